From an optimization exercise on the open Yosys and OpenROAD flow, aimed at small area, a short achievable clock period and few clock cycles per item; shortcuts taken in it are not production practice. At most, simulation tests tie the RTL to the original design; equivalence was not proved. The runs stand in the order in which they began. Some may have run side by side, so a run need not build on the results above it, and the first need not be the original design. Some runs may be left out. An edit can pass the tests and still lose a function that they never use. Function not checked in runs 3 to 6 and 13 to 16: the RTL went through the layout flow alone. Power figures rest on the tool's default switching activity, not on a simulated workload.

[config.mk]
export PLATFORM = sky130hd
export DESIGN_NAME = pdec_unit
export DESIGN_NICKNAME = pdec_unit
export VERILOG_FILES = /design/flow/design.v
export SDC_FILE = /design/flow/constraint.sdc
export NUM_CORES = 4
export LEC_CHECK = 0
export CAP_MARGIN = 20
export CORE_MARGIN = 2
export CORE_UTILIZATION = 40
export PLACE_DENSITY = 0.6
export SLEW_MARGIN = 20
[constraint.sdc]
create_clock -name core_clock -period 30.0 [get_ports {clk}]
set_input_delay 6.0000 -clock core_clock [delete_from_list [all_inputs] [get_ports {clk}]]
set_output_delay 6.0000 -clock core_clock [all_outputs]
set_load 0.01 [all_outputs]
[design.v]
module bcd_add #(
    parameter N = 16
) (
    input  wire [4*N-1:0] x,
    input  wire [4*N-1:0] y,
    input  wire           cin,
    output reg  [4*N-1:0] s,
    output reg            cout
);
    integer i;
    reg [4:0] t;
    reg       c;
    always @* begin
        c = cin;
        s = {4*N{1'b0}};
        for (i = 0; i < N; i = i + 1) begin
            t = {1'b0, x[4*i +: 4]} + {1'b0, y[4*i +: 4]} + {4'd0, c};
            if (t > 5'd9) begin
                s[4*i +: 4] = t[3:0] + 4'd6;
                c = 1'b1;
            end else begin
                s[4*i +: 4] = t[3:0];
                c = 1'b0;
            end
        end
        cout = c;
    end
endmodule
module pdec_unit (
    input  wire        clk,
    input  wire        rst,        
    input  wire        start,      
    input  wire [2:0]  op,
    input  wire [2:0]  rel,        
    input  wire [63:0] s,
    input  wire [63:0] u,
    input  wire [4:0]  smap,       
    input  wire [3:0]  oplus,      
    input  wire [3:0]  ominus,     
    output wire        ready,
    output reg         done,       
    output reg  [63:0] result,
    output reg         dx,         
    output reg         ovf         
);
    localparam [2:0] OP_ADD = 3'd0, OP_SUB = 3'd1, OP_CMP = 3'd2, OP_CVB = 3'd3, OP_CVD = 3'd4;
    localparam [2:0] S_IDLE = 3'd0, S_CHK = 3'd1, S_ADD = 3'd2, S_NEG = 3'd3,
                     S_CVB = 3'd4, S_CVD = 3'd5, S_FIN = 3'd6;
    reg [2:0] state;
    reg [2:0]  r_op, r_rel;
    reg [63:0] r_s, r_u;
    reg [4:0]  r_smap;
    reg [3:0]  r_oplus, r_ominus;
    reg        sa, sb, eff_sub;    
    reg [63:0] sum;                
    reg        sum_neg;
    reg [63:0] acc;                
    reg [79:0] bcd;                
    reg [6:0]  cnt;
    assign ready = (state == S_IDLE);
    reg s_bad_digit, u_bad_digit;
    integer i;
    always @* begin
        s_bad_digit = 1'b0;
        u_bad_digit = 1'b0;
        for (i = 1; i < 16; i = i + 1) begin
            if (r_s[4*i +: 4] > 4'd9) s_bad_digit = 1'b1;
            if (r_u[4*i +: 4] > 4'd9) u_bad_digit = 1'b1;
        end
    end
    reg [1:0] s_sign, u_sign;
    wire [3:0] s_code = r_s[3:0] - 4'hA;
    wire [3:0] u_code = r_u[3:0] - 4'hA;
    always @* begin
        if (r_s[3:0] < 4'hA)       s_sign = 2'b10;
        else if (r_s[3:0] == 4'hF) s_sign = 2'b00;
        else                       s_sign = {1'b0, r_smap[s_code[2:0]]};
        if (r_u[3:0] < 4'hA)       u_sign = 2'b10;
        else if (r_u[3:0] == 4'hF) u_sign = 2'b00;
        else                       u_sign = {1'b0, r_smap[u_code[2:0]]};
    end
    wire       two_ops = (r_op == OP_ADD) || (r_op == OP_SUB) || (r_op == OP_CMP);
    wire       bad = (r_op != OP_CVD) &&
                     (s_bad_digit || s_sign[1] || (two_ops && (u_bad_digit || u_sign[1])));
    reg [59:0] u_nines, sum_nines;
    always @* begin
        for (i = 0; i < 15; i = i + 1) begin
            u_nines[4*i +: 4]   = 4'd9 - r_u[4*i+4 +: 4];
            sum_nines[4*i +: 4] = 4'd9 - sum[4*i +: 4];
        end
    end
    wire [63:0] add_s;
    wire        add_c;
    bcd_add #(.N(16)) u_add (
        .x({4'd0, r_s[63:4]}),
        .y(eff_sub ? {4'd0, u_nines} : {4'd0, r_u[63:4]}),
        .cin(eff_sub),
        .s(add_s),
        .cout(add_c)
    );
    wire [59:0] neg_s;
    wire        neg_c;
    bcd_add #(.N(15)) u_neg (.x(sum_nines), .y(60'd0), .cin(1'b1), .s(neg_s), .cout(neg_c));
    reg [79:0] bcd_adj;
    always @* begin
        for (i = 0; i < 20; i = i + 1)
            bcd_adj[4*i +: 4] = (bcd[4*i +: 4] >= 4'd5) ? bcd[4*i +: 4] + 4'd3 : bcd[4*i +: 4];
    end
    wire        sum_zero = (sum == 64'd0);
    wire        rel_eq = sum_zero;
    wire        rel_lt = !sum_zero && sum_neg;
    reg         rel_true;
    always @* begin
        case (r_rel)
            3'd0: rel_true = rel_eq;
            3'd1: rel_true = !rel_eq;
            3'd2: rel_true = rel_lt;
            3'd3: rel_true = rel_lt || rel_eq;
            3'd4: rel_true = !rel_lt && !rel_eq;
            3'd5: rel_true = !rel_lt;
            default: rel_true = 1'b0;
        endcase
    end
    always @(posedge clk) begin
        if (rst) begin
            state <= S_IDLE;
            done  <= 1'b0;
        end else begin
            done <= 1'b0;
            case (state)
                S_IDLE: begin
                    if (start) begin
                        r_op     <= op;
                        r_rel    <= rel;
                        r_s      <= s;
                        r_u      <= u;
                        r_smap   <= smap;
                        r_oplus  <= oplus;
                        r_ominus <= ominus;
                        state    <= S_CHK;
                    end
                end
                S_CHK: begin
                    if (bad) begin
                        result <= 64'd0;
                        dx     <= 1'b1;
                        ovf    <= 1'b0;
                        done   <= 1'b1;
                        state  <= S_IDLE;
                    end else begin
                        sa      <= s_sign[0];
                        sb      <= u_sign[0] ^ (r_op != OP_ADD);
                        eff_sub <= s_sign[0] ^ u_sign[0] ^ (r_op != OP_ADD);
                        acc     <= 64'd0;
                        bcd     <= 80'd0;
                        cnt     <= 7'd0;
                        case (r_op)
                            OP_CVB: state <= S_CVB;
                            OP_CVD: begin
                                acc   <= r_s[63] ? -r_s : r_s;
                                state <= S_CVD;
                            end
                            default: state <= S_ADD;
                        endcase
                    end
                end
                S_ADD: begin
                    if (!eff_sub) begin
                        sum     <= add_s;
                        sum_neg <= sa;
                        state   <= S_FIN;
                    end else if (add_s[63:60] != 4'd0) begin
                        sum     <= {4'd0, add_s[59:0]};
                        sum_neg <= sa;
                        state   <= S_FIN;
                    end else begin
                        sum     <= add_s;
                        sum_neg <= sb;
                        state   <= S_NEG;
                    end
                end
                S_NEG: begin
                    sum   <= {4'd0, neg_s};
                    state <= S_FIN;
                end
                S_CVB: begin
                    acc <= acc * 64'd10 + {60'd0, r_s[63 - 4*cnt -: 4]};
                    cnt <= cnt + 7'd1;
                    if (cnt == 7'd14)
                        state <= S_FIN;
                end
                S_CVD: begin
                    bcd <= {bcd_adj[78:0], acc[63]};
                    acc <= {acc[62:0], 1'b0};
                    cnt <= cnt + 7'd1;
                    if (cnt == 7'd63)
                        state <= S_FIN;
                end
                S_FIN: begin
                    dx <= 1'b0;
                    case (r_op)
                        OP_CMP: begin
                            result <= {63'd0, rel_true};
                            ovf    <= 1'b0;
                        end
                        OP_CVB: begin
                            result <= sa ? -acc : acc;
                            ovf    <= 1'b0;
                        end
                        OP_CVD: begin
                            result <= {bcd[59:0], r_s[63] ? r_ominus : r_oplus};
                            ovf    <= (bcd[79:60] != 20'd0);
                        end
                        default: begin
                            result <= {sum[59:0], (sum_neg && !sum_zero) ? r_ominus : r_oplus};
                            ovf    <= (sum[63:60] != 4'd0);
                        end
                    endcase
                    done  <= 1'b1;
                    state <= S_IDLE;
                end
                default: state <= S_IDLE;
            endcase
        end
    end
endmodule
[run.sh]
#!/bin/bash
# synth_recipe.tcl (not shown) runs the flow's synth.tcl, then flattens the netlist and writes it again
# the make line also repeats each setting of config.mk as NAME=value (left out here)
make -C /OpenROAD-flow-scripts/flow DESIGN_CONFIG=/design/flow/config.mk WORK_HOME=/design/flow/orfs CLKGATE_MAP_FILE= SYNTH_SCRIPT=/design/flow/synth_recipe.tcl finish
==> results.py, run 1 <==
metrics = {
    "worst_setup_path": {
        "crit_path_top_delay_cell": "fa_1",
        "required_ns": 30.52,
        "rrSetupSlack_ns": 1.36,
        "path_max_fanout": 4,
        "path_class": "flip-flop to flip-flop",
        "r2r_cells": 102,
        "crit_path_end_kind": "flip-flop",
        "cpPeakStageDelay_ns": 0.45,
        "arrival_ns": 29.16,
        "crit_top_cell": "fa_1",
        "r2r_start": "r_u[5]",
        "worstSetupStartpointType": "flip-flop",
        "worstReg2RegEnd": "state[0]",
    },
    "status": {
        "outcome": "finished clean",
    },
    "sta": {
        "slew_headroom": 0.276,
        "hold_slack_ns": 0.551,
        "maxSlewViolCount": 0,
        "hold_viol_final": 0,
        "fin_crit_ns": 28.64,
        "setup_ws_ns": 1.36,
        "worst_pin_slew_ns": 1.08,
        "clock_skew_ns": 0.0303,
        "clock.fmax_ghz": 0.0349,
        "setup-tns-final_ns": 0,
        "setup_viol": 0,
        "period_share": 0.955,
    },
    "synthesis": {
        "yosysWarnings": 3,
        "synth-simple-area-share": 0.157,
        "synth_fa_ha_area_frac": 0.142,
        "avgSynthCellArea_um2": 9.46,
        "netlist-cell-type-count": 106,
        "syn-instance-count": 3792,
        "synth_async_sr_flop_share": 0,
        "ys_seq_elements": 433,
        "synth-edff-count": 429,
        "synth.cell_area_um2": 35900,
        "seq_area_frac_synth": 0.361,
        "synth_comb_area_leader": "compound AO/OA/AOI/OAI gates",
        "synthMuxAreaShare": 0.0248,
        "synth_flop_cell": "edfxtp_1",
        "synth_xor_area_frac": 0.105,
        "synth_compound_gate_area_share": 0.170,
    },
    "final_layout": {
        "drive_above_1_share": 0.0638,
        "nNetsFinal": 4470,
        "diodes": 0,
        "n_fill_cell": 8482,
        "syn_to_final_growth_pct": 14.0,
        "postLayoutCoreUtil": 0.461,
    },
    "detailed_routing": {
        "met1_length_um": 52300,
        "wire_per_inst_um": 23.0,
        "wl_um": 118000,
        "drt_iter0_drc": 3079,
        "dr.pass1.iters": 6,
        "viasPerCell": 5.85,
        "drc": 0,
        "met2_length_um": 50800,
        "met3_length_um": 10500,
        "ant_nets": 0,
        "num_vias": 30032,
        "highest_layer": "met5",
    },
    "grt": {
        "grt_util_all_layers": 0.251,
        "grt-ovfl-total": 0,
        "antenna_found_initial": 2,
        "grt_pass1_vias": 28049,
        "grt_max_degree": 75,
        "grt_pass1_wl_um": 175000,
    },
    "min_path": {
        "hold_depth": 1,
        "holdPathEnd": "sum_neg",
        "hold_start": "sb",
        "hp-class": "flip-flop to flip-flop",
    },
    "clock_tree": {
        "cts.root.buffer_cell": "clkbuf_16",
        "cts_hold_buf": 0,
        "cts_buffer_depth": 3,
        "cts_sinks": 433,
        "cts_tree": "built",
        "cts_inserted_buffers": 49,
        "clk-insertion-delay-late_ns": 0.60,
        "clkTransAtPathRegs_ns": 0.07,
        "cts_max_level": 2,
    },
    "floorplanning": {
        "die_area_um2": 92100,
        "num_rows": 109,
        "start_util": 0.405,
        "fp.dieW_um": 303,
        "core-area_um2": 88600,
        "fp.dieH_um": 303,
        "ios": 218,
    },
    "pwr": {
        "powerDensity_nw_per_um2": 48.2,
        "peakVddDrop_v": 0.0000369,
        "p_leak_nw": 15.3,
    },
    "placement": {
        "hpwlAfterDp_um": 92900,
        "port_buffers": 217,
        "gp_congestion": 0.931,
        "preCtsSetupSlack_ns": -0.239,
    },
    "job": {
        "drv_cap": 0,
    },
}
-- how the worst max path moves through the flow --
stage,slack (ns),depth (start not counted),endpoint,start
finish,1.36,102,state[0],r_u[5]
global route,-0.10,102,state[0],r_u[5]
CTS,0.1,96,state[0],eff_sub
detailed placement,-0.24,96,state[0],eff_sub
global placement,0.59,96,state[0],eff_sub
floorplan,2.41,97,state[0],r_s[4]
-- layout make-up --
type | instances | area (um2) | area share
Clock buffer | 52 | 1240 | 0.0303
Clock inverter | 34 | 389 | 0.00952
Inverter | 198 | 743 | 0.0182
Multi-Input combinational cell | 3000 | 21700 | 0.530
Sequential cell | 433 | 13000 | 0.317
Tap cell | 1165 | 1460 | 0.0357
Timing Repair Buffer | 250 | 2420 | 0.0592
-- power by group --
part | internal [mW] | switching (mW)
Combinational | 0.244 | 0.349
Clock | 0.361 | 0.263
Sequential | 0.711 | 0.0407
-- metrics by stage --
step / area, um2 / cells / power (mW)
after floorplan: 35900 / 3792 / 1.16
after global placement: 39100 / 5041 / 1.33
after detailed placement: 39100 / 5041 / 1.33
after CTS: 40700 / 5127 / 1.96
after global routing: 40900 / 5132 / 2.06
final: 40900 / 5132 / 1.97
-- cell usage after synthesis, types with 22 or more instances --
master    number  area share
a22oi_1       58       0.012
a31oi_1       40      0.0070
nand3_1       86       0.012
a21oi_1      288       0.040
fa_1          31       0.017
nor2_1       299       0.031
nor3_1        72       0.010
o221ai_1      34      0.0083
inv_1        196       0.021
o21a_1        22      0.0046
edfxtp_1     429        0.36
a21o_1        51       0.011
ha_1         357        0.12
nand2b_1      67       0.012
nand2_1      381       0.040
o22ai_1       36      0.0063
o21ai_0      210       0.029
nand4_1       49      0.0085
o31ai_1       39      0.0082
clkbuf_1     120       0.013
or3_1         30      0.0052
xor2_1       159       0.039
xnor2_1      271       0.066
mux2_2        38       0.012
nor4_1        36      0.0063
-- layout by cell type, fill, tap and decap left out, types with 34 or more instances in the layout --
cell,netlist,final
a31oi_1,40,40
nor2_1,299,294
o22ai_1,36,36
a22oi_1,58,58
xnor2_1,271,257
nand2_1,381,379
clkbuf_16,0,49
nand4_1,49,49
a21o_1,51,51
o221ai_1,34,34
nor4_1,36,36
inv_1,196,196
ha_1,357,357
edfxtp_1,429,429
nand2b_1,67,66
clkdlybuf4s50_1,0,217
mux2_2,38,38
xor2_1,159,159
o31ai_1,39,39
a21oi_1,288,287
o21ai_0,210,210
nand3_1,86,86
nor3_1,72,70
-- cell families (layout without fill, tap and decap cells) --
logic type               count (synthesis)  count (layout)
flip-flops                             433             433
AO/OA/AOI/OAI                          945             945
XOR/XNOR                               431             431
buffers and inverters                  359             534
adder cells (fa/ha/maj)                388             388
multiplexers                            68              68
AND/OR/NAND/NOR                       1168            1168
-- worst max-delay path: cells and delay by family, from the launching register on --
family / cells / cell delay [ns]
flip-flops: 1 / 0.44
XOR/XNOR: 15 / 3.75
AO/OA/AOI/OAI: 33 / 7.51
adder cells (fa/ha/maj): 45 / 15.95
AND/OR/NAND/NOR: 6 / 0.47
buffers and inverters: 2 / 0.16
multiplexers: 1 / 0.28
-- registers in the layout, summed over array words and instances (netlist names), 3 cells and up --
register and flops:
r_ominus 4, r_s 64, acc 64, r_oplus 4, state 3, r_op 3
cnt 7, bcd 80, result 64, r_rel 3, sum 61, r_u 64
r_smap 5
-- metal layers --
metal / vias to the layer above / global-route usage
li1: 14190 / -
met2: 1232 / 0.381
met1: 14409 / 0.354
met4: 4 / 0.0847
met5: - / 0.00518
met3: 197 / 0.0545
-- repair_timing --
item                                    4_1_cts  5_1_grt
cloned                                        0        0
setup buffers                                 0        5
pin swaps                                     0        2
resized for setup                             2       14
endpoints found under the setup margin        6        7
Testbench counts, summed over its fixed seeds: cycles 154,916, ops 8,000.
==> run 2, diff against run 1 <==
==> design.v (replaced) <==
module bcd_dbl #(
    parameter S = 17
) (
    input  wire [59:0]  din,
    input  wire [S-1:0] bits,
    output reg  [59:0]  dout
);
    integer k, i;
    reg [59:0] d, n;
    reg [2:0]  e;
    reg        c;
    always @* begin
        d = din;
        for (k = S - 1; k >= 0; k = k - 1) begin
            for (i = 0; i < 15; i = i + 1) begin
                e = d[4*i +: 3];
                c = (i == 0) ? bits[k] : d[4*i - 1];
                n[4*i + 3] = e[2] | (e[1] & c);
                n[4*i + 0] = (~e[0] & c) | (e[0] & ~e[2] & ~c) | e[1];
                n[4*i + 1] = (e[2] & c) | (~e[0] & ~c);
                n[4*i + 2] = (e[0] & e[1]) | (e[1] & ~c) | (~e[0] & ~e[1] & c);
            end
            d = n;
        end
        dout = d;
    end
endmodule
module bcd_hlv #(
    parameter S = 17
) (
    input  wire [59:0]  din,
    output reg  [S-1:0] bits,
    output reg  [59:0]  dout
);
    integer k, i;
    reg [59:0] d, n;
    reg [2:0]  e;
    reg        f;
    always @* begin
        d = din;
        for (k = 0; k < S; k = k + 1) begin
            bits[k] = d[3];
            for (i = 0; i < 15; i = i + 1) begin
                e = d[4*i +: 3];
                f = (i == 14) ? 1'b0 : d[4*i + 7];
                n[4*i + 3] = (e[1] & f) | (e[2] & f) | (~e[1] & ~e[2] & ~f);
                n[4*i + 0] = ~e[2] & ~f;
                n[4*i + 1] = (e[0] & e[1]) | (e[2] & ~f) | (e[0] & ~f);
                n[4*i + 2] = ~e[0] & ~e[1] & f;
            end
            d = n;
        end
        dout = d;
    end
endmodule
module hlv_enc (input wire [3:0] d, output wire [3:0] c);
    assign c = {d[0], d[3], ~(d[1] ^ d[3]), ~(d[2] ^ d[3])};
endmodule
module hlv_dec (input wire [3:0] c, output wire [3:0] d);
    assign d = {c[2], ~(c[0] ^ c[2]), ~(c[1] ^ c[2]), c[3]};
endmodule
module dbl_dec (input wire [3:0] c, output reg [3:0] d);
    always @* begin
        case (c[2:0])
            3'b001: d = c[3] ? 4'd5 : 4'd0;
            3'b000: d = c[3] ? 4'd6 : 4'd1;
            3'b010: d = c[3] ? 4'd7 : 4'd2;
            3'b101: d = c[3] ? 4'd8 : 4'd3;
            default: d = c[3] ? 4'd9 : 4'd4;
        endcase
    end
endmodule
module pdec_unit (
    input  wire        clk,
    input  wire        rst,        
    input  wire        start,      
    input  wire [2:0]  op,
    input  wire [2:0]  rel,        
    input  wire [63:0] s,
    input  wire [63:0] u,
    input  wire [4:0]  smap,       
    input  wire [3:0]  oplus,      
    input  wire [3:0]  ominus,     
    output wire        ready,
    output reg         done,       
    output wire [63:0] result,
    output wire        dx,         
    output wire        ovf         
);
    localparam integer S = 17;     
    integer i;
    function sign_minus(input [3:0] c, input [4:0] m);
        case (c)
            4'hA: sign_minus = m[0];
            4'hB: sign_minus = m[1];
            4'hC: sign_minus = m[2];
            4'hD: sign_minus = m[3];
            4'hE: sign_minus = m[4];
            default: sign_minus = 1'b0;
        endcase
    endfunction
    wire in_sa = sign_minus(s[3:0], smap);
    wire in_ub = sign_minus(u[3:0], smap);
    wire in_sb = in_ub ^ (op != 3'd0);
    wire in_es = in_sa ^ in_sb;           
    reg in_s_bad, in_u_bad;
    always @* begin
        in_s_bad = (s[3:0] < 4'hA);
        in_u_bad = (u[3:0] < 4'hA);
        for (i = 1; i < 16; i = i + 1) begin
            if (s[4*i +: 4] > 4'd9) in_s_bad = 1'b1;
            if (u[4*i +: 4] > 4'd9) in_u_bad = 1'b1;
        end
    end
    wire in_two = (op == 3'd0) || (op == 3'd1) || (op == 3'd2);
    wire in_dx  = (op != 3'd4) && (in_s_bad || (in_two && in_u_bad));
    reg [14:0] in_g, in_p;
    reg [59:0] in_m;
    reg [3:0]  da, db;
    reg [4:0]  ta, ts, t;
    always @* begin
        for (i = 0; i < 15; i = i + 1) begin
            da = s[4*i+4 +: 4];
            db = u[4*i+4 +: 4];
            ta = {1'b0, da} + {1'b0, db};
            ts = {1'b0, da} + {1'b0, 4'd9 - db};
            t  = in_es ? ts : ta;
            in_g[i] = (t >= 5'd10);
            in_p[i] = (t == 5'd9);
            in_m[4*i +: 4] = in_g[i] ? (t[3:0] - 4'd10) : t[3:0];
        end
    end
    wire [63:0] in_x = s ^ {64{s[63]}};
    wire [1:0]  in_top = (|in_x[62:3*S]) ? 2'd3 : (|in_x[3*S-1:2*S]) ? 2'd2 :
                         (|in_x[2*S-1:S]) ? 2'd1 : 2'd0;
    wire [59:0] in_sc;
    genvar gi;
    generate
        for (gi = 0; gi < 15; gi = gi + 1) begin : g_enc
            hlv_enc u_enc (.d(s[4*gi+4 +: 4]), .c(in_sc[4*gi +: 4]));
        end
    endgenerate
    reg        busy;
    assign ready = !busy;
    reg [14:0] r_g, r_p;
    reg [59:0] r_m;
    reg        r_sa, r_sb, r_es, r_cmp;
    reg [2:0]  r_rel;
    reg [63:0] r_s;                        
    reg [3:0]  r_oplus, r_ominus;
    reg        r_dx, r_multi, r_cvd, r_neg;
    reg [1:0]  cnt;
    reg [63:0] acc;
    reg        r_ovf;
    reg        seen;                       
    reg [14:0] G [0:4];
    reg [14:0] P [0:4];
    integer l;
    always @* begin
        G[0] = r_g;
        P[0] = r_p;
        for (l = 0; l < 4; l = l + 1) begin
            for (i = 0; i < 15; i = i + 1) begin
                if (i >= (1 << l)) begin
                    G[l+1][i] = G[l][i] | (P[l][i] & G[l][i - (1 << l)]);
                    P[l+1][i] = P[l][i] & P[l][i - (1 << l)];
                end else begin
                    G[l+1][i] = G[l][i];
                    P[l+1][i] = P[l][i];
                end
            end
        end
    end
    wire        gall = G[4][14];               
    wire        pall = P[4][14];               
    wire        cin  = r_es & gall;            
    wire        comp = r_es & !gall;           
    reg [59:0] f_dig;
    reg        c;
    reg [3:0]  d0, d1;
    always @* begin
        for (i = 0; i < 15; i = i + 1) begin
            c  = (i == 0) ? cin : (G[4][i-1] | (P[4][i-1] & cin));
            d0 = r_m[4*i +: 4];
            d1 = (d0 == 4'd9) ? 4'd0 : d0 + 4'd1;
            case ({comp, c})
                2'b00: f_dig[4*i +: 4] = d0;
                2'b01: f_dig[4*i +: 4] = d1;
                2'b10: f_dig[4*i +: 4] = 4'd9 - d0;
                default: f_dig[4*i +: 4] = 4'd9 - d1;
            endcase
        end
    end
    wire f_zero = r_es ? pall : ((r_g == 15'd0) && (r_m == 60'd0));
    wire f_neg  = !f_zero && (comp ? r_sb : r_sa);
    reg f_rel;
    always @* begin
        case (r_rel)
            3'd0: f_rel = f_zero;
            3'd1: f_rel = !f_zero;
            3'd2: f_rel = f_neg;
            3'd3: f_rel = f_neg || f_zero;
            3'd4: f_rel = !f_neg && !f_zero;
            3'd5: f_rel = !f_neg;
            default: f_rel = 1'b0;
        endcase
    end
    wire [63:0] f_res = r_cmp ? {63'd0, f_rel} : {f_dig, f_neg ? r_ominus : r_oplus};
    wire        f_ovf = !r_cmp && !r_es && gall;
    wire [63:0] s_raw;
    assign s_raw[3:0] = r_s[3:0];
    generate
        for (gi = 0; gi < 15; gi = gi + 1) begin : g_dec
            hlv_dec u_dec (.c(r_s[4*gi+4 +: 4]), .d(s_raw[4*gi+4 +: 4]));
        end
    endgenerate
    wire [67:0] x = {4'd0, s_raw ^ {64{s_raw[63]}}};
    wire [S-1:0] chunk = x[S*cnt +: S];
    wire [59:0] dbl;
    bcd_dbl #(.S(S)) u_dbl (.din(acc[63:4]), .bits(chunk), .dout(dbl));
    wire cvd_ovf = r_neg ? (x[62:0] >= 63'd999999999999999) : (x[62:0] >= 63'd1000000000000000);
    wire [59:0] cvd_bcd;
    generate
        for (gi = 0; gi < 15; gi = gi + 1) begin : g_ddec
            dbl_dec u_ddec (.c(dbl[4*gi +: 4]), .d(cvd_bcd[4*gi +: 4]));
        end
    endgenerate
    reg [14:0] nine, ci;
    reg [59:0] cvd_dig;
    always @* begin
        for (i = 0; i < 15; i = i + 1)
            nine[i] = (cvd_bcd[4*i +: 4] == 4'd9);
        for (i = 0; i < 15; i = i + 1) begin
            ci[i] = r_neg;
            for (l = 0; l < i; l = l + 1)
                ci[i] = ci[i] & nine[l];
            cvd_dig[4*i +: 4] = ci[i] ? (nine[i] ? 4'd0 : cvd_bcd[4*i +: 4] + 4'd1) : cvd_bcd[4*i +: 4];
        end
    end
    wire [S-1:0] hbits;
    wire [59:0]  hlv;
    bcd_hlv #(.S(S)) u_hlv (.din(r_s[63:4]), .bits(hbits), .dout(hlv));
    reg [S-1:0] nbits;
    reg         sn;
    always @* begin
        sn = seen;
        for (i = 0; i < S; i = i + 1) begin
            nbits[i] = hbits[i] ^ (r_neg & sn);
            sn = sn | hbits[i];
        end
    end
    wire cvb_last = (cnt == 2'd2) || (r_s[63:24] == {10{4'b0011}});
    wire fill     = r_neg & sn;
    wire last = r_cvd ? (cnt == 2'd0) : cvb_last;
    always @(posedge clk) begin
        r_g   <= in_g;
        r_p   <= in_p;
        r_m   <= in_m;
        r_sa  <= in_sa;
        r_sb  <= in_sb;
        r_es  <= in_es;
        r_cmp <= (op == 3'd2);
        r_rel <= rel;
        if (rst) begin
            busy <= 1'b0;
            done <= 1'b0;
        end else if (!busy) begin
            busy <= start && (op == 3'd3 || op == 3'd4);
            done <= start && !(op == 3'd3 || op == 3'd4);
        end else begin
            busy <= !last;
            done <= last;
        end
        if (!busy) begin
            r_s      <= {in_sc, s[3:0]};
            r_oplus  <= oplus;
            r_ominus <= ominus;
            r_dx     <= in_dx;
            r_multi  <= (op == 3'd3 || op == 3'd4);
            r_cvd    <= (op == 3'd4);
            r_neg    <= (op == 3'd4) ? s[63] : in_sa;
            cnt      <= (op == 3'd4) ? in_top : 2'd0;
            acc      <= {60'h111111111111111, 4'd0};    
            r_ovf    <= 1'b0;
            seen     <= 1'b0;
        end else if (r_cvd) begin
            cnt   <= cnt - 2'd1;
            r_ovf <= cvd_ovf;
            if (cnt == 2'd0)
                acc <= {cvd_dig, r_neg ? r_ominus : r_oplus};
            else
                acc[63:4] <= dbl;
        end else begin
            cnt  <= cnt + 2'd1;
            seen <= sn;
            r_s[63:4] <= hlv;
            case (cnt)
                2'd0: acc[S-1:0]   <= nbits;
                2'd1: acc[2*S-1:S] <= nbits;
                default: acc[3*S-1:2*S] <= nbits;
            endcase
            if (cvb_last) begin
                case (cnt)
                    2'd0: acc[63:S]   <= {(64-S){fill}};
                    2'd1: acc[63:2*S] <= {(64-2*S){fill}};
                    default: acc[63:3*S] <= {(64-3*S){fill}};
                endcase
            end
        end
    end
    assign result = r_multi ? acc : f_res;
    assign ovf    = r_multi ? r_ovf : f_ovf;
    assign dx     = r_dx;
endmodule
--- a/config.mk
+++ b/config.mk
@@ -6,7 +6,8 @@
 export NUM_CORES = 4
 export LEC_CHECK = 0
+export ABC_AREA = 1
 export CAP_MARGIN = 20
 export CORE_MARGIN = 2
-export CORE_UTILIZATION = 40
-export PLACE_DENSITY = 0.6
+export CORE_UTILIZATION = 50
+export PLACE_DENSITY = 0.65
 export SLEW_MARGIN = 20
==> results.py, run 2 <==
metrics = {
    "status": {
        "outcome": "finished clean",
    },
    "worst_setup_path": {
        "worstReg2RegEnd": "r_s[15]",
        "arrival_ns": 8.27,
        "path_max_fanout": 6,
        "r2r_start": "r_s[62]",
        "crit_path_top_delay_cell": "clkdlybuf4s50_1",
        "required_ns": 24.00,
        "cpPeakStageDelay_ns": 0.59,
        "r2r_cells": 35,
        "rrSetupSlack_ns": 21.57,
        "path_class": "flip-flop to primary output",
        "worstSetupStartpointType": "flip-flop",
        "crit_path_end_kind": "primary output",
    },
    "detailed_routing": {
        "ant_nets": 0,
        "drc": 0,
        "wire_per_inst_um": 16.1,
        "num_vias": 49095,
        "wl_um": 147000,
        "highest_layer": "met5",
        "drt_iter0_drc": 3771,
        "dr.pass1.iters": 6,
        "met2_length_um": 65700,
        "viasPerCell": 5.38,
        "met1_length_um": 65000,
        "met3_length_um": 8770,
    },
    "final_layout": {
        "drive_above_1_share": 0.0669,
        "n_fill_cell": 9125,
        "nNetsFinal": 8310,
        "syn_to_final_growth_pct": 9.97,
        "layout_commonest_cell": "nand2_1",
        "design_area_um2": 48200,
        "layout_common_cells": "nand2_1, inv_1, nor2_1, o21ai_0, nand3_1",
        "reg.largest.list": "acc x64, r_s x64, r_m x60",
    },
    "sta": {
        "hold_viol_final": 0,
        "fin_crit_ns": 14.27,
        "clock_skew_ns": 0.0200,
        "setup-tns-final_ns": 0,
        "worst_pin_slew_ns": 1.09,
        "clock.fmax_ghz": 0.0701,
        "rsz0062_at_grt": "false",
        "period_share": 0.476,
        "setup_viol": 0,
        "slew_headroom": 0.274,
        "maxSlewViolCount": 0,
    },
    "placement": {
        "gp_congestion": 1.01,
        "hpwlAfterDp_um": 124000,
        "port_buffers": 217,
        "placed_cell_area_um2": 47200,
    },
    "clock_tree": {
        "cts_setup_buffers": 0,
        "cts_inserted_buffers": 30,
        "cts_sinks": 243,
        "clkTransAtPathRegs_ns": 0.06,
        "clk-insertion-delay-late_ns": 0.61,
        "cts_hold_buf": 0,
        "cts_resized": 0,
        "cts_max_level": 1,
        "cts.root.buffer_cell": "clkbuf_16",
        "cts_tree": "built",
        "cts_buffer_depth": 3,
    },
    "grt": {
        "grt_pass1_vias": 43801,
        "antenna_found_initial": 11,
        "grt_max_degree": 75,
        "grt_pass1_wl_um": 228000,
        "grt_util_all_layers": 0.316,
        "grt-ovfl-total": 0,
    },
    "floorplanning": {
        "die_area_um2": 90000,
        "num_rows": 108,
        "ios": 218,
        "fp.dieH_um": 300,
        "core-area_um2": 86800,
        "fp.dieW_um": 300,
        "start_util": 0.505,
    },
    "synthesis": {
        "synthTopCellsByArea": "nand2_1, inv_1, nor2_1, dfxtp_1, o21ai_0",
        "ys_seq_elements": 243,
        "synth_async_sr_flop_share": 0,
        "synth_flop_cell": "dfxtp_1",
        "avgSynthCellArea_um2": 5.65,
        "syn-instance-count": 7761,
        "synth.cell_area_um2": 43800,
        "synthTopCellsByCount": "nand2_1, inv_1, nor2_1",
        "netlist-cell-type-count": 92,
        "seq_area_frac_synth": 0.128,
        "yosys.area.top_type": "nand2_1",
        "yosysTopAreaCellShare": 0.159,
        "yosysWarnings": 6,
        "synth-edff-count": 76,
        "synth.most_common_cell": "nand2_1",
    },
    "min_path": {
        "hold_depth": 2,
        "holdPathEnd": "acc[10]",
        "hold_start": "acc[10]",
        "hp-class": "flip-flop to flip-flop",
    },
    "job": {
        "drv_cap": 0,
    },
}
run 2: cell count changes in the layout (fill, tap and decap cells not counted), moves of 66 or more:
cell	before	now
nand2_1	379	1854
o21ai_0	210	549
nand3_1	86	466
o21ai_1	14	256
inv_1	196	1238
inv_2	0	167
edfxtp_1	429	76
xnor2_1	257	120
xor2_1	159	269
ha_1	357	212
nor2_1	294	920
dfxtp_1	4	166
nand2b_1	66	0
nor3_1	70	153
run 2: stage by stage:
| stage | utilization | worst slack [ns] | hold WS [ns] | instances |
|---|---|---|---|---|
| CTS | 0.555 | 15.95 | 0.466 | 9110 |
| global placement | 0.544 | 17.09 | 0.454 | 9055 |
| detailed placement | 0.544 | 16.61 | 0.457 | 9055 |
| finish | 0.555 | 15.73 | 0.468 | 9119 |
| global route | 0.555 | 14.59 | 0.494 | 9116 |
| floorplan | - | 18.80 | 0.445 | 7761 |
run 2: logic make-up (layout without fill, tap and decap cells):
logic type | after synthesis | count (layout) | synth area share
fa+ha+maj | 228 | 228 | 0.0677
other cells | 0 | 9 | 0
flops | 243 | 243 | 0.128
buf+inv | 1511 | 1705 | 0.130
xor+xnor | 418 | 418 | 0.0885
compound gates | 1585 | 1585 | 0.215
mux | 7 | 7 | 0.00160
simple gates | 3769 | 3769 | 0.369
run 2: worst max-delay path, delay by kind of cell (launching register included):
| family | cells | cell delay, ns |
|---|---|---|
| simple gates | 5 | 0.70 |
| buf+inv | 11 | 2.03 |
| flops | 1 | 0.38 |
| compound gates | 13 | 4.54 |
run 2: routing by layer:
layer | up-vias | track usage
li1 | 25570 | -
met3 | 305 | 0.0311
met5 | - | 0
met1 | 21801 | 0.411
met4 | 6 | 0.147
met2 | 1413 | 0.525
run 2: worst max-delay path by stage:
stage	from	to	slack [ns]
CTS	r_p[2]	result[54]	15.95
global route	r_p[2]	result[54]	14.59
floorplan	r_p[2]	result[54]	18.80
detailed placement	r_p[2]	result[54]	16.61
finish	r_p[2]	result[54]	15.73
global placement	r_p[2]	result[54]	17.09
run 2: layout make-up:
type	count	area, um2	area share
flip-flops and latches	243	5630	0.117
well taps	1155	1450	0.0300
multi-input cells	6007	32500	0.674
repair buffers	232	2280	0.0474
clock buffers	37	838	0.0174
clock inverters	18	145	0.00301
inverters	1418	5330	0.111
diodes	9	22.5	0.000467
Testbench counts for the RTL of run 2, summed over its fixed seeds: cycles 15,174, ops 8,000.
Power of run 2 is left out: the tool's default activity adds up to more than one toggle a clock period on the data nets, which glitch-free logic cannot reach.
==> run 3, diff against run 2 <==
==> design.v (replaced) <==
module bcd_dbl #(
    parameter S = 17
) (
    input  wire [59:0]  din,
    input  wire [S-1:0] bits,
    output reg  [59:0]  dout
);
    integer k, i;
    reg [59:0] d, n;
    reg [2:0]  e;
    reg        c;
    always @* begin
        d = din;
        for (k = S - 1; k >= 0; k = k - 1) begin
            for (i = 0; i < 15; i = i + 1) begin
                e = d[4*i +: 3];
                c = (i == 0) ? bits[k] : d[4*i - 1];
                n[4*i + 3] = e[2] | (e[1] & c);
                n[4*i + 0] = (~e[0] & c) | (e[0] & ~e[2] & ~c) | e[1];
                n[4*i + 1] = (e[2] & c) | (~e[0] & ~c);
                n[4*i + 2] = (e[0] & e[1]) | (e[1] & ~c) | (~e[0] & ~e[1] & c);
            end
            d = n;
        end
        dout = d;
    end
endmodule
module bcd_hlv #(
    parameter S = 17
) (
    input  wire [59:0]  din,
    output reg  [S-1:0] bits,
    output reg  [59:0]  dout
);
    integer k, i;
    reg [59:0] d, n;
    reg [2:0]  e;
    reg        f;
    always @* begin
        d = din;
        for (k = 0; k < S; k = k + 1) begin
            bits[k] = d[3];
            for (i = 0; i < 15; i = i + 1) begin
                e = d[4*i +: 3];
                f = (i == 14) ? 1'b0 : d[4*i + 7];
                n[4*i + 3] = (e[1] & f) | (e[2] & f) | (~e[1] & ~e[2] & ~f);
                n[4*i + 0] = ~e[2] & ~f;
                n[4*i + 1] = (e[0] & e[1]) | (e[2] & ~f) | (e[0] & ~f);
                n[4*i + 2] = ~e[0] & ~e[1] & f;
            end
            d = n;
        end
        dout = d;
    end
endmodule
module pd_in #(
    parameter S  = 17,
    parameter ND = 4,
    parameter W  = 2
) (
    input  wire [2:0]  op,
    input  wire [63:0] s,
    input  wire [63:0] u,
    input  wire [4:0]  smap,
    output wire        sa,         
    output wire        sb,         
    output wire        es,         
    output wire        dx,
    output reg  [14:0] g,          
    output reg  [14:0] p,          
    output reg  [59:0] m,          
    output reg  [59:0] sc,         
    output reg  [W-1:0] top        
);
    integer i;
    function sign_minus(input [3:0] c, input [4:0] mp);
        case (c)
            4'hA: sign_minus = mp[0];
            4'hB: sign_minus = mp[1];
            4'hC: sign_minus = mp[2];
            4'hD: sign_minus = mp[3];
            4'hE: sign_minus = mp[4];
            default: sign_minus = 1'b0;
        endcase
    endfunction
    assign sa = sign_minus(s[3:0], smap);
    assign sb = sign_minus(u[3:0], smap) ^ (op != 3'd0);
    assign es = sa ^ sb;
    reg s_bad, u_bad;
    always @* begin
        s_bad = (s[3:0] < 4'hA);
        u_bad = (u[3:0] < 4'hA);
        for (i = 1; i < 16; i = i + 1) begin
            if (s[4*i +: 4] > 4'd9) s_bad = 1'b1;
            if (u[4*i +: 4] > 4'd9) u_bad = 1'b1;
        end
    end
    wire two = (op == 3'd0) || (op == 3'd1) || (op == 3'd2);
    assign dx = (op != 3'd4) && (s_bad || (two && u_bad));
    reg [3:0] da, db;
    reg [4:0] ta, ts, t;
    always @* begin
        for (i = 0; i < 15; i = i + 1) begin
            da = s[4*i+4 +: 4];
            db = u[4*i+4 +: 4];
            ta = {1'b0, da} + {1'b0, db};
            ts = {1'b0, da} + {1'b0, 4'd9 - db};
            t  = es ? ts : ta;
            g[i] = (t >= 5'd10);
            p[i] = (t == 5'd9);
            m[4*i +: 4] = g[i] ? (t[3:0] - 4'd10) : t[3:0];
            sc[4*i +: 4] = {da[0], da[3], ~(da[1] ^ da[3]), ~(da[2] ^ da[3])};
        end
    end
    wire [63:0] x = s ^ {64{s[63]}};
    reg [ND-1:0] nz;
    integer j;
    always @* begin
        nz = {ND{1'b0}};
        for (i = 0; i < 63; i = i + 1)
            if (x[i]) nz[i / S] = 1'b1;
        top = {W{1'b0}};
        for (j = 1; j < ND; j = j + 1)
            if (nz[j]) top = j;
    end
endmodule
module pd_out (
    input  wire [14:0] g,
    input  wire [14:0] p,
    input  wire [59:0] m,
    input  wire        es,
    input  wire        sa,
    input  wire        sb,
    input  wire        cmp,
    input  wire [2:0]  rel,
    input  wire [3:0]  oplus,
    input  wire [3:0]  ominus,
    input  wire        multi,      
    input  wire [63:0] acc,
    input  wire        acc_ovf,
    output wire [63:0] result,
    output wire        ovf
);
    integer i, l;
    reg [14:0] G [0:4];
    reg [14:0] P [0:4];
    always @* begin
        G[0] = g;
        P[0] = p;
        for (l = 0; l < 4; l = l + 1) begin
            for (i = 0; i < 15; i = i + 1) begin
                if (i >= (1 << l)) begin
                    G[l+1][i] = G[l][i] | (P[l][i] & G[l][i - (1 << l)]);
                    P[l+1][i] = P[l][i] & P[l][i - (1 << l)];
                end else begin
                    G[l+1][i] = G[l][i];
                    P[l+1][i] = P[l][i];
                end
            end
        end
    end
    wire gall = G[4][14];               
    wire pall = P[4][14];               
    wire cin  = es & gall;              
    wire comp = es & !gall;             
    reg [59:0] dig;
    reg        c;
    reg [3:0]  d0, d1;
    always @* begin
        for (i = 0; i < 15; i = i + 1) begin
            c  = (i == 0) ? cin : (G[4][i-1] | (P[4][i-1] & cin));
            d0 = m[4*i +: 4];
            d1 = (d0 == 4'd9) ? 4'd0 : d0 + 4'd1;
            case ({comp, c})
                2'b00: dig[4*i +: 4] = d0;
                2'b01: dig[4*i +: 4] = d1;
                2'b10: dig[4*i +: 4] = 4'd9 - d0;
                default: dig[4*i +: 4] = 4'd9 - d1;
            endcase
        end
    end
    wire zero = es ? pall : ((g == 15'd0) && (m == 60'd0));
    wire neg  = !zero && (comp ? sb : sa);
    reg rt;
    always @* begin
        case (rel)
            3'd0: rt = zero;
            3'd1: rt = !zero;
            3'd2: rt = neg;
            3'd3: rt = neg || zero;
            3'd4: rt = !neg && !zero;
            3'd5: rt = !neg;
            default: rt = 1'b0;
        endcase
    end
    wire [63:0] f_res = cmp ? {63'd0, rt} : {dig, neg ? ominus : oplus};
    wire        f_ovf = !cmp && !es && gall;
    assign result = multi ? acc : f_res;
    assign ovf    = multi ? acc_ovf : f_ovf;
endmodule
module pd_cvd #(
    parameter S  = 17,
    parameter ND = 4,
    parameter W  = 2
) (
    input  wire [59:0] acc,        
    input  wire [63:0] rs,         
    input  wire [W-1:0] cnt,
    output wire [59:0] dbl,
    output reg  [59:0] fin,
    output wire        neg,
    output wire        ovf
);
    integer i, l;
    reg [63:0] sr;
    always @* begin
        sr[3:0] = rs[3:0];
        for (i = 0; i < 15; i = i + 1)
            sr[4*i+4 +: 4] = {rs[4*i+6], ~(rs[4*i+4] ^ rs[4*i+6]), ~(rs[4*i+5] ^ rs[4*i+6]), rs[4*i+7]};
    end
    assign neg = sr[63];
    wire [S*ND-1:0] x = {{(S*ND-63){1'b0}}, sr[62:0] ^ {63{sr[63]}}};
    wire [S-1:0] chunk = x[S*cnt +: S];
    bcd_dbl #(.S(S)) u_dbl (.din(acc), .bits(chunk), .dout(dbl));
    assign ovf = neg ? (x[62:0] >= 63'd999999999999999) : (x[62:0] >= 63'd1000000000000000);
    reg [59:0] bcd;
    reg [14:0] nine, ci;
    reg [3:0]  d;
    always @* begin
        for (i = 0; i < 15; i = i + 1) begin
            case (dbl[4*i +: 3])
                3'b001: d = dbl[4*i+3] ? 4'd5 : 4'd0;
                3'b000: d = dbl[4*i+3] ? 4'd6 : 4'd1;
                3'b010: d = dbl[4*i+3] ? 4'd7 : 4'd2;
                3'b101: d = dbl[4*i+3] ? 4'd8 : 4'd3;
                default: d = dbl[4*i+3] ? 4'd9 : 4'd4;
            endcase
            bcd[4*i +: 4] = d;
            nine[i] = (d == 4'd9);
        end
        for (i = 0; i < 15; i = i + 1) begin
            ci[i] = neg;
            for (l = 0; l < i; l = l + 1)
                ci[i] = ci[i] & nine[l];
            fin[4*i +: 4] = ci[i] ? (nine[i] ? 4'd0 : bcd[4*i +: 4] + 4'd1) : bcd[4*i +: 4];
        end
    end
endmodule
module pd_cvb #(
    parameter S = 17
) (
    input  wire [59:0]  rs,        
    input  wire         seen,      
    input  wire         neg,
    output wire [59:0]  hlv,
    output reg  [S-1:0] bits,
    output reg          sn,        
    output wire         rest0      
);
    integer i;
    wire [S-1:0] hb;
    bcd_hlv #(.S(S)) u_hlv (.din(rs), .bits(hb), .dout(hlv));
    always @* begin
        sn = seen;
        for (i = 0; i < S; i = i + 1) begin
            bits[i] = hb[i] ^ (neg & sn);
            sn = sn | hb[i];
        end
    end
    localparam integer K = (S >= 20) ? 6 : (S >= 17) ? 5 : (S >= 14) ? 4 : (S >= 10) ? 3 : (S >= 7) ? 2 : 1;
    assign rest0 = (rs[59:4*K] == {(15-K){4'b0011}});
endmodule
module pdec_unit (
    input  wire        clk,
    input  wire        rst,        
    input  wire        start,      
    input  wire [2:0]  op,
    input  wire [2:0]  rel,        
    input  wire [63:0] s,
    input  wire [63:0] u,
    input  wire [4:0]  smap,       
    input  wire [3:0]  oplus,      
    input  wire [3:0]  ominus,     
    output wire        ready,
    output reg         done,       
    output wire [63:0] result,
    output wire        dx,         
    output wire        ovf         
);
    localparam integer S  = 17;                  
    localparam integer ND = (63 + S - 1) / S;    
    localparam integer NB = (50 + S - 1) / S;    
    localparam integer W  = (ND > 4 || NB > 4) ? 3 : 2;
    wire        in_sa, in_sb, in_es, in_dx;
    wire [14:0] in_g, in_p;
    wire [59:0] in_m, in_sc;
    wire [W-1:0] in_top;
    pd_in #(.S(S), .ND(ND), .W(W)) u_in (
        .op(op), .s(s), .u(u), .smap(smap),
        .sa(in_sa), .sb(in_sb), .es(in_es), .dx(in_dx),
        .g(in_g), .p(in_p), .m(in_m), .sc(in_sc), .top(in_top)
    );
    reg        busy;
    assign ready = !busy;
    reg [14:0] r_g, r_p;
    reg [59:0] r_m;
    reg        r_sa, r_sb, r_es, r_cmp;
    reg [2:0]  r_rel;
    reg [63:0] r_s;                        
    reg [3:0]  r_oplus, r_ominus;
    reg        r_dx, r_multi, r_cvd, r_neg;
    reg [W-1:0] cnt;
    reg [63:0] acc;
    reg        r_ovf;
    reg        seen;                       
    pd_out u_out (
        .g(r_g), .p(r_p), .m(r_m), .es(r_es), .sa(r_sa), .sb(r_sb),
        .cmp(r_cmp), .rel(r_rel), .oplus(r_oplus), .ominus(r_ominus),
        .multi(r_multi), .acc(acc), .acc_ovf(r_ovf),
        .result(result), .ovf(ovf)
    );
    assign dx = r_dx;
    wire [59:0] dbl, fin;
    wire        cvd_neg, cvd_ovf;
    pd_cvd #(.S(S), .ND(ND), .W(W)) u_cvd (
        .acc(acc[63:4]), .rs(r_s), .cnt(cnt),
        .dbl(dbl), .fin(fin), .neg(cvd_neg), .ovf(cvd_ovf)
    );
    wire [59:0]  hlv;
    wire [S-1:0] nbits;
    wire         sn, rest0;
    pd_cvb #(.S(S)) u_cvb (
        .rs(r_s[63:4]), .seen(seen), .neg(r_neg),
        .hlv(hlv), .bits(nbits), .sn(sn), .rest0(rest0)
    );
    wire cvb_last = (cnt == NB - 1) || rest0;
    wire fill     = r_neg & sn;
    wire last = r_cvd ? (cnt == 0) : cvb_last;
    integer b;
    always @(posedge clk) begin
        r_g   <= in_g;
        r_p   <= in_p;
        r_m   <= in_m;
        r_sa  <= in_sa;
        r_sb  <= in_sb;
        r_es  <= in_es;
        r_cmp <= (op == 3'd2);
        r_rel <= rel;
        if (rst) begin
            busy <= 1'b0;
            done <= 1'b0;
        end else if (!busy) begin
            busy <= start && (op == 3'd3 || op == 3'd4);
            done <= start && !(op == 3'd3 || op == 3'd4);
        end else begin
            busy <= !last;
            done <= last;
        end
        if (!busy) begin
            r_s      <= {in_sc, s[3:0]};
            r_oplus  <= oplus;
            r_ominus <= ominus;
            r_dx     <= in_dx;
            r_multi  <= (op == 3'd3 || op == 3'd4);
            r_cvd    <= (op == 3'd4);
            r_neg    <= in_sa;
            cnt      <= (op == 3'd4) ? in_top : {W{1'b0}};
            acc      <= {60'h111111111111111, 4'd0};    
            r_ovf    <= 1'b0;
            seen     <= 1'b0;
        end else if (r_cvd) begin
            cnt   <= cnt - 1'b1;
            r_ovf <= cvd_ovf;
            if (cnt == 0)
                acc <= {fin, cvd_neg ? r_ominus : r_oplus};
            else
                acc[63:4] <= dbl;
        end else begin
            cnt  <= cnt + 1'b1;
            seen <= sn;
            r_s[63:4] <= hlv;
            for (b = 0; b < 64; b = b + 1) begin
                if (b / S == cnt)
                    acc[b] <= nbits[b % S];
                else if (b / S > cnt && cvb_last)
                    acc[b] <= fill;
            end
        end
    end
endmodule
==> flow/run.sh (new file) <==
#!/bin/bash
# Own layout flow: the standard layout (standard.sh), with the resizer's
# repair_timing asked to leave a setup margin, so that it sizes the paths for
# a short period instead of stopping at the 30 ns clock. The clock, the SDC
# and every other step are the standard flow's. All tool output goes to flow_make.log.
set -euo pipefail
MARGIN=$(cat flow/margin.txt)
bash standard.sh SETUP_SLACK_MARGIN="$MARGIN" finish > flow_make.log 2>&1
==> flow/margin.txt (new file) <==
21
==> standard.sh (new file) <==
#!/bin/bash
# synth_recipe.tcl (not shown) runs the flow's synth.tcl, then flattens the netlist and writes it again
# the make line also repeats each setting of config.mk as NAME=value (left out here)
make -C /OpenROAD-flow-scripts/flow DESIGN_CONFIG=/design/flow/config.mk WORK_HOME=/design/flow/orfs CLKGATE_MAP_FILE= SYNTH_SCRIPT=/design/flow/synth_recipe.tcl "${@:-finish}"
removed: run.sh
==> results.py, run 3 <==
metrics = {
    "synthesis": {
        "synth-edff-count": 76,
        "syn-instance-count": 7663,
        "yosysTopAreaCellShare": 0.147,
        "synth_flop_cell": "dfxtp_1",
        "netlist-cell-type-count": 94,
        "synthTopCellsByCount": "nand2_1, inv_1, nor2_1",
        "synthTopCellsByArea": "nand2_1, inv_1, dfxtp_1, nor2_1, ha_1",
        "yosysWarnings": 9,
        "synth.cell_area_um2": 44200,
        "synth_async_sr_flop_share": 0,
        "yosys.area.top_type": "nand2_1",
        "ys_seq_elements": 243,
        "avgSynthCellArea_um2": 5.77,
        "seq_area_frac_synth": 0.127,
        "synth.most_common_cell": "nand2_1",
    },
    "final_layout": {
        "multi_input_area_um2": 33300,
        "layout_common_cells": "nand2_1, inv_1, nor2_1, nand3_1, o21ai_0",
        "postLayoutCoreUtil": 0.572,
        "nNetsFinal": 8316,
        "layout_commonest_cell": "nand2_1",
        "design_area_um2": 50300,
        "register_area_um2": 5660,
        "reg.largest.list": "acc x64, r_s x64, r_m x60",
        "n_fill_cell": 8929,
        "drive_above_1_share": 0.122,
        "syn_to_final_growth_pct": 13.7,
    },
    "floorplanning": {
        "die_area_um2": 90900,
        "ios": 218,
        "fp.dieW_um": 301,
        "start_util": 0.503,
        "num_rows": 109,
        "fp.dieH_um": 301,
        "core-area_um2": 88000,
    },
    "worst_setup_path": {
        "cp_num_buf_inv": 4,
        "crit_top_cell": "nor2_4",
        "crit_path_top_delay_cell": "clkdlybuf4s50_1",
        "crit_path_cell_trace": "a21oi_4 > o21a_1 > nor2_4 > a2111oi_4 > nand2_2 > inv_2 > nor2_4 > buf_4 > inv_4 > o21ai_4 > nor2_1 > nand2_1 > o311ai_0 > o211ai_1 > o21ai_1 > clkdlybuf4s50_1",
        "worstSetupStartpointType": "flip-flop",
        "path_class": "flip-flop to primary output",
        "crit_path_end_kind": "primary output",
        "arrival_ns": 3.73,
        "required_ns": 24.00,
        "cpPeakStageDelay_ns": 0.63,
        "path_max_fanout": 5,
        "crit_family": "compound AO/OA/AOI/OAI gates",
    },
    "placement": {
        "placed_cell_area_um2": 47500,
        "port_buffers": 217,
        "gp_congestion": 0.994,
        "hpwlAfterDp_um": 125000,
    },
    "detailed_routing": {
        "wire_per_inst_um": 16.8,
        "viasPerCell": 5.45,
        "num_vias": 49737,
        "ant_nets": 0,
        "drc": 0,
        "dr.pass1.iters": 6,
        "wl_um": 153000,
        "drt_iter0_drc": 3548,
    },
    "clock_tree": {
        "cts_tree": "built",
        "cts_inserted_buffers": 31,
        "clkTransAtPathRegs_ns": 0.06,
        "cts.root.buffer_cell": "clkbuf_16",
        "cts_max_level": 1,
        "cts_buffer_depth": 3,
        "cts_sinks": 243,
        "clk-insertion-delay-late_ns": 0.63,
    },
    "sta": {
        "slew_headroom": 0.236,
        "rsz0062_at_grt": "true",
        "clock_skew_ns": 0.0355,
        "maxSlewViolCount": 0,
        "worst_pin_slew_ns": 1.14,
        "hold_viol_final": 0,
        "setup_viol": 0,
        "setup-tns-final_ns": 0,
        "period_share": 0.324,
        "fin_crit_ns": 9.73,
        "clock.fmax_ghz": 0.103,
    },
    "grt": {
        "grt-ovfl-total": 0,
        "grt_pass1_wl_um": 234000,
        "grt_max_degree": 83,
        "antenna_found_initial": 1,
        "grt_util_all_layers": 0.321,
        "grt_pass1_vias": 44200,
    },
    "job": {
        "drv_cap": 0,
    },
    "min_path": {
        "hp-class": "flip-flop to flip-flop",
    },
    "status": {
        "outcome": "finished clean",
    },
}
==> run 3: changes by cell type after synthesis, sizes merged, moves of 31 or more <==
cell	before	now
nor2	985	861
nand2	1900	1805
nand3	479	544
inv	1408	1467
o21ai	874	836
o211ai	49	80
==> run 3: area by class of cell <==
cell class | count | share of cell area
antenna | 1 | 0.0000498
clock buffer | 40 | 0.0175
clock inverter | 18 | 0.00475
inverter | 1482 | 0.112
multi-input combinational | 5849 | 0.662
sequential | 243 | 0.113
tap | 1165 | 0.0290
timing repair buffer | 326 | 0.0610
timing repair inverter | 4 | 0.00109
==> run 3: timing repair <==
action	in CTS	in global routing
setup endpoints to repair	134	168
cloned	5	3
setup buffers	55	39
pin swaps	45	72
hold buffers	0	0
gates resized for setup	293	161
==> run 3: routing by layer <==
layer	up-vias	track usage	part of all wire
met5	-	0	0
met3	339	0.0317	0.065
met2	1605	0.532	0.45
met4	0	0.166	0.059
met1	22284	0.412	0.43
li1	25509	-	-
==> run 3: kinds of logic (layout without fill, tap and decap cells) <==
kind of cell,count (synthesis),after routing,share of synthesized area
xor gates and xnor gates,427,427,0.0921
DFF,243,243,0.127
adders and majority gates,229,229,0.0673
and+or+nand+nor,3610,3611,0.357
AOI/OAI and AO/OA,1576,1576,0.216
muxes,6,6,0.00136
buffers and inverters,1572,1870,0.139
other,0,1,0
==> run 3: per-stage QoR <==
step	setup slack, ns	hold WS [ns]	cells
CTS	20.31	0.476	9085
floorplan	21.00	0.452	7663
finish	20.27	0.474	9128
global placement	19.86	0.452	8967
global route	20.16	0.507	9127
detailed placement	19.66	0.467	8967
==> run 3: path summary, 6_finish.rpt <==
check | startpoint | end | slack [ns] | cells past startpoint
min reg2reg | cnt[0] | cnt[0] | 0.47 | 1
max reg2reg | r_s[62] | acc[57] | 21.83 | 44
min | cnt[0] | cnt[0] | 0.47 | 1
max | r_g[9] | result[10] | 20.27 | 16
Power of run 3 is left out for the same reason.
==> run 4, diff against run 3 <==
--- a/config.mk
+++ b/config.mk
@@ -12,2 +12,3 @@
 export PLACE_DENSITY = 0.65
 export SLEW_MARGIN = 20
+export SYNTH_HIERARCHICAL = 1
==> results.py, run 4 <==
metrics = {
    "worst_setup_path": {
        "rrSetupSlack_ns": 21.28,
        "arrival_ns": 3.04,
        "path_class": "flip-flop to primary output",
        "path_max_fanout": 11,
        "worstReg2RegEnd": "acc[55]",
        "r2r_start": "r_s[62]",
        "endpoint": "result[5]",
        "crit_path_start": "r_p[5]",
        "worstSetupStartpointType": "flip-flop",
        "r2r_cells": 61,
        "required_ns": 24.00,
        "crit_path_end_kind": "primary output",
    },
    "sta": {
        "period_share": 0.301,
        "slew_headroom": 0.0965,
        "setup-tns-final_ns": 0,
        "clock.fmax_ghz": 0.111,
        "worst_pin_slew_ns": 1.34,
        "hold_slack_ns": 0.524,
        "hold_viol_final": 0,
        "rsz0062_at_grt": "true",
        "setup_viol": 0,
        "maxSlewViolCount": 0,
        "fin_crit_ns": 9.04,
        "clock_skew_ns": 0.0313,
        "setup_ws_ns": 20.96,
    },
    "floorplanning": {
        "num_rows": 118,
        "start_util": 0.506,
        "fp.dieH_um": 328,
        "core-area_um2": 104000,
        "ios": 218,
        "fp.dieW_um": 328,
        "die_area_um2": 108000,
    },
    "detailed_routing": {
        "wire_per_inst_um": 15.8,
        "ant_nets": 0,
        "wl_um": 183000,
        "drt_iter0_drc": 4598,
        "dr.pass1.iters": 9,
        "num_vias": 62314,
        "viasPerCell": 5.37,
        "drc": 0,
    },
    "synthesis": {
        "synth.most_common_cell": "nand2_1",
        "yosysTopAreaCellShare": 0.272,
        "synth_comb_area_leader": "simple AND/OR/NAND/NOR gates",
        "synth.cell_area_um2": 52600,
        "synthMuxAreaShare": 0.000405,
        "synth_flop_cell": "dfxtp_1",
        "avgSynthCellArea_um2": 5.28,
        "netlist-cell-type-count": 78,
        "ys_seq_elements": 243,
        "syn-instance-count": 9946,
        "synth_fa_ha_area_frac": 0.0531,
        "synthTopCellsByCount": "nand2_1, inv_1, nand3_1",
        "yosysWarnings": 15,
        "synth_async_sr_flop_share": 0,
        "synth-edff-count": 76,
        "synthTopCellsByArea": "nand2_1, nand3_1, inv_1, dfxtp_1, nor2_1",
        "seq_area_frac_synth": 0.107,
        "yosys.area.top_type": "nand2_1",
        "synth-simple-area-share": 0.542,
        "synth_compound_gate_area_share": 0.122,
        "synth_xor_area_frac": 0.0464,
    },
    "final_layout": {
        "n_fill_cell": 10869,
        "syn_to_final_growth_pct": 14.3,
        "diodes": 0,
        "nNetsFinal": 10557,
        "layout_commonest_cell": "nand2_1",
        "reg.largest.list": "acc x64, r_s x64, r_m x60",
        "layout_common_cells": "nand2_1, inv_1, nand3_1, nor2_1, inv_2",
        "drive_above_1_share": 0.160,
    },
    "grt": {
        "grt-ovfl-total": 0,
        "grt_pass1_vias": 54203,
        "antenna_found_initial": 5,
        "grt_util_all_layers": 0.318,
        "grt_max_degree": 104,
        "grt_pass1_wl_um": 279000,
    },
    "clock_tree": {
        "cts.root.buffer_cell": "clkbuf_16",
        "cts_buffer_depth": 3,
        "cts_max_level": 1,
        "cts_sinks": 243,
        "cts_hold_buf": 0,
        "clkTransAtPathRegs_ns": 0.07,
        "cts_inserted_buffers": 30,
        "clk-insertion-delay-late_ns": 0.61,
        "cts_tree": "built",
    },
    "placement": {
        "port_buffers": 217,
        "preCtsSetupSlack_ns": 19.84,
        "hpwlAfterDp_um": 149000,
        "gp_congestion": 0.979,
    },
    "job": {
        "drv_cap": 0,
    },
    "status": {
        "outcome": "finished clean",
    },
    "min_path": {
        "hp-class": "flip-flop to flip-flop",
    },
}
run 4: cell types whose count changed after synthesis, sizes merged, moves of 105 or more:
cell   previous run  this run
nand4           103       235
o21ai           836       639
xor2            291       158
buf              24       129
nand2          1805      4091
nand3           544      1142
nor2            861       750
run 4: cell type report:
class / count / area, um2 / area share
sequential: 243 / 5670 / 0.0945
timing repair buffer: 358 / 3340 / 0.0556
tap: 1380 / 1730 / 0.0288
inverter: 1528 / 5790 / 0.0965
clock buffer: 42 / 878 / 0.0146
timing repair inverter: 3 / 36.3 / 0.000604
multi-input combinational: 8029 / 42500 / 0.707
clock inverter: 12 / 126 / 0.00210
run 4: timing repair:
| action | CTS | global route |
|---|---|---|
| gates resized for setup | 176 | 548 |
| endpoints found under the setup margin | 181 | 174 |
| setup buffers | 27 | 97 |
| gates cloned | 10 | 5 |
| pin swaps | 27 | 152 |
run 4: per-layer routing:
layer  track usage  vias up  part of all wire
met1         0.403    28108              0.43
met3        0.0249      371             0.054
met5             0        -           0.00022
met2         0.548     1689              0.47
met4         0.141        6             0.053
li1              -    32140                 -
run 4: Yosys stat by module (local to each module, per instance), excerpt:
module	area [um2]	flip-flops and latches	cells
pdec_unit	9630	243	1201
pd_out	5220	0	996
run 4: how the worst min path moves through the flow:
stage | from | end | slack [ns] | depth (start not counted)
after detailed placement | r_ovf | r_ovf | 0.51 | 2
after global routing | r_ovf | r_ovf | 0.55 | 2
after floorplan | r_ovf | r_ovf | 0.46 | 2
final | r_ovf | r_ovf | 0.52 | 2
after CTS | r_ovf | r_ovf | 0.52 | 2
after global placement | r_ovf | r_ovf | 0.49 | 2
run 4: metrics by stage:
| step | cell area, um2 | std cells | utilization |
|---|---|---|---|
| detailed placement | 55600 | 11402 | 0.535 |
| CTS | 57300 | 11493 | 0.551 |
| floorplan | 52600 | 9965 | - |
| global placement | 55600 | 11402 | 0.535 |
| global route | 60000 | 11595 | 0.578 |
| finish | 60000 | 11595 | 0.578 |
run 4: worst max-delay path, stage by stage (launching register included):
cell	delay (ns)
dfxtp_2	0.34
nand2_1	0.12
inv_1	0.06
a21oi_2	0.17
nand2_2	0.13
nand2_8	0.14
nand2_4	0.10
nand2_8	0.10
clkinv_8	0.09
buf_4	0.15
nand2_1	0.06
a32o_1	0.36
clkdlybuf4s50_1	0.61
run 4: cell families (layout without fill, tap and decap cells):
logic type,after synthesis,after routing
other,2,21
AND/OR/NAND/NOR,6437,6446
multiplexers,2,2
AO/OA/AOI/OAI,1077,1077
buffers and inverters,1702,1943
adder cells (fa/ha/maj),214,214
flip-flops,243,243
XOR/XNOR,269,269
Power of run 4 is left out for the same reason.
==> run 5, diff against run 4 <==
==> flow/run.sh (replaced) <==
#!/bin/bash
# Own layout flow: the standard layout (standard.sh) with three resizer
# settings changed, nothing else:
#  - repair_timing is asked to leave a setup margin (flow/margin.txt), so it
#    sizes the paths for a short period instead of stopping at the 30 ns clock;
#  - gates may be resized across cell footprints;
#  - the port buffers are buf_2 cells instead of the delay cell buffer_ports
#    picks by default (every input and output port still gets a buffer).
# The clock, the SDC and every other step are the standard flow's. All tool output goes
# to flow_make.log in this folder.
set -euo pipefail
MARGIN=$(cat flow/margin.txt)
bash standard.sh SETUP_SLACK_MARGIN="$MARGIN" MATCH_CELL_FOOTPRINT=0 \
    BUFFER_PORTS_ARGS="-buffer_cell sky130_fd_sc_hd__buf_2" finish > flow_make.log 2>&1
==> flow/margin.txt (replaced) <==
21.3
--- a/config.mk
+++ b/config.mk
@@ -12,3 +12,2 @@
 export PLACE_DENSITY = 0.65
 export SLEW_MARGIN = 20
-export SYNTH_HIERARCHICAL = 1
==> results.py, run 5 <==
metrics = {
    "clock_tree": {
        "cts_buffer_depth": 3,
        "clk-insertion-delay-late_ns": 0.64,
        "cts.root.buffer_cell": "clkbuf_16",
        "clkTransAtPathRegs_ns": 0.06,
        "cts_inserted_buffers": 30,
        "cts_tree": "built",
        "cts_max_level": 1,
        "cts_sinks": 243,
    },
    "sta": {
        "fin_crit_ns": 9.77,
        "clock.fmax_ghz": 0.102,
        "rsz0062_at_grt": "true",
        "setup-tns-final_ns": 0,
        "slew_headroom": 0.294,
        "maxSlewViolCount": 0,
        "setup_ws_ns": 20.23,
        "hold_viol_final": 0,
        "period_share": 0.326,
        "clock_skew_ns": 0.0565,
        "setup_viol": 0,
        "worst_pin_slew_ns": 1.05,
    },
    "detailed_routing": {
        "num_vias": 49489,
        "dr.pass1.iters": 6,
        "drt_iter0_drc": 3937,
        "wl_um": 150000,
        "viasPerCell": 5.43,
        "wire_per_inst_um": 16.4,
        "ant_nets": 0,
        "drc": 0,
    },
    "final_layout": {
        "final_cells": 9116,
        "syn_to_final_growth_pct": 11.4,
        "drive_above_1_share": 0.147,
        "diodes": 0,
        "nNetsFinal": 8308,
        "layout_commonest_cell": "nand2_1",
        "layout_common_cells": "nand2_1, inv_1, nor2_1, nand3_1, o21ai_0",
        "n_fill_cell": 8978,
        "reg.largest.list": "acc x64, r_s x64, r_m x60",
    },
    "worst_setup_path": {
        "path_class": "flip-flop to primary output",
        "worstSetupStartpointType": "flip-flop",
        "arrival_ns": 3.77,
        "crit_path_end_kind": "primary output",
        "path_max_fanout": 5,
        "required_ns": 24.00,
    },
    "synthesis": {
        "synth_async_sr_flop_share": 0,
        "netlist-cell-type-count": 94,
        "seq_area_frac_synth": 0.127,
        "syn-instance-count": 7663,
        "synthTopCellsByArea": "nand2_1, inv_1, dfxtp_1, nor2_1, ha_1",
        "synth_compound_gate_area_share": 0.216,
        "yosys.area.top_type": "nand2_1",
        "synth.most_common_cell": "nand2_1",
        "synth_fa_ha_area_frac": 0.0673,
        "synth-edff-count": 76,
        "synth_xor_area_frac": 0.0921,
        "synthTopCellsByCount": "nand2_1, inv_1, nor2_1",
        "synth-simple-area-share": 0.357,
        "yosysWarnings": 9,
        "synth_flop_cell": "dfxtp_1",
        "yosysTopAreaCellShare": 0.147,
        "synthMuxAreaShare": 0.00136,
        "avgSynthCellArea_um2": 5.77,
        "synth.cell_area_um2": 44200,
        "synth_comb_area_leader": "simple AND/OR/NAND/NOR gates",
        "ys_seq_elements": 243,
    },
    "floorplanning": {
        "die_area_um2": 90900,
        "core-area_um2": 88000,
        "fp.dieH_um": 301,
        "num_rows": 109,
        "fp.dieW_um": 301,
        "start_util": 0.503,
        "ios": 218,
    },
    "grt": {
        "grt_pass1_wl_um": 230000,
        "grt-ovfl-total": 0,
        "grt_util_all_layers": 0.315,
        "grt_pass1_vias": 44079,
        "antenna_found_initial": 6,
        "grt_max_degree": 77,
    },
    "placement": {
        "dp.cells": 8966,
        "gp_congestion": 0.989,
        "hpwlAfterDp_um": 123000,
        "preCtsSetupSlack_ns": 20.19,
        "port_buffers": 217,
    },
    "status": {
        "outcome": "finished clean",
    },
    "min_path": {
        "hp-class": "flip-flop to flip-flop",
    },
    "job": {
        "drv_cap": 0,
    },
}
-- run 5: cell types whose count changed in the layout (fill, tap and decap cells not counted), moves of 81 or more --
cell	change
nand4_1	-124
xor2_1	+110
o21ai_1	+130
clkdlybuf4s50_1	-152
nand3_1	-503
inv_2	-129
inv_1	+89
nor2_1	+155
nand3_2	-81
buf_2	+209
o21ai_0	+158
nand2_2	-287
nand2_1	-1944
-- run 5: layout make-up --
cell class | instances | area, um2 | share of cell area
tap | 1165 | 1460 | 0.0296
clock buffer | 38 | 803 | 0.0163
multi-input combinational | 5848 | 33400 | 0.678
inverter | 1482 | 5610 | 0.114
timing repair buffer | 324 | 2120 | 0.0430
clock inverter | 16 | 199 | 0.00404
sequential | 243 | 5660 | 0.115
-- run 5: repair_timing --
item	in CTS	in global routing
setup buffers	50	38
gates resized for setup	141	130
pin swaps	29	56
endpoints found under the setup margin	73	172
hold buffers	0	0
cloned	6	1
-- run 5: worst max-delay path, cell delays in order (launching register included) --
cell and delay, ns:
dfxtp_4 0.37, inv_2 0.08, o21ai_2 0.18, a21oi_2 0.09, inv_1 0.07, nand2_2 0.05
nand2_2 0.07, inv_2 0.04, nor2_4 0.14, nand2_2 0.08, nand2_2 0.09, inv_2 0.05
o21ai_4 0.15, inv_2 0.07, o21ai_4 0.18, inv_2 0.08, o21ai_4 0.18, nand3_4 0.12
o21ai_4 0.22, inv_2 0.08, buf_4 0.15, o311ai_4 0.24, inv_1 0.09, o22ai_2 0.08
buf_2 0.16
-- run 5: cells by family after synthesis --
family,Yosys count
and+or+nand+nor,3610
xor gates and xnor gates,427
muxes,6
buffers and inverters,1572
AOI/OAI and AO/OA,1576
DFF,243
adders and majority gates,229
-- run 5: worst paths after layout --
kind / start / endpoint / slack, ns / depth (start not counted)
worst max register to register: r_s[62] / r_s[21] / 22.16 / 40
worst max-delay path: r_g[0] / result[62] / 20.23 / 24
worst min-delay path: acc[20] / acc[20] / 0.49 / 2
worst min register to register: acc[20] / acc[20] / 0.49 / 2
-- run 5: metrics by stage --
| stage | area [um2] | util | hold WS, ns |
|---|---|---|---|
| 2_1_floorplan | 44500 | - | 0.452 |
| 3_3_place_gp | 46500 | 0.529 | 0.464 |
| 3_5_place_dp | 46500 | 0.529 | 0.475 |
| 4_1_cts | 48400 | 0.551 | 0.489 |
| 5_1_grt | 49200 | 0.560 | 0.518 |
| 6_report | 49200 | 0.560 | 0.488 |
-- run 5: layer usage --
layer | vias up | share of wire | track usage
met5 | - | 0.00041 | 0
met4 | 10 | 0.063 | 0.175
met3 | 360 | 0.067 | 0.0377
met2 | 1496 | 0.44 | 0.515
met1 | 22089 | 0.43 | 0.403
li1 | 25534 | - | -
Power of run 5 is left out for the same reason.
==> run 6, diff against run 5 <==
--- a/design.v
+++ b/design.v
@@ -98,13 +98,12 @@
     wire two = (op == 3'd0) || (op == 3'd1) || (op == 3'd2);
     assign dx = (op != 3'd4) && (s_bad || (two && u_bad));
-    reg [3:0] da, db;
-    reg [4:0] ta, ts, t;
+    reg [3:0] da, db, nb;
+    reg [4:0] t;
     always @* begin
         for (i = 0; i < 15; i = i + 1) begin
             da = s[4*i+4 +: 4];
             db = u[4*i+4 +: 4];
-            ta = {1'b0, da} + {1'b0, db};
-            ts = {1'b0, da} + {1'b0, 4'd9 - db};
-            t  = es ? ts : ta;
+            nb = es ? {~(db[3] | db[2] | db[1]), db[2] ^ db[1], db[1], ~db[0]} : db;
+            t  = {1'b0, da} + {1'b0, nb};
             g[i] = (t >= 5'd10);
             p[i] = (t == 5'd9);
@@ -301,8 +300,7 @@
         .g(in_g), .p(in_p), .m(in_m), .sc(in_sc), .top(in_top)
     );
+    wire in_fast = !(op == 3'd3 || op == 3'd4);
     reg        busy;
     assign ready = !busy;
-    reg [14:0] r_g, r_p;
-    reg [59:0] r_m;
     reg        r_sa, r_sb, r_es, r_cmp;
     reg [2:0]  r_rel;
@@ -315,5 +313,5 @@
     reg        seen;                       
     pd_out u_out (
-        .g(r_g), .p(r_p), .m(r_m), .es(r_es), .sa(r_sa), .sb(r_sb),
+        .g(r_s[33:19]), .p(r_s[18:4]), .m(acc[63:4]), .es(r_es), .sa(r_sa), .sb(r_sb),
         .cmp(r_cmp), .rel(r_rel), .oplus(r_oplus), .ominus(r_ominus),
         .multi(r_multi), .acc(acc), .acc_ovf(r_ovf),
@@ -339,7 +337,4 @@
     integer b;
     always @(posedge clk) begin
-        r_g   <= in_g;
-        r_p   <= in_p;
-        r_m   <= in_m;
         r_sa  <= in_sa;
         r_sb  <= in_sb;
@@ -358,5 +353,5 @@
         end
         if (!busy) begin
-            r_s      <= {in_sc, s[3:0]};
+            r_s      <= {in_sc[59:30], in_fast ? {in_g, in_p} : in_sc[29:0], s[3:0]};
             r_oplus  <= oplus;
             r_ominus <= ominus;
@@ -366,5 +361,5 @@
             r_neg    <= in_sa;
             cnt      <= (op == 3'd4) ? in_top : {W{1'b0}};
-            acc      <= {60'h111111111111111, 4'd0};    
+            acc      <= {(op == 3'd4) ? 60'h111111111111111 : in_m, 4'd0};    
             r_ovf    <= 1'b0;
             seen     <= 1'b0;
==> results.py, run 6 <==
metrics = {
    "status": {
        "outcome": "finished clean",
    },
    "synthesis": {
        "synth_compound_gate_area_share": 0.207,
        "synth-edff-count": 136,
        "seq_area_frac_synth": 0.102,
        "synthTopCellsByCount": "nand2_1, inv_1, nor2_1",
        "netlist-cell-type-count": 98,
        "yosysWarnings": 9,
        "synth_xor_area_frac": 0.0923,
        "syn-instance-count": 7669,
        "synth-simple-area-share": 0.395,
        "ys_seq_elements": 153,
        "avgSynthCellArea_um2": 5.65,
        "synth_fa_ha_area_frac": 0.0655,
        "synth_comb_area_leader": "simple AND/OR/NAND/NOR gates",
        "synth.most_common_cell": "nand2_1",
        "synth.cell_area_um2": 43300,
        "yosys.area.top_type": "nand2_1",
        "synth_flop_cell": "edfxtp_1",
        "yosysTopAreaCellShare": 0.157,
        "synthTopCellsByArea": "nand2_1, edfxtp_1, inv_1, nor2_1, nand3_1",
        "synthMuxAreaShare": 0.000231,
        "synth_async_sr_flop_share": 0,
    },
    "sta": {
        "maxSlewViolCount": 0,
        "worst_pin_slew_ns": 1.20,
        "hold_viol_final": 0,
        "clock_skew_ns": 0.0334,
        "hold_slack_ns": 0.535,
        "rsz0062_at_grt": "true",
        "period_share": 0.335,
        "setup_viol": 0,
        "fin_crit_ns": 10.04,
        "setup-tns-final_ns": 0,
        "slew_headroom": 0.195,
        "clock.fmax_ghz": 0.0996,
    },
    "final_layout": {
        "nNetsFinal": 8478,
        "syn_to_final_growth_pct": 20.5,
        "multi_input_area_um2": 36200,
        "register_area_um2": 4430,
        "design_area_um2": 52200,
        "layout_common_cells": "nand2_1, inv_1, nor2_1, nand3_1, inv_2",
        "n_fill_cell": 8210,
        "reg.largest.list": "acc x64, r_s x64",
        "layout_commonest_cell": "nand2_1",
        "drive_above_1_share": 0.231,
    },
    "clock_tree": {
        "cts_inserted_buffers": 17,
        "cts_buffer_depth": 2,
        "cts_sinks": 153,
        "cts.root.buffer_cell": "clkbuf_16",
        "cts_max_level": 4,
        "clk-insertion-delay-late_ns": 0.53,
        "cts_tree": "built",
        "clkTransAtPathRegs_ns": 0.08,
    },
    "job": {
        "drv_cap": 0,
    },
    "detailed_routing": {
        "drc": 0,
        "wire_per_inst_um": 20.2,
        "wl_um": 187000,
        "ant_nets": 0,
        "viasPerCell": 5.75,
        "num_vias": 53280,
        "drt_iter0_drc": 5639,
        "dr.pass1.iters": 7,
    },
    "placement": {
        "gp_congestion": 1.06,
        "port_buffers": 217,
        "placed_cell_area_um2": 46300,
        "hpwlAfterDp_um": 147000,
    },
    "floorplanning": {
        "start_util": 0.507,
        "fp.dieW_um": 298,
        "core-area_um2": 85500,
        "die_area_um2": 89100,
        "num_rows": 107,
        "fp.dieH_um": 298,
        "ios": 218,
    },
    "worst_setup_path": {
        "required_ns": 24.00,
        "arrival_ns": 4.04,
        "crit_path_end_kind": "primary output",
        "rrSetupSlack_ns": 21.79,
        "worstSetupStartpointType": "flip-flop",
        "path_class": "flip-flop to primary output",
        "crit_top_cell": "inv_2",
        "crit_path_top_delay_cell": "edfxtp_1",
        "r2r_cells": 46,
        "cpPeakStageDelay_ns": 0.49,
        "path_max_fanout": 4,
    },
    "grt": {
        "met2_usage": 0.614,
        "grt-ovfl-total": 0,
        "busiest_layer": "met2",
        "grtUsageMet3": 0.0640,
        "met1_usage": 0.489,
        "grt_pass1_vias": 46855,
        "grt_pass1_wl_um": 272000,
        "grt_max_degree": 68,
        "antenna_found_initial": 4,
        "grt_util_all_layers": 0.392,
    },
    "min_path": {
        "hp-class": "flip-flop to flip-flop",
        "hold_depth": 2,
    },
}
run 6: cell count changes in the layout (fill, tap and decap cells not counted), sizes merged, moves of 42 or more:
cell,change
dfxtp,-150
inv,-65
nand2,+98
xor2,-68
o21ai,+44
a21oi,-44
buf,+223
nor2,+50
edfxtp,+60
nand4,+42
run 6: final timing paths:
path | from | to
max reg2reg | r_s[33] | acc[47]
min reg2reg | acc[2] | acc[2]
min | acc[2] | acc[2]
max | r_s[5] | result[58]
run 6: per-layer routing:
metal / share of wire / up-vias
li1: - / 25963
met1: 0.39 / 24048
met2: 0.42 / 2551
met3: 0.094 / 714
met4: 0.092 / 4
met5: 0.00014 / -
run 6: cell type report:
type	instances	area share
Antenna cell	1	0.0000479
Clock buffer	17	0.00815
Clock inverter	15	0.00295
Inverter	1422	0.104
Multi-Input combinational cell	5969	0.693
Sequential cell	153	0.0848
Tap cell	1144	0.0274
Timing Repair Buffer	545	0.0791
Timing Repair inverter	2	0.000240
run 6: kinds of logic (layout without fill, tap and decap cells):
| logic type | after synthesis | count (layout) |
|---|---|---|
| fa+ha+maj | 218 | 218 |
| xor+xnor | 394 | 394 |
| other cells | 0 | 1 |
| flops | 153 | 153 |
| simple gates | 3850 | 3852 |
| mux | 1 | 1 |
| buf+inv | 1549 | 2001 |
| compound gates | 1504 | 1504 |
run 6: timing repair:
| action | 4_1_cts | 5_1_grt |
|---|---|---|
| pin swaps | 192 | 216 |
| hold buffers | 0 | 0 |
| setup buffers | 189 | 105 |
| gates cloned | 4 | 2 |
| setup endpoints to repair | 146 | 154 |
| gates resized for setup | 364 | 324 |
run 6: through the flow:
stage                      util  setup WS (ns)  std cells
after floorplan               -          20.67       7669
after global placement    0.541          19.22       8935
after detailed placement  0.541          19.12       8935
after CTS                 0.584          20.08       9160
after global routing      0.610          19.82       9267
final                     0.611          19.96       9268
run 6: critical path, delay by kind of cell (launching register included):
kind                     cells  cell delay (ns)
adder cells (fa/ha/maj)      1             0.23
flip-flops                   1             0.49
buffers and inverters       11             0.89
AND/OR/NAND/NOR              7             0.54
AO/OA/AOI/OAI                9             1.33
Power of run 6 is left out for the same reason.
==> run 7, diff against run 6 <==
--- a/design.v
+++ b/design.v
@@ -1,57 +1,2 @@
-module bcd_dbl #(
-    parameter S = 17
-) (
-    input  wire [59:0]  din,
-    input  wire [S-1:0] bits,
-    output reg  [59:0]  dout
-);
-    integer k, i;
-    reg [59:0] d, n;
-    reg [2:0]  e;
-    reg        c;
-    always @* begin
-        d = din;
-        for (k = S - 1; k >= 0; k = k - 1) begin
-            for (i = 0; i < 15; i = i + 1) begin
-                e = d[4*i +: 3];
-                c = (i == 0) ? bits[k] : d[4*i - 1];
-                n[4*i + 3] = e[2] | (e[1] & c);
-                n[4*i + 0] = (~e[0] & c) | (e[0] & ~e[2] & ~c) | e[1];
-                n[4*i + 1] = (e[2] & c) | (~e[0] & ~c);
-                n[4*i + 2] = (e[0] & e[1]) | (e[1] & ~c) | (~e[0] & ~e[1] & c);
-            end
-            d = n;
-        end
-        dout = d;
-    end
-endmodule
-module bcd_hlv #(
-    parameter S = 17
-) (
-    input  wire [59:0]  din,
-    output reg  [S-1:0] bits,
-    output reg  [59:0]  dout
-);
-    integer k, i;
-    reg [59:0] d, n;
-    reg [2:0]  e;
-    reg        f;
-    always @* begin
-        d = din;
-        for (k = 0; k < S; k = k + 1) begin
-            bits[k] = d[3];
-            for (i = 0; i < 15; i = i + 1) begin
-                e = d[4*i +: 3];
-                f = (i == 14) ? 1'b0 : d[4*i + 7];
-                n[4*i + 3] = (e[1] & f) | (e[2] & f) | (~e[1] & ~e[2] & ~f);
-                n[4*i + 0] = ~e[2] & ~f;
-                n[4*i + 1] = (e[0] & e[1]) | (e[2] & ~f) | (e[0] & ~f);
-                n[4*i + 2] = ~e[0] & ~e[1] & f;
-            end
-            d = n;
-        end
-        dout = d;
-    end
-endmodule
 module pd_in #(
     parameter S  = 17,
@@ -71,5 +16,8 @@
     output reg  [59:0] m,          
     output reg  [59:0] sc,         
-    output reg  [W-1:0] top        
+    output reg  [W-1:0] top,       
+    output wire        gt,         
+    output wire        eq,         
+    output wire        z           
 );
     integer i;
@@ -112,4 +60,7 @@
         end
     end
+    assign gt = (s[63:4] > u[63:4]);
+    assign eq = (s[63:4] == u[63:4]);
+    assign z  = ((s[63:4] | u[63:4]) == 60'd0);
     wire [63:0] x = s ^ {64{s[63]}};
     reg [ND-1:0] nz;
@@ -129,4 +80,7 @@
     input  wire [59:0] m,
     input  wire        es,
+    input  wire        gt,         
+    input  wire        eq,         
+    input  wire        z,          
     input  wire        sa,
     input  wire        sb,
@@ -160,7 +114,6 @@
     end
     wire gall = G[4][14];               
-    wire pall = P[4][14];               
-    wire cin  = es & gall;              
-    wire comp = es & !gall;             
+    wire cin  = es & gt;                
+    wire comp = es & !gt;               
     reg [59:0] dig;
     reg        c;
@@ -179,5 +132,5 @@
         end
     end
-    wire zero = es ? pall : ((g == 15'd0) && (m == 60'd0));
+    wire zero = es ? eq : z;
     wire neg  = !zero && (comp ? sb : sa);
     reg rt;
@@ -198,76 +151,4 @@
     assign ovf    = multi ? acc_ovf : f_ovf;
 endmodule
-module pd_cvd #(
-    parameter S  = 17,
-    parameter ND = 4,
-    parameter W  = 2
-) (
-    input  wire [59:0] acc,        
-    input  wire [63:0] rs,         
-    input  wire [W-1:0] cnt,
-    output wire [59:0] dbl,
-    output reg  [59:0] fin,
-    output wire        neg,
-    output wire        ovf
-);
-    integer i, l;
-    reg [63:0] sr;
-    always @* begin
-        sr[3:0] = rs[3:0];
-        for (i = 0; i < 15; i = i + 1)
-            sr[4*i+4 +: 4] = {rs[4*i+6], ~(rs[4*i+4] ^ rs[4*i+6]), ~(rs[4*i+5] ^ rs[4*i+6]), rs[4*i+7]};
-    end
-    assign neg = sr[63];
-    wire [S*ND-1:0] x = {{(S*ND-63){1'b0}}, sr[62:0] ^ {63{sr[63]}}};
-    wire [S-1:0] chunk = x[S*cnt +: S];
-    bcd_dbl #(.S(S)) u_dbl (.din(acc), .bits(chunk), .dout(dbl));
-    assign ovf = neg ? (x[62:0] >= 63'd999999999999999) : (x[62:0] >= 63'd1000000000000000);
-    reg [59:0] bcd;
-    reg [14:0] nine, ci;
-    reg [3:0]  d;
-    always @* begin
-        for (i = 0; i < 15; i = i + 1) begin
-            case (dbl[4*i +: 3])
-                3'b001: d = dbl[4*i+3] ? 4'd5 : 4'd0;
-                3'b000: d = dbl[4*i+3] ? 4'd6 : 4'd1;
-                3'b010: d = dbl[4*i+3] ? 4'd7 : 4'd2;
-                3'b101: d = dbl[4*i+3] ? 4'd8 : 4'd3;
-                default: d = dbl[4*i+3] ? 4'd9 : 4'd4;
-            endcase
-            bcd[4*i +: 4] = d;
-            nine[i] = (d == 4'd9);
-        end
-        for (i = 0; i < 15; i = i + 1) begin
-            ci[i] = neg;
-            for (l = 0; l < i; l = l + 1)
-                ci[i] = ci[i] & nine[l];
-            fin[4*i +: 4] = ci[i] ? (nine[i] ? 4'd0 : bcd[4*i +: 4] + 4'd1) : bcd[4*i +: 4];
-        end
-    end
-endmodule
-module pd_cvb #(
-    parameter S = 17
-) (
-    input  wire [59:0]  rs,        
-    input  wire         seen,      
-    input  wire         neg,
-    output wire [59:0]  hlv,
-    output reg  [S-1:0] bits,
-    output reg          sn,        
-    output wire         rest0      
-);
-    integer i;
-    wire [S-1:0] hb;
-    bcd_hlv #(.S(S)) u_hlv (.din(rs), .bits(hb), .dout(hlv));
-    always @* begin
-        sn = seen;
-        for (i = 0; i < S; i = i + 1) begin
-            bits[i] = hb[i] ^ (neg & sn);
-            sn = sn | hb[i];
-        end
-    end
-    localparam integer K = (S >= 20) ? 6 : (S >= 17) ? 5 : (S >= 14) ? 4 : (S >= 10) ? 3 : (S >= 7) ? 2 : 1;
-    assign rest0 = (rs[59:4*K] == {(15-K){4'b0011}});
-endmodule
 module pdec_unit (
     input  wire        clk,
@@ -291,5 +172,5 @@
     localparam integer NB = (50 + S - 1) / S;    
     localparam integer W  = (ND > 4 || NB > 4) ? 3 : 2;
-    wire        in_sa, in_sb, in_es, in_dx;
+    wire        in_sa, in_sb, in_es, in_dx, in_gt, in_eq, in_z;
     wire [14:0] in_g, in_p;
     wire [59:0] in_m, in_sc;
@@ -298,10 +179,11 @@
         .op(op), .s(s), .u(u), .smap(smap),
         .sa(in_sa), .sb(in_sb), .es(in_es), .dx(in_dx),
-        .g(in_g), .p(in_p), .m(in_m), .sc(in_sc), .top(in_top)
+        .g(in_g), .p(in_p), .m(in_m), .sc(in_sc), .top(in_top),
+        .gt(in_gt), .eq(in_eq), .z(in_z)
     );
     wire in_fast = !(op == 3'd3 || op == 3'd4);
     reg        busy;
     assign ready = !busy;
-    reg        r_sa, r_sb, r_es, r_cmp;
+    reg        r_sa, r_sb, r_es, r_cmp, r_gt, r_eq, r_z;
     reg [2:0]  r_rel;
     reg [63:0] r_s;                        
@@ -313,5 +195,5 @@
     reg        seen;                       
     pd_out u_out (
-        .g(r_s[33:19]), .p(r_s[18:4]), .m(acc[63:4]), .es(r_es), .sa(r_sa), .sb(r_sb),
+        .g(r_s[33:19]), .p(r_s[18:4]), .m(acc[63:4]), .es(r_es), .gt(r_gt), .eq(r_eq), .z(r_z), .sa(r_sa), .sb(r_sb),
         .cmp(r_cmp), .rel(r_rel), .oplus(r_oplus), .ominus(r_ominus),
         .multi(r_multi), .acc(acc), .acc_ovf(r_ovf),
@@ -319,17 +201,81 @@
     );
     assign dx = r_dx;
-    wire [59:0] dbl, fin;
-    wire        cvd_neg, cvd_ovf;
-    pd_cvd #(.S(S), .ND(ND), .W(W)) u_cvd (
-        .acc(acc[63:4]), .rs(r_s), .cnt(cnt),
-        .dbl(dbl), .fin(fin), .neg(cvd_neg), .ovf(cvd_ovf)
-    );
-    wire [59:0]  hlv;
-    wire [S-1:0] nbits;
-    wire         sn, rest0;
-    pd_cvb #(.S(S)) u_cvb (
-        .rs(r_s[63:4]), .seen(seen), .neg(r_neg),
-        .hlv(hlv), .bits(nbits), .sn(sn), .rest0(rest0)
-    );
+    reg [63:0] sr;
+    integer i1;
+    always @* begin
+        sr[3:0] = r_s[3:0];
+        for (i1 = 0; i1 < 15; i1 = i1 + 1)
+            sr[4*i1+4 +: 4] = {r_s[4*i1+6], ~(r_s[4*i1+4] ^ r_s[4*i1+6]),
+                               ~(r_s[4*i1+5] ^ r_s[4*i1+6]), r_s[4*i1+7]};
+    end
+    wire cvd_neg = sr[63];
+    wire [S*ND-1:0] x = {{(S*ND-63){1'b0}}, sr[62:0] ^ {63{sr[63]}}};
+    wire [S-1:0] chunk = x[S*cnt +: S];
+    wire cvd_ovf = cvd_neg ? (x[62:0] >= 63'd999999999999999) : (x[62:0] >= 63'd1000000000000000);
+    reg [59:0] dbl, dn;
+    reg [2:0]  e2;
+    reg        c;
+    integer    i2, k2;
+    always @* begin
+        dbl = acc[63:4];
+        for (k2 = S - 1; k2 >= 0; k2 = k2 - 1) begin
+            for (i2 = 0; i2 < 15; i2 = i2 + 1) begin
+                e2 = dbl[4*i2 +: 3];
+                c = (i2 == 0) ? chunk[k2] : dbl[4*i2 - 1];
+                dn[4*i2 + 3] = e2[2] | (e2[1] & c);
+                dn[4*i2 + 0] = (~e2[0] & c) | (e2[0] & ~e2[2] & ~c) | e2[1];
+                dn[4*i2 + 1] = (e2[2] & c) | (~e2[0] & ~c);
+                dn[4*i2 + 2] = (e2[0] & e2[1]) | (e2[1] & ~c) | (~e2[0] & ~e2[1] & c);
+            end
+            dbl = dn;
+        end
+    end
+    reg [59:0] bcd, fin;
+    reg [14:0] nine, ci;
+    reg [3:0]  d;
+    integer    i3, k3;
+    always @* begin
+        for (i3 = 0; i3 < 15; i3 = i3 + 1) begin
+            case (dbl[4*i3 +: 3])
+                3'b001: d = dbl[4*i3+3] ? 4'd5 : 4'd0;
+                3'b000: d = dbl[4*i3+3] ? 4'd6 : 4'd1;
+                3'b010: d = dbl[4*i3+3] ? 4'd7 : 4'd2;
+                3'b101: d = dbl[4*i3+3] ? 4'd8 : 4'd3;
+                default: d = dbl[4*i3+3] ? 4'd9 : 4'd4;
+            endcase
+            bcd[4*i3 +: 4] = d;
+            nine[i3] = (d == 4'd9);
+        end
+        for (i3 = 0; i3 < 15; i3 = i3 + 1) begin
+            ci[i3] = cvd_neg;
+            for (k3 = 0; k3 < i3; k3 = k3 + 1)
+                ci[i3] = ci[i3] & nine[k3];
+            fin[4*i3 +: 4] = ci[i3] ? (nine[i3] ? 4'd0 : bcd[4*i3 +: 4] + 4'd1) : bcd[4*i3 +: 4];
+        end
+    end
+    reg [59:0]  hlv, hn;
+    reg [S-1:0] nbits;
+    reg         sn, f;
+    reg [2:0]   e4;
+    integer     i4, k4;
+    always @* begin
+        hlv = r_s[63:4];
+        sn  = seen;
+        for (k4 = 0; k4 < S; k4 = k4 + 1) begin
+            nbits[k4] = hlv[3] ^ (r_neg & sn);
+            sn = sn | hlv[3];
+            for (i4 = 0; i4 < 15; i4 = i4 + 1) begin
+                e4 = hlv[4*i4 +: 3];
+                f = (i4 == 14) ? 1'b0 : hlv[4*i4 + 7];
+                hn[4*i4 + 3] = (e4[1] & f) | (e4[2] & f) | (~e4[1] & ~e4[2] & ~f);
+                hn[4*i4 + 0] = ~e4[2] & ~f;
+                hn[4*i4 + 1] = (e4[0] & e4[1]) | (e4[2] & ~f) | (e4[0] & ~f);
+                hn[4*i4 + 2] = ~e4[0] & ~e4[1] & f;
+            end
+            hlv = hn;
+        end
+    end
+    localparam integer K = (S >= 20) ? 6 : (S >= 17) ? 5 : (S >= 14) ? 4 : (S >= 10) ? 3 : (S >= 7) ? 2 : 1;
+    wire rest0 = (r_s[63:4*K+4] == {(15-K){4'b0011}});
     wire cvb_last = (cnt == NB - 1) || rest0;
     wire fill     = r_neg & sn;
@@ -340,4 +286,7 @@
         r_sb  <= in_sb;
         r_es  <= in_es;
+        r_gt  <= in_gt;
+        r_eq  <= in_eq;
+        r_z   <= in_z;
         r_cmp <= (op == 3'd2);
         r_rel <= rel;
--- a/config.mk
+++ b/config.mk
@@ -12,2 +12,3 @@
 export PLACE_DENSITY = 0.65
 export SLEW_MARGIN = 20
+export SYNTH_HIERARCHICAL = 1
==> results.py, run 7 <==
metrics = {
    "sta": {
        "hold_viol_final": 0,
        "setup-tns-final_ns": 0,
        "rsz0062_at_grt": "true",
        "slew_headroom": 0.268,
        "fin_crit_ns": 8.79,
        "maxSlewViolCount": 0,
        "period_share": 0.293,
        "clock_skew_ns": 0.0256,
        "worst_pin_slew_ns": 1.09,
        "clock.fmax_ghz": 0.114,
        "setup_viol": 0,
    },
    "synthesis": {
        "synth_flop_cell": "edfxtp_1",
        "synthTopCellsByCount": "nand2_1, inv_1, nor2_1",
        "seq_area_frac_synth": 0.0940,
        "synth-simple-area-share": 0.426,
        "synth.cell_area_um2": 47700,
        "netlist-cell-type-count": 95,
        "synth.most_common_cell": "nand2_1",
        "syn-instance-count": 8509,
        "yosysTopAreaCellShare": 0.178,
        "yosys.area.top_type": "nand2_1",
        "avgSynthCellArea_um2": 5.61,
        "ys_seq_elements": 156,
        "synth_comb_area_leader": "simple AND/OR/NAND/NOR gates",
        "yosysWarnings": 11,
        "synth-edff-count": 136,
        "synth_async_sr_flop_share": 0,
        "synthMuxAreaShare": 0,
        "synthTopCellsByArea": "nand2_1, inv_1, edfxtp_1, ha_1, nor2_1",
        "synth_compound_gate_area_share": 0.180,
        "synth_xor_area_frac": 0.0705,
        "synth_fa_ha_area_frac": 0.0860,
    },
    "final_layout": {
        "register_area_um2": 4490,
        "drive_above_1_share": 0.171,
        "nNetsFinal": 9307,
        "reg.largest.list": "acc x64, r_s x64",
        "n_fill_cell": 9778,
        "layout_common_cells": "nand2_1, inv_1, nor2_1, nand3_1, o21ai_0",
        "multi_input_area_um2": 38000,
        "syn_to_final_growth_pct": 12.7,
        "layout_commonest_cell": "nand2_1",
    },
    "clock_tree": {
        "cts_sinks": 156,
        "clkTransAtPathRegs_ns": 0.08,
        "cts_inserted_buffers": 17,
        "cts.root.buffer_cell": "clkbuf_16",
        "cts_max_level": 4,
        "cts_buffer_depth": 2,
        "clk-insertion-delay-late_ns": 0.52,
        "cts_hold_buf": 0,
        "cts_tree": "built",
    },
    "worst_setup_path": {
        "r2r_start": "r_s[46]",
        "arrival_ns": 9.05,
        "path_class": "input port to flip-flop",
        "required_ns": 30.26,
        "worstSetupStartpointType": "input port",
        "path_max_fanout": 8,
        "worstReg2RegEnd": "acc[31]",
        "crit_path_end_kind": "flip-flop",
        "r2r_cells": 41,
        "rrSetupSlack_ns": 21.87,
    },
    "floorplanning": {
        "num_rows": 113,
        "ios": 218,
        "start_util": 0.504,
        "fp.dieW_um": 313,
        "die_area_um2": 97900,
        "fp.dieH_um": 313,
        "core-area_um2": 94700,
    },
    "detailed_routing": {
        "drt_iter0_drc": 5327,
        "viasPerCell": 5.57,
        "num_vias": 56384,
        "wl_um": 195000,
        "wire_per_inst_um": 19.3,
        "dr.pass1.iters": 6,
        "drc": 0,
        "ant_nets": 0,
    },
    "min_path": {
        "hold_start": "cnt[0]",
        "hold_depth": 1,
        "holdPathEnd": "cnt[0]",
        "hp-class": "flip-flop to flip-flop",
    },
    "placement": {
        "gp_congestion": 1.07,
        "port_buffers": 217,
        "hpwlAfterDp_um": 158000,
    },
    "grt": {
        "grt_pass1_wl_um": 290000,
        "grt-ovfl-total": 0,
        "grt_util_all_layers": 0.383,
        "grt_pass1_vias": 50040,
        "antenna_found_initial": 11,
        "grt_max_degree": 71,
    },
    "job": {
        "drv_cap": 0,
    },
    "status": {
        "outcome": "finished clean",
    },
}
==> run 7: cell count changes after synthesis, moves of 28 or more <==
| cell | change |
|---|---|
| nand2_1 | +446 |
| inv_1 | +247 |
| inv_2 | -111 |
| ha_1 | +101 |
| o21ai_0 | +64 |
| nand3b_1 | +53 |
| nand2_2 | +52 |
| nand3_1 | +48 |
| nand3_2 | +36 |
| o22ai_1 | -34 |
| buf_4 | +29 |
| o21ai_1 | -28 |
==> run 7: stage by stage <==
stage               hold WS [ns]  setup slack [ns]  cells  utilization  area (um2)
finish                     0.457             21.21  10123        0.568       53800
global placement           0.430             20.31   9872        0.526       49800
global route               0.489             21.09  10116        0.567       53700
floorplan                  0.445             21.10   8509            -       47900
detailed placement         0.439             20.32   9872        0.526       49800
CTS                        0.448             21.29   9986        0.543       51400
==> run 7: cell type report <==
cell class | instances | share of cell area
Antenna cell | 7 | 0.000326
Clock buffer | 19 | 0.00824
Clock inverter | 13 | 0.00272
Inverter | 1557 | 0.109
Multi-Input combinational cell | 6654 | 0.706
Sequential cell | 156 | 0.0835
Tap cell | 1265 | 0.0294
Timing Repair Buffer | 452 | 0.0603
==> run 7: critical path, cell delays in order <==
cell      delay [ns]
buf_12          0.10
clkinv_8        0.04
nand3_4         0.06
nand2_2         0.05
nand2_2         0.07
nand3b_4        0.11
nand3_4         0.16
nand2_8         0.15
nand2_8         0.17
buf_4           0.15
nand3_2         0.07
nand2_2         0.07
inv_2           0.05
ha_4            0.16
fa_2            0.38
xor2_2          0.20
inv_2           0.07
ha_2            0.18
o211ai_1        0.35
buf_4           0.19
a21oi_2         0.05
a22oi_2         0.15
nand2_1         0.06
==> run 7: per-layer routing <==
metal / up-vias / global-route usage / wire length (um)
li1: 28091 / - / -
met1: 25416 / 0.497 / 80600
met2: 2370 / 0.597 / 82600
met3: 495 / 0.0750 / 18700
met4: 12 / 0.206 / 13300
met5: - / 0 / 233
==> run 7: worst max path at each step <==
stage	startpoint	to	slack (ns)	depth (start not counted)
after floorplan	u[2]	acc[34]	21.10	26
after global placement	s[1]	acc[55]	20.31	21
after detailed placement	u[2]	acc[10]	20.32	25
after CTS	u[1]	acc[38]	21.29	25
after global routing	s[2]	acc[50]	21.09	23
final	u[2]	acc[50]	21.21	23
==> run 7: modules after synthesis (local to each module, per instance), excerpt <==
module	cell area (um2)	copies in the design	cells inside
pdec_unit	34000	1	6081
pd_out	4740	1	929
==> run 7: cells by family after synthesis <==
family | count (synthesis)
compound gates | 1462
xor+xnor | 352
fa+ha+maj | 319
buf+inv | 1703
flops | 156
simple gates | 4517
==> run 7: what timing repair did <==
| item | 4_1_cts | 5_1_grt |
|---|---|---|
| setup buffers | 76 | 127 |
| endpoints found under the setup margin | 99 | 118 |
| pin swaps | 39 | 107 |
| resized for setup | 84 | 304 |
| cloned | 6 | 2 |
| hold endpoints to repair | 0 | 0 |
Testbench counts for the RTL of run 7, summed over its fixed seeds: cycles 15,174, ops 8,000.
Power of run 7 is left out for the same reason.
==> run 8, diff against run 7 <==
==> flow/margin.txt (replaced) <==
21.7
==> results.py, run 8 <==
metrics = {
    "grt": {
        "grt_max_degree": 77,
        "grtUsageMet3": 0.0718,
        "grt_util_all_layers": 0.379,
        "grt-ovfl-total": 0,
        "met2_usage": 0.587,
        "grt_pass1_vias": 50917,
        "antenna_found_initial": 12,
        "grt_pass1_wl_um": 291000,
        "busiest_layer": "met2",
        "met1_usage": 0.491,
    },
    "synthesis": {
        "synth-edff-count": 136,
        "avgSynthCellArea_um2": 5.61,
        "synth_flop_cell": "edfxtp_1",
        "synthTopCellsByArea": "nand2_1, inv_1, edfxtp_1, ha_1, nor2_1",
        "yosysWarnings": 11,
        "netlist-cell-type-count": 95,
        "seq_area_frac_synth": 0.0940,
        "syn-instance-count": 8509,
        "synthTopCellsByCount": "nand2_1, inv_1, nor2_1",
        "synth.cell_area_um2": 47700,
        "ys_seq_elements": 156,
        "yosysTopAreaCellShare": 0.178,
        "synth_async_sr_flop_share": 0,
        "yosys.area.top_type": "nand2_1",
        "synth.most_common_cell": "nand2_1",
    },
    "floorplanning": {
        "fp.dieH_um": 313,
        "die_area_um2": 97900,
        "num_rows": 113,
        "core-area_um2": 94700,
        "start_util": 0.504,
        "fp.dieW_um": 313,
        "ios": 218,
    },
    "final_layout": {
        "nNetsFinal": 9482,
        "layout_commonest_cell": "nand2_1",
        "register_area_um2": 4490,
        "multi_input_area_um2": 40800,
        "drive_above_1_share": 0.242,
        "reg.largest.list": "acc x64, r_s x64",
        "n_fill_cell": 8990,
        "syn_to_final_growth_pct": 22.8,
        "layout_common_cells": "nand2_1, inv_1, nor2_1, nand3_1, o21ai_0",
        "postLayoutCoreUtil": 0.619,
    },
    "sta": {
        "period_share": 0.295,
        "clock.fmax_ghz": 0.113,
        "fin_crit_ns": 8.84,
        "hold_viol_final": 0,
        "maxSlewViolCount": 0,
        "setup_viol": 0,
        "worst_pin_slew_ns": 1.14,
        "setup_ws_ns": 21.16,
        "setup-tns-final_ns": 0,
        "clock_skew_ns": 0.0238,
        "rsz0062_at_grt": "true",
        "slew_headroom": 0.240,
    },
    "placement": {
        "preCtsSetupSlack_ns": 20.30,
        "gp_congestion": 1.08,
        "hpwlAfterDp_um": 153000,
        "port_buffers": 217,
    },
    "worst_setup_path": {
        "cpPeakStageDelay_ns": 0.38,
        "crit_path_end_kind": "flip-flop",
        "crit_path_top_delay_cell": "fa_2",
        "arrival_ns": 9.07,
        "r2r_start": "r_s[62]",
        "rrSetupSlack_ns": 21.93,
        "path_max_fanout": 7,
        "required_ns": 30.23,
        "r2r_cells": 37,
        "path_class": "input port to flip-flop",
        "worstSetupStartpointType": "input port",
        "worstReg2RegEnd": "r_s[27]",
    },
    "min_path": {
        "hold_depth": 2,
        "hold_start": "r_ovf",
        "hp-class": "flip-flop to flip-flop",
        "holdPathEnd": "r_ovf",
    },
    "job": {
        "drv_cap": 0,
    },
    "detailed_routing": {
        "ant_nets": 0,
        "num_vias": 58162,
        "drt_iter0_drc": 5923,
        "wire_per_inst_um": 19.6,
        "drc": 0,
        "dr.pass1.iters": 9,
        "wl_um": 202000,
        "viasPerCell": 5.65,
    },
    "status": {
        "outcome": "finished clean",
    },
    "clock_tree": {
        "cts_buffer_depth": 2,
        "cts.root.buffer_cell": "clkbuf_16",
        "cts_tree": "built",
        "clk-insertion-delay-late_ns": 0.49,
        "cts_inserted_buffers": 17,
        "cts_sinks": 156,
        "clkTransAtPathRegs_ns": 0.09,
        "cts_max_level": 4,
    },
}
run 8: layout make-up:
class / instances / area share
Multi-Input combinational cell: 6655 / 0.697
Sequential cell: 156 / 0.0767
Inverter: 1557 / 0.101
Timing Repair Buffer: 626 / 0.0882
Antenna cell: 3 / 0.000128
Tap cell: 1265 / 0.0270
Clock buffer: 18 / 0.00732
Clock inverter: 14 / 0.00235
run 8: worst max-delay path by stage:
| stage | end | slack [ns] | from | cells after the start |
|---|---|---|---|---|
| 3_5_place_dp | acc[10] | 20.30 | s[2] | 25 |
| 6_report | acc[61] | 21.16 | u[2] | 28 |
| 4_1_cts | acc[10] | 21.32 | u[2] | 25 |
| 2_1_floorplan | acc[34] | 21.10 | u[2] | 26 |
| 5_1_grt | acc[61] | 21.00 | u[2] | 28 |
| 3_3_place_gp | acc[45] | 20.40 | u[2] | 21 |
run 8: layer usage:
layer,vias to the layer above,wire length (um)
met2,2786,84500
met5,-,305
met1,26162,79300
li1,28437,-
met3,761,21600
met4,16,16100
run 8: kinds of logic after synthesis:
| family | synth area share |
|---|---|
| buffers and inverters | 0.143 |
| adders and majority gates | 0.0860 |
| and+or+nand+nor | 0.426 |
| DFF | 0.0940 |
| AOI/OAI and AO/OA | 0.180 |
| xor gates and xnor gates | 0.0705 |
run 8: worst max-delay path: cells and delay by family:
family	cells	cell delay [ns]
fa+ha+maj	3	0.73
xor+xnor	1	0.15
compound gates	1	0.19
buf+inv	7	0.58
simple gates	16	1.39
run 8: metrics by stage:
step	std cells	hold WS (ns)	cell area, um2
floorplan	8509	0.445	47900
global placement	9870	0.496	49800
detailed placement	9870	0.504	49800
CTS	10134	0.517	54200
global route	10292	0.533	58600
finish	10294	0.514	58600
run 8: modules after synthesis (local to each module, per instance), a selection:
module,cells,area [um2]
pd_out,929,4740
pdec_unit,6081,34000
run 8: what timing repair did:
action / CTS / global route
setup buffers: 219 / 150
endpoints found under the setup margin: 146 / 152
resized for setup: 523 / 711
hold buffers: 0 / 0
gates cloned: 13 / 6
pin swaps: 244 / 344
Power of run 8 is left out for the same reason.
==> run 9, diff against run 8 <==
--- a/design.v
+++ b/design.v
@@ -78,5 +78,4 @@
     input  wire [14:0] g,
     input  wire [14:0] p,
-    input  wire [59:0] m,
     input  wire        es,
     input  wire        gt,         
@@ -90,4 +89,5 @@
     input  wire [3:0]  ominus,
     input  wire        multi,      
+    input  wire        fe,         
     input  wire [63:0] acc,
     input  wire        acc_ovf,
@@ -122,7 +122,8 @@
         for (i = 0; i < 15; i = i + 1) begin
             c  = (i == 0) ? cin : (G[4][i-1] | (P[4][i-1] & cin));
-            d0 = m[4*i +: 4];
+            c  = c & fe;
+            d0 = acc[4*i+4 +: 4];
             d1 = (d0 == 4'd9) ? 4'd0 : d0 + 4'd1;
-            case ({comp, c})
+            case ({comp & fe, c})
                 2'b00: dig[4*i +: 4] = d0;
                 2'b01: dig[4*i +: 4] = d1;
@@ -146,7 +147,7 @@
         endcase
     end
-    wire [63:0] f_res = cmp ? {63'd0, rt} : {dig, neg ? ominus : oplus};
     wire        f_ovf = !cmp && !es && gall;
-    assign result = multi ? acc : f_res;
+    assign result[63:4] = dig;
+    assign result[3:0]  = multi ? acc[3:0] : cmp ? {3'd0, rt} : (neg ? ominus : oplus);
     assign ovf    = multi ? acc_ovf : f_ovf;
 endmodule
@@ -189,5 +190,5 @@
     reg [63:0] r_s;                        
     reg [3:0]  r_oplus, r_ominus;
-    reg        r_dx, r_multi, r_cvd, r_neg;
+    reg        r_dx, r_multi, r_cvd, r_neg, r_fe;
     reg [W-1:0] cnt;
     reg [63:0] acc;
@@ -195,7 +196,7 @@
     reg        seen;                       
     pd_out u_out (
-        .g(r_s[33:19]), .p(r_s[18:4]), .m(acc[63:4]), .es(r_es), .gt(r_gt), .eq(r_eq), .z(r_z), .sa(r_sa), .sb(r_sb),
+        .g(r_s[33:19]), .p(r_s[18:4]), .es(r_es), .gt(r_gt), .eq(r_eq), .z(r_z), .sa(r_sa), .sb(r_sb),
         .cmp(r_cmp), .rel(r_rel), .oplus(r_oplus), .ominus(r_ominus),
-        .multi(r_multi), .acc(acc), .acc_ovf(r_ovf),
+        .multi(r_multi), .fe(r_fe), .acc(acc), .acc_ovf(r_ovf),
         .result(result), .ovf(ovf)
     );
@@ -310,5 +311,6 @@
             r_neg    <= in_sa;
             cnt      <= (op == 3'd4) ? in_top : {W{1'b0}};
-            acc      <= {(op == 3'd4) ? 60'h111111111111111 : in_m, 4'd0};    
+            r_fe     <= in_fast && (op != 3'd2);
+            acc      <= {(op == 3'd4) ? 60'h111111111111111 : (op == 3'd2) ? 60'd0 : in_m, 4'd0};
             r_ovf    <= 1'b0;
             seen     <= 1'b0;
--- a/flow/run.sh
+++ b/flow/run.sh
@@ -1,5 +1,8 @@
 #!/bin/bash
-# Own layout flow: the standard layout (standard.sh) with three resizer
-# settings changed, nothing else:
+# Own layout flow: the standard layout (standard.sh) with these changes,
+# nothing else:
+#  - synthesis maps with flow/abc_area.script (ABC's &nf mapper, no sizing or
+#    buffering: the resizer sizes the gates later); everything else in
+#    synthesis is the standard script, so the registers are the same;
 #  - repair_timing is asked to leave a setup margin (flow/margin.txt), so it
 #    sizes the paths for a short period instead of stopping at the 30 ns clock;
@@ -11,4 +14,11 @@
 set -euo pipefail
 MARGIN=$(cat flow/margin.txt)
-bash standard.sh SETUP_SLACK_MARGIN="$MARGIN" MATCH_CELL_FOOTPRINT=0 \
+rm -rf scripts_local
+mkdir scripts_local
+for f in "$FLOW_HOME"/scripts/*; do
+    ln -s "$f" scripts_local/
+done
+rm scripts_local/abc_area.script
+cp flow/abc_area.script scripts_local/abc_area.script
+bash standard.sh SCRIPTS_DIR="$PWD/scripts_local" SETUP_SLACK_MARGIN="$MARGIN" MATCH_CELL_FOOTPRINT=0 \
     BUFFER_PORTS_ARGS="-buffer_cell sky130_fd_sc_hd__buf_2" finish > flow_make.log 2>&1
==> flow/abc_area.script (new file) <==
&get -n
&st
&dch
&nf
&put
topo
==> flow/margin.txt (replaced) <==
21.3
==> results.py, run 9 <==
metrics = {
    "status": {
        "outcome": "finished clean",
    },
    "floorplanning": {
        "core-area_um2": 85100,
        "die_area_um2": 88300,
        "ios": 218,
        "num_rows": 107,
        "fp.dieW_um": 297,
        "start_util": 0.505,
        "fp.dieH_um": 297,
    },
    "sta": {
        "slew_headroom": 0.232,
        "setup_viol": 0,
        "setup-tns-final_ns": 0,
        "period_share": 0.345,
        "worst_pin_slew_ns": 1.15,
        "fin_crit_ns": 10.35,
        "clock.fmax_ghz": 0.0966,
        "maxSlewViolCount": 0,
        "clock_skew_ns": 0.0212,
        "rsz0062_at_grt": "true",
        "hold_viol_final": 0,
    },
    "clock_tree": {
        "cts.root.buffer_cell": "clkbuf_16",
        "cts_max_level": 4,
        "cts_buffer_depth": 2,
        "cts_sinks": 157,
        "clkTransAtPathRegs_ns": 0.09,
        "cts_inserted_buffers": 17,
        "clk-insertion-delay-late_ns": 0.51,
        "cts_hold_buf": 0,
        "cts_tree": "built",
    },
    "final_layout": {
        "layout_common_cells": "nand2_1, nor2_1, a21oi_1, clkinv_1, buf_4",
        "reg.largest.list": "acc x64, r_s x64",
        "nNetsFinal": 7182,
        "postLayoutCoreUtil": 0.670,
        "layout_commonest_cell": "nand2_1",
        "drive_above_1_share": 0.248,
        "syn_to_final_growth_pct": 32.8,
    },
    "detailed_routing": {
        "ant_nets": 0,
        "drt_iter0_drc": 4894,
        "num_vias": 51024,
        "drc": 0,
        "wl_um": 178000,
        "viasPerCell": 6.48,
        "dr.pass1.iters": 6,
        "wire_per_inst_um": 22.6,
    },
    "worst_setup_path": {
        "arrival_ns": 10.59,
        "r2r_cells": 39,
        "worstReg2RegEnd": "acc[58]",
        "rrSetupSlack_ns": 19.65,
        "path_class": "flip-flop to flip-flop",
        "crit_top_cell": "or3_4",
        "path_max_fanout": 6,
        "r2r_start": "r_s[34]",
        "crit_path_top_delay_cell": "or4_4",
        "worstSetupStartpointType": "flip-flop",
        "crit_path_end_kind": "flip-flop",
        "cpPeakStageDelay_ns": 0.59,
        "required_ns": 30.24,
    },
    "synthesis": {
        "synth_flop_cell": "edfxtp_1",
        "syn-instance-count": 6061,
        "synth-edff-count": 137,
        "yosys.area.top_type": "edfxtp_1",
        "ys_seq_elements": 157,
        "synthTopCellsByArea": "edfxtp_1, ha_1, xnor2_1, a21oi_1, nand2_1",
        "synth_async_sr_flop_share": 0,
        "avgSynthCellArea_um2": 7.09,
        "yosysTopAreaCellShare": 0.0958,
        "netlist-cell-type-count": 79,
        "yosysWarnings": 11,
        "synthTopCellsByCount": "nand2_1, nor2_1, a21oi_1",
        "synth.most_common_cell": "nand2_1",
        "synth.cell_area_um2": 43000,
        "seq_area_frac_synth": 0.105,
    },
    "grt": {
        "grt_max_degree": 97,
        "grt_pass1_wl_um": 260000,
        "grt_util_all_layers": 0.370,
        "grt-ovfl-total": 0,
        "grt_pass1_vias": 45620,
        "antenna_found_initial": 5,
    },
    "job": {
        "drv_cap": 0,
    },
    "min_path": {
        "hp-class": "flip-flop to flip-flop",
        "hold_depth": 1,
        "holdPathEnd": "acc[3]",
        "hold_start": "acc[3]",
    },
    "placement": {
        "hpwlAfterDp_um": 131000,
        "port_buffers": 217,
        "gp_congestion": 1.02,
    },
}
run 9: cell count changes after synthesis, sizes merged, moves of 89 or more:
cell,before,now
inv,1541,0
o21ai,924,425
clkinv,16,362
mux2i,0,142
nand3,664,212
nor2b,0,89
nor2,925,512
xnor2,137,376
nand2b,2,92
nand2,2412,580
a21oi,243,499
a21o,5,163
run 9: routing by layer:
metal | GRT usage | up-vias | wire, um
met4 | 0.219 | 6 | 12400
li1 | - | 24072 | -
met5 | 0 | - | 44
met1 | 0.484 | 24109 | 73200
met3 | 0.0682 | 544 | 15500
met2 | 0.569 | 2293 | 77200
run 9: cell type report:
type                    count  area (um2)
clock buffers              18         439
well taps                1144        1430
multi-input cells        5514       43900
inverters                 362        1360
clock inverters            14         140
diodes                      3        7.51
repair buffers            661        5220
flip-flops and latches    157        4520
fillers                  7228       28100
run 9: kinds of logic after synthesis:
logic type,count (synthesis),synth area share
simple gates,2281,0.265
compound gates,2090,0.321
xor+xnor,608,0.124
buf+inv,392,0.0369
fa+ha+maj,319,0.0955
mux,214,0.0520
flops,157,0.105
run 9: worst max-delay path: cells and delay by family (launching register included):
kind | cells | cell delay, ns
XOR/XNOR | 4 | 0.78
AND/OR/NAND/NOR | 12 | 3.67
flip-flops | 1 | 0.47
AO/OA/AOI/OAI | 14 | 3.48
adder cells (fa/ha/maj) | 1 | 0.22
buffers and inverters | 5 | 0.73
multiplexers | 3 | 0.72
run 9: how the worst max path moves through the flow:
stage,cells after the start,startpoint,endpoint
final,39,r_s[34],acc[58]
after global routing,41,r_s[34],acc[58]
after CTS,37,r_s[62],acc[58]
after detailed placement,36,r_s[34],acc[58]
after global placement,36,r_s[34],acc[58]
after floorplan,34,r_s[62],acc[58]
run 9: modules after synthesis (local to each module, per instance), a selection:
module | flops+latches | copies in the design | area [um2] | cells inside
pd_out | 0 | 1 | 3590 | 559
pdec_unit | 157 | 1 | 31900 | 4507
run 9: through the flow:
stage                     worst slack [ns]  cell area [um2]  hold slack [ns]  cells
after floorplan                      18.62            44200            0.456   6061
after global placement               18.62            46800            0.475   7423
after detailed placement             18.34            46800            0.482   7423
after CTS                            20.22            52900            0.503   7719
after global routing                 19.27            57000            0.528   7872
final                                19.65            57100            0.502   7873
run 9: what timing repair did:
item / CTS / global route
gates cloned: 7 / 2
endpoints found under the setup margin: 151 / 144
hold endpoints to repair: 0 / 0
pin swaps: 241 / 213
resized for setup: 766 / 576
setup buffers: 257 / 149
Testbench counts for the RTL of run 9, summed over its fixed seeds: cycles 15,174, ops 8,000.
Power of run 9 is left out for the same reason.
==> run 10, diff against run 9 <==
==> flow/run.sh (replaced) <==
#!/bin/bash
# Own layout flow: the standard layout (standard.sh) with three resizer
# settings changed, nothing else:
#  - repair_timing is asked to leave a setup margin (flow/margin.txt), so it
#    sizes the paths for a short period instead of stopping at the 30 ns clock;
#  - gates may be resized across cell footprints;
#  - the port buffers are buf_2 cells instead of the delay cell buffer_ports
#    picks by default (every input and output port still gets a buffer).
# The clock, the SDC and every other step are the standard flow's. All tool output goes
# to flow_make.log in this folder.
set -euo pipefail
MARGIN=$(cat flow/margin.txt)
bash standard.sh SETUP_SLACK_MARGIN="$MARGIN" MATCH_CELL_FOOTPRINT=0 \
    BUFFER_PORTS_ARGS="-buffer_cell sky130_fd_sc_hd__buf_2" finish > flow_make.log 2>&1
removed: flow/abc_area.script
==> results.py, run 10 <==
metrics = {
    "status": {
        "outcome": "finished clean",
    },
    "floorplanning": {
        "fp.dieH_um": 310,
        "num_rows": 112,
        "ios": 218,
        "die_area_um2": 96100,
        "fp.dieW_um": 310,
        "start_util": 0.503,
        "core-area_um2": 93000,
    },
    "synthesis": {
        "yosys.area.top_type": "nand2_1",
        "synth_flop_cell": "edfxtp_1",
        "yosysTopAreaCellShare": 0.178,
        "synthTopCellsByCount": "nand2_1, inv_1, nor2_1",
        "synth_async_sr_flop_share": 0,
        "yosysWarnings": 11,
        "synthTopCellsByArea": "nand2_1, inv_1, edfxtp_1, ha_1, nor2_1",
        "avgSynthCellArea_um2": 5.62,
        "synth-edff-count": 137,
        "synth.cell_area_um2": 46800,
        "synth.most_common_cell": "nand2_1",
        "netlist-cell-type-count": 96,
        "seq_area_frac_synth": 0.0964,
        "syn-instance-count": 8331,
        "ys_seq_elements": 157,
    },
    "final_layout": {
        "reg.largest.list": "acc x64, r_s x64",
        "layout_commonest_cell": "nand2_1",
        "syn_to_final_growth_pct": 12.7,
        "nNetsFinal": 9105,
        "drive_above_1_share": 0.162,
        "final_cells": 9906,
        "layout_common_cells": "nand2_1, inv_1, nor2_1, nand3_1, o21ai_0",
    },
    "sta": {
        "setup-tns-final_ns": 0,
        "setup_viol": 0,
        "clock.fmax_ghz": 0.114,
        "hold_viol_final": 0,
        "maxSlewViolCount": 0,
        "worst_pin_slew_ns": 1.20,
        "fin_crit_ns": 8.78,
        "clock_skew_ns": 0.0177,
        "rsz0062_at_grt": "true",
        "period_share": 0.293,
        "slew_headroom": 0.201,
    },
    "grt": {
        "grtUsageMet3": 0.0522,
        "grt_pass1_wl_um": 268000,
        "met1_usage": 0.469,
        "grt_util_all_layers": 0.358,
        "grt-ovfl-total": 0,
        "grt_max_degree": 71,
        "busiest_layer": "met2",
        "met2_usage": 0.566,
        "grt_pass1_vias": 47588,
        "antenna_found_initial": 4,
    },
    "worst_setup_path": {
        "worstSetupStartpointType": "input port",
        "worstReg2RegEnd": "r_s[27]",
        "path_max_fanout": 7,
        "r2r_cells": 40,
        "path_class": "input port to flip-flop",
        "r2r_start": "r_s[62]",
        "crit_top_cell": "nand2_1",
        "crit_path_top_delay_cell": "fa_2",
        "crit_path_end_kind": "flip-flop",
        "rrSetupSlack_ns": 21.89,
        "required_ns": 30.35,
        "crit_path_cell_trace": "buf_2 > nor3_4 > inv_2 > nand3_4 > nand2_8 > nand2_8 > buf_12 > buf_6 > nand3_2 > nand2_1 > inv_1 > ha_2 > fa_2 > xor2_2 > inv_2 > ha_4 > o211ai_1 > buf_4 > nand2_1 > a21oi_2 > nand2_1 > nand3_1",
        "cpPeakStageDelay_ns": 0.38,
        "arrival_ns": 9.13,
    },
    "clock_tree": {
        "cts_buffer_depth": 2,
        "cts_max_level": 4,
        "cts.root.buffer_cell": "clkbuf_16",
        "clk-insertion-delay-late_ns": 0.50,
        "cts_tree": "built",
        "clkTransAtPathRegs_ns": 0.08,
        "cts_hold_buf": 0,
        "cts_sinks": 157,
        "cts_inserted_buffers": 17,
    },
    "min_path": {
        "hold_start": "r_ovf",
        "hold_depth": 2,
        "holdPathEnd": "r_ovf",
        "hp-class": "flip-flop to flip-flop",
    },
    "detailed_routing": {
        "viasPerCell": 5.52,
        "dr.pass1.iters": 6,
        "drc": 0,
        "wl_um": 181000,
        "drt_iter0_drc": 5544,
        "ant_nets": 0,
        "wire_per_inst_um": 18.3,
        "num_vias": 54730,
    },
    "placement": {
        "gp_congestion": 1.03,
        "dp.cells": 9682,
        "port_buffers": 217,
        "hpwlAfterDp_um": 147000,
    },
    "job": {
        "drv_cap": 0,
    },
}
run 10: cell count changes in the layout (fill, tap and decap cells not counted), sizes merged, moves of 307 or more:
cell and change:
nand2 +1721, nor2 +487, clkinv -307, inv +1455, o21ai +398, nand3 +432
run 10: worst max-delay path, delay by kind of cell:
family                   cells  cell delay [ns]
adder cells (fa/ha/maj)      3             0.73
XOR/XNOR                     1             0.19
AO/OA/AOI/OAI                2             0.36
buffers and inverters        7             0.72
AND/OR/NAND/NOR              9             1.08
run 10: modules after synthesis (local to each module, per instance), a selection:
module | cells | area, um2 | flops+latches | times used
pdec_unit | 6095 | 33700 | 157 | 1
pd_out | 737 | 4200 | 0 | 1
run 10: kinds of logic (layout without fill, tap and decap cells):
logic type	after synthesis	after routing	synth area share
simple gates	4459	4466	0.420
buf+inv	1647	1958	0.140
compound gates	1371	1371	0.175
xor+xnor	378	378	0.0811
fa+ha+maj	319	319	0.0876
flops	157	157	0.0964
other cells	0	3	0
run 10: stage by stage:
step	cell area, um2	hold slack (ns)	utilization	setup slack, ns
finish	52800	0.480	0.567	21.22
global route	52800	0.517	0.567	21.06
CTS	50700	0.482	0.545	21.30
detailed placement	48900	0.469	0.526	19.86
global placement	48900	0.461	0.526	19.86
floorplan	47000	0.445	-	21.15
run 10: area by class of cell:
class	count	area, um2
flip-flops and latches	157	4520
diodes	3	7.51
clock buffers	18	429
multi-input cells	6534	37300
clock inverters	14	150
inverters	1510	5730
fillers	9731	40200
repair buffers	416	3110
well taps	1254	1570
run 10: worst max path at each step:
stage | from | to
floorplan | u[2] | acc[53]
global placement | s[2] | acc[47]
detailed placement | u[2] | acc[46]
finish | op[2] | acc[51]
CTS | u[3] | acc[30]
global route | s[2] | acc[51]
run 10: timing repair:
action                     CTS  global route
gates cloned                 6             5
pin swaps                   47           140
setup buffers               85            92
resized for setup           89           290
setup endpoints to repair  123            99
run 10: routing by layer:
metal	vias up	part of all wire
li1	27470	-
met1	24671	0.43
met2	2128	0.43
met3	459	0.080
met4	2	0.067
met5	-	0.000050
Power of run 10 is left out for the same reason.
==> run 11, diff against run 10 <==
--- a/config.mk
+++ b/config.mk
@@ -9,6 +9,6 @@
 export CAP_MARGIN = 20
 export CORE_MARGIN = 2
-export CORE_UTILIZATION = 50
-export PLACE_DENSITY = 0.65
+export CORE_UTILIZATION = 60
+export PLACE_DENSITY = 0.75
 export SLEW_MARGIN = 20
 export SYNTH_HIERARCHICAL = 1
==> results.py, run 11 <==
metrics = {
    "status": {
        "outcome": "finished clean",
    },
    "floorplanning": {
        "start_util": 0.606,
        "ios": 218,
        "die_area_um2": 80300,
        "num_rows": 102,
        "fp.dieW_um": 283,
        "core-area_um2": 77300,
        "fp.dieH_um": 283,
    },
    "detailed_routing": {
        "drc": 0,
        "num_vias": 56493,
        "drt_iter0_drc": 6360,
        "dr.pass1.iters": 8,
        "wl_um": 182000,
        "viasPerCell": 5.85,
        "wire_per_inst_um": 18.8,
        "ant_nets": 0,
    },
    "synthesis": {
        "synth_xor_area_frac": 0.0811,
        "synth_fa_ha_area_frac": 0.0876,
        "synthTopCellsByCount": "nand2_1, inv_1, nor2_1",
        "synth.cell_area_um2": 46800,
        "synth_comb_area_leader": "simple AND/OR/NAND/NOR gates",
        "synthTopCellsByArea": "nand2_1, inv_1, edfxtp_1, ha_1, nor2_1",
        "syn-instance-count": 8331,
        "synthMuxAreaShare": 0,
        "yosys.area.top_type": "nand2_1",
        "netlist-cell-type-count": 96,
        "ys_seq_elements": 157,
        "yosysTopAreaCellShare": 0.178,
        "synth_async_sr_flop_share": 0,
        "avgSynthCellArea_um2": 5.62,
        "synth_flop_cell": "edfxtp_1",
        "yosysWarnings": 11,
        "seq_area_frac_synth": 0.0964,
        "synth_compound_gate_area_share": 0.175,
        "synth.most_common_cell": "nand2_1",
        "synth-edff-count": 137,
        "synth-simple-area-share": 0.420,
    },
    "worst_setup_path": {
        "path_class": "input port to flip-flop",
        "crit_path_cell_trace": "buf_12 > nand3_2 > nand2_2 > nand2_2 > nand3b_4 > nand3_4 > nand2_8 > nand2_8 > buf_6 > nand3_2 > nand2_2 > inv_2 > ha_4 > fa_2 > inv_2 > ha_4 > or2_4 > nand2_2 > inv_2 > nand2_4 > o21ai_2 > nand2_1 > o311ai_2",
        "crit_path_end_kind": "flip-flop",
        "cpPeakStageDelay_ns": 0.58,
        "crit_family": "simple AND/OR/NAND/NOR gates",
        "crit_top_cell": "nand2_2",
        "cp_num_buf_inv": 5,
        "worstSetupStartpointType": "input port",
        "required_ns": 30.22,
        "path_max_fanout": 7,
        "arrival_ns": 8.98,
        "crit_path_top_delay_cell": "fa_2",
    },
    "sta": {
        "maxSlewViolCount": 0,
        "fin_crit_ns": 8.77,
        "slew_headroom": 0.240,
        "worst_pin_slew_ns": 1.14,
        "clock.fmax_ghz": 0.114,
        "rsz0062_at_grt": "true",
        "period_share": 0.292,
        "hold_viol_final": 0,
        "setup-tns-final_ns": 0,
        "setup_viol": 0,
        "clock_skew_ns": 0.0180,
    },
    "clock_tree": {
        "cts_max_level": 4,
        "clk-insertion-delay-late_ns": 0.50,
        "cts_buffer_depth": 2,
        "cts_sinks": 157,
        "cts_hold_buf": 0,
        "cts_tree": "built",
        "cts_inserted_buffers": 17,
        "clkTransAtPathRegs_ns": 0.07,
        "cts.root.buffer_cell": "clkbuf_16",
    },
    "grt": {
        "antenna_found_initial": 9,
        "grt_max_degree": 71,
        "grt_pass1_wl_um": 271000,
        "grt_util_all_layers": 0.427,
        "grt-ovfl-total": 0,
        "grt_pass1_vias": 49358,
    },
    "final_layout": {
        "nNetsFinal": 9077,
        "n_fill_cell": 7344,
        "layout_commonest_cell": "nand2_1",
        "syn_to_final_growth_pct": 11.6,
        "layout_common_cells": "nand2_1, inv_1, nor2_1, nand3_1, o21ai_0",
        "reg.largest.list": "acc x64, r_s x64",
        "drive_above_1_share": 0.161,
    },
    "placement": {
        "port_buffers": 217,
        "hpwlAfterDp_um": 146000,
        "gp_congestion": 1.10,
    },
    "min_path": {
        "hp-class": "flip-flop to flip-flop",
    },
    "job": {
        "drv_cap": 0,
    },
}
run 11: path summary, 6_finish.rpt:
check,from,end,slack (ns),cells after the start
min,r_ovf,r_ovf,0.50,2
max,u[2],acc[6],21.23,23
max reg2reg,r_s[29],acc[32],21.82,35
min reg2reg,r_ovf,r_ovf,0.50,2
run 11: cell families (layout without fill, tap and decap cells):
family / after synthesis / in the layout
AO/OA/AOI/OAI: 1371 / 1371
XOR/XNOR: 378 / 378
adder cells (fa/ha/maj): 319 / 319
buffers and inverters: 1647 / 1930
flip-flops: 157 / 157
other: 0 / 4
AND/OR/NAND/NOR: 4459 / 4466
run 11: routing by layer:
layer,up-vias,GRT usage,share of wire
met4,8,0.279,0.079
met5,-,0,0.00033
li1,27434,-,-
met2,2897,0.667,0.42
met1,25510,0.535,0.39
met3,644,0.0829,0.11
run 11: final cells by class:
| type | instances | area, um2 | area share |
|---|---|---|---|
| clock buffers | 17 | 425 | 0.00814 |
| inverters | 1510 | 5700 | 0.109 |
| flip-flops and latches | 157 | 4520 | 0.0864 |
| repair buffers | 388 | 2790 | 0.0534 |
| clock inverters | 15 | 181 | 0.00347 |
| multi-input cells | 6534 | 37300 | 0.714 |
| well taps | 1040 | 1300 | 0.0249 |
| diodes | 4 | 10.0 | 0.000192 |
run 11: metrics by stage:
step	std cells	setup slack (ns)	area, um2	utilization	hold slack (ns)
3_3_place_gp	9470	19.92	48700	0.629	0.463
3_5_place_dp	9470	19.78	48700	0.629	0.484
4_1_cts	9566	21.30	50200	0.649	0.499
5_1_grt	9664	21.12	52300	0.676	0.529
6_report	9665	21.23	52300	0.676	0.499
2_1_floorplan	8331	21.15	47000	-	0.445
run 11: worst min-delay path, delay by kind of cell (launching register included):
| kind | cells | cell delay (ns) |
|---|---|---|
| AO/OA/AOI/OAI | 1 | 0.07 |
| flip-flops | 1 | 0.32 |
| AND/OR/NAND/NOR | 1 | 0.06 |
run 11: what timing repair did:
action | 4_1_cts | 5_1_grt
setup buffers | 56 | 91
cloned | 8 | 3
setup endpoints to repair | 127 | 104
pin swaps | 31 | 114
resized for setup | 67 | 306
run 11: Yosys stat by module (local to each module, per instance), excerpt:
module / times used / cells inside / area (um2)
pd_out: 1 / 737 / 4200
pdec_unit: 1 / 6095 / 33700
Power of run 11 is left out for the same reason.
==> run 12, diff against run 11 <==
--- a/design.v
+++ b/design.v
@@ -57,5 +57,5 @@
             p[i] = (t == 5'd9);
             m[4*i +: 4] = g[i] ? (t[3:0] - 4'd10) : t[3:0];
-            sc[4*i +: 4] = {da[0], da[3], ~(da[1] ^ da[3]), ~(da[2] ^ da[3])};
+            sc[4*i +: 4] = {da[0], da[2] ^ da[3], da[1] ^ da[3], ~da[3]};
         end
     end
@@ -63,14 +63,16 @@
     assign eq = (s[63:4] == u[63:4]);
     assign z  = ((s[63:4] | u[63:4]) == 60'd0);
-    wire [63:0] x = s ^ {64{s[63]}};
-    reg [ND-1:0] nz;
+    reg [ND-1:0] any1, all1;
     integer j;
     always @* begin
-        nz = {ND{1'b0}};
-        for (i = 0; i < 63; i = i + 1)
-            if (x[i]) nz[i / S] = 1'b1;
+        any1 = {ND{1'b0}};
+        all1 = {ND{1'b1}};
+        for (i = 0; i < 63; i = i + 1) begin
+            any1[i / S] = any1[i / S] | s[i];
+            all1[i / S] = all1[i / S] & s[i];
+        end
         top = {W{1'b0}};
         for (j = 1; j < ND; j = j + 1)
-            if (nz[j]) top = j;
+            if (s[63] ? !all1[j] : any1[j]) top = j;
     end
 endmodule
@@ -207,6 +209,6 @@
         sr[3:0] = r_s[3:0];
         for (i1 = 0; i1 < 15; i1 = i1 + 1)
-            sr[4*i1+4 +: 4] = {r_s[4*i1+6], ~(r_s[4*i1+4] ^ r_s[4*i1+6]),
-                               ~(r_s[4*i1+5] ^ r_s[4*i1+6]), r_s[4*i1+7]};
+            sr[4*i1+4 +: 4] = {~r_s[4*i1+4], ~(r_s[4*i1+6] ^ r_s[4*i1+4]),
+                               ~(r_s[4*i1+5] ^ r_s[4*i1+4]), r_s[4*i1+7]};
     end
     wire cvd_neg = sr[63];
@@ -224,8 +226,8 @@
                 e2 = dbl[4*i2 +: 3];
                 c = (i2 == 0) ? chunk[k2] : dbl[4*i2 - 1];
-                dn[4*i2 + 3] = e2[2] | (e2[1] & c);
-                dn[4*i2 + 0] = (~e2[0] & c) | (e2[0] & ~e2[2] & ~c) | e2[1];
-                dn[4*i2 + 1] = (e2[2] & c) | (~e2[0] & ~c);
-                dn[4*i2 + 2] = (e2[0] & e2[1]) | (e2[1] & ~c) | (~e2[0] & ~e2[1] & c);
+                dn[4*i2 + 3] = (e2[1] & c) | (e2[0] & e2[1]);
+                dn[4*i2 + 0] = e2[2] | (e2[1] & ~c) | (~e2[1] & c);
+                dn[4*i2 + 1] = e2[2] | (e2[0] & ~e2[1]) | (~e2[0] & e2[1] & ~c) | (e2[0] & c);
+                dn[4*i2 + 2] = (e2[2] & c) | (~e2[0] & e2[1] & ~c);
             end
             dbl = dn;
@@ -239,8 +241,8 @@
         for (i3 = 0; i3 < 15; i3 = i3 + 1) begin
             case (dbl[4*i3 +: 3])
-                3'b001: d = dbl[4*i3+3] ? 4'd5 : 4'd0;
-                3'b000: d = dbl[4*i3+3] ? 4'd6 : 4'd1;
+                3'b000: d = dbl[4*i3+3] ? 4'd5 : 4'd0;
+                3'b001: d = dbl[4*i3+3] ? 4'd6 : 4'd1;
                 3'b010: d = dbl[4*i3+3] ? 4'd7 : 4'd2;
-                3'b101: d = dbl[4*i3+3] ? 4'd8 : 4'd3;
+                3'b011: d = dbl[4*i3+3] ? 4'd8 : 4'd3;
                 default: d = dbl[4*i3+3] ? 4'd9 : 4'd4;
             endcase
@@ -269,8 +271,8 @@
                 e4 = hlv[4*i4 +: 3];
                 f = (i4 == 14) ? 1'b0 : hlv[4*i4 + 7];
-                hn[4*i4 + 3] = (e4[1] & f) | (e4[2] & f) | (~e4[1] & ~e4[2] & ~f);
-                hn[4*i4 + 0] = ~e4[2] & ~f;
-                hn[4*i4 + 1] = (e4[0] & e4[1]) | (e4[2] & ~f) | (e4[0] & ~f);
-                hn[4*i4 + 2] = ~e4[0] & ~e4[1] & f;
+                hn[4*i4 + 3] = (~e4[0] & f) | (~e4[1] & f) | (e4[0] & e4[1] & ~f);
+                hn[4*i4 + 0] = ~f | ~e4[2] | ~e4[1];
+                hn[4*i4 + 1] = (e4[1] & f) | (e4[0] & e4[2]);
+                hn[4*i4 + 2] = ~e4[0] | f;
             end
             hlv = hn;
@@ -278,5 +280,5 @@
     end
     localparam integer K = (S >= 20) ? 6 : (S >= 17) ? 5 : (S >= 14) ? 4 : (S >= 10) ? 3 : (S >= 7) ? 2 : 1;
-    wire rest0 = (r_s[63:4*K+4] == {(15-K){4'b0011}});
+    wire rest0 = (r_s[63:4*K+4] == {(15-K){4'b0001}});
     wire cvb_last = (cnt == NB - 1) || rest0;
     wire fill     = r_neg & sn;
@@ -312,5 +314,5 @@
             cnt      <= (op == 3'd4) ? in_top : {W{1'b0}};
             r_fe     <= in_fast && (op != 3'd2);
-            acc      <= {(op == 3'd4) ? 60'h111111111111111 : (op == 3'd2) ? 60'd0 : in_m, 4'd0};
+            acc      <= {(op == 3'd4 || op == 3'd2) ? 60'd0 : in_m, 4'd0};
             r_ovf    <= 1'b0;
             seen     <= 1'b0;
==> flow/margin.txt (replaced) <==
21.0
==> results.py, run 12 <==
metrics = {
    "status": {
        "outcome": "failed layout checks",
        "violations": "capacitance limit, slew limit",
    },
    "floorplanning": {
        "start_util": 0.607,
        "fp.dieW_um": 276,
        "num_rows": 99,
        "fp.dieH_um": 276,
        "ios": 218,
        "core-area_um2": 73000,
        "die_area_um2": 76000,
    },
    "sta": {
        "setup-tns-final_ns": 0,
        "hold_slack_ns": 0.495,
        "period_share": 0.305,
        "fin_crit_ns": 9.14,
        "clock_skew_ns": 0.0242,
        "slew_headroom": -0.179,
        "rsz0062_at_grt": "true",
        "worst_pin_slew_ns": 1.75,
        "hold_viol_final": 0,
        "setup_viol": 0,
        "maxSlewViolCount": 2,
        "clock.fmax_ghz": 0.109,
    },
    "final_layout": {
        "layout_commonest_cell": "nand2_1",
        "nNetsFinal": 8854,
        "syn_to_final_growth_pct": 10.1,
        "design_area_um2": 48800,
        "final_cells": 9338,
        "reg.largest.list": "acc x64, r_s x64",
        "layout_common_cells": "nand2_1, inv_1, nor2_1, o21ai_0, nand3_1",
        "drive_above_1_share": 0.106,
    },
    "clock_tree": {
        "clk-insertion-delay-late_ns": 0.50,
        "clkTransAtPathRegs_ns": 0.08,
        "cts_tree": "built",
        "cts_buffer_depth": 2,
        "cts_sinks": 157,
        "cts_max_level": 4,
        "cts.root.buffer_cell": "clkbuf_16",
        "cts_inserted_buffers": 17,
        "cts_hold_buf": 0,
    },
    "detailed_routing": {
        "drt_iter0_drc": 5152,
        "wl_um": 170000,
        "wire_per_inst_um": 18.2,
        "dr.pass1.iters": 12,
        "num_vias": 54162,
        "drc": 0,
        "viasPerCell": 5.80,
        "ant_nets": 0,
    },
    "synthesis": {
        "synth_flop_cell": "edfxtp_1",
        "synthTopCellsByArea": "nand2_1, inv_1, nor2_1, ha_1, edfxtp_1",
        "yosys.area.top_type": "nand2_1",
        "synth.most_common_cell": "nand2_1",
        "yosysWarnings": 11,
        "avgSynthCellArea_um2": 5.47,
        "ys_seq_elements": 157,
        "synthTopCellsByCount": "nand2_1, inv_1, nor2_1",
        "synth.cell_area_um2": 44300,
        "synth-edff-count": 137,
        "netlist-cell-type-count": 70,
        "synth_async_sr_flop_share": 0,
        "seq_area_frac_synth": 0.102,
        "syn-instance-count": 8101,
        "yosysTopAreaCellShare": 0.177,
    },
    "worst_setup_path": {
        "path_max_fanout": 6,
        "worstSetupStartpointType": "input port",
        "required_ns": 30.22,
        "path_class": "input port to flip-flop",
        "cp_num_buf_inv": 7,
        "crit_path_cell_trace": "buf_8 > inv_4 > nand3_4 > o22ai_4 > buf_6 > nand3_4 > buf_6 > nand3_4 > buf_12 > buf_6 > nand3_1 > nand2_1 > inv_1 > ha_4 > fa_2 > nand2_1 > nand2_1 > a21oi_1 > nand3_1 > nor3_1 > nor2_1 > o21ai_0",
        "cpPeakStageDelay_ns": 0.44,
        "crit_family": "simple AND/OR/NAND/NOR gates",
        "arrival_ns": 9.36,
        "crit_path_end_kind": "flip-flop",
        "crit_path_top_delay_cell": "o21ai_0",
    },
    "grt": {
        "grt_max_degree": 68,
        "antenna_found_initial": 9,
        "grt-ovfl-total": 0,
        "grt_pass1_vias": 47728,
        "grt_pass1_wl_um": 252000,
        "grt_util_all_layers": 0.424,
    },
    "placement": {
        "hpwlAfterDp_um": 137000,
        "dp.cells": 9176,
        "port_buffers": 217,
        "placed_cell_area_um2": 46100,
        "gp_congestion": 1.09,
    },
    "min_path": {
        "hp-class": "flip-flop to flip-flop",
    },
    "job": {
        "drv_cap": 1,
    },
}
[run 12: worst reg2reg max path, delay by kind of cell, from the launching register on]
kind,cells,cell delay (ns)
AND/OR/NAND/NOR,12,1.70
adder cells (fa/ha/maj),1,0.27
flip-flops,1,0.55
XOR/XNOR,6,1.93
AO/OA/AOI/OAI,16,3.54
[run 12: final cells by class]
cell class              count  area (um2)
clock inverters            11         169
inverters                1351        5090
clock buffers              21         440
repair buffers            357        2380
well taps                 959        1200
fillers                  7087       24200
flip-flops and latches    157        4520
diodes                      6        15.0
multi-input cells        6476       34900
[run 12: cell families after synthesis]
group | after synthesis | synth area share
compound gates | 1391 | 0.174
xor+xnor | 316 | 0.0627
fa+ha+maj | 344 | 0.0998
buf+inv | 1475 | 0.130
flops | 157 | 0.102
mux | 1 | 0.000226
simple gates | 4417 | 0.432
[run 12: path summary, 6_finish.rpt]
kind	start	end	slack [ns]	depth (start not counted)
worst max-delay path	u[2]	r_s[18]	20.86	22
worst min-delay path	r_ovf	r_ovf	0.50	2
worst max register to register	r_s[52]	r_s[28]	21.68	35
worst min register to register	r_ovf	r_ovf	0.50	2
[run 12: stage by stage]
| step | utilization | setup WS, ns |
|---|---|---|
| 2_1_floorplan | - | 20.98 |
| 3_3_place_gp | 0.632 | 19.98 |
| 3_5_place_dp | 0.632 | 19.93 |
| 4_1_cts | 0.650 | 20.98 |
| 5_1_grt | 0.668 | 20.76 |
| 6_report | 0.668 | 20.86 |
[run 12: timing repair]
item	CTS	global route
setup endpoints to repair	77	98
endpoints found under the hold margin	0	0
resized for setup	48	212
pin swaps	24	56
setup buffers	47	69
cloned	5	3
[run 12: layer usage]
metal	wire, um	GRT usage	vias to the layer above
met3	18100	0.0881	636
met1	65000	0.514	24150
met5	14	0	-
met2	71500	0.667	2653
li1	-	-	26721
met4	14900	0.308	2
[run 12: modules after synthesis (local to each module, per instance), a selection]
| module | area, um2 | cells inside | times used | flops+latches |
|---|---|---|---|---|
| pdec_unit | 31500 | 5884 | 1 | 157 |
| pd_out | 4050 | 743 | 1 | 0 |
Testbench counts for the RTL of run 12, summed over its fixed seeds: cycles 15,174, ops 8,000.
Power of run 12 is left out for the same reason.
==> run 13, diff against run 12 <==
--- a/design.v
+++ b/design.v
@@ -56,5 +56,5 @@
             g[i] = (t >= 5'd10);
             p[i] = (t == 5'd9);
-            m[4*i +: 4] = g[i] ? (t[3:0] - 4'd10) : t[3:0];
+            m[4*i +: 4] = t[3:0];
             sc[4*i +: 4] = {da[0], da[2] ^ da[3], da[1] ^ da[3], ~da[3]};
         end
@@ -120,10 +120,11 @@
     reg [59:0] dig;
     reg        c;
-    reg [3:0]  d0, d1;
+    reg [3:0]  d0, d1, tl;
     always @* begin
         for (i = 0; i < 15; i = i + 1) begin
             c  = (i == 0) ? cin : (G[4][i-1] | (P[4][i-1] & cin));
             c  = c & fe;
-            d0 = acc[4*i+4 +: 4];
+            tl = acc[4*i+4 +: 4];
+            d0 = !(g[i] & fe) ? tl : (tl >= 4'd10) ? tl - 4'd10 : tl + 4'd6;
             d1 = (d0 == 4'd9) ? 4'd0 : d0 + 4'd1;
             case ({comp & fe, c})
==> flow/margin.txt (replaced) <==
21.3
==> results.py, run 13 <==
metrics = {
    "status": {
        "outcome": "finished clean",
    },
    "sta": {
        "period_share": 0.301,
        "rsz0062_at_grt": "true",
        "clock_skew_ns": 0.0158,
        "clock.fmax_ghz": 0.111,
        "worst_pin_slew_ns": 1.23,
        "setup-tns-final_ns": 0,
        "maxSlewViolCount": 0,
        "hold_slack_ns": 0.475,
        "setup_viol": 0,
        "fin_crit_ns": 9.04,
        "hold_viol_final": 0,
        "slew_headroom": 0.177,
    },
    "clock_tree": {
        "cts_sinks": 157,
        "cts_hold_buf": 0,
        "clkTransAtPathRegs_ns": 0.08,
        "cts.root.buffer_cell": "clkbuf_16",
        "cts_tree": "built",
        "cts_max_level": 4,
        "clk-insertion-delay-late_ns": 0.49,
        "cts_buffer_depth": 2,
        "cts_inserted_buffers": 17,
    },
    "final_layout": {
        "layout_common_cells": "nand2_1, inv_1, nor2_1, o21ai_0, nand3_1",
        "drive_above_1_share": 0.148,
        "layout_commonest_cell": "nand2_1",
        "syn_to_final_growth_pct": 15.2,
        "reg.largest.list": "acc x64, r_s x64",
        "postLayoutCoreUtil": 0.695,
        "design_area_um2": 51500,
        "n_fill_cell": 6632,
        "nNetsFinal": 8948,
    },
    "worst_setup_path": {
        "r2r_cells": 57,
        "required_ns": 24.00,
        "crit_path_top_delay_cell": "edfxtp_1",
        "crit_top_cell": "ha_4",
        "path_class": "flip-flop to primary output",
        "path_max_fanout": 7,
        "worstReg2RegEnd": "acc[55]",
        "crit_path_cell_trace": "clkbuf_16 > buf_6 > buf_12 > nand2_8 > xor2_4 > ha_4 > nand4_1 > nand2_2 > ha_4 > nand3_1 > a21oi_2 > nor2_1 > buf_2",
        "rrSetupSlack_ns": 21.87,
        "worstSetupStartpointType": "flip-flop",
        "crit_path_end_kind": "primary output",
        "crit_path_start": "r_fe",
        "cpPeakStageDelay_ns": 0.47,
        "endpoint": "result[43]",
        "arrival_ns": 3.04,
        "r2r_start": "r_s[12]",
    },
    "grt": {
        "grt_pass1_vias": 48307,
        "grt-ovfl-total": 0,
        "grt_pass1_wl_um": 259000,
        "grt_util_all_layers": 0.425,
        "grt_max_degree": 78,
        "antenna_found_initial": 5,
    },
    "detailed_routing": {
        "dr.pass1.iters": 9,
        "viasPerCell": 5.88,
        "num_vias": 55509,
        "highest_layer": "met4",
        "wire_per_inst_um": 18.9,
        "drt_iter0_drc": 5781,
        "drc": 0,
        "ant_nets": 0,
        "met2_length_um": 74500,
        "wl_um": 179000,
        "met1_length_um": 69300,
        "met3_length_um": 19700,
    },
    "synthesis": {
        "syn-instance-count": 8096,
        "synth_xor_area_frac": 0.0694,
        "synth-simple-area-share": 0.423,
        "synth.most_common_cell": "nand2_1",
        "synthTopCellsByCount": "nand2_1, inv_1, nor2_1",
        "synth_fa_ha_area_frac": 0.0988,
        "netlist-cell-type-count": 78,
        "synth_async_sr_flop_share": 0,
        "synth.cell_area_um2": 44700,
        "synthMuxAreaShare": 0.000672,
        "synth-edff-count": 137,
        "synth_compound_gate_area_share": 0.176,
        "synthTopCellsByArea": "nand2_1, inv_1, nor2_1, ha_1, edfxtp_1",
        "seq_area_frac_synth": 0.101,
        "yosysTopAreaCellShare": 0.171,
        "yosysWarnings": 11,
        "avgSynthCellArea_um2": 5.52,
        "ys_seq_elements": 157,
        "synth_flop_cell": "edfxtp_1",
        "synth_comb_area_leader": "simple AND/OR/NAND/NOR gates",
        "yosys.area.top_type": "nand2_1",
    },
    "floorplanning": {
        "fp.dieH_um": 277,
        "fp.dieW_um": 277,
        "start_util": 0.604,
        "ios": 218,
        "core-area_um2": 74100,
        "die_area_um2": 76700,
        "num_rows": 100,
    },
    "placement": {
        "port_buffers": 217,
        "placed_cell_area_um2": 46500,
        "gp_congestion": 1.08,
        "hpwlAfterDp_um": 138000,
    },
    "job": {
        "drv_cap": 0,
    },
    "min_path": {
        "hp-class": "flip-flop to flip-flop",
    },
}
## run 13: changes by cell type in the layout (fill, tap and decap cells not counted), moves of 31 or more
cell / change
buf_4: +82
inv_1: -31
inv_2: +57
nand2_1: -86
nand2_2: +45
nand3_1: -67
o21ai_0: -92
o21ai_1: +52
## run 13: worst min-delay path by stage
stage                      from  depth (start not counted)  slack (ns)     to
after floorplan           r_ovf                          2        0.45  r_ovf
after global placement    r_ovf                          2        0.46  r_ovf
after detailed placement  r_ovf                          2        0.46  r_ovf
after CTS                 r_ovf                          2        0.47  r_ovf
final                     r_ovf                          2        0.47  r_ovf
after global routing      r_ovf                          2        0.53  r_ovf
## run 13: logic make-up (layout without fill, tap and decap cells)
logic type               count (synthesis)  in the layout
multiplexers                             3              3
flip-flops                             157            157
AND/OR/NAND/NOR                       4346           4351
XOR/XNOR                               350            350
buffers and inverters                 1498           1864
adder cells (fa/ha/maj)                344            344
AO/OA/AOI/OAI                         1398           1398
other                                    0              3
## run 13: layout make-up
| class | count | area, um2 | share of cell area |
|---|---|---|---|
| Timing Repair Buffer | 455 | 3290 | 0.0640 |
| Inverter | 1377 | 5180 | 0.101 |
| Multi-Input combinational cell | 6446 | 36700 | 0.712 |
| Tap cell | 969 | 1210 | 0.0235 |
| Sequential cell | 157 | 4520 | 0.0877 |
| Antenna cell | 3 | 7.51 | 0.000146 |
| Clock inverter | 15 | 170 | 0.00330 |
| Clock buffer | 17 | 425 | 0.00826 |
## run 13: metal layers
metal,GRT usage,vias to the layer above
met5,0,-
met4,0.281,0
met1,0.544,24836
met2,0.661,3079
li1,-,26799
met3,0.0671,795
## run 13: timing repair
item                                   CTS  global route
pin swaps                               93           118
gates resized for setup                231           325
endpoints found under the hold margin    0             0
setup endpoints to repair              125           141
gates cloned                             2             7
setup buffers                          114           101
## run 13: worst max-delay path, delay by kind of cell, from the launching register on
| family | cells | cell delay [ns] |
|---|---|---|
| AOI/OAI and AO/OA | 1 | 0.16 |
| xor gates and xnor gates | 1 | 0.20 |
| adders and majority gates | 2 | 0.33 |
| buffers and inverters | 4 | 0.61 |
| DFF | 1 | 0.47 |
| and+or+nand+nor | 5 | 0.79 |
## run 13: per-stage QoR
| stage | cells | setup slack [ns] |
|---|---|---|
| 2_1_floorplan | 8096 | 21.59 |
| 3_3_place_gp | 9179 | 20.46 |
| 3_5_place_dp | 9180 | 20.41 |
| 4_1_cts | 9328 | 21.18 |
| 5_1_grt | 9436 | 20.91 |
| 6_report | 9439 | 20.97 |
## run 13: per-module statistics from Yosys (local to each module, per instance), excerpt
module / cells inside / cell area (um2)
pd_out: 963 / 5390
pdec_unit: 5902 / 31600
Power of run 13 is left out for the same reason.
==> run 14, diff against run 13 <==
--- a/design.v
+++ b/design.v
@@ -16,4 +16,5 @@
     output reg  [59:0] m,          
     output reg  [59:0] sc,         
+    output reg  [63:0] ab,         
     output reg  [W-1:0] top,       
     output wire        gt,         
@@ -63,16 +64,21 @@
     assign eq = (s[63:4] == u[63:4]);
     assign z  = ((s[63:4] | u[63:4]) == 60'd0);
-    reg [ND-1:0] any1, all1;
+    reg [63:0] lo1;                 
+    integer sh;
+    always @* begin
+        lo1 = {s[62:0], 1'b0};
+        for (sh = 1; sh < 64; sh = sh * 2)
+            lo1 = lo1 | (lo1 << sh);
+        ab = s ^ ({64{s[63]}} & lo1);
+    end
+    reg [ND-1:0] nz;
     integer j;
     always @* begin
-        any1 = {ND{1'b0}};
-        all1 = {ND{1'b1}};
-        for (i = 0; i < 63; i = i + 1) begin
-            any1[i / S] = any1[i / S] | s[i];
-            all1[i / S] = all1[i / S] & s[i];
-        end
+        nz = {ND{1'b0}};
+        for (i = 0; i < 64; i = i + 1)
+            nz[i / S] = nz[i / S] | ab[i];
         top = {W{1'b0}};
         for (j = 1; j < ND; j = j + 1)
-            if (s[63] ? !all1[j] : any1[j]) top = j;
+            if (nz[j]) top = j;
     end
 endmodule
@@ -118,19 +124,54 @@
     wire cin  = es & gt;                
     wire comp = es & !gt;               
+    function [15:0] dtab(input [4:0] t);
+        case (t)
+            5'd0: dtab = {4'd8, 4'd9, 4'd1, 4'd0};
+            5'd1: dtab = {4'd7, 4'd8, 4'd2, 4'd1};
+            5'd2: dtab = {4'd6, 4'd7, 4'd3, 4'd2};
+            5'd3: dtab = {4'd5, 4'd6, 4'd4, 4'd3};
+            5'd4: dtab = {4'd4, 4'd5, 4'd5, 4'd4};
+            5'd5: dtab = {4'd3, 4'd4, 4'd6, 4'd5};
+            5'd6: dtab = {4'd2, 4'd3, 4'd7, 4'd6};
+            5'd7: dtab = {4'd1, 4'd2, 4'd8, 4'd7};
+            5'd8: dtab = {4'd0, 4'd1, 4'd9, 4'd8};
+            5'd9: dtab = {4'd9, 4'd0, 4'd0, 4'd9};
+            5'd10: dtab = {4'd9, 4'd15, 4'd0, 4'd10};
+            5'd11: dtab = {4'd9, 4'd14, 4'd0, 4'd11};
+            5'd12: dtab = {4'd9, 4'd13, 4'd0, 4'd12};
+            5'd13: dtab = {4'd9, 4'd12, 4'd0, 4'd13};
+            5'd14: dtab = {4'd9, 4'd11, 4'd0, 4'd14};
+            5'd15: dtab = {4'd9, 4'd10, 4'd0, 4'd15};
+            5'd16: dtab = {4'd2, 4'd3, 4'd7, 4'd6};
+            5'd17: dtab = {4'd1, 4'd2, 4'd8, 4'd7};
+            5'd18: dtab = {4'd0, 4'd1, 4'd9, 4'd8};
+            5'd19: dtab = {4'd9, 4'd0, 4'd0, 4'd9};
+            5'd20: dtab = {4'd9, 4'd15, 4'd0, 4'd10};
+            5'd21: dtab = {4'd9, 4'd14, 4'd0, 4'd11};
+            5'd22: dtab = {4'd9, 4'd13, 4'd0, 4'd12};
+            5'd23: dtab = {4'd9, 4'd12, 4'd0, 4'd13};
+            5'd24: dtab = {4'd9, 4'd11, 4'd0, 4'd14};
+            5'd25: dtab = {4'd9, 4'd10, 4'd0, 4'd15};
+            5'd26: dtab = {4'd8, 4'd9, 4'd1, 4'd0};
+            5'd27: dtab = {4'd7, 4'd8, 4'd2, 4'd1};
+            5'd28: dtab = {4'd6, 4'd7, 4'd3, 4'd2};
+            5'd29: dtab = {4'd5, 4'd6, 4'd4, 4'd3};
+            5'd30: dtab = {4'd4, 4'd5, 4'd5, 4'd4};
+            5'd31: dtab = {4'd3, 4'd4, 4'd6, 4'd5};
+            default: dtab = 16'd0;
+        endcase
+    endfunction
     reg [59:0] dig;
     reg        c;
-    reg [3:0]  d0, d1, tl;
+    reg [15:0] dt;
     always @* begin
         for (i = 0; i < 15; i = i + 1) begin
             c  = (i == 0) ? cin : (G[4][i-1] | (P[4][i-1] & cin));
             c  = c & fe;
-            tl = acc[4*i+4 +: 4];
-            d0 = !(g[i] & fe) ? tl : (tl >= 4'd10) ? tl - 4'd10 : tl + 4'd6;
-            d1 = (d0 == 4'd9) ? 4'd0 : d0 + 4'd1;
+            dt = dtab({g[i] & fe, acc[4*i+4 +: 4]});
             case ({comp & fe, c})
-                2'b00: dig[4*i +: 4] = d0;
-                2'b01: dig[4*i +: 4] = d1;
-                2'b10: dig[4*i +: 4] = 4'd9 - d0;
-                default: dig[4*i +: 4] = 4'd9 - d1;
+                2'b00: dig[4*i +: 4] = dt[3:0];
+                2'b01: dig[4*i +: 4] = dt[7:4];
+                2'b10: dig[4*i +: 4] = dt[11:8];
+                default: dig[4*i +: 4] = dt[15:12];
             endcase
         end
@@ -173,5 +214,5 @@
 );
     localparam integer S  = 17;                  
-    localparam integer ND = (63 + S - 1) / S;    
+    localparam integer ND = (64 + S - 1) / S;    
     localparam integer NB = (50 + S - 1) / S;    
     localparam integer W  = (ND > 4 || NB > 4) ? 3 : 2;
@@ -180,8 +221,9 @@
     wire [59:0] in_m, in_sc;
     wire [W-1:0] in_top;
+    wire [63:0]  in_ab;
     pd_in #(.S(S), .ND(ND), .W(W)) u_in (
         .op(op), .s(s), .u(u), .smap(smap),
         .sa(in_sa), .sb(in_sb), .es(in_es), .dx(in_dx),
-        .g(in_g), .p(in_p), .m(in_m), .sc(in_sc), .top(in_top),
+        .g(in_g), .p(in_p), .m(in_m), .sc(in_sc), .ab(in_ab), .top(in_top),
         .gt(in_gt), .eq(in_eq), .z(in_z)
     );
@@ -205,16 +247,7 @@
     );
     assign dx = r_dx;
-    reg [63:0] sr;
-    integer i1;
-    always @* begin
-        sr[3:0] = r_s[3:0];
-        for (i1 = 0; i1 < 15; i1 = i1 + 1)
-            sr[4*i1+4 +: 4] = {~r_s[4*i1+4], ~(r_s[4*i1+6] ^ r_s[4*i1+4]),
-                               ~(r_s[4*i1+5] ^ r_s[4*i1+4]), r_s[4*i1+7]};
-    end
-    wire cvd_neg = sr[63];
-    wire [S*ND-1:0] x = {{(S*ND-63){1'b0}}, sr[62:0] ^ {63{sr[63]}}};
+    wire [S*ND-1:0] x = {{(S*ND-64){1'b0}}, r_s};
     wire [S-1:0] chunk = x[S*cnt +: S];
-    wire cvd_ovf = cvd_neg ? (x[62:0] >= 63'd999999999999999) : (x[62:0] >= 63'd1000000000000000);
+    wire cvd_ovf = (r_s >= 64'd1000000000000000);
     reg [59:0] dbl, dn;
     reg [2:0]  e2;
@@ -235,25 +268,15 @@
         end
     end
-    reg [59:0] bcd, fin;
-    reg [14:0] nine, ci;
-    reg [3:0]  d;
-    integer    i3, k3;
+    reg [59:0] fin;
+    integer    i3;
     always @* begin
         for (i3 = 0; i3 < 15; i3 = i3 + 1) begin
             case (dbl[4*i3 +: 3])
-                3'b000: d = dbl[4*i3+3] ? 4'd5 : 4'd0;
-                3'b001: d = dbl[4*i3+3] ? 4'd6 : 4'd1;
-                3'b010: d = dbl[4*i3+3] ? 4'd7 : 4'd2;
-                3'b011: d = dbl[4*i3+3] ? 4'd8 : 4'd3;
-                default: d = dbl[4*i3+3] ? 4'd9 : 4'd4;
+                3'b000: fin[4*i3 +: 4] = dbl[4*i3+3] ? 4'd5 : 4'd0;
+                3'b001: fin[4*i3 +: 4] = dbl[4*i3+3] ? 4'd6 : 4'd1;
+                3'b010: fin[4*i3 +: 4] = dbl[4*i3+3] ? 4'd7 : 4'd2;
+                3'b011: fin[4*i3 +: 4] = dbl[4*i3+3] ? 4'd8 : 4'd3;
+                default: fin[4*i3 +: 4] = dbl[4*i3+3] ? 4'd9 : 4'd4;
             endcase
-            bcd[4*i3 +: 4] = d;
-            nine[i3] = (d == 4'd9);
-        end
-        for (i3 = 0; i3 < 15; i3 = i3 + 1) begin
-            ci[i3] = cvd_neg;
-            for (k3 = 0; k3 < i3; k3 = k3 + 1)
-                ci[i3] = ci[i3] & nine[k3];
-            fin[4*i3 +: 4] = ci[i3] ? (nine[i3] ? 4'd0 : bcd[4*i3 +: 4] + 4'd1) : bcd[4*i3 +: 4];
         end
     end
@@ -306,5 +329,5 @@
         end
         if (!busy) begin
-            r_s      <= {in_sc[59:30], in_fast ? {in_g, in_p} : in_sc[29:0], s[3:0]};
+            r_s      <= (op == 3'd4) ? in_ab : {in_sc[59:30], in_fast ? {in_g, in_p} : in_sc[29:0], s[3:0]};
             r_oplus  <= oplus;
             r_ominus <= ominus;
@@ -312,5 +335,5 @@
             r_multi  <= (op == 3'd3 || op == 3'd4);
             r_cvd    <= (op == 3'd4);
-            r_neg    <= in_sa;
+            r_neg    <= (op == 3'd4) ? s[63] : in_sa;
             cnt      <= (op == 3'd4) ? in_top : {W{1'b0}};
             r_fe     <= in_fast && (op != 3'd2);
@@ -322,5 +345,5 @@
             r_ovf <= cvd_ovf;
             if (cnt == 0)
-                acc <= {fin, cvd_neg ? r_ominus : r_oplus};
+                acc <= {fin, r_neg ? r_ominus : r_oplus};
             else
                 acc[63:4] <= dbl;
==> results.py, run 14 <==
metrics = {
    "min_path": {
        "hp-class": "flip-flop to flip-flop",
    },
    "worst_setup_path": {
        "arrival_ns": 2.76,
        "path_max_fanout": 6,
        "r2r_start": "r_s[32]",
        "worstSetupStartpointType": "flip-flop",
        "rrSetupSlack_ns": 21.62,
        "cpPeakStageDelay_ns": 0.67,
        "crit_path_cell_trace": "inv_1 > nand2_1 > a21oi_1 > nand2_1 > a21oi_2 > nor2_1 > o21ai_0 > nand2_1 > buf_2",
        "crit_path_end_kind": "primary output",
        "required_ns": 24.00,
        "crit_path_start": "r_s[24]",
        "endpoint": "ovf",
        "r2r_cells": 35,
        "crit_path_top_delay_cell": "edfxtp_1",
        "path_class": "flip-flop to primary output",
        "crit_top_cell": "nand2_1",
        "worstReg2RegEnd": "acc[33]",
    },
    "clock_tree": {
        "cts.root.buffer_cell": "clkbuf_16",
        "cts_inserted_buffers": 17,
        "cts_max_level": 4,
        "clkTransAtPathRegs_ns": 0.08,
        "clk-insertion-delay-late_ns": 0.49,
        "cts_sinks": 157,
        "cts_tree": "built",
        "cts_buffer_depth": 2,
    },
    "final_layout": {
        "reg.largest.list": "acc x64, r_s x64",
        "nNetsFinal": 9320,
        "layout_common_cells": "nand2_1, inv_1, nor2_1, nand3_1, o21ai_0",
        "layout_commonest_cell": "nand2_1",
        "multi_input_area_um2": 37600,
        "syn_to_final_growth_pct": 7.43,
        "postLayoutCoreUtil": 0.649,
        "drive_above_1_share": 0.0842,
        "final_cells": 9896,
        "n_fill_cell": 7504,
        "register_area_um2": 4520,
    },
    "synthesis": {
        "netlist-cell-type-count": 76,
        "synth.cell_area_um2": 47500,
        "ys_seq_elements": 157,
        "synth_async_sr_flop_share": 0,
        "yosysWarnings": 11,
        "syn-instance-count": 8662,
        "synthTopCellsByCount": "nand2_1, inv_1, nor2_1",
        "synthTopCellsByArea": "nand2_1, inv_1, nand3_1, ha_1, edfxtp_1",
        "synth-edff-count": 137,
        "yosys.area.top_type": "nand2_1",
        "avgSynthCellArea_um2": 5.48,
        "yosysTopAreaCellShare": 0.191,
        "synth_flop_cell": "edfxtp_1",
        "synth.most_common_cell": "nand2_1",
        "seq_area_frac_synth": 0.0951,
    },
    "sta": {
        "clock_skew_ns": 0.0187,
        "fin_crit_ns": 8.76,
        "setup-tns-final_ns": 0,
        "maxSlewViolCount": 0,
        "period_share": 0.292,
        "setup_viol": 0,
        "clock.fmax_ghz": 0.114,
        "worst_pin_slew_ns": 1.27,
        "rsz0062_at_grt": "true",
        "slew_headroom": 0.153,
        "hold_viol_final": 0,
        "hold_slack_ns": 0.533,
    },
    "job": {
        "drv_cap": 0,
    },
    "detailed_routing": {
        "num_vias": 61699,
        "ant_nets": 0,
        "drc": 0,
        "viasPerCell": 6.23,
        "dr.pass1.iters": 13,
        "wl_um": 219000,
        "drt_iter0_drc": 8046,
        "wire_per_inst_um": 22.2,
    },
    "floorplanning": {
        "core-area_um2": 78600,
        "ios": 218,
        "die_area_um2": 81400,
        "fp.dieW_um": 285,
        "num_rows": 103,
        "fp.dieH_um": 285,
        "start_util": 0.604,
    },
    "status": {
        "outcome": "finished clean",
    },
    "grt": {
        "grt_pass1_wl_um": 317000,
        "grt_util_all_layers": 0.510,
        "grt_max_degree": 64,
        "grt_pass1_vias": 54608,
        "antenna_found_initial": 12,
        "grt-ovfl-total": 0,
    },
    "placement": {
        "port_buffers": 217,
        "dp.cells": 9789,
        "hpwlAfterDp_um": 178000,
        "gp_congestion": 1.20,
    },
}
[run 14: critical path, delay by kind of cell (launching register included)]
kind                   cells  cell delay [ns]
and+or+nand+nor            4             0.46
AOI/OAI and AO/OA          3             0.83
DFF                        1             0.67
buffers and inverters      2             0.32
[run 14: metal layers]
metal,track usage,wire [um]
met1,0.567,74500
met4,0.475,26300
met2,0.772,89100
met5,0.00174,101
met3,0.163,29200
[run 14: how the worst min path moves through the flow]
stage	to	startpoint	cells past startpoint
5_1_grt	r_ovf	r_ovf	1
6_report	seen	seen	2
2_1_floorplan	r_ovf	r_ovf	1
3_3_place_gp	r_ovf	r_ovf	1
4_1_cts	r_ovf	r_ovf	1
3_5_place_dp	r_ovf	r_ovf	1
[run 14: final cells by class]
cell class / count / share of cell area
Inverter: 1318 / 0.0974
Tap cell: 1050 / 0.0258
Antenna cell: 8 / 0.000393
Clock inverter: 15 / 0.00368
Sequential cell: 157 / 0.0886
Timing Repair Buffer: 311 / 0.0387
Multi-Input combinational cell: 7020 / 0.737
Clock buffer: 17 / 0.00834
[run 14: Yosys stat by module, one instance, submodules excluded, excerpt]
| module | cell area (um2) | cells inside | flip-flops and latches | copies in the design |
|---|---|---|---|---|
| pdec_unit | 30200 | 5580 | 157 | 1 |
| pd_out | 7660 | 1460 | 0 | 1 |
[run 14: logic make-up (layout without fill, tap and decap cells)]
logic type,after synthesis,in the layout,share of synthesized area
AOI/OAI and AO/OA,1531,1531,0.187
xor gates and xnor gates,274,274,0.0643
adders and majority gates,345,345,0.0933
buffers and inverters,1485,1661,0.122
DFF,157,157,0.0951
other,0,8,0
and+or+nand+nor,4870,4870,0.438
[run 14: through the flow]
stage / setup slack (ns) / instance area, um2
finish: 21.24 / 51000
floorplan: 21.23 / 47500
global route: 21.09 / 51000
detailed placement: 20.43 / 49300
CTS: 21.31 / 50200
global placement: 20.50 / 49300
[run 14: timing repair]
action | in CTS | in global routing
gates resized for setup | 21 | 86
hold buffers | 0 | 0
cloned | 2 | 3
setup buffers | 16 | 46
setup endpoints to repair | 93 | 82
pin swaps | 1 | 28
hold endpoints to repair | 0 | 0
Power of run 14 is left out for the same reason.
==> run 15, diff against run 14 <==
--- a/design.v
+++ b/design.v
@@ -57,5 +57,5 @@
             g[i] = (t >= 5'd10);
             p[i] = (t == 5'd9);
-            m[4*i +: 4] = t[3:0];
+            m[4*i +: 4] = g[i] ? (t[3:0] - 4'd10) : t[3:0];
             sc[4*i +: 4] = {da[0], da[2] ^ da[3], da[1] ^ da[3], ~da[3]};
         end
@@ -69,5 +69,7 @@
         lo1 = {s[62:0], 1'b0};
         for (sh = 1; sh < 64; sh = sh * 2)
-            lo1 = lo1 | (lo1 << sh);
+            for (i = 0; i < 64; i = i + 1)
+                if ((i & sh) != 0)
+                    lo1[i] = lo1[i] | lo1[(i & ~(sh - 1) & ~sh) + sh - 1];
         ab = s ^ ({64{s[63]}} & lo1);
     end
@@ -124,54 +126,18 @@
     wire cin  = es & gt;                
     wire comp = es & !gt;               
-    function [15:0] dtab(input [4:0] t);
-        case (t)
-            5'd0: dtab = {4'd8, 4'd9, 4'd1, 4'd0};
-            5'd1: dtab = {4'd7, 4'd8, 4'd2, 4'd1};
-            5'd2: dtab = {4'd6, 4'd7, 4'd3, 4'd2};
-            5'd3: dtab = {4'd5, 4'd6, 4'd4, 4'd3};
-            5'd4: dtab = {4'd4, 4'd5, 4'd5, 4'd4};
-            5'd5: dtab = {4'd3, 4'd4, 4'd6, 4'd5};
-            5'd6: dtab = {4'd2, 4'd3, 4'd7, 4'd6};
-            5'd7: dtab = {4'd1, 4'd2, 4'd8, 4'd7};
-            5'd8: dtab = {4'd0, 4'd1, 4'd9, 4'd8};
-            5'd9: dtab = {4'd9, 4'd0, 4'd0, 4'd9};
-            5'd10: dtab = {4'd9, 4'd15, 4'd0, 4'd10};
-            5'd11: dtab = {4'd9, 4'd14, 4'd0, 4'd11};
-            5'd12: dtab = {4'd9, 4'd13, 4'd0, 4'd12};
-            5'd13: dtab = {4'd9, 4'd12, 4'd0, 4'd13};
-            5'd14: dtab = {4'd9, 4'd11, 4'd0, 4'd14};
-            5'd15: dtab = {4'd9, 4'd10, 4'd0, 4'd15};
-            5'd16: dtab = {4'd2, 4'd3, 4'd7, 4'd6};
-            5'd17: dtab = {4'd1, 4'd2, 4'd8, 4'd7};
-            5'd18: dtab = {4'd0, 4'd1, 4'd9, 4'd8};
-            5'd19: dtab = {4'd9, 4'd0, 4'd0, 4'd9};
-            5'd20: dtab = {4'd9, 4'd15, 4'd0, 4'd10};
-            5'd21: dtab = {4'd9, 4'd14, 4'd0, 4'd11};
-            5'd22: dtab = {4'd9, 4'd13, 4'd0, 4'd12};
-            5'd23: dtab = {4'd9, 4'd12, 4'd0, 4'd13};
-            5'd24: dtab = {4'd9, 4'd11, 4'd0, 4'd14};
-            5'd25: dtab = {4'd9, 4'd10, 4'd0, 4'd15};
-            5'd26: dtab = {4'd8, 4'd9, 4'd1, 4'd0};
-            5'd27: dtab = {4'd7, 4'd8, 4'd2, 4'd1};
-            5'd28: dtab = {4'd6, 4'd7, 4'd3, 4'd2};
-            5'd29: dtab = {4'd5, 4'd6, 4'd4, 4'd3};
-            5'd30: dtab = {4'd4, 4'd5, 4'd5, 4'd4};
-            5'd31: dtab = {4'd3, 4'd4, 4'd6, 4'd5};
-            default: dtab = 16'd0;
-        endcase
-    endfunction
     reg [59:0] dig;
     reg        c;
-    reg [15:0] dt;
+    reg [3:0]  d0, d1;
     always @* begin
         for (i = 0; i < 15; i = i + 1) begin
             c  = (i == 0) ? cin : (G[4][i-1] | (P[4][i-1] & cin));
             c  = c & fe;
-            dt = dtab({g[i] & fe, acc[4*i+4 +: 4]});
+            d0 = acc[4*i+4 +: 4];
+            d1 = (d0 == 4'd9) ? 4'd0 : d0 + 4'd1;
             case ({comp & fe, c})
-                2'b00: dig[4*i +: 4] = dt[3:0];
-                2'b01: dig[4*i +: 4] = dt[7:4];
-                2'b10: dig[4*i +: 4] = dt[11:8];
-                default: dig[4*i +: 4] = dt[15:12];
+                2'b00: dig[4*i +: 4] = d0;
+                2'b01: dig[4*i +: 4] = d1;
+                2'b10: dig[4*i +: 4] = 4'd9 - d0;
+                default: dig[4*i +: 4] = 4'd9 - d1;
             endcase
         end
==> results.py, run 15 <==
metrics = {
    "clock_tree": {
        "cts_max_level": 4,
        "cts.root.buffer_cell": "clkbuf_16",
        "cts_tree": "built",
        "clkTransAtPathRegs_ns": 0.09,
        "cts_sinks": 157,
        "cts_inserted_buffers": 17,
        "clk-insertion-delay-late_ns": 0.49,
        "cts_hold_buf": 0,
        "cts_buffer_depth": 2,
    },
    "synthesis": {
        "ys_seq_elements": 157,
        "yosysTopAreaCellShare": 0.184,
        "synth.most_common_cell": "nand2_1",
        "netlist-cell-type-count": 78,
        "synth-edff-count": 137,
        "synth.cell_area_um2": 43900,
        "syn-instance-count": 7860,
        "synth_async_sr_flop_share": 0,
        "seq_area_frac_synth": 0.103,
        "synth_flop_cell": "edfxtp_1",
        "yosys.area.top_type": "nand2_1",
        "yosysWarnings": 11,
        "synthTopCellsByArea": "nand2_1, inv_1, edfxtp_1, nand3_1, ha_1",
        "avgSynthCellArea_um2": 5.59,
        "synthTopCellsByCount": "nand2_1, inv_1, nor2_1",
    },
    "final_layout": {
        "multi_input_area_um2": 35900,
        "register_area_um2": 4520,
        "layout_commonest_cell": "nand2_1",
        "layout_common_cells": "nand2_1, inv_1, nor2_1, nand3_1, o21ai_0",
        "n_fill_cell": 6552,
        "postLayoutCoreUtil": 0.684,
        "drive_above_1_share": 0.121,
        "syn_to_final_growth_pct": 13.2,
        "reg.largest.list": "acc x64, r_s x64",
        "nNetsFinal": 8594,
        "design_area_um2": 49700,
    },
    "floorplanning": {
        "start_util": 0.604,
        "fp.dieW_um": 275,
        "core-area_um2": 72700,
        "num_rows": 99,
        "ios": 218,
        "die_area_um2": 75400,
        "fp.dieH_um": 275,
    },
    "worst_setup_path": {
        "rrSetupSlack_ns": 21.80,
        "arrival_ns": 9.40,
        "crit_path_end_kind": "flip-flop",
        "r2r_start": "cnt[1]",
        "r2r_cells": 54,
        "required_ns": 30.24,
        "path_max_fanout": 8,
        "worstSetupStartpointType": "input port",
        "crit_path_start": "u[1]",
        "path_class": "input port to flip-flop",
        "endpoint": "acc[5]",
        "worstReg2RegEnd": "acc[18]",
    },
    "sta": {
        "rsz0062_at_grt": "true",
        "fin_crit_ns": 9.16,
        "clock.fmax_ghz": 0.109,
        "setup_viol": 0,
        "maxSlewViolCount": 0,
        "clock_skew_ns": 0.0186,
        "hold_viol_final": 0,
        "worst_pin_slew_ns": 1.35,
        "setup-tns-final_ns": 0,
        "period_share": 0.305,
        "slew_headroom": 0.0930,
    },
    "grt": {
        "grt_max_degree": 71,
        "grt_pass1_vias": 49015,
        "grt_util_all_layers": 0.468,
        "grt_pass1_wl_um": 271000,
        "antenna_found_initial": 6,
        "grt-ovfl-total": 0,
    },
    "detailed_routing": {
        "num_vias": 55216,
        "wire_per_inst_um": 20.3,
        "wl_um": 185000,
        "drt_iter0_drc": 7207,
        "ant_nets": 0,
        "viasPerCell": 6.06,
        "drc": 0,
        "dr.pass1.iters": 9,
    },
    "placement": {
        "gp_congestion": 1.11,
        "placed_cell_area_um2": 46200,
        "port_buffers": 217,
        "hpwlAfterDp_um": 147000,
    },
    "status": {
        "outcome": "finished clean",
    },
    "min_path": {
        "hp-class": "flip-flop to flip-flop",
    },
    "job": {
        "drv_cap": 0,
    },
}
-- run 15: cell types whose count changed after synthesis, moves of 13 or more --
| cell | change |
|---|---|
| or2_2 | +16 |
| o21ai_1 | -20 |
| o21ai_0 | -151 |
| ha_1 | -42 |
| a21oi_1 | -27 |
| xor2_1 | +44 |
| buf_2 | -25 |
| o22ai_1 | -13 |
| nand3_1 | -43 |
| nand2_1 | -264 |
| nand4_1 | -21 |
| inv_1 | -62 |
| o211ai_1 | -33 |
| nor2_1 | -152 |
-- run 15: worst min path at each step --
stage | end | slack [ns] | cells after the start | startpoint
floorplan | r_ovf | 0.45 | 1 | r_ovf
finish | acc[0] | 0.55 | 2 | acc[0]
global placement | seen | 0.51 | 2 | seen
detailed placement | acc[0] | 0.52 | 2 | acc[0]
CTS | acc[0] | 0.54 | 2 | acc[0]
global route | acc[2] | 0.57 | 2 | acc[2]
-- run 15: per-module statistics from Yosys (local to each module, per instance), excerpt --
module     cell area (um2)  times used  flip-flops and latches  cells
pdec_unit            30200           1                     157   5580
pd_out                4130           1                       0    744
-- run 15: through the flow --
| step | worst slack, ns | hold slack [ns] | cells |
|---|---|---|---|
| after global placement | 20.14 | 0.511 | 8932 |
| final | 20.84 | 0.546 | 9118 |
| after floorplan | 21.00 | 0.450 | 7860 |
| after CTS | 20.92 | 0.537 | 9058 |
| after global routing | 20.63 | 0.573 | 9113 |
| after detailed placement | 20.10 | 0.518 | 8932 |
-- run 15: layout make-up --
class	instances	area share
Tap cell	959	0.0241
Clock buffer	18	0.00884
Clock inverter	14	0.00335
Multi-Input combinational cell	6326	0.722
Antenna cell	5	0.000252
Inverter	1251	0.0948
Timing Repair Buffer	388	0.0556
Sequential cell	157	0.0909
-- run 15: logic make-up (layout without fill, tap and decap cells) --
kind of cell	Yosys count	after routing	share of synthesized area
compound gates	1283	1283	0.172
xor+xnor	332	332	0.0816
fa+ha+maj	303	303	0.0889
buf+inv	1379	1671	0.121
flops	157	157	0.103
mux	10	10	0.00228
other cells	0	5	0
simple gates	4396	4398	0.432
-- run 15: what timing repair did --
item                                    in CTS  in global routing
cloned                                       6                  0
setup buffers                               88                 55
endpoints found under the setup margin     122                100
gates resized for setup                    186                174
pin swaps                                  118                110
-- run 15: routing by layer --
layer	global-route usage	wire, um	up-vias
met2	0.726	77300	3149
li1	-	-	26350
met3	0.110	20900	855
met1	0.546	67700	24858
met4	0.396	19000	4
met5	0	76	-
-- run 15: worst max-delay path, stage by stage --
cell and delay [ns]:
buf_12 0.09, inv_8 0.03, nor3_4 0.17, nand2_1 0.07, nand3b_1 0.08, nand2_1 0.06
xor2_1 0.15, inv_1 0.09, nand2_2 0.07, nand2_4 0.10, buf_12 0.14, buf_12 0.15
clkinvlp_4 0.14, buf_12 0.16, clkbuf_16 0.17, nand4_1 0.07, o21ai_1 0.08, ha_1 0.36
a21o_1 0.18, a31oi_1 0.16, inv_1 0.09, a211o_1 0.34, xor2_1 0.16, a22oi_1 0.17
nand3_1 0.10
Power of run 15 is left out for the same reason.
==> run 16, diff against run 15 <==
--- a/design.v
+++ b/design.v
@@ -49,4 +49,5 @@
     reg [3:0] da, db, nb;
     reg [4:0] t;
+    reg [14:0] g0, p0;              
     always @* begin
         for (i = 0; i < 15; i = i + 1) begin
@@ -55,9 +56,13 @@
             nb = es ? {~(db[3] | db[2] | db[1]), db[2] ^ db[1], db[1], ~db[0]} : db;
             t  = {1'b0, da} + {1'b0, nb};
-            g[i] = (t >= 5'd10);
-            p[i] = (t == 5'd9);
-            m[4*i +: 4] = g[i] ? (t[3:0] - 4'd10) : t[3:0];
+            g0[i] = (t >= 5'd10);
+            p0[i] = (t == 5'd9);
+            m[4*i +: 4] = g0[i] ? (t[3:0] - 4'd10) : t[3:0];
             sc[4*i +: 4] = {da[0], da[2] ^ da[3], da[1] ^ da[3], ~da[3]};
         end
+        for (i = 0; i < 15; i = i + 1) begin
+            g[i] = (i == 0) ? g0[0] : (g0[i] | (p0[i] & g0[i-1]));
+            p[i] = (i == 0) ? p0[0] : (p0[i] & p0[i-1]);
+        end
     end
     assign gt = (s[63:4] > u[63:4]);
@@ -109,7 +114,9 @@
     reg [14:0] P [0:4];
     always @* begin
-        G[0] = g;
-        P[0] = p;
-        for (l = 0; l < 4; l = l + 1) begin
+        G[1] = g;
+        P[1] = p;
+        G[0] = 15'd0;
+        P[0] = 15'd0;
+        for (l = 1; l < 4; l = l + 1) begin
             for (i = 0; i < 15; i = i + 1) begin
                 if (i >= (1 << l)) begin
==> results.py, run 16 <==
metrics = {
    "grt": {
        "grt_pass1_wl_um": 273000,
        "grt_pass1_vias": 49029,
        "grt_util_all_layers": 0.471,
        "antenna_found_initial": 13,
        "grt-ovfl-total": 0,
        "grt_max_degree": 68,
    },
    "worst_setup_path": {
        "rrSetupSlack_ns": 22.03,
        "r2r_start": "r_s[29]",
        "path_max_fanout": 7,
        "required_ns": 30.23,
        "crit_path_start": "u[2]",
        "crit_path_end_kind": "flip-flop",
        "worstSetupStartpointType": "input port",
        "worstReg2RegEnd": "acc[33]",
        "endpoint": "acc[29]",
        "r2r_cells": 36,
        "arrival_ns": 9.51,
        "path_class": "input port to flip-flop",
    },
    "synthesis": {
        "netlist-cell-type-count": 80,
        "seq_area_frac_synth": 0.103,
        "synth.most_common_cell": "nand2_1",
        "syn-instance-count": 7910,
        "yosysTopAreaCellShare": 0.185,
        "yosys.area.top_type": "nand2_1",
        "synth-edff-count": 137,
        "synth.cell_area_um2": 44000,
        "synth_async_sr_flop_share": 0,
        "yosysWarnings": 11,
        "synthTopCellsByCount": "nand2_1, inv_1, nor2_1",
        "synthTopCellsByArea": "nand2_1, inv_1, edfxtp_1, nand3_1, ha_1",
        "ys_seq_elements": 157,
        "avgSynthCellArea_um2": 5.56,
        "synth_flop_cell": "edfxtp_1",
    },
    "sta": {
        "rsz0062_at_grt": "true",
        "hold_viol_final": 0,
        "setup_viol": 0,
        "worst_pin_slew_ns": 1.33,
        "clock.fmax_ghz": 0.108,
        "slew_headroom": 0.105,
        "setup-tns-final_ns": 0,
        "fin_crit_ns": 9.28,
        "hold_slack_ns": 0.513,
        "maxSlewViolCount": 0,
        "clock_skew_ns": 0.0285,
        "period_share": 0.309,
    },
    "job": {
        "drv_cap": 0,
    },
    "final_layout": {
        "drive_above_1_share": 0.126,
        "postLayoutCoreUtil": 0.683,
        "n_fill_cell": 6538,
        "syn_to_final_growth_pct": 13.0,
        "nNetsFinal": 8641,
        "layout_common_cells": "nand2_1, inv_1, nor2_1, nand3_1, o21ai_0",
        "layout_commonest_cell": "nand2_1",
        "reg.largest.list": "acc x64, r_s x64",
    },
    "detailed_routing": {
        "num_vias": 55904,
        "drc": 0,
        "dr.pass1.iters": 17,
        "ant_nets": 0,
        "viasPerCell": 6.10,
        "drt_iter0_drc": 7221,
        "wire_per_inst_um": 20.5,
        "wl_um": 188000,
    },
    "floorplanning": {
        "ios": 218,
        "die_area_um2": 75500,
        "start_util": 0.604,
        "num_rows": 99,
        "fp.dieW_um": 275,
        "fp.dieH_um": 275,
        "core-area_um2": 72800,
    },
    "placement": {
        "port_buffers": 217,
        "hpwlAfterDp_um": 149000,
        "gp_congestion": 1.15,
    },
    "min_path": {
        "hp-class": "flip-flop to flip-flop",
        "hold_depth": 2,
    },
    "clock_tree": {
        "cts_tree": "built",
        "cts.root.buffer_cell": "clkbuf_16",
        "cts_buffer_depth": 2,
        "cts_sinks": 157,
        "cts_inserted_buffers": 17,
        "clkTransAtPathRegs_ns": 0.07,
        "clk-insertion-delay-late_ns": 0.50,
        "cts_max_level": 4,
        "cts_hold_buf": 0,
    },
    "status": {
        "outcome": "finished clean",
    },
}
[run 16: through the flow]
step	instances	setup WS [ns]	area (um2)
after floorplan	7910	20.77	44500
after global placement	8978	19.92	46300
after detailed placement	8978	19.86	46300
after CTS	9116	20.95	48600
after global routing	9162	20.53	49700
final	9169	20.72	49700
[run 16: worst min-delay path by stage]
stage | start | end | slack, ns
after CTS | r_ovf | r_ovf | 0.51
after global placement | r_ovf | r_ovf | 0.48
after global routing | r_ovf | r_ovf | 0.51
after detailed placement | r_ovf | r_ovf | 0.49
after floorplan | r_ovf | r_ovf | 0.45
final | seen | seen | 0.51
[run 16: final cells by class]
class,instances,area [um2],share of cell area
Multi-Input combinational cell,6387,36100,0.725
Inverter,1234,4680,0.0942
Sequential cell,157,4520,0.0908
Timing Repair Buffer,391,2620,0.0526
Tap cell,959,1200,0.0241
Clock buffer,17,425,0.00855
Clock inverter,15,201,0.00405
Antenna cell,9,22.5,0.000453
[run 16: critical path: stages]
cell and delay (ns):
buf_6 0.09, nand3b_1 0.20, o22a_1 0.26, o21ai_2 0.15
xor2_2 0.26, inv_2 0.09, nand2_2 0.08, nand2_4 0.07
buf_12 0.14, clkbuf_16 0.17, xor2_2 0.15, ha_2 0.20
fa_2 0.39, xor2_2 0.19, inv_1 0.06, ha_2 0.19
o21ai_2 0.07, a21oi_4 0.27, xor2_2 0.14, a22oi_2 0.20
nand3_1 0.10
[run 16: layer usage]
layer	wire length, um	vias to the layer above	track usage
met4	18000	6	0.353
met2	77700	3387	0.728
met1	68200	24976	0.555
met3	24300	1025	0.132
met5	33	-	0
li1	-	26510	-
[run 16: repair_timing]
item                       CTS  global route
cloned                       6             1
setup endpoints to repair  120            94
setup buffers              100            41
pin swaps                  125            95
gates resized for setup    186           168
[run 16: Yosys stat by module, one instance, submodules excluded, excerpt]
module / flops+latches / cells inside
pdec_unit: 157 / 5580
pd_out: 0 / 753
[run 16: kinds of logic after synthesis]
logic type | Yosys count | share of synthesized area
buf+inv | 1367 | 0.120
compound gates | 1334 | 0.178
xor+xnor | 316 | 0.0779
flops | 157 | 0.103
simple gates | 4433 | 0.433
fa+ha+maj | 303 | 0.0887
Power of run 16 is left out for the same reason.
==> run 17, diff against run 16 <==
--- a/design.v
+++ b/design.v
@@ -14,5 +14,5 @@
     output reg  [14:0] g,          
     output reg  [14:0] p,          
-    output reg  [59:0] m,          
+    output wire [59:0] m,          
     output reg  [59:0] sc,         
     output reg  [63:0] ab,         
@@ -47,16 +47,19 @@
     wire two = (op == 3'd0) || (op == 3'd1) || (op == 3'd2);
     assign dx = (op != 3'd4) && (s_bad || (two && u_bad));
-    reg [3:0] da, db, nb;
-    reg [4:0] t;
-    reg [14:0] g0, p0;              
+    wire [14:0] g0, p0;             
+    genvar gd;
+    generate
+        for (gd = 0; gd < 5; gd = gd + 1) begin : g_dig
+            pd_dig3 u_dig (
+                .op(op), .sc_s(s[3:0]), .sc_u(u[3:0]), .smap(smap),
+                .a(s[12*gd+4 +: 12]), .b(u[12*gd+4 +: 12]),
+                .g(g0[3*gd +: 3]), .p(p0[3*gd +: 3]), .m(m[12*gd +: 12])
+            );
+        end
+    endgenerate
+    reg [3:0] da;
     always @* begin
         for (i = 0; i < 15; i = i + 1) begin
             da = s[4*i+4 +: 4];
-            db = u[4*i+4 +: 4];
-            nb = es ? {~(db[3] | db[2] | db[1]), db[2] ^ db[1], db[1], ~db[0]} : db;
-            t  = {1'b0, da} + {1'b0, nb};
-            g0[i] = (t >= 5'd10);
-            p0[i] = (t == 5'd9);
-            m[4*i +: 4] = g0[i] ? (t[3:0] - 4'd10) : t[3:0];
             sc[4*i +: 4] = {da[0], da[2] ^ da[3], da[1] ^ da[3], ~da[3]};
         end
@@ -169,4 +172,41 @@
     assign ovf    = multi ? acc_ovf : f_ovf;
 endmodule
+module pd_dig3 (
+    input  wire [2:0]  op,
+    input  wire [3:0]  sc_s,       
+    input  wire [3:0]  sc_u,       
+    input  wire [4:0]  smap,
+    input  wire [11:0] a,
+    input  wire [11:0] b,
+    output reg  [2:0]  g,
+    output reg  [2:0]  p,
+    output reg  [11:0] m
+);
+    function sign_minus(input [3:0] c, input [4:0] mp);
+        case (c)
+            4'hA: sign_minus = mp[0];
+            4'hB: sign_minus = mp[1];
+            4'hC: sign_minus = mp[2];
+            4'hD: sign_minus = mp[3];
+            4'hE: sign_minus = mp[4];
+            default: sign_minus = 1'b0;
+        endcase
+    endfunction
+    wire es = sign_minus(sc_s, smap) ^ sign_minus(sc_u, smap) ^ (op != 3'd0);
+    integer i;
+    reg [3:0] da, db, nb;
+    reg [4:0] t;
+    always @* begin
+        for (i = 0; i < 3; i = i + 1) begin
+            da = a[4*i +: 4];
+            db = b[4*i +: 4];
+            nb = es ? {~(db[3] | db[2] | db[1]), db[2] ^ db[1], db[1], ~db[0]} : db;
+            t  = {1'b0, da} + {1'b0, nb};
+            g[i] = (t >= 5'd10);
+            p[i] = (t == 5'd9);
+            m[4*i +: 4] = g[i] ? (t[3:0] - 4'd10) : t[3:0];
+        end
+    end
+endmodule
 module pdec_unit (
     input  wire        clk,
==> results.py, run 17 <==
metrics = {
    "worst_setup_path": {
        "required_ns": 30.21,
        "crit_family": "simple AND/OR/NAND/NOR gates",
        "cpPeakStageDelay_ns": 0.37,
        "path_class": "input port to flip-flop",
        "path_max_fanout": 10,
        "cp_num_buf_inv": 4,
        "crit_path_top_delay_cell": "ha_1",
        "arrival_ns": 8.91,
        "worstSetupStartpointType": "input port",
        "crit_path_end_kind": "flip-flop",
        "crit_top_cell": "nand2_1",
        "crit_path_cell_trace": "buf_6 > nor3_4 > inv_1 > nand2_4 > nand3_4 > buf_4 > nand3_1 > nand2_1 > ha_1 > a21oi_1 > nand3b_1 > nand2_2 > o21ai_2 > inv_1 > nand2_2 > nand2_1 > nand2_1 > a22oi_1 > o311ai_1",
    },
    "detailed_routing": {
        "drt_iter0_drc": 6407,
        "ant_nets": 0,
        "num_vias": 56815,
        "wl_um": 177000,
        "drc": 0,
        "dr.pass1.iters": 7,
        "viasPerCell": 5.96,
        "wire_per_inst_um": 18.6,
    },
    "grt": {
        "grt-ovfl-total": 0,
        "antenna_found_initial": 7,
        "grt_pass1_wl_um": 262000,
        "grt_util_all_layers": 0.425,
        "grt_max_degree": 93,
        "grt_pass1_vias": 49165,
    },
    "sta": {
        "hold_viol_final": 0,
        "worst_pin_slew_ns": 1.53,
        "rsz0062_at_grt": "true",
        "setup-tns-final_ns": 0,
        "period_share": 0.290,
        "slew_headroom": -0.0308,
        "clock.fmax_ghz": 0.115,
        "fin_crit_ns": 8.69,
        "maxSlewViolCount": 4,
        "setup_viol": 0,
        "clock_skew_ns": 0.0204,
    },
    "final_layout": {
        "n_fill_cell": 7348,
        "layout_commonest_cell": "nand2_1",
        "reg.largest.list": "acc x64, r_s x64",
        "multi_input_area_um2": 36900,
        "nNetsFinal": 8940,
        "drive_above_1_share": 0.114,
        "layout_common_cells": "nand2_1, inv_1, nor2_1, nand3_1, o21ai_0",
        "syn_to_final_growth_pct": 9.25,
        "register_area_um2": 4520,
    },
    "synthesis": {
        "ys_seq_elements": 157,
        "yosysTopAreaCellShare": 0.195,
        "netlist-cell-type-count": 79,
        "synth.cell_area_um2": 46000,
        "synth.most_common_cell": "nand2_1",
        "synthTopCellsByArea": "nand2_1, inv_1, nand3_1, edfxtp_1, ha_1",
        "synth_fa_ha_area_frac": 0.0849,
        "synth-edff-count": 137,
        "synthTopCellsByCount": "nand2_1, inv_1, nand3_1, nor2_1, o21ai_0",
        "synth_xor_area_frac": 0.0679,
        "avgSynthCellArea_um2": 5.56,
        "yosys.area.top_type": "nand2_1",
        "seq_area_frac_synth": 0.0982,
        "synth_comb_area_leader": "simple AND/OR/NAND/NOR gates",
        "syn-instance-count": 8277,
        "synthMuxAreaShare": 0,
        "synth_async_sr_flop_share": 0,
        "synth_flop_cell": "edfxtp_1",
        "synth-simple-area-share": 0.462,
        "synth_compound_gate_area_share": 0.166,
        "yosysWarnings": 12,
    },
    "floorplanning": {
        "fp.dieH_um": 281,
        "ios": 218,
        "core-area_um2": 75900,
        "die_area_um2": 78900,
        "fp.dieW_um": 281,
        "num_rows": 101,
        "start_util": 0.605,
    },
    "job": {
        "drv_cap": 1,
    },
    "placement": {
        "port_buffers": 217,
        "hpwlAfterDp_um": 144000,
        "gp_congestion": 1.12,
    },
    "clock_tree": {
        "cts_hold_buf": 0,
        "cts_buffer_depth": 2,
        "cts_inserted_buffers": 17,
        "clkTransAtPathRegs_ns": 0.07,
        "clk-insertion-delay-late_ns": 0.52,
        "cts_tree": "built",
        "cts_sinks": 157,
        "cts_max_level": 4,
        "cts.root.buffer_cell": "clkbuf_16",
    },
    "min_path": {
        "hp-class": "flip-flop to flip-flop",
    },
    "status": {
        "violations": "capacitance limit, slew limit",
        "outcome": "failed layout checks",
    },
}
## run 17: kinds of logic (layout without fill, tap and decap cells)
group | Yosys count | in the layout
AOI/OAI and AO/OA | 1287 | 1287
xor gates and xnor gates | 293 | 293
adders and majority gates | 303 | 303
buffers and inverters | 1418 | 1637
DFF | 157 | 157
other | 0 | 10
and+or+nand+nor | 4819 | 4823
## run 17: through the flow
stage	hold WS [ns]	instances	cell area, um2	worst slack, ns	utilization
final	0.503	9540	50200	21.31	0.661
after global routing	0.523	9535	50200	21.18	0.661
after CTS	0.495	9477	48800	21.25	0.642
after detailed placement	0.474	9423	47900	20.24	0.630
after global placement	0.464	9423	47900	20.30	0.630
after floorplan	0.450	8277	46000	21.33	-
## run 17: final cells by class
type / count / share of cell area
Multi-Input combinational cell: 6706 / 0.735
Timing Repair Buffer: 313 / 0.0406
Clock buffer: 17 / 0.00847
Tap cell: 1030 / 0.0257
Antenna cell: 10 / 0.000498
Sequential cell: 157 / 0.0899
Clock inverter: 15 / 0.00296
Inverter: 1292 / 0.0971
## run 17: metal layers
metal	wire, um	track usage	vias up
met2	75300	0.670	2971
li1	-	-	27585
met5	26	0	-
met3	19300	0.0893	796
met1	66300	0.504	25459
met4	16200	0.327	4
## run 17: worst paths after layout
kind / startpoint / slack [ns] / cells past startpoint / to
min: r_ovf / 0.50 / 1 / r_ovf
max: op[1] / 21.31 / 19 / acc[37]
max reg2reg: r_s[20] / 21.88 / 37 / acc[13]
min reg2reg: r_ovf / 0.50 / 1 / r_ovf
## run 17: worst register-to-register path: cells and delay by family (launching register included)
family	cells	cell delay, ns
AO/OA/AOI/OAI	14	2.90
buffers and inverters	3	0.31
flip-flops	1	0.74
AND/OR/NAND/NOR	16	2.45
XOR/XNOR	4	1.43
## run 17: what timing repair did
item	in CTS	in global routing
resized for setup	67	248
endpoints found under the setup margin	125	98
pin swaps	37	95
cloned	1	6
setup buffers	21	47
## run 17: Yosys stat by module (local to each module, per instance), a selection
| module | area [um2] | flip-flops and latches |
|---|---|---|
| pd_out | 4080 | 0 |
| pd_dig3 | 1060 | 0 |
| pdec_unit | 30400 | 157 |
Testbench counts for the RTL of run 17, summed over its fixed seeds: cycles 15,174, ops 8,000.
Power of run 17 is left out for the same reason.
==> run 18, diff against run 17 <==
==> design.v: back to that of run 12 <==
==> results.py, run 18 <==
metrics = {
    "status": {
        "outcome": "finished clean",
    },
    "placement": {
        "placed_cell_area_um2": 46400,
        "port_buffers": 217,
        "hpwlAfterDp_um": 137000,
        "gp_congestion": 1.07,
        "dp.cells": 9171,
    },
    "floorplanning": {
        "start_util": 0.607,
        "fp.dieW_um": 276,
        "ios": 218,
        "die_area_um2": 76000,
        "fp.dieH_um": 276,
        "num_rows": 99,
        "core-area_um2": 73000,
    },
    "sta": {
        "setup_viol": 0,
        "period_share": 0.296,
        "slew_headroom": 0.246,
        "fin_crit_ns": 8.88,
        "hold_slack_ns": 0.485,
        "clock_skew_ns": 0.0169,
        "setup-tns-final_ns": 0,
        "rsz0062_at_grt": "true",
        "clock.fmax_ghz": 0.113,
        "worst_pin_slew_ns": 1.12,
        "hold_viol_final": 0,
        "maxSlewViolCount": 0,
    },
    "detailed_routing": {
        "drt_iter0_drc": 5668,
        "ant_nets": 0,
        "drc": 0,
        "wl_um": 171000,
        "viasPerCell": 5.83,
        "wire_per_inst_um": 18.3,
        "num_vias": 54562,
        "dr.pass1.iters": 9,
    },
    "grt": {
        "grt_pass1_vias": 47441,
        "grt_util_all_layers": 0.423,
        "grt-ovfl-total": 0,
        "antenna_found_initial": 9,
        "grt_max_degree": 68,
        "grt_pass1_wl_um": 251000,
    },
    "synthesis": {
        "ys_seq_elements": 157,
        "synth.most_common_cell": "nand2_1",
        "netlist-cell-type-count": 70,
        "yosys.area.top_type": "nand2_1",
        "synth-edff-count": 137,
        "seq_area_frac_synth": 0.102,
        "synthTopCellsByCount": "nand2_1, inv_1, nor2_1",
        "yosysTopAreaCellShare": 0.177,
        "syn-instance-count": 8101,
        "synth.cell_area_um2": 44300,
        "synthTopCellsByArea": "nand2_1, inv_1, nor2_1, ha_1, edfxtp_1",
        "avgSynthCellArea_um2": 5.47,
        "synth_flop_cell": "edfxtp_1",
        "yosysWarnings": 11,
        "synth_async_sr_flop_share": 0,
    },
    "clock_tree": {
        "cts_buffer_depth": 2,
        "cts.root.buffer_cell": "clkbuf_16",
        "cts_sinks": 157,
        "clk-insertion-delay-late_ns": 0.49,
        "cts_inserted_buffers": 17,
        "cts_tree": "built",
        "cts_hold_buf": 0,
        "cts_max_level": 4,
        "clkTransAtPathRegs_ns": 0.07,
    },
    "worst_setup_path": {
        "worstSetupStartpointType": "input port",
        "cpPeakStageDelay_ns": 0.41,
        "path_class": "input port to flip-flop",
        "crit_path_top_delay_cell": "o211ai_1",
        "crit_family": "compound AO/OA/AOI/OAI gates",
        "crit_path_end_kind": "flip-flop",
        "required_ns": 30.34,
        "crit_path_cell_trace": "buf_2 > a21oi_2 > o22ai_4 > nand2_2 > nand2_4 > buf_6 > nand3_4 > buf_12 > nand3_4 > nand2_2 > inv_2 > ha_4 > fa_2 > xor2_2 > inv_1 > ha_2 > o211ai_1 > buf_4 > nor2_2 > a21oi_2 > a22oi_2 > nand2_1",
        "arrival_ns": 9.23,
        "cp_num_buf_inv": 6,
        "path_max_fanout": 8,
    },
    "final_layout": {
        "layout_commonest_cell": "nand2_1",
        "syn_to_final_growth_pct": 12.1,
        "final_cells": 9357,
        "nNetsFinal": 8870,
        "layout_common_cells": "nand2_1, inv_1, nor2_1, o21ai_0, nand3_1",
        "drive_above_1_share": 0.126,
        "design_area_um2": 49600,
        "reg.largest.list": "acc x64, r_s x64",
    },
    "job": {
        "drv_cap": 0,
    },
    "min_path": {
        "hp-class": "flip-flop to flip-flop",
    },
}
run 18: kinds of logic (layout without fill, tap and decap cells):
family | Yosys count | after routing | share of synthesized area
multiplexers | 1 | 1 | 0.000226
adder cells (fa/ha/maj) | 344 | 344 | 0.0998
XOR/XNOR | 316 | 316 | 0.0627
other | 0 | 9 | 0
AO/OA/AOI/OAI | 1391 | 1391 | 0.174
buffers and inverters | 1475 | 1755 | 0.130
AND/OR/NAND/NOR | 4417 | 4425 | 0.432
flip-flops | 157 | 157 | 0.102
run 18: per-layer routing:
metal,global-route usage,vias up,part of all wire
met5,0,-,0
met4,0.283,0,0.080
met3,0.0726,589,0.11
met2,0.674,2682,0.43
met1,0.523,24523,0.38
li1,-,26768,-
run 18: area by class of cell:
cell class                 instances  area [um2]
clock buffer                      18         429
multi-input combinational       6477       35600
antenna                            9        22.5
tap                              959        1200
fill                            6882       23300
timing repair buffer             371        2590
clock inverter                    14         166
sequential                       157        4520
timing repair inverter             1        5.00
inverter                        1351        5120
run 18: what timing repair did:
item                                    in CTS  in global routing
setup buffers                               49                 82
pin swaps                                   47                102
resized for setup                           97                274
endpoints found under the setup margin     134                 99
cloned                                       8                  6
run 18: path summary, 6_finish.rpt:
check	startpoint	to	slack [ns]	cells after the start
min	r_ovf	r_ovf	0.49	2
min reg2reg	r_ovf	r_ovf	0.49	2
max	smap[3]	acc[62]	21.12	22
max reg2reg	r_s[60]	acc[41]	21.79	66
run 18: modules after synthesis, one instance, submodules excluded, a selection:
| module | copies in the design | area, um2 | flops+latches | cells |
|---|---|---|---|---|
| pd_out | 1 | 4050 | 0 | 743 |
| pdec_unit | 1 | 31500 | 157 | 5884 |
run 18: metrics by stage:
| step | setup WS, ns | utilization |
|---|---|---|
| finish | 21.12 | 0.680 |
| detailed placement | 20.01 | 0.635 |
| floorplan | 21.05 | - |
| CTS | 21.23 | 0.656 |
| global placement | 20.04 | 0.635 |
| global route | 20.99 | 0.680 |
run 18: worst reg2reg max path, delay by kind of cell (launching register included):
family / cells / cell delay, ns
and+or+nand+nor: 62 / 6.86
buffers and inverters: 4 / 0.56
DFF: 1 / 0.53
Testbench counts for the RTL of run 18, summed over its fixed seeds: cycles 15,174, ops 8,000.
Power of run 18 is left out for the same reason.
==> run 19, diff against run 18 <==
==> design.v: back to that of run 17 <==
--- a/config.mk
+++ b/config.mk
@@ -7,8 +7,8 @@
 export LEC_CHECK = 0
 export ABC_AREA = 1
-export CAP_MARGIN = 20
+export CAP_MARGIN = 40
 export CORE_MARGIN = 2
 export CORE_UTILIZATION = 60
 export PLACE_DENSITY = 0.75
-export SLEW_MARGIN = 20
+export SLEW_MARGIN = 40
 export SYNTH_HIERARCHICAL = 1
==> results.py, run 19 <==
metrics = {
    "clock_tree": {
        "cts_tree": "built",
        "cts_buffer_depth": 2,
        "cts_max_level": 4,
        "cts_inserted_buffers": 17,
        "clk-insertion-delay-late_ns": 0.51,
        "cts.root.buffer_cell": "clkbuf_16",
        "cts_sinks": 157,
        "clkTransAtPathRegs_ns": 0.07,
    },
    "final_layout": {
        "layout_commonest_cell": "nand2_1",
        "reg.largest.list": "acc x64, r_s x64",
        "postLayoutCoreUtil": 0.664,
        "final_cells": 9544,
        "syn_to_final_growth_pct": 9.75,
        "drive_above_1_share": 0.118,
        "design_area_um2": 50500,
        "layout_common_cells": "nand2_1, inv_1, nor2_1, nand3_1, o21ai_0",
        "nNetsFinal": 8948,
        "n_fill_cell": 7299,
    },
    "worst_setup_path": {
        "path_class": "input port to flip-flop",
        "crit_path_end_kind": "flip-flop",
        "required_ns": 30.22,
        "path_max_fanout": 12,
        "arrival_ns": 9.03,
        "worstSetupStartpointType": "input port",
    },
    "floorplanning": {
        "fp.dieH_um": 281,
        "die_area_um2": 78900,
        "fp.dieW_um": 281,
        "core-area_um2": 75900,
        "start_util": 0.605,
        "num_rows": 101,
        "ios": 218,
    },
    "synthesis": {
        "synth_flop_cell": "edfxtp_1",
        "yosysTopAreaCellShare": 0.195,
        "netlist-cell-type-count": 79,
        "synth_fa_ha_area_frac": 0.0849,
        "seq_area_frac_synth": 0.0982,
        "syn-instance-count": 8277,
        "synth_comb_area_leader": "simple AND/OR/NAND/NOR gates",
        "synth_compound_gate_area_share": 0.166,
        "synthTopCellsByCount": "nand2_1, inv_1, nand3_1, nor2_1, o21ai_0",
        "avgSynthCellArea_um2": 5.56,
        "synth_async_sr_flop_share": 0,
        "synthTopCellsByArea": "nand2_1, inv_1, nand3_1, edfxtp_1, ha_1",
        "synth.cell_area_um2": 46000,
        "synth_xor_area_frac": 0.0679,
        "ys_seq_elements": 157,
        "synth-edff-count": 137,
        "yosysWarnings": 12,
        "synth.most_common_cell": "nand2_1",
        "yosys.area.top_type": "nand2_1",
        "synth-simple-area-share": 0.462,
        "synthMuxAreaShare": 0,
    },
    "min_path": {
        "hp-class": "flip-flop to flip-flop",
    },
    "detailed_routing": {
        "drt_iter0_drc": 6378,
        "ant_nets": 0,
        "num_vias": 56788,
        "wl_um": 178000,
        "viasPerCell": 5.95,
        "dr.pass1.iters": 12,
        "wire_per_inst_um": 18.7,
        "drc": 0,
    },
    "grt": {
        "grt_max_degree": 93,
        "grt-ovfl-total": 0,
        "grt_pass1_vias": 48766,
        "grt_pass1_wl_um": 262000,
        "antenna_found_initial": 7,
        "grt_util_all_layers": 0.425,
    },
    "job": {
        "drv_cap": 0,
    },
    "sta": {
        "maxSlewViolCount": 0,
        "worst_pin_slew_ns": 0.977,
        "clock.fmax_ghz": 0.113,
        "hold_viol_final": 0,
        "fin_crit_ns": 8.81,
        "slew_headroom": 0.347,
        "clock_skew_ns": 0.0175,
        "period_share": 0.294,
        "setup_viol": 0,
        "rsz0062_at_grt": "true",
        "setup-tns-final_ns": 0,
    },
    "placement": {
        "gp_congestion": 1.12,
        "placed_cell_area_um2": 47900,
        "dp.cells": 9424,
        "port_buffers": 217,
        "hpwlAfterDp_um": 144000,
    },
    "status": {
        "outcome": "finished clean",
    },
}
run 19: cell count changes in the layout (fill, tap and decap cells not counted), moves of 58 or more:
cell | previous run | this run
o21ai_1 | 90 | 272
nand4_1 | 150 | 219
a21oi_1 | 216 | 141
nand3_1 | 595 | 881
inv_1 | 1236 | 1178
o21ai_0 | 745 | 445
nand2_1 | 2019 | 2353
nand3_2 | 100 | 36
nor2_1 | 1101 | 896
run 19: kinds of logic after synthesis:
| kind of cell | Yosys count |
|---|---|
| XOR/XNOR | 293 |
| buffers and inverters | 1418 |
| AND/OR/NAND/NOR | 4819 |
| AO/OA/AOI/OAI | 1287 |
| flip-flops | 157 |
| adder cells (fa/ha/maj) | 303 |
run 19: stage by stage:
step | hold WS [ns] | setup slack [ns]
5_1_grt | 0.523 | 21.06
3_5_place_dp | 0.474 | 20.25
3_3_place_gp | 0.464 | 20.30
2_1_floorplan | 0.450 | 21.33
6_report | 0.501 | 21.19
4_1_cts | 0.495 | 21.26
run 19: worst paths after layout:
kind / startpoint / endpoint / slack, ns / cells past startpoint
worst min register to register: r_ovf / r_ovf / 0.50 / 1
worst max register to register: r_s[22] / acc[16] / 21.79 / 37
worst max-delay path: smap[4] / acc[13] / 21.19 / 24
worst min-delay path: r_ovf / r_ovf / 0.50 / 1
run 19: repair_timing:
item | in CTS | in global routing
gates resized for setup | 72 | 265
hold buffers | 0 | 0
setup buffers | 18 | 56
gates cloned | 0 | 7
setup endpoints to repair | 125 | 122
pin swaps | 39 | 108
run 19: final cells by class:
type	instances	area (um2)	share of cell area
Clock inverter	15	149	0.00295
Multi-Input combinational cell	6705	37000	0.734
Tap cell	1030	1290	0.0255
Antenna cell	6	15.0	0.000298
Sequential cell	157	4520	0.0895
Timing Repair Buffer	322	2140	0.0423
Clock buffer	17	425	0.00843
Inverter	1292	4880	0.0968
run 19: worst max-delay path: stages:
cell	delay (ns)
buf_6	0.15
nand3_1	0.10
nand2_1	0.08
inv_1	0.05
nand2_2	0.10
nand3_2	0.10
nand2_4	0.11
nand2_4	0.07
nand2_8	0.10
nand2_4	0.07
nand2_2	0.06
nand2_2	0.06
ha_4	0.17
fa_2	0.38
xor2_1	0.17
inv_1	0.12
ha_2	0.21
o21ai_1	0.08
inv_1	0.13
nand2_2	0.11
nand2_2	0.09
nand2_2	0.06
a22oi_2	0.29
o311ai_1	0.15
run 19: routing by layer:
metal	track usage	up-vias	wire (um)
met4	0.296	2	15200
met1	0.511	25594	67400
met2	0.678	2877	76400
li1	-	27608	-
met3	0.0904	707	19100
met5	0	-	15
run 19: modules after synthesis (local to each module, per instance), a selection:
module,cells,copies in the design
pd_dig3,175,5
pd_out,754,1
pdec_unit,5586,1
Testbench counts for the RTL of run 19, summed over its fixed seeds: cycles 15,174, ops 8,000.
Power of run 19 is left out for the same reason.
==> run 20, diff against run 19 <==
--- a/design.v
+++ b/design.v
@@ -12,9 +12,8 @@
     output wire        es,         
     output wire        dx,
-    output reg  [14:0] g,          
-    output reg  [14:0] p,          
+    output wire [14:0] g,          
+    output wire [14:0] p,          
     output wire [59:0] m,          
     output reg  [59:0] sc,         
-    output reg  [63:0] ab,         
     output reg  [W-1:0] top,       
     output wire        gt,         
@@ -47,5 +46,4 @@
     wire two = (op == 3'd0) || (op == 3'd1) || (op == 3'd2);
     assign dx = (op != 3'd4) && (s_bad || (two && u_bad));
-    wire [14:0] g0, p0;             
     genvar gd;
     generate
@@ -54,5 +52,5 @@
                 .op(op), .sc_s(s[3:0]), .sc_u(u[3:0]), .smap(smap),
                 .a(s[12*gd+4 +: 12]), .b(u[12*gd+4 +: 12]),
-                .g(g0[3*gd +: 3]), .p(p0[3*gd +: 3]), .m(m[12*gd +: 12])
+                .g(g[3*gd +: 3]), .p(p[3*gd +: 3]), .m(m[12*gd +: 12])
             );
         end
@@ -64,31 +62,20 @@
             sc[4*i +: 4] = {da[0], da[2] ^ da[3], da[1] ^ da[3], ~da[3]};
         end
-        for (i = 0; i < 15; i = i + 1) begin
-            g[i] = (i == 0) ? g0[0] : (g0[i] | (p0[i] & g0[i-1]));
-            p[i] = (i == 0) ? p0[0] : (p0[i] & p0[i-1]);
-        end
     end
     assign gt = (s[63:4] > u[63:4]);
     assign eq = (s[63:4] == u[63:4]);
     assign z  = ((s[63:4] | u[63:4]) == 60'd0);
-    reg [63:0] lo1;                 
-    integer sh;
-    always @* begin
-        lo1 = {s[62:0], 1'b0};
-        for (sh = 1; sh < 64; sh = sh * 2)
-            for (i = 0; i < 64; i = i + 1)
-                if ((i & sh) != 0)
-                    lo1[i] = lo1[i] | lo1[(i & ~(sh - 1) & ~sh) + sh - 1];
-        ab = s ^ ({64{s[63]}} & lo1);
-    end
-    reg [ND-1:0] nz;
+    reg [ND-1:0] any1, all1;
     integer j;
     always @* begin
-        nz = {ND{1'b0}};
-        for (i = 0; i < 64; i = i + 1)
-            nz[i / S] = nz[i / S] | ab[i];
+        any1 = {ND{1'b0}};
+        all1 = {ND{1'b1}};
+        for (i = 0; i < 63; i = i + 1) begin
+            any1[i / S] = any1[i / S] | s[i];
+            all1[i / S] = all1[i / S] & s[i];
+        end
         top = {W{1'b0}};
         for (j = 1; j < ND; j = j + 1)
-            if (nz[j]) top = j;
+            if (s[63] ? !all1[j] : any1[j]) top = j;
     end
 endmodule
@@ -117,9 +104,7 @@
     reg [14:0] P [0:4];
     always @* begin
-        G[1] = g;
-        P[1] = p;
-        G[0] = 15'd0;
-        P[0] = 15'd0;
-        for (l = 1; l < 4; l = l + 1) begin
+        G[0] = g;
+        P[0] = p;
+        for (l = 0; l < 4; l = l + 1) begin
             for (i = 0; i < 15; i = i + 1) begin
                 if (i >= (1 << l)) begin
@@ -227,5 +212,5 @@
 );
     localparam integer S  = 17;                  
-    localparam integer ND = (64 + S - 1) / S;    
+    localparam integer ND = (63 + S - 1) / S;    
     localparam integer NB = (50 + S - 1) / S;    
     localparam integer W  = (ND > 4 || NB > 4) ? 3 : 2;
@@ -234,9 +219,8 @@
     wire [59:0] in_m, in_sc;
     wire [W-1:0] in_top;
-    wire [63:0]  in_ab;
     pd_in #(.S(S), .ND(ND), .W(W)) u_in (
         .op(op), .s(s), .u(u), .smap(smap),
         .sa(in_sa), .sb(in_sb), .es(in_es), .dx(in_dx),
-        .g(in_g), .p(in_p), .m(in_m), .sc(in_sc), .ab(in_ab), .top(in_top),
+        .g(in_g), .p(in_p), .m(in_m), .sc(in_sc), .top(in_top),
         .gt(in_gt), .eq(in_eq), .z(in_z)
     );
@@ -260,7 +244,16 @@
     );
     assign dx = r_dx;
-    wire [S*ND-1:0] x = {{(S*ND-64){1'b0}}, r_s};
+    reg [63:0] sr;
+    integer i1;
+    always @* begin
+        sr[3:0] = r_s[3:0];
+        for (i1 = 0; i1 < 15; i1 = i1 + 1)
+            sr[4*i1+4 +: 4] = {~r_s[4*i1+4], ~(r_s[4*i1+6] ^ r_s[4*i1+4]),
+                               ~(r_s[4*i1+5] ^ r_s[4*i1+4]), r_s[4*i1+7]};
+    end
+    wire cvd_neg = sr[63];
+    wire [S*ND-1:0] x = {{(S*ND-63){1'b0}}, sr[62:0] ^ {63{sr[63]}}};
     wire [S-1:0] chunk = x[S*cnt +: S];
-    wire cvd_ovf = (r_s >= 64'd1000000000000000);
+    wire cvd_ovf = cvd_neg ? (x[62:0] >= 63'd999999999999999) : (x[62:0] >= 63'd1000000000000000);
     reg [59:0] dbl, dn;
     reg [2:0]  e2;
@@ -281,15 +274,25 @@
         end
     end
-    reg [59:0] fin;
-    integer    i3;
+    reg [59:0] bcd, fin;
+    reg [14:0] nine, ci;
+    reg [3:0]  d;
+    integer    i3, k3;
     always @* begin
         for (i3 = 0; i3 < 15; i3 = i3 + 1) begin
             case (dbl[4*i3 +: 3])
-                3'b000: fin[4*i3 +: 4] = dbl[4*i3+3] ? 4'd5 : 4'd0;
-                3'b001: fin[4*i3 +: 4] = dbl[4*i3+3] ? 4'd6 : 4'd1;
-                3'b010: fin[4*i3 +: 4] = dbl[4*i3+3] ? 4'd7 : 4'd2;
-                3'b011: fin[4*i3 +: 4] = dbl[4*i3+3] ? 4'd8 : 4'd3;
-                default: fin[4*i3 +: 4] = dbl[4*i3+3] ? 4'd9 : 4'd4;
+                3'b000: d = dbl[4*i3+3] ? 4'd5 : 4'd0;
+                3'b001: d = dbl[4*i3+3] ? 4'd6 : 4'd1;
+                3'b010: d = dbl[4*i3+3] ? 4'd7 : 4'd2;
+                3'b011: d = dbl[4*i3+3] ? 4'd8 : 4'd3;
+                default: d = dbl[4*i3+3] ? 4'd9 : 4'd4;
             endcase
+            bcd[4*i3 +: 4] = d;
+            nine[i3] = (d == 4'd9);
+        end
+        for (i3 = 0; i3 < 15; i3 = i3 + 1) begin
+            ci[i3] = cvd_neg;
+            for (k3 = 0; k3 < i3; k3 = k3 + 1)
+                ci[i3] = ci[i3] & nine[k3];
+            fin[4*i3 +: 4] = ci[i3] ? (nine[i3] ? 4'd0 : bcd[4*i3 +: 4] + 4'd1) : bcd[4*i3 +: 4];
         end
     end
@@ -342,5 +345,5 @@
         end
         if (!busy) begin
-            r_s      <= (op == 3'd4) ? in_ab : {in_sc[59:30], in_fast ? {in_g, in_p} : in_sc[29:0], s[3:0]};
+            r_s      <= {in_sc[59:30], in_fast ? {in_g, in_p} : in_sc[29:0], s[3:0]};
             r_oplus  <= oplus;
             r_ominus <= ominus;
@@ -348,5 +351,5 @@
             r_multi  <= (op == 3'd3 || op == 3'd4);
             r_cvd    <= (op == 3'd4);
-            r_neg    <= (op == 3'd4) ? s[63] : in_sa;
+            r_neg    <= in_sa;
             cnt      <= (op == 3'd4) ? in_top : {W{1'b0}};
             r_fe     <= in_fast && (op != 3'd2);
@@ -358,5 +361,5 @@
             r_ovf <= cvd_ovf;
             if (cnt == 0)
-                acc <= {fin, r_neg ? r_ominus : r_oplus};
+                acc <= {fin, cvd_neg ? r_ominus : r_oplus};
             else
                 acc[63:4] <= dbl;
==> results.py, run 20 <==
metrics = {
    "status": {
        "outcome": "finished clean",
    },
    "floorplanning": {
        "fp.dieW_um": 280,
        "ios": 218,
        "fp.dieH_um": 280,
        "core-area_um2": 75700,
        "num_rows": 101,
        "die_area_um2": 78500,
        "start_util": 0.605,
    },
    "clock_tree": {
        "cts.root.buffer_cell": "clkbuf_16",
        "clkTransAtPathRegs_ns": 0.08,
        "cts_hold_buf": 0,
        "cts_tree": "built",
        "cts_buffer_depth": 2,
        "cts_sinks": 157,
        "clk-insertion-delay-late_ns": 0.48,
        "cts_max_level": 4,
        "cts_inserted_buffers": 17,
    },
    "sta": {
        "clock_skew_ns": 0.0185,
        "clock.fmax_ghz": 0.115,
        "setup_viol": 0,
        "worst_pin_slew_ns": 1.03,
        "fin_crit_ns": 8.67,
        "hold_viol_final": 0,
        "setup_ws_ns": 21.33,
        "slew_headroom": 0.313,
        "rsz0062_at_grt": "true",
        "maxSlewViolCount": 0,
        "setup-tns-final_ns": 0,
        "period_share": 0.289,
    },
    "worst_setup_path": {
        "worstSetupStartpointType": "flip-flop",
        "path_max_fanout": 7,
        "r2r_cells": 51,
        "r2r_start": "cnt[1]",
        "worstReg2RegEnd": "acc[45]",
        "path_class": "flip-flop to primary output",
        "crit_path_end_kind": "primary output",
        "rrSetupSlack_ns": 22.04,
        "arrival_ns": 2.67,
        "required_ns": 24.00,
    },
    "synthesis": {
        "netlist-cell-type-count": 79,
        "syn-instance-count": 8191,
        "synth_fa_ha_area_frac": 0.0964,
        "seq_area_frac_synth": 0.0986,
        "synth-edff-count": 137,
        "avgSynthCellArea_um2": 5.59,
        "synth-simple-area-share": 0.434,
        "synth_xor_area_frac": 0.0629,
        "synthTopCellsByArea": "nand2_1, inv_1, ha_1, edfxtp_1, nor2_1",
        "yosys.area.top_type": "nand2_1",
        "synth_flop_cell": "edfxtp_1",
        "synth_compound_gate_area_share": 0.180,
        "synth.cell_area_um2": 45800,
        "synth_comb_area_leader": "simple AND/OR/NAND/NOR gates",
        "yosysTopAreaCellShare": 0.163,
        "yosysWarnings": 12,
        "synthTopCellsByCount": "nand2_1, inv_1, nor2_1",
        "ys_seq_elements": 157,
        "synth_async_sr_flop_share": 0,
        "synthMuxAreaShare": 0.000874,
        "synth.most_common_cell": "nand2_1",
    },
    "grt": {
        "grt_util_all_layers": 0.391,
        "grt_pass1_vias": 46504,
        "grt-ovfl-total": 0,
        "grt_pass1_wl_um": 244000,
        "grt_max_degree": 76,
        "antenna_found_initial": 16,
    },
    "job": {
        "drv_cap": 0,
    },
    "detailed_routing": {
        "num_vias": 53821,
        "drc": 0,
        "wire_per_inst_um": 17.3,
        "ant_nets": 0,
        "dr.pass1.iters": 6,
        "viasPerCell": 5.72,
        "drt_iter0_drc": 5409,
        "wl_um": 163000,
    },
    "min_path": {
        "hold_depth": 2,
        "holdPathEnd": "r_ovf",
        "hold_start": "r_ovf",
        "hp-class": "flip-flop to flip-flop",
    },
    "final_layout": {
        "drive_above_1_share": 0.120,
        "layout_commonest_cell": "nand2_1",
        "nNetsFinal": 8899,
        "multi_input_area_um2": 35900,
        "reg.largest.list": "acc x64, r_s x64",
        "n_fill_cell": 7425,
        "layout_common_cells": "nand2_1, inv_1, nor2_1, o21ai_0, nand3_1",
        "register_area_um2": 4520,
        "syn_to_final_growth_pct": 7.97,
    },
    "placement": {
        "preCtsSetupSlack_ns": 20.51,
        "gp_congestion": 1.06,
        "hpwlAfterDp_um": 134000,
        "port_buffers": 217,
    },
}
-- run 20: changes by cell type in the layout (fill, tap and decap cells not counted), moves of 54 or more --
cell and change:
a21oi_1 +91, nand3_2 +59, o21ai_1 -108, ha_1 +54
nand4_1 -68, inv_1 +68, o21ai_0 +288, nand3_1 -263
nor2_1 +165, nand2_1 -382, xnor2_1 +54
-- run 20: repair_timing --
action,4_1_cts,5_1_grt
pin swaps,3,54
gates cloned,0,6
endpoints found under the setup margin,104,98
gates resized for setup,29,135
setup buffers,1,61
-- run 20: cell type report --
class,count,area share
Timing Repair inverter,1,0.000101
Antenna cell,10,0.000506
Timing Repair Buffer,300,0.0392
Sequential cell,157,0.0914
Clock buffer,18,0.00868
Multi-Input combinational cell,6540,0.727
Tap cell,978,0.0247
Clock inverter,14,0.00258
Inverter,1388,0.106
-- run 20: kinds of logic (layout without fill, tap and decap cells) --
group,count (synthesis),after routing
AO/OA/AOI/OAI,1471,1471
XOR/XNOR,328,328
adder cells (fa/ha/maj),344,344
buffers and inverters,1496,1721
flip-flops,157,157
multiplexers,4,4
other,0,10
AND/OR/NAND/NOR,4391,4393
-- run 20: routing by layer --
| metal | global-route usage | part of all wire | vias up |
|---|---|---|---|
| met5 | 0 | 0.00014 | - |
| met4 | 0.224 | 0.070 | 4 |
| met3 | 0.0671 | 0.096 | 475 |
| met2 | 0.634 | 0.43 | 2288 |
| met1 | 0.489 | 0.40 | 23979 |
| li1 | - | - | 27075 |
-- run 20: worst max-delay path, cell delays in order, from the launching register on --
cell,delay [ns]
edfxtp_1,0.60
nand2_1,0.13
inv_1,0.09
nand2_1,0.06
nand2_1,0.18
nand2_1,0.08
nand2_1,0.19
inv_1,0.08
nand2_1,0.23
nand2_1,0.09
nand2_1,0.09
xor2_1,0.20
buf_2,0.17
-- run 20: how the worst max path moves through the flow --
stage,endpoint,slack (ns),cells past startpoint,start
global route,acc[11],21.25,23,s[0]
detailed placement,result[40],20.51,9,r_fe
floorplan,acc[11],21.30,22,s[0]
finish,result[60],21.33,12,r_s[12]
global placement,acc[11],20.63,22,s[0]
CTS,acc[7],21.30,23,smap[1]
-- run 20: per-stage QoR --
| stage | util | hold WS (ns) | std cells | instance area [um2] |
|---|---|---|---|---|
| floorplan | - | 0.445 | 8191 | 45800 |
| global placement | 0.629 | 0.454 | 9293 | 47600 |
| detailed placement | 0.630 | 0.457 | 9295 | 47700 |
| CTS | 0.639 | 0.468 | 9328 | 48400 |
| global route | 0.653 | 0.486 | 9403 | 49400 |
| finish | 0.653 | 0.479 | 9406 | 49400 |
-- run 20: modules after synthesis, one instance, submodules excluded, excerpt --
module / cells / flops+latches / copies in the design
pdec_unit: 5899 / 157 / 1
pd_out: 743 / 0 / 1
pd_dig3: 175 / 0 / 5
Testbench counts for the RTL of run 20, summed over its fixed seeds: cycles 15,174, ops 8,000.
Power of run 20 is left out for the same reason.

port drivers added, routing unchanged:
In the flow no input, the clock included, has a driving cell. The finished layouts below were timed again as built, in two steps.
Step 1, drivers: a clkbuf_16 drives clk and a buf_2 each remaining input, both assumed.
Step 2 adds t to the input delays and takes it off the output delays; t is the mean of the earliest and latest rising clock arrival at the registers after step 1. Input paths then give back, and output paths get back, about the clock's delay inside the block.
Three values: no drivers, after step 1, after step 2; two values: the first two.
| run | shift t [ns] | setup WS [ns] | hold WS [ns] | latest minus earliest clock arrival (ns) | worst data-port slew with drivers (ns) |
|---|---|---|---|---|---|
| run 1 | 0.648 | 1.359 / 1.359 / 1.359 | 0.551 / 0.551 / 0.551 | 0.030 / 0.030 | 0.07 |
| run 2 | 0.662 | 15.730 / 15.664 / 16.326 | 0.468 / 0.468 / 0.468 | 0.020 / 0.020 | 0.12 |
| run 3 | 0.683 | 20.270 / 20.201 / 20.537 | 0.474 / 0.474 / 0.474 | 0.035 / 0.035 | 0.09 |
| run 4 | 0.666 | 20.959 / 20.892 / 20.574 | 0.524 / 0.524 / 0.524 | 0.031 / 0.032 | 0.16 |
| run 5 | 0.674 | 20.234 / 20.172 / 20.800 | 0.488 / 0.488 / 0.488 | 0.056 / 0.056 | 0.09 |
| run 6 | 0.575 | 19.961 / 19.903 / 20.080 | 0.535 / 0.535 / 0.535 | 0.034 / 0.033 | 0.07 |
| run 7 | 0.565 | 21.214 / 21.206 / 20.642 | 0.457 / 0.457 / 0.457 | 0.025 / 0.025 | 0.08 |
| run 8 | 0.528 | 21.155 / 21.155 / 20.627 | 0.514 / 0.514 / 0.514 | 0.024 / 0.024 | 0.11 |
| run 9 | 0.565 | 19.649 / 19.649 / 19.649 | 0.502 / 0.502 / 0.502 | 0.021 / 0.021 | 0.11 |
| run 10 | 0.558 | 21.221 / 21.224 / 20.666 | 0.480 / 0.480 / 0.480 | 0.018 / 0.018 | 0.08 |
| run 11 | 0.546 | 21.234 / 21.207 / 20.669 | 0.499 / 0.499 / 0.499 | 0.018 / 0.018 | 0.11 |
| run 12 | 0.551 | 20.861 / 20.834 / 20.283 | 0.495 / 0.495 / 0.495 | 0.024 / 0.024 | 0.16 |
| run 13 | 0.542 | 20.965 / 20.906 / 20.957 | 0.475 / 0.475 / 0.475 | 0.016 / 0.016 | 0.09 |
| run 14 | 0.538 | 21.244 / 21.182 / 20.818 | 0.533 / 0.533 / 0.533 | 0.020 / 0.019 | 0.09 |
| run 15 | 0.542 | 20.838 / 20.829 / 20.287 | 0.546 / 0.546 / 0.546 | 0.019 / 0.019 | 0.07 |
| run 16 | 0.545 | 20.718 / 20.747 / 20.201 | 0.513 / 0.513 / 0.513 | 0.029 / 0.028 | 0.13 |
| run 17 | 0.571 | 21.307 / 21.247 / 20.677 | 0.503 / 0.503 / 0.503 | 0.020 / 0.021 | 0.15 |
| run 18 | 0.538 | 21.116 / 21.093 / 20.555 | 0.485 / 0.485 / 0.485 | 0.017 / 0.017 | 0.14 |
| run 19 | 0.559 | 21.189 / 21.066 / 20.507 | 0.501 / 0.501 / 0.501 | 0.017 / 0.018 | 0.22 |
| run 20 | 0.528 | 21.329 / 21.274 / 20.830 | 0.479 / 0.479 / 0.479 | 0.018 / 0.019 | 0.10 |
For run 19, which loses most, drivers alone change the setup slack by -0.123 ns; drivers and shift together by -0.682 ns.
